Context: an optimization exercise on an open-source flow, tuned for small area and a short achievable clock period. The choices shown serve that exercise and are no tape-out recipe.
In this exercise RTL edits were held to simulation tests only and were not proved equivalent to the original.
Order is by start time. A run may have started before the one above it ended, and the first run may already hold edits.
Some runs may be left out. An edit can pass the tests and still lose a function that they never use.
Power and IR drop assume default switching activity.

<file path="flow/config.mk">
export PLATFORM = sky130hd
export DESIGN_NAME = spool_queue
export DESIGN_NICKNAME = spool_queue
export VERILOG_FILES = /design/flow/design.v
export SDC_FILE = /design/flow/constraint.sdc
export NUM_CORES = 4
export LEC_CHECK = 0
export CAP_MARGIN = 20
export CORE_MARGIN = 2
export CORE_UTILIZATION = 40
export SLEW_MARGIN = 20
</file>
<file path="flow/constraint.sdc">
create_clock -name core_clock -period 30.0 [get_ports {clk}]
set_input_delay 6.0000 -clock core_clock [delete_from_list [all_inputs] [get_ports {clk}]]
set_output_delay 6.0000 -clock core_clock [all_outputs]
set_load 0.01 [all_outputs]
</file>
<file path="flow/design.v">
module spool_queue (
    input  wire        clk,
    input  wire        rst,          
    input  wire        wr_valid,
    input  wire [63:0] wr_data,
    input  wire        wr_end,       
    output wire        wr_ready,
    input  wire        rd_en,
    output reg         rd_valid,     
    output reg         rd_end,       
    output reg  [63:0] rd_data,
    input  wire        op_valid,
    input  wire [1:0]  op_code,      
    input  wire [6:0]  op_k,         
    output reg         op_refused,
    output wire [5:0]  fill,         
    output wire [5:0]  pkts,         
    output reg  [5:0]  peak          
);
  localparam OP_ADVANCE        = 2'd0;
  localparam OP_REWIND_MARK    = 2'd1;
  localparam OP_RELEASE        = 2'd2;
  localparam OP_REWIND_RELEASE = 2'd3;
  reg  [63:0] mem_data [0:31];
  reg  [31:0] mem_end;
  reg  [5:0]  ptr_l, ptr_m, ptr_p, ptr_w;
  assign fill = ptr_w - ptr_l;
  wire [5:0] span_pw = ptr_w - ptr_p;
  wire [5:0] span_mp = ptr_p - ptr_m;
  wire [5:0] span_lm = ptr_m - ptr_l;
  reg  [5:0] pkt_count;
  reg        adv_found;
  reg  [5:0] adv_off;
  reg        rel_found;
  reg  [5:0] rel_off;
  reg  [6:0] rel_count;
  reg  [4:0] idx;
  integer    o;
  always @* begin
    pkt_count = 6'd0;
    for (o = 0; o < 32; o = o + 1) begin
      idx = ptr_p[4:0] + o[4:0];
      if (o < span_pw && mem_end[idx])
        pkt_count = pkt_count + 6'd1;
    end
    adv_found = 1'b0;
    adv_off   = 6'd0;
    for (o = 0; o < 32; o = o + 1) begin
      idx = ptr_m[4:0] + o[4:0];
      if (!adv_found && o < span_mp && mem_end[idx]) begin
        adv_found = 1'b1;
        adv_off   = o[5:0];
      end
    end
    rel_found = 1'b0;
    rel_off   = 6'd0;
    rel_count = 7'd0;
    for (o = 0; o < 32; o = o + 1) begin
      idx = ptr_l[4:0] + o[4:0];
      if (o < span_lm && mem_end[idx]) begin
        rel_count = rel_count + 7'd1;
        if (!rel_found && rel_count == op_k) begin
          rel_found = 1'b1;
          rel_off   = o[5:0];
        end
      end
    end
  end
  assign pkts = pkt_count;
  reg  [5:0] l_next, m_next, p_op;
  reg        refuse;
  always @* begin
    l_next = ptr_l;
    m_next = ptr_m;
    p_op   = ptr_p;
    refuse = 1'b0;
    if (op_valid) begin
      case (op_code)
        OP_ADVANCE: begin
          if (adv_found) m_next = ptr_m + adv_off + 6'd1;
          else           refuse = 1'b1;
        end
        OP_REWIND_MARK: begin
          p_op = ptr_m;
        end
        OP_RELEASE: begin
          if (rel_found) l_next = ptr_l + rel_off + 6'd1;
          else           refuse = 1'b1;
        end
        default: begin  
          p_op   = ptr_l;
          m_next = ptr_l;
        end
      endcase
    end
  end
  wire       rd_take  = rd_en && !op_valid && (pkt_count != 6'd0);
  wire [5:0] p_next   = rd_take ? ptr_p + 6'd1 : p_op;
  wire [5:0] fill_op  = ptr_w - l_next;
  assign     wr_ready = (fill_op != 6'd32);
  wire       wr_take  = wr_valid && wr_ready;
  wire [5:0] w_next   = wr_take ? ptr_w + 6'd1 : ptr_w;
  wire [5:0] fill_next = w_next - l_next;
  always @(posedge clk) begin
    if (wr_take) begin
      mem_data[ptr_w[4:0]] <= wr_data;
      mem_end[ptr_w[4:0]]  <= wr_end;
    end
  end
  always @(posedge clk) begin
    if (rst) begin
      ptr_l      <= 6'd0;
      ptr_m      <= 6'd0;
      ptr_p      <= 6'd0;
      ptr_w      <= 6'd0;
      peak       <= 6'd0;
      rd_valid   <= 1'b0;
      rd_end     <= 1'b0;
      rd_data    <= 64'd0;
      op_refused <= 1'b0;
    end else begin
      ptr_l      <= l_next;
      ptr_m      <= m_next;
      ptr_p      <= p_next;
      ptr_w      <= w_next;
      if (fill_next > peak) peak <= fill_next;
      op_refused <= op_valid && refuse;
      rd_valid   <= rd_take;
      rd_end     <= rd_take ? mem_end[ptr_p[4:0]] : 1'b0;
      rd_data    <= rd_take ? mem_data[ptr_p[4:0]] : 64'd0;
    end
  end
endmodule
</file>
<file path="flow/run.sh">
#!/bin/bash
# synth_recipe.tcl (not shown) runs the flow's synth.tcl, then flattens the netlist and writes it again
# the make line also repeats each setting of config.mk as NAME=value (left out here)
make -C /OpenROAD-flow-scripts/flow DESIGN_CONFIG=/design/flow/config.mk WORK_HOME=/design/flow/orfs CLKGATE_MAP_FILE= SYNTH_SCRIPT=/design/flow/synth_recipe.tcl finish
</file>
==> results of run 1 <==
==> cell families (layout without fill, tap and decap cells) <==
kind of cell,after synthesis,in the layout
AND/OR/NAND/NOR,1418,1418
buffers and inverters,488,977
multiplexers,1034,1034
adder cells (fa/ha/maj),166,166
AO/OA/AOI/OAI,779,779
flip-flops,2177,2177
XOR/XNOR,649,649
other,0,8
==> sequential cells by signal, indices dropped and copies added (netlist names) <==
| register | cells |
|---|---|
| rd_data | 64 |
| mem_data | 2048 |
| op_refused | 1 |
| rd_valid | 1 |
| peak | 6 |
| mem_end | 32 |
| ptr_l | 6 |
| ptr_m | 6 |
| rd_end | 1 |
| ptr_p | 6 |
| ptr_w | 6 |
==> metrics by stage <==
step                      area (µm²)  instances  TNS (ns)  hold slack [ns]  setup WS (ns)
after floorplan               107700       6711         0           0.5315      0.0003162
after global placement        114400      10316         0           0.5099         0.2182
after detailed placement      114400      10316   -0.1557           0.5161        -0.1557
after CTS                     121600      10721         0           0.5251        0.04683
after global routing          122300      10755   -0.1550           0.5681        -0.1366
final                         122300      10760         0           0.5178          1.127
==> layout by cell type (no fill, tap or decap), types with 158 or more instances in the layout <==
master     Yosys  routed
edfxtp_1    2080    2080
mux4_2       775     775
nand2_1      470     465
xnor2_1      410     404
nor2_1       280     273
buf_4         11     268
clkbuf_16      0     207
a21oi_1      200     194
xor2_1       161     160
mux2i_1      161     158
==> worst max-delay path, delay by kind of cell, from the launching register on <==
family,cells,cell delay (ns)
AOI/OAI and AO/OA,30,3.88
xor gates and xnor gates,2,0.40
adders and majority gates,32,9.07
buffers and inverters,16,1.36
DFF,1,0.40
muxes,9,2.26
and+or+nand+nor,33,4.67
==> worst max-delay path by stage <==
stage,end,slack [ns],cells past startpoint
3_3_place_gp,wr_ready,0.22,124
2_1_floorplan,wr_ready,0.0003,130
4_1_cts,wr_ready,0.05,124
6_report,wr_ready,1.13,122
5_1_grt,wr_ready,-0.14,124
3_5_place_dp,wr_ready,-0.16,126
==> routing by layer <==
metal / GRT usage / part of all wire / wire [µm]
met1: 0.3030 / 0.42 / 127400
met2: 0.3592 / 0.49 / 147200
met3: 0.03063 / 0.065 / 19670
met4: 0.05236 / 0.025 / 7567
met5: 0 / 0.00034 / 103
==> what timing repair did <==
action / 4_1_cts / 5_1_grt
resized for setup: 33 / 84
setup endpoints to repair: 1 / 6
setup buffers: 16 / 30
cloned: 3 / 1
pin swaps: 18 / 35
endpoints found under the hold margin: 0 / 0
==> area by class of cell <==
class | count | area (µm²) | area share
antenna | 8 | 20.02 | 0.0001636
multi-input combinational | 4046 | 42060 | 0.3438
tap | 3552 | 4444 | 0.03633
timing repair buffer | 449 | 3914 | 0.03199
sequential | 2177 | 64430 | 0.5266
clock inverter | 114 | 1285 | 0.01050
inverter | 142 | 554.3 | 0.004531
clock buffer | 272 | 5633 | 0.04604
==> results.ini, run 1 <==
[run_status]
outcome = finished clean

[logic_synthesis]
seq_area_frac_synth = 0.5982
synth_top_area_frac = 0.5802
synth-seq-cells = 2177
synth_area_leader_cell = edfxtp_1
synth_common_cells = edfxtp_1, mux4_2, nand2_1
synth_comb_area_leader = multiplexers
synth-simple-area-share = 0.06502
syn-num-nets = 6949
async_flop_share = 0
yosysWarningCount = 1
yosys.area_share.adder = 0.01962
ys_types = 129
synth_edf_count = 2080
yosysMostFrequentCell = edfxtp_1
ys_dominant_reg_cell = edfxtp_1
synth_xor_area_frac = 0.06154
synth-compound-area-share = 0.04988
synth.area.top_cells = edfxtp_1, mux4_2, xnor2_1
syn_area_per_cell_um2 = 16.04
syn-instance-count = 6711
muxShareOfSynthArea = 0.1874
synth_area_um2 = 107700

[detailed_routing]
wl_per_cell_um = 28.06
drc_errors = 0
ant_nets = 0
via_per_inst = 5.940
routed_wl_um = 301900
drtPass1Iterations = 5
vias = 63910
drt_iter0_drc = 6709

[setup_path]
crit_type = flip-flop to primary output
reg2reg_slack_ns = 3.31
critPathMaxStageDelay_ns = 0.60
r2r-end = peak[5]
cp.required_ns = 24.00
cp-end-kind = primary output
crit_fanout = 7
cp_common_cell = ha_1
timing.rr.start = ptr_l[0]
cp-start-kind = flip-flop
cp_slowest_cell = fa_2
critPathArrivalTime_ns = 22.87
crit_start = ptr_l[0]
rr_worst_depth = 139

[global_routing]
grt_pass1_vias = 63288
grt_use_total = 0.2170
grt_max_degree = 150
antenna_found_initial = 32
grt_pass1_wl_um = 437900
gr-total-overflow = 0

[die]
start_util = 0.4018
die_area_um2 = 273300
rows = 190
io_pins = 165
die_h_um = 522.8
die_w_um = 522.8
core_um2 = 267900

[placement]
portBuffers = 164
hpwl_um = 176000
gp_congestion = 0.8886

[clock_tree]
htree_num_levels = 4
clk_latency_ns = 0.86
postCtsHoldBufs = 0
clkTransAtPathRegs_ns = 0.07
cts_sinks = 2177
cts_inserted_buffers = 206
cts_root_buffer = clkbuf_16
cts_buffer_depth = 3
cts_tree = built

[sta]
period_minus_slack_ns = 28.87
final-setup-viol-count = 0
slew-limit-headroom = 0.2226
finalClockSkew_ns = 0.09151
worst_pin_slew_ns = 1.166
fin_crit_sh = 0.9625
timing_hold_violations_final = 0
slew_violations = 0
max_freq_mhz = 34.63

[worst_hold_path]
holdPathStages = 2
worstHoldStart = peak[1]
min_to = peak[1]
hp-class = flip-flop to flip-flop

[finish]
final_util = 0.4566
fillers = 22883
drive_gt1_frac = 0.2435
area_growth_pct = 13.64
fin_nets = 7260

[run]
drv_cap = 0

Power of run 1 is not shown: default switching activity piles up to over one toggle a cycle in this logic, so the estimate is an artifact.
==> run 2: changes to the inputs <==
==> flow/design.v (replaced) <==
module spool_queue (
    input  wire        clk,
    input  wire        rst,          
    input  wire        wr_valid,
    input  wire [63:0] wr_data,
    input  wire        wr_end,       
    output wire        wr_ready,
    input  wire        rd_en,
    output reg         rd_valid,     
    output wire        rd_end,       
    output wire [63:0] rd_data,
    input  wire        op_valid,
    input  wire [1:0]  op_code,      
    input  wire [6:0]  op_k,         
    output reg         op_refused,
    output reg  [5:0]  fill,         
    output reg  [5:0]  pkts,         
    output reg  [5:0]  peak          
);
  reg  [63:0] mem_data [0:31];
  reg  [31:0] mem_end;
  reg  [4:0]  ptr_l, ptr_m, ptr_p, ptr_w;
  reg  [4:0]  epos [0:31];
  reg  [4:0]  e_l;        
  reg  [4:0]  e_m;        
  reg  [4:0]  e_w;        
  reg  [5:0]  c_lm, c_mp;
  wire is_adv = op_valid && op_code == 2'd0;
  wire is_rm  = op_valid && op_code == 2'd1;
  wire is_rel = op_valid && op_code == 2'd2;
  wire is_rr  = op_valid && op_code == 2'd3;
  wire adv_ok = is_adv && (c_mp != 6'd0);
  wire k_ok   = !op_k[6] && (op_k[5:0] != 6'd0) && (op_k[5:0] <= c_lm);
  wire rel_ok = is_rel && k_ok;
  wire refuse = (is_adv && c_mp == 6'd0) || (is_rel && !k_ok);
  wire       rd_take = rd_en && !op_valid && (pkts != 6'd0);
  wire       e_p     = mem_end[ptr_p + 5'd1];
  assign wr_ready = !fill[5] || rel_ok;
  wire   wr_take  = wr_valid && wr_ready;
  wire   wr_mark  = wr_take && wr_end;
  wire [4:0] rel_idx = e_l + op_k[4:0] - 5'd1;
  wire [4:0] rel_pos = epos[rel_idx];
  wire [4:0] rel_off = rel_pos - ptr_l;               
  wire [4:0] adv_pos = epos[e_m];
  wire [5:0] fill_rel  = rel_ok ? fill + {1'b1, ~rel_off} : fill;
  wire [5:0] fill_next = fill_rel + {5'd0, wr_take};
  always @(posedge clk) begin
    if (wr_take) begin
      mem_data[ptr_w + 5'd1] <= wr_data;
      mem_end[ptr_w + 5'd1]  <= wr_end;
    end
    if (wr_mark)
      epos[e_w] <= ptr_w;
  end
  always @(posedge clk) begin
    if (rst) begin
      ptr_l      <= 5'd0;
      ptr_m      <= 5'd0;
      ptr_p      <= 5'd0;
      ptr_w      <= 5'd0;
      e_l        <= 5'd0;
      e_m        <= 5'd0;
      e_w        <= 5'd0;
      c_lm       <= 6'd0;
      c_mp       <= 6'd0;
      pkts       <= 6'd0;
      fill       <= 6'd0;
      peak       <= 6'd0;
      rd_valid   <= 1'b0;
      op_refused <= 1'b0;
    end else begin
      op_refused <= refuse;
      rd_valid   <= rd_take;
      fill       <= fill_next;
      if (wr_take && !rel_ok && fill == peak) peak <= peak + 6'd1;
      if (wr_take) ptr_w <= ptr_w + 5'd1;
      if (wr_mark) e_w <= e_w + 5'd1;
      if (rel_ok) begin
        ptr_l <= rel_pos + 5'd1;
        e_l   <= e_l + op_k[4:0];
        c_lm  <= c_lm - op_k[5:0];
      end else if (adv_ok) begin
        ptr_m <= adv_pos + 5'd1;
        e_m   <= e_m + 5'd1;
        c_lm  <= c_lm + 6'd1;
        c_mp  <= c_mp - 6'd1;
      end else if (is_rm) begin
        ptr_p <= ptr_m;
        c_mp  <= 6'd0;
      end else if (is_rr) begin
        ptr_p <= ptr_l;
        ptr_m <= ptr_l;
        e_m   <= e_l;
        c_lm  <= 6'd0;
        c_mp  <= 6'd0;
      end else if (rd_take) begin
        ptr_p <= ptr_p + 5'd1;
        c_mp  <= c_mp + {5'd0, e_p};
      end
      pkts <= (is_rm ? pkts + c_mp :
               is_rr ? pkts + c_mp + c_lm :
               rd_take ? pkts - {5'd0, e_p} : pkts) + {5'd0, wr_mark};
    end
  end
  assign rd_end  = rd_valid && mem_end[ptr_p];
  assign rd_data = rd_valid ? mem_data[ptr_p] : 64'd0;
endmodule
==> run 2 against run 1 <==
Fmax grew 91%; sequential cell count grew 140; cell count shrank 29%; sequential share of layout area grew 12 points; clock-buffer cell count grew 5; clock skew shrank 0.041 ns; via count shrank 31%; register-to-register slack gained 20 ns; first-iteration DRC count shrank 33%; die area shrank 14%; hold slack lost 0.039 ns; highest routed layer unchanged.
==> results.ini, run 2 <==
[setup_path]
critPathArrivalTime_ns = 9.13
r2r-end = mem_data[22][1]
crit_start = op_k[2]
cp.required_ns = 24.00
cp_top_family = buffers and inverters
critPathBufInv = 4
crit_chain = clkdlybuf4s50_1, inv_1, ha_1, nor2b_1, o21a_1, o21a_1, o31a_1, o2111ai_2, buf_4, nand2_1, clkdlybuf4s50_1
rr_worst_depth = 16
path_depth = 11
cp-end-kind = primary output
critPathMaxStageDelay_ns = 0.56
reg2reg_slack_ns = 23.59
timing.rr.start = c_lm[0]
crit_fanout = 32
endpoint = wr_ready
cp-start-kind = input pin
cp_slowest_cell = clkdlybuf4s50_1
crit_type = input pin to primary output

[detailed_routing]
vias = 43877
dr_wl_met3_um = 13280
drc_errors = 0
ant_nets = 0
via_per_inst = 5.709
routed_wl_um = 225900
maxUsedRoutingLayer = met5
drtPass1Iterations = 8
met2_length_um = 112700
drt_iter0_drc = 4474
wirelength_met1_um = 95570
wl_per_cell_um = 29.39

[global_routing]
grt_use_total = 0.1912
gr-total-overflow = 0
antenna_found_initial = 19
grt_max_degree = 153
grt_pass1_vias = 45195
grt_pass1_wl_um = 326500

[logic_synthesis]
syn_area_per_cell_um2 = 22.14
yosysWarningCount = 1
seq_area_frac_synth = 0.7426
synth_edf_count = 2240
synth_top_area_frac = 0.7260
ys_types = 62
synth-seq-cells = 2317
synth_area_um2 = 92650
async_flop_share = 0
yosysMostFrequentCell = edfxtp_1
ys_dominant_reg_cell = edfxtp_1
syn-instance-count = 4185
synth_area_leader_cell = edfxtp_1
synth.area.top_cells = edfxtp_1, mux4_2, dfxtp_1
synth_common_cells = edfxtp_1, mux4_2, clkbuf_1
syn-num-nets = 4326

[sta]
rsz0062_at_grt = no
final-setup-viol-count = 0
slew_violations = 0
fin_crit_sh = 0.5045
slew-limit-headroom = 0.1991
worst_pin_slew_ns = 1.201
timing_hold_violations_final = 0
setup_tns_ns = 0
period_minus_slack_ns = 15.13
finalClockSkew_ns = 0.05077
max_freq_mhz = 66.07

[die]
die_h_um = 485.3
core_um2 = 230100
die_area_um2 = 235500
io_pins = 165
start_util = 0.4026
die_w_um = 485.3
rows = 176

[finish]
area_growth_pct = 14.03
final_area_um2 = 105700
final_common_cell = edfxtp_1
fin_nets = 4601
largest_register_ffs = 2048
mostFrequentLayoutCells = edfxtp_1, mux4_2, clkbuf_16
drive_gt1_frac = 0.2690
fillers = 18761

[clock_tree]
post_cts_buffers = 0
htree_num_levels = 4
cts_sinks = 2317
cts_root_buffer = clkbuf_16
clkTransAtPathRegs_ns = 0.06
cts_buffer_depth = 3
cts_inserted_buffers = 225
postCtsHoldBufs = 0
cts_tree = built
cts_resized = 0
clk_latency_ns = 0.86

[placement]
hpwl_um = 115900
gp_congestion = 0.7704
placed_cell_area_um2 = 98360
portBuffers = 164

[run_status]
outcome = finished clean

[run]
drv_cap = 0

[worst_hold_path]
hp-class = flip-flop to flip-flop

[power]
p_per_area_nw_per_um2 = 66.24
p_leak_nw = 32.13
peakVddDrop_mv = 0.05899

[run 2: worst register-to-register path: stages (launching register included)]
cell and delay (ns):
dfxtp_1 0.44, inv_1 0.08, ha_1 0.21, fa_1 0.38
nor2b_1 0.18, o21a_1 0.15, o21a_1 0.14, o31a_1 0.19
o2111ai_2 0.12, buf_4 0.32, nand2_1 0.28, nand2_1 0.31
inv_2 0.14, buf_4 0.47, nand2_1 0.62, nor2_4 0.99
buf_4 0.96
[run 2: cell families after synthesis]
logic type / Yosys count / synth area share
simple gates: 431 / 0.02212
xor+xnor: 70 / 0.007211
flops: 2317 / 0.7426
fa+ha+maj: 62 / 0.008859
mux: 871 / 0.1955
compound gates: 165 / 0.01234
buf+inv: 269 / 0.01129
[run 2: worst min-delay path by stage]
stage / from / end / slack (ns) / cells after the start
after floorplan: e_l[0] / e_l[0] / 0.45 / 2
after global placement: ptr_m[2] / ptr_m[2] / 0.47 / 2
after detailed placement: peak[5] / peak[5] / 0.48 / 2
after CTS: peak[5] / peak[5] / 0.48 / 2
after global routing: ptr_m[4] / ptr_m[4] / 0.52 / 2
final: peak[5] / peak[5] / 0.48 / 2
[run 2: layout make-up]
| class | instances | area, µm² | area share |
|---|---|---|---|
| clock inverter | 141 | 1404 | 0.01329 |
| antenna | 8 | 20.02 | 0.0001895 |
| clock buffer | 277 | 5921 | 0.05604 |
| timing repair buffer | 271 | 2471 | 0.02339 |
| inverter | 46 | 172.7 | 0.001634 |
| multi-input combinational | 1599 | 23050 | 0.2181 |
| sequential | 2317 | 68830 | 0.6515 |
| tap | 3026 | 3786 | 0.03584 |
[run 2: power by group]
group          switching [W]  internal, W
Clock                0.00121      0.00159
Combinational       0.000305     0.000280
Sequential         0.0000299      0.00358
Total                0.00155      0.00545
[run 2: per-stage QoR]
stage                     total power, W  std cells  setup WS, ns  hold slack [ns]  utilization
after floorplan                 0.004064       4185         15.54           0.4533            -
after global placement          0.004267       7257         14.89           0.4662       0.4273
after detailed placement        0.004274       7258         14.89           0.4775       0.4274
after CTS                       0.007071       7676         14.87           0.4849       0.4592
after global routing            0.007226       7679         14.76           0.5215       0.4591
final                           0.006998       7685         14.87           0.4787       0.4591
[run 2: metal layers]
layer  vias up  track usage
li1      18239            -
met1     23977       0.2664
met2      1341       0.3175
met3       302      0.03035
met4        18      0.04425
met5         -            0
==> run 3: changes to the inputs <==
--- a/flow/design.v
+++ b/flow/design.v
@@ -35,12 +35,25 @@
   wire refuse = (is_adv && c_mp == 6'd0) || (is_rel && !k_ok);
   wire       rd_take = rd_en && !op_valid && (pkts != 6'd0);
-  wire       e_p     = mem_end[ptr_p + 5'd1];
   assign wr_ready = !fill[5] || rel_ok;
   wire   wr_take  = wr_valid && wr_ready;
   wire   wr_mark  = wr_take && wr_end;
   wire [4:0] rel_idx = e_l + op_k[4:0] - 5'd1;
-  wire [4:0] rel_pos = epos[rel_idx];
+  wire [31:0] rel_sel = 32'd1 << rel_idx;
+  wire [31:0] adv_sel = 32'd1 << e_m;
+  wire [31:0] p_sel   = 32'd1 << ptr_p;
+  reg  [4:0]  rel_pos, adv_pos;
+  reg         e_p;    
+  integer j;
+  always @* begin
+    rel_pos = 5'd0;
+    adv_pos = 5'd0;
+    e_p     = 1'b0;
+    for (j = 0; j < 32; j = j + 1) begin
+      rel_pos = rel_pos | ({5{rel_sel[j]}} & epos[j]);
+      adv_pos = adv_pos | ({5{adv_sel[j]}} & epos[j]);
+      e_p     = e_p | (p_sel[j] & mem_end[(j + 1) % 32]);
+    end
+  end
   wire [4:0] rel_off = rel_pos - ptr_l;               
-  wire [4:0] adv_pos = epos[e_m];
   wire [5:0] fill_rel  = rel_ok ? fill + {1'b1, ~rel_off} : fill;
   wire [5:0] fill_next = fill_rel + {5'd0, wr_take};
@@ -103,5 +116,13 @@
     end
   end
-  assign rd_end  = rd_valid && mem_end[ptr_p];
-  assign rd_data = rd_valid ? mem_data[ptr_p] : 64'd0;
+  wire [31:0] rsel = p_sel & {32{rd_valid}};
+  reg  [64:0] rd_word;
+  integer i;
+  always @* begin
+    rd_word = 65'd0;
+    for (i = 0; i < 32; i = i + 1)
+      rd_word = rd_word | ({65{rsel[i]}} & {mem_end[i], mem_data[i]});
+  end
+  assign rd_end  = rd_word[64];
+  assign rd_data = rd_word[63:0];
 endmodule
==> run 3 against run 2 <==
Total power fell by 6.0%; critical endpoint unchanged; worst setup slack improved by 0.58 ns; still clean on timing, DRC and antenna; fmax increased by 4.0%; largest cell class unchanged; hold slack improved by 0.016 ns; sequential cell count is 10 lower; routed wire length increased by 22%; combinational power shrank about 60%.
==> results.ini, run 3 <==
[detailed_routing]
wl_per_cell_um = 32.61
routed_wl_um = 275400
wirelength_met1_um = 113300
drc_errors = 0
dr_wl_met3_um = 24730
drt_iter0_drc = 6544
vias = 52947
via_per_inst = 6.270
met2_length_um = 129300
ant_nets = 0
drtPass1Iterations = 7
maxUsedRoutingLayer = met5

[setup_path]
critPathMaxStageDelay_ns = 0.54
path_depth = 10
crit_type = input pin to primary output
cp-end-kind = primary output
cp-start-kind = input pin
cp_slowest_cell = clkdlybuf4s50_1
cp_common_cell = clkdlybuf4s50_1
cp_top_family = buffers and inverters
r2r-end = fill[5]
cp.required_ns = 24.00
timing.rr.start = e_l[0]
reg2reg_slack_ns = 23.71
critPathArrivalTime_ns = 8.56
endpoint = wr_ready
rr_worst_depth = 19
critPathBufInv = 2
crit_start = op_k[0]
crit_chain = clkdlybuf4s50_1, ha_1, fa_1, nor2b_1, o21a_1, o21ai_0, a21boi_1, o2111ai_2, nand2_1, clkdlybuf4s50_1
crit_fanout = 3

[finish]
mostFrequentLayoutCells = edfxtp_1, a22o_1, a221oi_1
area_growth_pct = 14.48
drive_gt1_frac = 0.1129
final_common_cell = edfxtp_1
largest_register_ffs = 2048
fin_nets = 5529
fillers = 18677

[logic_synthesis]
syn-num-nets = 5310
async_flop_share = 0
synth.area.top_cells = edfxtp_1, a22o_1, a221oi_1
yosysWarningCount = 1
ys_dominant_reg_cell = edfxtp_1
synth-seq-cells = 2307
synth_edf_count = 2240
synth_common_cells = edfxtp_1, a22o_1, a221oi_1
yosysMostFrequentCell = edfxtp_1
synth_area_um2 = 88100
synth_top_area_frac = 0.7635
ys_types = 91
syn-instance-count = 5160
synth_area_leader_cell = edfxtp_1
seq_area_frac_synth = 0.7788
syn_area_per_cell_um2 = 17.07

[clock_tree]
cts_sinks = 2307
cts_buffer_depth = 3
clk_latency_ns = 0.90
cts_tree = built
clkTransAtPathRegs_ns = 0.06
cts_root_buffer = clkbuf_16
htree_num_levels = 4
postCtsHoldBufs = 0
cts_resized = 0
post_cts_buffers = 0
cts_inserted_buffers = 229

[power]
netSwitchingPower_w = 0.001417
peakVddDrop_mv = 0.05778
pwr-share-clk = 0.421
switching_share = 0.2153
pwr-share-comb = 0.035
p_per_area_nw_per_um2 = 65.25
p_int_w = 0.005164
p_leak_nw = 31.62
seqPwrFrac = 0.544

[die]
start_util = 0.4017
core_um2 = 219300
die_area_um2 = 224000
io_pins = 165
die_h_um = 473.3
rows = 172
die_w_um = 473.3

[sta]
setup_tns_ns = 0
fin_crit_sh = 0.4853
final-setup-viol-count = 0
max_freq_mhz = 68.69
slew-limit-headroom = 0.2224
finalClockSkew_ns = 0.07418
period_minus_slack_ns = 14.56
worst_pin_slew_ns = 1.163
timing_hold_violations_final = 0
rsz0062_at_grt = no
hold_slack_ns = 0.4947
slew_violations = 0

[global_routing]
grt_pass1_wl_um = 387600
grt_max_degree = 68
gr-total-overflow = 0
antenna_found_initial = 13
grt_pass1_vias = 50927
grt_use_total = 0.2414

[placement]
hpwl_um = 151500
gp_congestion = 0.9213
portBuffers = 164

[run_status]
outcome = finished clean

[worst_hold_path]
hp-class = flip-flop to flip-flop

[run]
drv_cap = 0

## run 3: cell count changes after synthesis, sizes merged, moves of 48 or more
| cell | previous run | this run |
|---|---|---|
| nor2 | 141 | 261 |
| mux4 | 750 | 1 |
| a221oi | 2 | 401 |
| nand4 | 5 | 153 |
| a22oi | 2 | 292 |
| nor2b | 78 | 26 |
| nand2 | 107 | 155 |
| clkbuf | 159 | 256 |
| mux2i | 110 | 37 |
| a22o | 24 | 428 |
| nand3 | 32 | 136 |
## run 3: layout make-up
type,instances,area (µm²),share of cell area
diodes,4,10.01,0.00009925
clock buffers,281,5947,0.05897
clock inverters,141,1326,0.01315
inverters,44,165.2,0.001638
multi-input cells,2484,18580,0.1842
flip-flops and latches,2307,68610,0.6803
well taps,2871,3592,0.03562
repair buffers,313,2628,0.02605
## run 3: power groups by stage
stage,Clock [W],Combinational (W),Sequential [W]
detailed placement,0,0.000234,0.00365
global route,0.00293,0.000252,0.00358
finish,0.00277,0.000232,0.00358
floorplan,0,0.000108,0.00364
CTS,0.00280,0.000235,0.00358
global placement,0,0.000231,0.00365
## run 3: worst min-delay path by stage
stage,slack [ns],cells past startpoint,from,endpoint
final,0.49,2,e_l[3],e_l[3]
after detailed placement,0.49,2,ptr_l[2],ptr_l[2]
after floorplan,0.45,2,e_l[3],e_l[3]
after CTS,0.50,2,e_l[3],e_l[3]
after global placement,0.48,2,ptr_l[2],ptr_l[2]
after global routing,0.53,2,ptr_l[2],ptr_l[2]
## run 3: cell families (layout without fill, tap and decap cells)
group                    count (synthesis)  count (layout)  synth area share
AO/OA/AOI/OAI                         1419            1419            0.1310
flip-flops                            2307            2307            0.7788
other                                    0               4                 0
AND/OR/NAND/NOR                        857             857           0.04771
adder cells (fa/ha/maj)                 71              71           0.01060
multiplexers                            76              76          0.009317
XOR/XNOR                                61              61          0.006533
buffers and inverters                  369             779           0.01608
## run 3: stage by stage
step           setup WS [ns]  instance area, µm²  cells  utilization  total power [W]
2_1_floorplan          16.15               88100   5160            -         0.003751
3_3_place_gp           15.37               93680   8017       0.4272         0.003879
3_5_place_dp           15.42               93710   8018       0.4273         0.003884
4_1_cts                15.40              101000   8440       0.4605         0.006618
5_1_grt                15.22              100800   8443       0.4599         0.006761
6_report               15.44              100900   8445       0.4599         0.006581
## run 3: per-layer routing
metal  GRT usage  vias up
met2      0.3828     2733
met3     0.04286      457
met5           0        -
met4     0.07086        6
met1      0.3406    27741
li1            -    22010
## run 3: worst reg2reg max path, cell delays in order, from the launching register on
cell and delay, ns:
dfxtp_1 0.37, ha_1 0.24, fa_1 0.52, nand3_1 0.21
a21o_1 0.57, nand2_2 0.68, and3_1 0.43, a311oi_1 0.32
a311oi_2 0.12, nor4_4 0.48, ha_1 0.28, fa_1 0.47
fa_1 0.43, a21o_1 0.17, a21oi_1 0.17, xnor2_1 0.14
mux2i_1 0.12, nor3_1 0.25, xnor2_1 0.15, nor2_1 0.05
==> run 4: changes to the inputs <==
--- a/flow/design.v
+++ b/flow/design.v
@@ -20,6 +20,6 @@
   reg  [63:0] mem_data [0:31];
   reg  [31:0] mem_end;
+  reg  [4:0]  epos [0:31];
   reg  [4:0]  ptr_l, ptr_m, ptr_p, ptr_w;
-  reg  [4:0]  epos [0:31];
   reg  [4:0]  e_l;        
   reg  [4:0]  e_m;        
@@ -31,5 +31,7 @@
   wire is_rr  = op_valid && op_code == 2'd3;
   wire adv_ok = is_adv && (c_mp != 6'd0);
-  wire k_ok   = !op_k[6] && (op_k[5:0] != 6'd0) && (op_k[5:0] <= c_lm);
+  reg  [7:0] t_lt, t_eq, t_le;    
+  wire k_ok   = !op_k[6] && (op_k[5:0] != 6'd0) &&
+                (t_lt[op_k[5:3]] || (t_eq[op_k[5:3]] && t_le[op_k[2:0]]));
   wire rel_ok = is_rel && k_ok;
   wire refuse = (is_adv && c_mp == 6'd0) || (is_rel && !k_ok);
@@ -56,14 +58,37 @@
   end
   wire [4:0] rel_off = rel_pos - ptr_l;               
+  wire [5:0] c_lm_next = rel_ok ? c_lm - op_k[5:0] :
+                         adv_ok ? c_lm + 6'd1 :
+                         is_rr  ? 6'd0 : c_lm;
   wire [5:0] fill_rel  = rel_ok ? fill + {1'b1, ~rel_off} : fill;
   wire [5:0] fill_next = fill_rel + {5'd0, wr_take};
-  always @(posedge clk) begin
-    if (wr_take) begin
-      mem_data[ptr_w + 5'd1] <= wr_data;
-      mem_end[ptr_w + 5'd1]  <= wr_end;
+  wire [31:0] w_sel = {31'd0, wr_take} << (ptr_w + 5'd1);
+  wire [31:0] e_sel = {31'd0, wr_mark} << e_w;
+  reg  [31:0] w_keep, e_keep;
+  integer h;
+  always @* begin
+    for (h = 0; h < 32; h = h + 1) begin
+      w_keep[h] = !wr_take || (ptr_w != (h + 31) % 32);
+      e_keep[h] = !wr_mark || (e_w != h);
     end
-    if (wr_mark)
-      epos[e_w] <= ptr_w;
   end
+  genvar s;
+  generate
+    for (s = 0; s < 32; s = s + 1) begin : slot
+      reg [63:0] q_data;
+      reg        q_end;
+      reg [4:0]  q_pos;
+      always @(posedge clk) begin
+        q_data <= ({64{w_sel[s]}} & wr_data) | ({64{w_keep[s]}} & q_data);
+        q_end  <= (w_sel[s] & wr_end) | (w_keep[s] & q_end);
+        q_pos  <= ({5{e_sel[s]}} & ptr_w) | ({5{e_keep[s]}} & q_pos);
+      end
+      always @* begin
+        mem_data[s] = q_data;
+        mem_end[s]  = q_end;
+        epos[s]     = q_pos;
+      end
+    end
+  endgenerate
   always @(posedge clk) begin
     if (rst) begin
@@ -76,4 +101,7 @@
       e_w        <= 5'd0;
       c_lm       <= 6'd0;
+      t_lt       <= 8'd0;
+      t_eq       <= 8'd1;
+      t_le       <= 8'd1;
       c_mp       <= 6'd0;
       pkts       <= 6'd0;
@@ -86,4 +114,5 @@
       rd_valid   <= rd_take;
       fill       <= fill_next;
+      c_lm       <= c_lm_next;
       if (wr_take && !rel_ok && fill == peak) peak <= peak + 6'd1;
       if (wr_take) ptr_w <= ptr_w + 5'd1;
@@ -92,9 +121,7 @@
         ptr_l <= rel_pos + 5'd1;
         e_l   <= e_l + op_k[4:0];
-        c_lm  <= c_lm - op_k[5:0];
       end else if (adv_ok) begin
         ptr_m <= adv_pos + 5'd1;
         e_m   <= e_m + 5'd1;
-        c_lm  <= c_lm + 6'd1;
         c_mp  <= c_mp - 6'd1;
       end else if (is_rm) begin
@@ -105,5 +132,4 @@
         ptr_m <= ptr_l;
         e_m   <= e_l;
-        c_lm  <= 6'd0;
         c_mp  <= 6'd0;
       end else if (rd_take) begin
@@ -111,4 +137,7 @@
         c_mp  <= c_mp + {5'd0, e_p};
       end
+      t_lt <= ~(8'hff << c_lm_next[5:3]);
+      t_eq <= 8'd1 << c_lm_next[5:3];
+      t_le <= ~(8'hfe << c_lm_next[2:0]);
       pkts <= (is_rm ? pkts + c_mp :
                is_rr ? pkts + c_mp + c_lm :
==> flow/flow/run.sh (new file) <==
#!/bin/bash
set -euo pipefail
bash standard.sh \
  SETUP_SLACK_MARGIN=17.5 \
  "BUFFER_PORTS_ARGS=-buffer_cell sky130_fd_sc_hd__buf_2" \
  finish > make.log 2>&1
==> flow/standard.sh (new file) <==
#!/bin/bash
# synth_recipe.tcl (not shown) runs the flow's synth.tcl, then flattens the netlist and writes it again
# the make line also repeats each setting of config.mk as NAME=value (left out here)
make -C /OpenROAD-flow-scripts/flow DESIGN_CONFIG=/design/flow/config.mk WORK_HOME=/design/flow/orfs CLKGATE_MAP_FILE= SYNTH_SCRIPT=/design/flow/synth_recipe.tcl "${@:-finish}"
removed: flow/run.sh
==> run 4 against run 3 <==
Global-route usage rose by 11 points; largest cell class unchanged; largest power group unchanged; clock skew increased by 0.0034 ns; utilization fell by 1.2 points; fmax up 9.6%.
==> results.ini, run 4 <==
[sta]
finalClockSkew_ns = 0.07761
final-setup-viol-count = 0
worst_pin_slew_ns = 1.347
setup_slack_ns = 16.71
fin_crit_sh = 0.4430
period_minus_slack_ns = 13.29
slew_violations = 0
timing_hold_violations_final = 0
setup_tns_ns = 0
rsz0062_at_grt = yes
slew-limit-headroom = 0.1018
max_freq_mhz = 75.25

[finish]
final_area_um2 = 99370
finalNonFillerCells = 10888
area_growth_pct = 11.62
fillers = 20542
largest_register_ffs = 2048
mostFrequentLayoutCells = a22o_1, dfxtp_1, a221oi_1
fin_nets = 7866
drive_gt1_frac = 0.1131
final_common_cell = a22o_1

[die]
die_area_um2 = 226400
core_um2 = 221700
io_pins = 165
die_w_um = 475.8
die_h_um = 475.8
rows = 173
start_util = 0.4016

[logic_synthesis]
synth_area_leader_cell = dfxtp_1
seq_area_frac_synth = 0.5233
yosysWarningCount = 3
syn-instance-count = 8130
syn_area_per_cell_um2 = 10.95
syn-num-nets = 8281
async_flop_share = 0
synth_area_um2 = 89030
synth.area.top_cells = dfxtp_1, a22o_1, a221oi_1
synth-seq-cells = 2327
ys_dominant_reg_cell = dfxtp_1
synth_common_cells = a22o_1, dfxtp_1, clkbuf_1
synth_edf_count = 0
yosysMostFrequentCell = a22o_1
ys_types = 88
synth_top_area_frac = 0.5233

[global_routing]
grt_pass1_wl_um = 573100
grt_use_total = 0.3482
gr-total-overflow = 0
grt_max_degree = 77
use_met1 = 0.4563
use_met2 = 0.5173
grt_pass1_vias = 74592
grt.busiest_layer = met2
grtUsageMet3 = 0.09731
antenna_found_initial = 29

[power]
seqPwrFrac = 0.500
p_leak_nw = 38.11
pwr-share-clk = 0.434
pwr-share-comb = 0.066
p_per_area_nw_per_um2 = 69.97
peakVddDrop_mv = 0.06495
switching_share = 0.2420
netSwitchingPower_w = 0.001682
p_int_w = 0.005270
finalPower_w = 0.006953

[detailed_routing]
ant_nets = 0
vias = 78406
wl_per_cell_um = 37.70
routed_wl_um = 410500
drc_errors = 0
via_per_inst = 7.201
drtPass1Iterations = 6
drt_iter0_drc = 11383

[clock_tree]
cts_inserted_buffers = 227
cts_buffer_depth = 3
clk_latency_ns = 0.92
cts_root_buffer = clkbuf_16
cts_tree = built
clkTransAtPathRegs_ns = 0.06
htree_num_levels = 4
cts_sinks = 2327

[placement]
placed_cell_area_um2 = 91380
dp_cells = 10452
gp_congestion = 0.9356
hpwl_um = 216300
pre_cts_slack_ns = 16.07
portBuffers = 164

[worst_hold_path]
holdPathStages = 1
min_to = slot[2].q_data[51]
worstHoldStart = slot[2].q_data[51]
hp-class = flip-flop to flip-flop

[setup_path]
cp-start-kind = input pin
critPathArrivalTime_ns = 7.29
crit_type = input pin to primary output
timing.rr.start = e_l[0]
rr_worst_depth = 24
r2r-end = fill[5]
cp-end-kind = primary output
reg2reg_slack_ns = 23.89
crit_fanout = 6
cp.required_ns = 24.00

[run]
drv_cap = 0

[run_status]
outcome = finished clean

-- run 4: area by class of cell --
cell class | count | area [µm²] | area share
tap | 2975 | 3722 | 0.03746
sequential | 2327 | 46590 | 0.4688
antenna | 10 | 25.02 | 0.0002518
multi-input combinational | 4747 | 38650 | 0.3889
timing repair buffer | 358 | 2356 | 0.02371
clock inverter | 95 | 1296 | 0.01304
inverter | 54 | 202.7 | 0.002040
clock buffer | 322 | 6538 | 0.06579
-- run 4: worst max-delay path by stage --
stage	start	end
floorplan	op_k[3]	wr_ready
global placement	op_k[0]	wr_ready
detailed placement	op_k[0]	wr_ready
finish	op_k[0]	wr_ready
CTS	op_k[0]	wr_ready
global route	op_k[0]	wr_ready
-- run 4: per-layer routing --
layer / vias up / part of all wire
li1: 31274 / -
met1: 39344 / 0.38
met2: 6170 / 0.42
met3: 1590 / 0.13
met4: 28 / 0.065
met5: - / 0.00046
-- run 4: critical path, stage by stage --
cell      delay [ns]
buf_12          0.11
mux2i_1         0.11
mux4_2          0.50
o221ai_4        0.20
nand4_4         0.13
nand2_2         0.12
buf_6           0.10
-- run 4: repair_timing --
| action | CTS | global route |
|---|---|---|
| resized for setup | 8 | 3 |
| setup endpoints to repair | 1 | 1 |
| hold buffers | 0 | 0 |
| setup buffers | 4 | 3 |
| endpoints found under the hold margin | 0 | 0 |
| cloned | 1 | 0 |
| pin swaps | 3 | 2 |
-- run 4: cell families after synthesis --
family	count (synthesis)	synth area share
AO/OA/AOI/OAI	3617	0.3457
XOR/XNOR	57	0.006015
adder cells (fa/ha/maj)	72	0.01063
buffers and inverters	1057	0.05237
flip-flops	2327	0.5233
multiplexers	81	0.01071
AND/OR/NAND/NOR	919	0.05133
-- run 4: power by group through the flow --
| stage | sequential (W) | combinational [W] | clock (W) |
|---|---|---|---|
| after CTS | 0.00347 | 0.000450 | 0.00302 |
| after global placement | 0.00353 | 0.000435 | 0 |
| after global routing | 0.00350 | 0.000490 | 0.00315 |
| after detailed placement | 0.00353 | 0.000447 | 0 |
| after floorplan | 0.00350 | 0.000331 | 0 |
| final | 0.00348 | 0.000459 | 0.00302 |
-- run 4: metrics by stage --
step / utilization / hold slack [ns]
2_1_floorplan: - / 0.4491
6_report: 0.4483 / 0.4784
3_3_place_gp: 0.4122 / 0.4609
5_1_grt: 0.4483 / 0.4897
3_5_place_dp: 0.4122 / 0.4636
4_1_cts: 0.4479 / 0.4821
==> run 5: changes to the inputs <==
--- a/flow/config.mk
+++ b/flow/config.mk
@@ -9,3 +9,5 @@
 export CORE_MARGIN = 2
 export CORE_UTILIZATION = 40
+export CTS_CLUSTER_DIAMETER = 100
+export CTS_CLUSTER_SIZE = 20
 export SLEW_MARGIN = 20
==> run 5 against run 4 <==
Utilization is 1.8 points lower; combinational power hardly changed; first-iteration DRC count is 2.8% lower; non-clock buffer count is 2 higher; area after synthesis stayed put; cell count is 2.3% lower.
==> results.ini, run 5 <==
[run_status]
outcome = finished clean

[clock_tree]
cts_sinks = 2327
htree_num_levels = 4
postCtsHoldBufs = 0
cts_tree = built
clkTransAtPathRegs_ns = 0.08
clk_latency_ns = 0.85
cts_root_buffer = clkbuf_16
cts_inserted_buffers = 136
cts_buffer_depth = 3

[placement]
placed_cell_area_um2 = 91380
gp_congestion = 0.9356
portBuffers = 164
hpwl_um = 216300

[finish]
final_area_um2 = 95410
mostFrequentLayoutCells = a22o_1, dfxtp_1, a221oi_1
fin_nets = 7777
final_common_cell = a22o_1
largest_register_ffs = 2048
final_util = 0.4304
area_growth_pct = 7.171
drive_gt1_frac = 0.08920

[worst_hold_path]
min_to = slot[15].q_data[61]
holdPathStages = 1
worstHoldStart = slot[15].q_data[61]
hp-class = flip-flop to flip-flop

[setup_path]
rr_worst_depth = 24
r2r-end = fill[5]
reg2reg_slack_ns = 23.86
cp-start-kind = input pin
cp-end-kind = primary output
crit_fanout = 6
cp.required_ns = 24.00
timing.rr.start = e_l[2]
critPathArrivalTime_ns = 7.29
crit_type = input pin to primary output

[logic_synthesis]
synth_edf_count = 0
yosys.area_share.adder = 0.01063
synth_comb_area_leader = compound AO/OA/AOI/OAI gates
synth-seq-cells = 2327
synth_common_cells = a22o_1, dfxtp_1, clkbuf_1
synth_xor_area_frac = 0.006015
muxShareOfSynthArea = 0.01071
syn_area_per_cell_um2 = 10.95
yosysMostFrequentCell = a22o_1
yosysWarningCount = 3
seq_area_frac_synth = 0.5233
synth-simple-area-share = 0.05133
async_flop_share = 0
synth-compound-area-share = 0.3457
synth_area_leader_cell = dfxtp_1
syn-num-nets = 8281
ys_dominant_reg_cell = dfxtp_1
synth_top_area_frac = 0.5233
synth_area_um2 = 89030
syn-instance-count = 8130
ys_types = 88
synth.area.top_cells = dfxtp_1, a22o_1, a221oi_1

[sta]
slew-limit-headroom = 0.1101
setup_tns_ns = 0
max_freq_mhz = 75.27
slew_violations = 0
rsz0062_at_grt = yes
final-setup-viol-count = 0
period_minus_slack_ns = 13.29
timing_hold_violations_final = 0
finalClockSkew_ns = 0.05309
worst_pin_slew_ns = 1.335
fin_crit_sh = 0.4429

[detailed_routing]
maxUsedRoutingLayer = met5
via_per_inst = 7.301
drc_errors = 0
routed_wl_um = 407600
wl_per_cell_um = 38.31
wirelength_met1_um = 158800
drt_iter0_drc = 11061
dr_wl_met3_um = 51360
ant_nets = 0
vias = 77671
drtPass1Iterations = 8
met2_length_um = 172200

[die]
die_h_um = 475.8
start_util = 0.4016
core_um2 = 221700
rows = 173
die_area_um2 = 226400
die_w_um = 475.8
io_pins = 165

[global_routing]
grt_pass1_vias = 73632
grt_max_degree = 77
antenna_found_initial = 30
grt_use_total = 0.3458
grt_pass1_wl_um = 568900
gr-total-overflow = 0

[power]
peakVddDrop_mv = 0.06379
p_per_area_nw_per_um2 = 61.82
p_leak_nw = 36.16
finalPower_w = 0.005898

[run]
drv_cap = 0

==> run 5: cell counts after synthesis <==
Identical to the previous run, type by type.
==> run 5: where the power goes <==
group | internal, W | switching (W) | leakage, nW | total, W
clock network | 0.000878 | 0.00109 | 1.88 | 0.00197
logic | 0.000222 | 0.000236 | 15.2 | 0.000459
registers | 0.00333 | 0.000139 | 19.1 | 0.00347
==> run 5: worst max-delay path, cell delays in order <==
cell	delay [ns]
buf_12	0.11
mux2i_1	0.11
mux4_2	0.50
o221ai_4	0.20
nand4_4	0.13
nand2_2	0.12
buf_6	0.11
==> run 5: worst max-delay path by stage <==
stage / start / end / slack, ns / cells past startpoint
global route: op_k[0] / wr_ready / 16.68 / 7
CTS: op_k[0] / wr_ready / 16.68 / 7
global placement: op_k[0] / wr_ready / 16.05 / 7
finish: op_k[0] / wr_ready / 16.71 / 7
floorplan: op_k[3] / wr_ready / 16.81 / 6
detailed placement: op_k[0] / wr_ready / 16.07 / 7
==> run 5: timing repair <==
| item | 4_1_cts | 5_1_grt |
|---|---|---|
| setup buffers | 4 | 5 |
| pin swaps | 3 | 2 |
| gates resized for setup | 8 | 3 |
| cloned | 1 | 0 |
| endpoints found under the setup margin | 1 | 1 |
==> run 5: cell type report <==
| class | instances | area, µm² |
|---|---|---|
| clock buffer | 141 | 3517 |
| sequential | 2327 | 46590 |
| antenna | 17 | 42.54 |
| tap | 2975 | 3722 |
| inverter | 54 | 202.7 |
| timing repair buffer | 360 | 2371 |
| clock inverter | 17 | 319.1 |
| fill | 20822 | 126200 |
| multi-input combinational | 4747 | 38650 |
==> run 5: per-layer routing <==
metal	vias up	global-route usage
met5	-	0.001066
met4	26	0.1822
met3	1454	0.09228
met2	6082	0.5139
met1	39187	0.4574
li1	30922	-
==> run 5: cell families after synthesis <==
family | Yosys count
compound gates | 3617
xor+xnor | 57
flops | 2327
simple gates | 919
mux | 81
buf+inv | 1057
fa+ha+maj | 72
==> run 5: stage by stage <==
stage	setup slack [ns]	hold WS [ns]	instances
after global routing	16.68	0.4955	10628
after detailed placement	16.07	0.4636	10452
after CTS	16.68	0.4870	10615
after global placement	16.05	0.4609	10451
final	16.71	0.4839	10638
after floorplan	16.81	0.4491	8130
==> run 6: changes to the inputs <==
--- a/flow/design.v
+++ b/flow/design.v
@@ -32,10 +32,12 @@
   wire adv_ok = is_adv && (c_mp != 6'd0);
   reg  [7:0] t_lt, t_eq, t_le;    
-  wire k_ok   = !op_k[6] && (op_k[5:0] != 6'd0) &&
-                (t_lt[op_k[5:3]] || (t_eq[op_k[5:3]] && t_le[op_k[2:0]]));
+  wire k_ok;
   wire rel_ok = is_rel && k_ok;
   wire refuse = (is_adv && c_mp == 6'd0) || (is_rel && !k_ok);
   wire       rd_take = rd_en && !op_valid && (pkts != 6'd0);
-  assign wr_ready = !fill[5] || rel_ok;
+  spool_queue_ready u_ready (
+    .op_valid(op_valid), .op_code(op_code), .op_k(op_k), .full(fill[5]),
+    .t_lt(t_lt), .t_eq(t_eq), .t_le(t_le), .k_ok(k_ok), .wr_ready(wr_ready)
+  );
   wire   wr_take  = wr_valid && wr_ready;
   wire   wr_mark  = wr_take && wr_end;
@@ -57,5 +59,5 @@
     end
   end
-  wire [4:0] rel_off = rel_pos - ptr_l;               
+  wire [4:0] rel_off = rel_pos + ~ptr_l;              
   wire [5:0] c_lm_next = rel_ok ? c_lm - op_k[5:0] :
                          adv_ok ? c_lm + 6'd1 :
@@ -63,5 +65,5 @@
   wire [5:0] fill_rel  = rel_ok ? fill + {1'b1, ~rel_off} : fill;
   wire [5:0] fill_next = fill_rel + {5'd0, wr_take};
-  wire [31:0] w_sel = {31'd0, wr_take} << (ptr_w + 5'd1);
+  wire [31:0] w_sel = {31'd0, wr_take} << ptr_w;
   wire [31:0] e_sel = {31'd0, wr_mark} << e_w;
   reg  [31:0] w_keep, e_keep;
@@ -69,5 +71,5 @@
   always @* begin
     for (h = 0; h < 32; h = h + 1) begin
-      w_keep[h] = !wr_take || (ptr_w != (h + 31) % 32);
+      w_keep[h] = !wr_take || (ptr_w != h);
       e_keep[h] = !wr_mark || (e_w != h);
     end
@@ -96,5 +98,5 @@
       ptr_m      <= 5'd0;
       ptr_p      <= 5'd0;
-      ptr_w      <= 5'd0;
+      ptr_w      <= 5'd1;
       e_l        <= 5'd0;
       e_m        <= 5'd0;
@@ -119,8 +121,8 @@
       if (wr_mark) e_w <= e_w + 5'd1;
       if (rel_ok) begin
-        ptr_l <= rel_pos + 5'd1;
+        ptr_l <= rel_pos;
         e_l   <= e_l + op_k[4:0];
       end else if (adv_ok) begin
-        ptr_m <= adv_pos + 5'd1;
+        ptr_m <= adv_pos;
         e_m   <= e_m + 5'd1;
         c_mp  <= c_mp - 6'd1;
@@ -156,2 +158,15 @@
   assign rd_data = rd_word[63:0];
 endmodule
+module spool_queue_ready (
+    input  wire       op_valid,
+    input  wire [1:0] op_code,
+    input  wire [6:0] op_k,
+    input  wire       full,
+    input  wire [7:0] t_lt, t_eq, t_le,
+    output wire       k_ok,
+    output wire       wr_ready
+);
+  assign k_ok = !op_k[6] && (op_k[5:0] != 6'd0) &&
+                (t_lt[op_k[5:3]] || (t_eq[op_k[5:3]] && t_le[op_k[2:0]]));
+  assign wr_ready = !full || (op_valid && op_code == 2'd2 && k_ok);
+endmodule
--- a/flow/config.mk
+++ b/flow/config.mk
@@ -9,5 +9,6 @@
 export CORE_MARGIN = 2
 export CORE_UTILIZATION = 40
+export CTS_BUF_LIST = sky130_fd_sc_hd__clkbuf_8
 export CTS_CLUSTER_DIAMETER = 100
-export CTS_CLUSTER_SIZE = 20
+export CTS_CLUSTER_SIZE = 12
 export SLEW_MARGIN = 20
==> run 6 against run 5 <==
Still clean; sequential power is 6.9% higher; die area decreased by 0.27%; synthesized cell count down 1.2%; register-to-register slack got worse by 0.34 ns; total power rose by 3.5%; combinational power increased by 35%; global-route usage grew 0.39 points; clock-buffer cell count up 77; clock power is 9.6% lower; utilization is 0.13 points lower; area after synthesis decreased by 0.28%.
==> results.ini, run 6 <==
[detailed_routing]
vias = 77948
ant_nets = 0
wl_per_cell_um = 38.78
drtPass1Iterations = 10
routed_wl_um = 411600
via_per_inst = 7.343
drt_iter0_drc = 11229
drc_errors = 0

[finish]
final_common_cell = a22o_1
largest_register_ffs = 2048
fillers = 20511
area_growth_pct = 6.425
fin_nets = 7774
drive_gt1_frac = 0.1003
mostFrequentLayoutCells = a22o_1, dfxtp_1, a22oi_1

[die]
core_um2 = 220200
die_h_um = 475.1
rows = 172
start_util = 0.4033
die_area_um2 = 225700
io_pins = 165
die_w_um = 475.1

[power]
p_leak_nw = 35.61
peakVddDrop_mv = 0.05446
p_per_area_nw_per_um2 = 64.61

[setup_path]
rr_worst_depth = 21
cp.required_ns = 24.00
crit_fanout = 5
cp-start-kind = input pin
critPathArrivalTime_ns = 7.31
cp-end-kind = primary output
crit_type = input pin to primary output

[placement]
portBuffers = 164
gp_congestion = 0.9478
hpwl_um = 215100
pre_cts_slack_ns = 16.13

[sta]
rsz0062_at_grt = yes
finalClockSkew_ns = 0.08078
slew-limit-headroom = 0.1672
final-setup-viol-count = 0
period_minus_slack_ns = 13.31
fin_crit_sh = 0.4437
setup_tns_ns = 0
max_freq_mhz = 75.13
timing_hold_violations_final = 0
setup_slack_ns = 16.69
worst_pin_slew_ns = 1.249
slew_violations = 0

[clock_tree]
cts_inserted_buffers = 213
cts_sinks = 2327
htree_num_levels = 4
postCtsHoldBufs = 0
cts_buffer_depth = 3
cts_tree = built
cts_root_buffer = clkbuf_8
clk_latency_ns = 1.09
clkTransAtPathRegs_ns = 0.08

[logic_synthesis]
synth_area_leader_cell = dfxtp_1
seq_area_frac_synth = 0.5247
synth_area_um2 = 88780
synth_edf_count = 0
ys_dominant_reg_cell = dfxtp_1
ys_types = 79
synth.area.top_cells = dfxtp_1, a22o_1, a221oi_1
syn_area_per_cell_um2 = 11.05
yosysWarningCount = 3
yosysMostFrequentCell = a22o_1
async_flop_share = 0
syn-instance-count = 8033
synth_top_area_frac = 0.5247
syn-num-nets = 8182
synth-seq-cells = 2327
synth_common_cells = a22o_1, dfxtp_1, clkbuf_1

[global_routing]
antenna_found_initial = 29
grt_pass1_vias = 73369
gr-total-overflow = 0
grt_pass1_wl_um = 572700
grt_max_degree = 77
grt_use_total = 0.3498

[run]
drv_cap = 0

[worst_hold_path]
holdPathStages = 1
hp-class = flip-flop to flip-flop

[run_status]
outcome = finished clean

[run 6: changes by cell type after synthesis, sizes merged, moves of 16 or more]
| cell | before | now |
|---|---|---|
| a221oi | 403 | 329 |
| a222oi | 4 | 62 |
| a22o | 2625 | 2569 |
| a22oi | 283 | 343 |
| buf | 452 | 480 |
| clkbuf | 551 | 506 |
| nand2 | 161 | 136 |
| nand3 | 175 | 159 |
| nor2 | 260 | 213 |
| nor3 | 38 | 63 |
[run 6: through the flow]
step / total power, W / util / instances / area, µm² / hold WS, ns
floorplan: 0.004176 / - / 8033 / 88850 / 0.4446
global placement: 0.004337 / 0.4134 / 10359 / 91020 / 0.4603
detailed placement: 0.004368 / 0.4136 / 10360 / 91060 / 0.4631
CTS: 0.006080 / 0.4287 / 10599 / 94390 / 0.4852
global route: 0.006297 / 0.4291 / 10607 / 94460 / 0.4947
finish: 0.006104 / 0.4292 / 10615 / 94480 / 0.4821
[run 6: repair_timing]
action,4_1_cts,5_1_grt
endpoints found under the setup margin,1,1
gates resized for setup,9,3
setup buffers,4,2
pin swaps,3,2
gates cloned,1,0
[run 6: report_power, final]
group          switching [W]  internal (W)
sequential          0.000225       0.00348
clock                0.00110      0.000673
combinational       0.000280      0.000338
total                0.00161       0.00449
[run 6: final timing paths]
check / end / slack [ns] / startpoint
hold reg to reg: slot[23].q_data[45] / 0.48 / slot[23].q_data[45]
setup reg to reg: fill[5] / 23.52 / e_l[0]
hold / removal: slot[23].q_data[45] / 0.48 / slot[23].q_data[45]
setup / recovery: wr_ready / 16.69 / op_k[1]
[run 6: cell type report]
cell class,count,area (µm²),share of cell area
Inverter,53,201.4,0.002132
Timing Repair Buffer,362,2382,0.02521
Clock inverter,16,239.0,0.002529
Multi-Input combinational cell,4668,38340,0.4058
Antenna cell,13,32.53,0.0003443
Clock buffer,218,3000,0.03176
Tap cell,2958,3701,0.03917
Sequential cell,2327,46590,0.4931
[run 6: critical path: stages]
cell and delay, ns:
buf_12 0.11, mux2i_1 0.12, mux4_2 0.52, o22ai_4 0.20
nand4b_4 0.16, nand2_4 0.09, buf_6 0.10
[run 6: logic make-up (layout without fill, tap and decap cells)]
logic type,after synthesis,in the layout,share of synthesized area
flops,2327,2327,0.5247
buf+inv,1039,649,0.05454
other cells,0,13,0
compound gates,3565,3565,0.3415
simple gates,883,884,0.05089
mux,96,96,0.01271
xor+xnor,53,53,0.005229
fa+ha+maj,70,70,0.01037
[run 6: metal layers]
| metal | routed length, µm | vias up | GRT usage |
|---|---|---|---|
| li1 | - | 30812 | - |
| met1 | 159300 | 39177 | 0.4674 |
| met2 | 172200 | 6311 | 0.5145 |
| met3 | 54170 | 1616 | 0.09197 |
| met4 | 25690 | 32 | 0.1851 |
| met5 | 244 | - | 0.001919 |
==> run 7: changes to the inputs <==
--- a/flow/design.v
+++ b/flow/design.v
@@ -167,6 +167,10 @@
     output wire       wr_ready
 );
-  assign k_ok = !op_k[6] && (op_k[5:0] != 6'd0) &&
-                (t_lt[op_k[5:3]] || (t_eq[op_k[5:3]] && t_le[op_k[2:0]]));
+  wire [7:0] cl_hot = t_le & ~{1'b0, t_le[7:1]};
+  wire [2:0] kh = op_k[5:3], kl = op_k[2:0];
+  wire lt = |(t_eq[4:0] & {kh < 3'd4, kh < 3'd3, kh < 3'd2, kh < 3'd1, 1'b0});
+  wire eq = |(t_eq[4:0] & {kh == 3'd4, kh == 3'd3, kh == 3'd2, kh == 3'd1, kh == 3'd0});
+  wire le = |(cl_hot & {kl <= 3'd7, kl <= 3'd6, kl <= 3'd5, kl <= 3'd4, kl <= 3'd3, kl <= 3'd2, kl <= 3'd1, kl == 3'd0});
+  assign k_ok = !op_k[6] && (op_k[5:0] != 6'd0) && (lt || (eq && le));
   assign wr_ready = !full || (op_valid && op_code == 2'd2 && k_ok);
 endmodule
==> run 7 against run 6 <==
Clock skew shrank 0.014 ns; total power down 4.3%; via count rose by 1.2%; hold slack got worse by 0.0078 ns; utilization increased by 0.057 points; critical path depth grew 1; combinational power fell by 18%; worst setup slack better by 0.29 ns; register-to-register slack improved by 0.19 ns; sequential cell count decreased by 9; cell count up 1.2%; critical endpoint unchanged.
==> results.ini, run 7 <==
[clock_tree]
cts_root_buffer = clkbuf_8
postCtsHoldBufs = 0
cts_buffer_depth = 3
clk_latency_ns = 1.11
cts_sinks = 2318
cts_tree = built
clkTransAtPathRegs_ns = 0.09
cts_inserted_buffers = 213
htree_num_levels = 4

[detailed_routing]
routed_wl_um = 417000
via_per_inst = 7.344
vias = 78916
ant_nets = 0
wl_per_cell_um = 38.81
drc_errors = 0
drt_iter0_drc = 11164
drtPass1Iterations = 6

[setup_path]
crit_fanout = 6
critPathArrivalTime_ns = 7.02
cp-end-kind = primary output
cp.required_ns = 24.00
cp-start-kind = input pin
crit_type = input pin to primary output

[sta]
setup_slack_ns = 16.98
slew-limit-headroom = 0.1267
final-setup-viol-count = 0
finalClockSkew_ns = 0.06713
slew_violations = 0
max_freq_mhz = 76.78
period_minus_slack_ns = 13.02
fin_crit_sh = 0.4341
timing_hold_violations_final = 0
rsz0062_at_grt = yes
setup_tns_ns = 0
hold_slack_ns = 0.4742
worst_pin_slew_ns = 1.310

[logic_synthesis]
synth-seq-cells = 2318
synth.area.top_cells = dfxtp_1, a22o_1, a221oi_1
synth_area_um2 = 88560
yosysMostFrequentCell = a22o_1
async_flop_share = 0
syn-instance-count = 8161
synth_common_cells = a22o_1, dfxtp_1, clkbuf_1
synth_top_area_frac = 0.5240
seq_area_frac_synth = 0.5240
syn-num-nets = 8310
synth_edf_count = 0
synth_area_leader_cell = dfxtp_1
yosysWarningCount = 3
ys_dominant_reg_cell = dfxtp_1
syn_area_per_cell_um2 = 10.85
ys_types = 73

[placement]
hpwl_um = 220700
pre_cts_slack_ns = 16.87
portBuffers = 164
gp_congestion = 0.9637

[die]
die_h_um = 474.5
io_pins = 165
rows = 172
die_area_um2 = 225200
start_util = 0.4027
core_um2 = 219900
die_w_um = 474.5

[finish]
mostFrequentLayoutCells = a22o_1, dfxtp_1, a221oi_1
fin_nets = 7903
drive_gt1_frac = 0.09738
final_common_cell = a22o_1
regArea_um2 = 46410
largest_register_ffs = 2048
area_growth_pct = 6.722
multiInputGateArea_um2 = 38390
fillers = 20866

[run_status]
outcome = finished clean

[power]
pwr-share-clk = 0.302
p_int_w = 0.004313
seqPwrFrac = 0.611
switching_share = 0.2621
p_leak_nw = 35.10
peakVddDrop_mv = 0.05767
p_per_area_nw_per_um2 = 61.84
pwr-share-comb = 0.087
netSwitchingPower_w = 0.001532

[global_routing]
grt_max_degree = 74
antenna_found_initial = 33
gr-total-overflow = 0
grt_pass1_wl_um = 579700
grt_pass1_vias = 74459
grt_use_total = 0.3546

[worst_hold_path]
hp-class = flip-flop to flip-flop

[run]
drv_cap = 0

[run 7: changes by cell type after synthesis, moves of 41 or more]
cell / previous run / this run
a221oi_1: 329 / 404
a222oi_1: 62 / 3
a22o_1: 2569 / 2484
a22oi_1: 343 / 289
buf_1: 82 / 123
buf_6: 52 / 0
clkbuf_1: 506 / 552
o21ai_0: 60 / 120
o2bb2ai_1: 3 / 130
[run 7: per-stage QoR]
stage | power (W) | util | instances | area, µm²
after CTS | 0.005826 | 0.4293 | 10729 | 94430
after global placement | 0.004101 | 0.4141 | 10487 | 91070
after global routing | 0.006024 | 0.4297 | 10740 | 94500
after floorplan | 0.003958 | - | 8161 | 88600
after detailed placement | 0.004127 | 0.4143 | 10489 | 91130
final | 0.005845 | 0.4297 | 10746 | 94520
[run 7: power by group through the flow]
| stage | sequential, W | clock [W] | combinational (W) |
|---|---|---|---|
| after global placement | 0.00362 | 0 | 0.000480 |
| after CTS | 0.00356 | 0.00177 | 0.000498 |
| final | 0.00357 | 0.00177 | 0.000508 |
| after detailed placement | 0.00363 | 0 | 0.000496 |
| after global routing | 0.00360 | 0.00188 | 0.000544 |
| after floorplan | 0.00358 | 0 | 0.000381 |
[run 7: cell type report]
cell class | count | area share
flip-flops and latches | 2318 | 0.4910
multi-input cells | 4785 | 0.4062
well taps | 2958 | 0.03916
clock buffers | 215 | 0.03131
repair buffers | 386 | 0.02698
clock inverters | 20 | 0.002939
inverters | 50 | 0.002039
diodes | 14 | 0.0003707
[run 7: layer usage]
layer | up-vias | wire, µm | track usage | part of all wire
li1 | 31282 | - | - | -
met1 | 39775 | 160700 | 0.4625 | 0.39
met2 | 6232 | 174900 | 0.5244 | 0.42
met3 | 1585 | 54540 | 0.1050 | 0.13
met4 | 42 | 26560 | 0.1921 | 0.064
met5 | - | 340 | 0.001298 | 0.00082
[run 7: final timing paths]
| kind | startpoint | endpoint | depth (start not counted) | slack [ns] |
|---|---|---|---|---|
| worst max-delay path | op_k[5] | wr_ready | 8 | 16.98 |
| worst min-delay path | slot[12].q_pos[3] | slot[12].q_pos[3] | 1 | 0.47 |
| worst min register to register | slot[12].q_pos[3] | slot[12].q_pos[3] | 1 | 0.47 |
| worst max register to register | e_l[0] | fill[5] | 22 | 23.71 |
[run 7: timing repair]
item                       in CTS  in global routing
setup endpoints to repair       1                  1
gates resized for setup        12                  6
setup buffers                   5                  3
pin swaps                       7                  8
[run 7: critical path, cell delays in order]
cell and delay, ns:
buf_4 0.13, inv_4 0.07, nand4_1 0.11, o311ai_2 0.33
nor2_2 0.10, o21ai_2 0.11, nand2_4 0.06, buf_6 0.12
[run 7: logic make-up after synthesis]
logic type,after synthesis,share of synthesized area
compound gates,3690,0.3509
mux,62,0.007700
buf+inv,1058,0.05071
xor+xnor,48,0.004747
fa+ha+maj,70,0.01040
simple gates,915,0.05158
flops,2318,0.5240
==> run 8: changes to the inputs <==
--- a/flow/design.v
+++ b/flow/design.v
@@ -18,4 +18,5 @@
     output reg  [5:0]  peak          
 );
+  reg         phase;
   reg  [63:0] mem_data [0:31];
   reg  [31:0] mem_end;
@@ -58,4 +59,7 @@
       e_p     = e_p | (p_sel[j] & mem_end[(j + 1) % 32]);
     end
+    rel_pos = rel_pos ^ {5{phase}};
+    adv_pos = adv_pos ^ {5{phase}};
+    e_p     = e_p ^ phase;
   end
   wire [4:0] rel_off = rel_pos + ~ptr_l;              
@@ -75,4 +79,7 @@
     end
   end
+  wire [63:0] wd_enc  = wr_data ^ {64{phase}};
+  wire        we_enc  = wr_end ^ phase;
+  wire [4:0]  wp_enc  = ptr_w ^ {5{phase}};
   genvar s;
   generate
@@ -82,7 +89,7 @@
       reg [4:0]  q_pos;
       always @(posedge clk) begin
-        q_data <= ({64{w_sel[s]}} & wr_data) | ({64{w_keep[s]}} & q_data);
-        q_end  <= (w_sel[s] & wr_end) | (w_keep[s] & q_end);
-        q_pos  <= ({5{e_sel[s]}} & ptr_w) | ({5{e_keep[s]}} & q_pos);
+        q_data <= ~(({64{w_sel[s]}} & wd_enc) | ({64{w_keep[s]}} & q_data));
+        q_end  <= ~((w_sel[s] & we_enc) | (w_keep[s] & q_end));
+        q_pos  <= ~(({5{e_sel[s]}} & wp_enc) | ({5{e_keep[s]}} & q_pos));
       end
       always @* begin
@@ -93,4 +100,6 @@
     end
   endgenerate
+  always @(posedge clk)
+    phase <= !rst && !phase;
   always @(posedge clk) begin
     if (rst) begin
@@ -155,6 +164,6 @@
       rd_word = rd_word | ({65{rsel[i]}} & {mem_end[i], mem_data[i]});
   end
-  assign rd_end  = rd_word[64];
-  assign rd_data = rd_word[63:0];
+  assign rd_end  = rd_word[64] ^ (phase & rd_valid);
+  assign rd_data = rd_word[63:0] ^ {64{phase & rd_valid}};
 endmodule
 module spool_queue_ready (
==> run 8 against run 7 <==
Critical endpoint unchanged; critical path depth is the same; worst setup slack worse by 0.11 ns; routed wire length rose by 0.14%; cell count grew 0.64%; still clean; combinational power up 41%; non-clock buffer count is 68 higher; total power is 8.0% higher; die area shrank 1.8%; clock-buffer cell count fell by 2.
==> results.ini, run 8 <==
[power]
p_per_area_nw_per_um2 = 67.26
p_leak_nw = 33.65
peakVddDrop_mv = 0.04884

[worst_hold_path]
hp-class = flip-flop to flip-flop

[logic_synthesis]
synth_edf_count = 0
syn-num-nets = 8425
synth_common_cells = a22oi_1, dfxtp_1, clkbuf_1
syn_area_per_cell_um2 = 10.51
ys_dominant_reg_cell = dfxtp_1
yosysMostFrequentCell = a22oi_1
synth-seq-cells = 2319
ys_types = 89
synth_area_leader_cell = dfxtp_1
synth_top_area_frac = 0.5338
async_flop_share = 0
seq_area_frac_synth = 0.5338
synth.area.top_cells = dfxtp_1, a22oi_1, a221oi_1
syn-instance-count = 8276
yosysWarningCount = 3
synth_area_um2 = 86970

[sta]
period_minus_slack_ns = 13.13
rsz0062_at_grt = yes
worst_pin_slew_ns = 1.302
fin_crit_sh = 0.4378
finalClockSkew_ns = 0.09358
setup_tns_ns = 0
timing_hold_violations_final = 0
max_freq_mhz = 76.14
slew-limit-headroom = 0.1297
slew_violations = 0
final-setup-viol-count = 0

[global_routing]
gr-total-overflow = 0
grt_pass1_wl_um = 581800
grt_pass1_vias = 75707
grt_use_total = 0.3598
antenna_found_initial = 17
grt_max_degree = 65

[setup_path]
endpoint = wr_ready
crit_start = op_k[2]
cp-end-kind = primary output
crit_type = input pin to primary output
rr_worst_depth = 23
r2r-end = fill[5]
critPathArrivalTime_ns = 7.13
cp.required_ns = 24.00
timing.rr.start = e_l[0]
crit_fanout = 4
reg2reg_slack_ns = 23.05
cp-start-kind = input pin

[die]
die_area_um2 = 221200
die_h_um = 470.3
start_util = 0.4013
die_w_um = 470.3
core_um2 = 216700
rows = 171
io_pins = 165

[finish]
mostFrequentLayoutCells = a22oi_1, dfxtp_1, a221oi_1
fin_nets = 8080
largest_register_ffs = 2048
fillers = 20272
final_util = 0.4330
area_growth_pct = 7.903
final_common_cell = a22oi_1
drive_gt1_frac = 0.1133

[run_status]
outcome = finished clean

[clock_tree]
cts_root_buffer = clkbuf_8
cts_inserted_buffers = 212
postCtsHoldBufs = 0
clkTransAtPathRegs_ns = 0.08
htree_num_levels = 4
cts_buffer_depth = 3
cts_sinks = 2319
clk_latency_ns = 1.09
cts_tree = built

[detailed_routing]
via_per_inst = 7.383
drtPass1Iterations = 7
routed_wl_um = 417600
wl_per_cell_um = 38.61
drc_errors = 0
drt_iter0_drc = 13935
vias = 79842
ant_nets = 0

[placement]
portBuffers = 164
gp_congestion = 0.9557
hpwl_um = 218900

[run]
drv_cap = 0

## run 8: cell count changes after synthesis, sizes merged, moves of 13 or more
cell / delta
a22o: -2142
nand4: -13
o21ai: -70
nand2: -22
xor2: +141
a22oi: +2365
buf: +16
nor3: +65
nor2: -38
a221oi: -57
o2bb2ai: -126
## run 8: worst min-delay path by stage
stage | slack, ns | start | cells after the start | end
global route | 0.45 | slot[22].q_data[17] | 1 | slot[22].q_data[17]
floorplan | 0.42 | slot[1].q_pos[3] | 1 | slot[1].q_pos[3]
global placement | 0.43 | slot[27].q_data[11] | 1 | slot[27].q_data[11]
detailed placement | 0.43 | slot[7].q_data[50] | 1 | slot[7].q_data[50]
finish | 0.44 | slot[20].q_data[62] | 1 | slot[20].q_data[62]
CTS | 0.44 | slot[25].q_data[2] | 1 | slot[25].q_data[2]
## run 8: power breakdown
part	total (W)	leakage [nW]	internal (W)	switching (W)
combinational	0.000715	11.3	0.000301	0.000413
sequential	0.00385	20.7	0.00356	0.000288
clock	0.00175	1.67	0.000655	0.00109
total	0.00631	33.7	0.00452	0.00179
## run 8: repair_timing
action	4_1_cts	5_1_grt
setup buffers	2	0
resized for setup	19	1
pin swaps	8	1
endpoints found under the setup margin	1	1
gates cloned	0	0
## run 8: per-stage QoR
stage / total power, W / cell area [µm²] / cells / hold WS [ns] / setup WS [ns]
after detailed placement: 0.004599 / 90470 / 10566 / 0.4305 / 16.57
after global placement: 0.004561 / 90430 / 10564 / 0.4276 / 16.58
after floorplan: 0.004314 / 86990 / 8276 / 0.4174 / 16.68
after global routing: 0.006524 / 93820 / 10806 / 0.4504 / 16.79
after CTS: 0.006281 / 93750 / 10800 / 0.4431 / 16.86
final: 0.006312 / 93840 / 10815 / 0.4403 / 16.87
## run 8: kinds of logic (layout without fill, tap and decap cells)
kind of cell             count (synthesis)  after routing  share of synthesized area
AO/OA/AOI/OAI                         3647           3647                     0.3229
flip-flops                            2319           2319                     0.5338
buffers and inverters                 1070            743                    0.05153
AND/OR/NAND/NOR                        901            901                    0.05201
XOR/XNOR                               200            200                    0.02054
adder cells (fa/ha/maj)                 70             70                    0.01059
multiplexers                            69             69                   0.008589
other                                    0             12                          0
## run 8: worst max-delay path: stages
cell       delay [ns]
buf_6            0.10
inv_4            0.05
a21o_1           0.15
a221oi_2         0.28
o2bb2ai_2        0.17
a211o_1          0.21
nand2_4          0.05
buf_6            0.12
## run 8: layout make-up
type | instances | area, µm² | share of cell area
Sequential cell | 2319 | 46430 | 0.4948
Multi-Input combinational cell | 4887 | 37300 | 0.3974
Tap cell | 2854 | 3571 | 0.03805
Timing Repair Buffer | 454 | 3095 | 0.03299
Clock buffer | 213 | 2932 | 0.03124
Clock inverter | 19 | 274.0 | 0.002920
Inverter | 57 | 216.5 | 0.002307
Antenna cell | 12 | 30.03 | 0.0003200
## run 8: layer usage
metal  part of all wire  GRT usage  vias to the layer above
met1               0.37     0.4658                    39520
met3               0.14     0.1080                     1759
met5            0.00029          0                        -
li1                   -          -                    31697
met4              0.070     0.2038                       18
met2               0.42     0.5320                     6848
==> run 9: changes to the inputs <==
--- a/flow/config.mk
+++ b/flow/config.mk
@@ -10,5 +10,5 @@
 export CORE_UTILIZATION = 40
 export CTS_BUF_LIST = sky130_fd_sc_hd__clkbuf_8
-export CTS_CLUSTER_DIAMETER = 100
-export CTS_CLUSTER_SIZE = 12
+export CTS_CLUSTER_DIAMETER = 80
+export CTS_CLUSTER_SIZE = 16
 export SLEW_MARGIN = 20
==> run 9 against run 8 <==
Hold slack better by 0.0021 ns; die area stayed put; sequential power hardly changed; non-clock buffer count stayed put; total power is 2.1% lower; highest routed layer unchanged.
==> results.ini, run 9 <==
[sta]
slew-limit-headroom = 0.1361
timing_hold_violations_final = 0
final-setup-viol-count = 0
worst_pin_slew_ns = 1.293
setup_tns_ns = 0
hold_slack_ns = 0.4424
slew_violations = 0
period_minus_slack_ns = 13.13
rsz0062_at_grt = yes
max_freq_mhz = 76.14
finalClockSkew_ns = 0.06807
fin_crit_sh = 0.4378

[global_routing]
grt_pass1_vias = 75132
grt_max_degree = 65
grt_use_total = 0.3591
grt_pass1_wl_um = 580500
antenna_found_initial = 11
gr-total-overflow = 0

[detailed_routing]
drc_errors = 0
ant_nets = 0
vias = 79483
via_per_inst = 7.374
wl_per_cell_um = 38.69
drt_iter0_drc = 13754
drtPass1Iterations = 10
routed_wl_um = 417100

[die]
die_w_um = 470.3
die_h_um = 470.3
core_um2 = 216700
rows = 171
start_util = 0.4013
die_area_um2 = 221200
io_pins = 165

[setup_path]
cp-end-kind = primary output
critPathBufInv = 2
critPathArrivalTime_ns = 7.13
critPathMaxStageDelay_ns = 0.34
crit_fanout = 4
timing.rr.start = e_l[0]
crit_start = op_code[0]
crit_type = input pin to primary output
cp-start-kind = input pin
cp_top_family = simple AND/OR/NAND/NOR gates
cp.required_ns = 24.00
cp_slowest_cell = or2_2
crit_chain = buf_2, nand2b_1, or2_2, a211o_1, nand2_4, buf_6

[logic_synthesis]
async_flop_share = 0
synth_common_cells = a22oi_1, dfxtp_1, clkbuf_1
yosysWarningCount = 3
syn-num-nets = 8425
synth_area_um2 = 86970
ys_types = 89
synth_edf_count = 0
synth_top_area_frac = 0.5338
seq_area_frac_synth = 0.5338
ys_dominant_reg_cell = dfxtp_1
synth.area.top_cells = dfxtp_1, a22oi_1, a221oi_1
syn_area_per_cell_um2 = 10.51
synth_area_leader_cell = dfxtp_1
syn-instance-count = 8276
synth-seq-cells = 2319
yosysMostFrequentCell = a22oi_1

[finish]
area_growth_pct = 7.340
largest_register_ffs = 2048
fin_nets = 8036
drive_gt1_frac = 0.1100
final_common_cell = a22oi_1
fillers = 20285
mostFrequentLayoutCells = a22oi_1, dfxtp_1, a221oi_1
finalNonFillerCells = 10779

[power]
p_leak_nw = 33.39
p_per_area_nw_per_um2 = 66.22
peakVddDrop_mv = 0.05315

[worst_hold_path]
worstHoldStart = slot[19].q_data[10]
hp-class = flip-flop to flip-flop

[clock_tree]
cts_sinks = 2319
clkTransAtPathRegs_ns = 0.10
htree_num_levels = 4
cts_tree = built
cts_root_buffer = clkbuf_8
cts_buffer_depth = 3
cts_inserted_buffers = 168
clk_latency_ns = 1.04

[placement]
hpwl_um = 218900
gp_congestion = 0.9557
dp_cells = 10566
portBuffers = 164

[run_status]
outcome = finished clean

[run]
drv_cap = 0

[run 9: changes by cell type in the layout (fill, tap and decap cells not counted), sizes merged]
cell      delta
clkinvlp     +6
bufinv       +2
clkbuf      -42
diode        -7
clkinv       +2
inv          +3
[run 9: logic make-up after synthesis]
group,Yosys count,synth area share
AOI/OAI and AO/OA,3647,0.3229
DFF,2319,0.5338
muxes,69,0.008589
buffers and inverters,1070,0.05153
and+or+nand+nor,901,0.05201
xor gates and xnor gates,200,0.02054
adders and majority gates,70,0.01059
[run 9: worst register-to-register path: cells and delay by family (launching register included)]
kind | cells | cell delay, ns
and+or+nand+nor | 4 | 1.00
DFF | 1 | 0.39
buffers and inverters | 1 | 0.35
xor gates and xnor gates | 6 | 1.22
AOI/OAI and AO/OA | 6 | 1.76
muxes | 1 | 0.27
adders and majority gates | 5 | 1.85
[run 9: path summary, 6_finish.rpt]
check,to,slack [ns],cells past startpoint
max reg2reg,fill[5],23.04,23
min reg2reg,slot[19].q_data[10],0.44,1
max,wr_ready,16.87,6
min,slot[19].q_data[10],0.44,1
[run 9: what timing repair did]
item | in CTS | in global routing
hold buffers | 0 | 0
setup endpoints to repair | 1 | 1
setup buffers | 2 | 0
pin swaps | 8 | 1
resized for setup | 19 | 1
[run 9: power by group]
group / internal (W) / switching, W / leakage [nW] / total (W)
combinational: 0.000302 / 0.000414 / 11.3 / 0.000716
sequential: 0.00356 / 0.000288 / 20.7 / 0.00385
clock: 0.000556 / 0.00106 / 1.40 / 0.00162
total: 0.00442 / 0.00176 / 33.4 / 0.00618
[run 9: per-stage QoR]
stage / util / area, µm² / setup slack, ns / power (W)
floorplan: - / 86990 / 16.68 / 0.004314
detailed placement: 0.4174 / 90470 / 16.57 / 0.004599
global placement: 0.4172 / 90430 / 16.58 / 0.004561
global route: 0.4307 / 93340 / 16.79 / 0.006392
finish: 0.4307 / 93350 / 16.87 / 0.006182
CTS: 0.4304 / 93270 / 16.86 / 0.006151
[run 9: final cells by class]
class / count / area [µm²] / area share
diodes: 5 / 12.51 / 0.0001340
clock buffers: 171 / 2354 / 0.02521
clock inverters: 32 / 375.4 / 0.004021
inverters: 57 / 216.5 / 0.002319
multi-input cells: 4887 / 37300 / 0.3996
flip-flops and latches: 2319 / 46430 / 0.4973
well taps: 2854 / 3571 / 0.03825
repair buffers: 454 / 3095 / 0.03316
[run 9: layer usage]
layer | up-vias | routed length [µm] | global-route usage | share of wire
met5 | - | 196 | 0.001514 | 0.00047
li1 | 31614 | - | - | -
met1 | 39318 | 155900 | 0.4658 | 0.37
met3 | 1699 | 57780 | 0.1066 | 0.14
met4 | 20 | 29820 | 0.2052 | 0.071
met2 | 6832 | 173400 | 0.5299 | 0.42
==> run 10: changes to the inputs <==
--- a/flow/design.v
+++ b/flow/design.v
@@ -37,9 +37,16 @@
   wire refuse = (is_adv && c_mp == 6'd0) || (is_rel && !k_ok);
   wire       rd_take = rd_en && !op_valid && (pkts != 6'd0);
+  wire [7:0] cl_hot = t_le & ~{1'b0, t_le[7:1]};
+  wire [2:0] kh = op_k[5:3], kl = op_k[2:0];
+  wire k_lt = |(t_eq[4:0] & {kh < 3'd4, kh < 3'd3, kh < 3'd2, kh < 3'd1, 1'b0});
+  wire k_eq = |(t_eq[4:0] & {kh == 3'd4, kh == 3'd3, kh == 3'd2, kh == 3'd1, kh == 3'd0});
+  wire k_le = |(cl_hot & {kl <= 3'd7, kl <= 3'd6, kl <= 3'd5, kl <= 3'd4,
+                          kl <= 3'd3, kl <= 3'd2, kl <= 3'd1, kl == 3'd0});
+  assign k_ok = !op_k[6] && (op_k[5:0] != 6'd0) && (k_lt || (k_eq && k_le));
   spool_queue_ready u_ready (
     .op_valid(op_valid), .op_code(op_code), .op_k(op_k), .full(fill[5]),
-    .t_lt(t_lt), .t_eq(t_eq), .t_le(t_le), .k_ok(k_ok), .wr_ready(wr_ready)
+    .ch_hot(t_eq[4:0]), .cl_hot(cl_hot), .wr_ready(wr_ready)
   );
-  wire   wr_take  = wr_valid && wr_ready;
+  wire   wr_take  = wr_valid && (!fill[5] || rel_ok);
   wire   wr_mark  = wr_take && wr_end;
   wire [4:0] rel_idx = e_l + op_k[4:0] - 5'd1;
@@ -172,14 +179,58 @@
     input  wire [6:0] op_k,
     input  wire       full,
-    input  wire [7:0] t_lt, t_eq, t_le,
-    output wire       k_ok,
+    input  wire [4:0] ch_hot,
+    input  wire [7:0] cl_hot,
     output wire       wr_ready
 );
-  wire [7:0] cl_hot = t_le & ~{1'b0, t_le[7:1]};
-  wire [2:0] kh = op_k[5:3], kl = op_k[2:0];
-  wire lt = |(t_eq[4:0] & {kh < 3'd4, kh < 3'd3, kh < 3'd2, kh < 3'd1, 1'b0});
-  wire eq = |(t_eq[4:0] & {kh == 3'd4, kh == 3'd3, kh == 3'd2, kh == 3'd1, kh == 3'd0});
-  wire le = |(cl_hot & {kl <= 3'd7, kl <= 3'd6, kl <= 3'd5, kl <= 3'd4, kl <= 3'd3, kl <= 3'd2, kl <= 3'd1, kl == 3'd0});
-  assign k_ok = !op_k[6] && (op_k[5:0] != 6'd0) && (lt || (eq && le));
-  assign wr_ready = !full || (op_valid && op_code == 2'd2 && k_ok);
+  wire [6:0] k = op_k;
+  wire f0, f1, f2, f3, f4, f5, f6;             
+  sq_nor3  g_f0 (.a(k[2]), .b(k[1]), .c(k[0]), .y(f0));
+  sq_nor2  g_f1 (.a(k[2]), .b(k[1]), .y(f1));
+  sq_a21oi g_f2 (.a1(k[1]), .a2(k[0]), .b1(k[2]), .y(f2));
+  sq_inv   g_f3 (.a(k[2]), .y(f3));
+  sq_o21ai g_f4 (.a1(k[1]), .a2(k[0]), .b1(k[2]), .y(f4));
+  sq_nand2 g_f5 (.a(k[2]), .b(k[1]), .y(f5));
+  sq_nand3 g_f6 (.a(k[2]), .b(k[1]), .c(k[0]), .y(f6));
+  wire h1, h2, h3, h4;                         
+  sq_nor3  g_h1 (.a(k[5]), .b(k[4]), .c(k[3]), .y(h1));
+  sq_nor2  g_h2 (.a(k[5]), .b(k[4]), .y(h2));
+  sq_a21oi g_h3 (.a1(k[4]), .a2(k[3]), .b1(k[5]), .y(h3));
+  sq_inv   g_h4 (.a(k[5]), .y(h4));
+  wire e1, e2, e3, e4;                         
+  sq_nor3b g_e1 (.a(k[5]), .b(k[4]), .c_n(k[3]), .y(e1));
+  sq_nor3b g_e2 (.a(k[5]), .b(k[3]), .c_n(k[4]), .y(e2));
+  sq_and3b g_e3 (.a_n(k[5]), .b(k[4]), .c(k[3]), .y(e3));
+  sq_nor3b g_e4 (.a(k[4]), .b(k[3]), .c_n(k[5]), .y(e4));
+  wire oc;                                     
+  sq_nor2  g_oc (.a(op_code[0]), .b(k[6]), .y(oc));
+  wire p0, p1, p2, p3, q0, q1, r0, r1, r2, kn0;
+  sq_a22oi g_p0 (.a1(cl_hot[0]), .a2(f0), .b1(cl_hot[1]), .b2(f1), .y(p0));
+  sq_a22oi g_p1 (.a1(cl_hot[2]), .a2(f2), .b1(cl_hot[3]), .b2(f3), .y(p1));
+  sq_a22oi g_p2 (.a1(cl_hot[4]), .a2(f4), .b1(cl_hot[5]), .b2(f5), .y(p2));
+  sq_a21oi g_p3 (.a1(cl_hot[6]), .a2(f6), .b1(cl_hot[7]), .y(p3));
+  sq_a22oi g_q0 (.a1(ch_hot[1]), .a2(h1), .b1(ch_hot[2]), .b2(h2), .y(q0));
+  sq_a22oi g_q1 (.a1(ch_hot[3]), .a2(h3), .b1(ch_hot[4]), .b2(h4), .y(q1));
+  sq_a22oi g_r0 (.a1(ch_hot[0]), .a2(h1), .b1(ch_hot[1]), .b2(e1), .y(r0));
+  sq_a22oi g_r1 (.a1(ch_hot[2]), .a2(e2), .b1(ch_hot[3]), .b2(e3), .y(r1));
+  sq_nand2 g_r2 (.a(ch_hot[4]), .b(e4), .y(r2));
+  sq_nand2 g_k0 (.a(f0), .b(h1), .y(kn0));     
+  wire le, lt, eq, nq;
+  sq_nand4 g_le (.a(p0), .b(p1), .c(p2), .d(p3), .y(le));
+  sq_nand2 g_lt (.a(q0), .b(q1), .y(lt));
+  sq_nand3 g_eq (.a(r0), .b(r1), .c(r2), .y(eq));
+  sq_nand4 g_nq (.a(op_valid), .b(op_code[1]), .c(oc), .d(kn0), .y(nq));
+  wire ncmp;
+  sq_a21oi g_cmp (.a1(eq), .a2(le), .b1(lt), .y(ncmp));
+  sq_o21ai g_out (.a1(nq), .a2(ncmp), .b1(full), .y(wr_ready));
 endmodule
+module sq_inv   (input wire a, output wire y);                  assign y = ~a;                      endmodule
+module sq_nand2 (input wire a, b, output wire y);               assign y = ~(a & b);                endmodule
+module sq_nand3 (input wire a, b, c, output wire y);            assign y = ~(a & b & c);            endmodule
+module sq_nand4 (input wire a, b, c, d, output wire y);         assign y = ~(a & b & c & d);        endmodule
+module sq_nor2  (input wire a, b, output wire y);               assign y = ~(a | b);                endmodule
+module sq_nor3  (input wire a, b, c, output wire y);            assign y = ~(a | b | c);            endmodule
+module sq_nor3b (input wire a, b, c_n, output wire y);          assign y = ~a & ~b & c_n;           endmodule
+module sq_and3b (input wire a_n, b, c, output wire y);          assign y = ~a_n & b & c;            endmodule
+module sq_a21oi (input wire a1, a2, b1, output wire y);         assign y = ~((a1 & a2) | b1);       endmodule
+module sq_o21ai (input wire a1, a2, b1, output wire y);         assign y = ~((a1 | a2) & b1);       endmodule
+module sq_a22oi (input wire a1, a2, b1, b2, output wire y);     assign y = ~((a1 & a2) | (b1 & b2)); endmodule
--- a/flow/config.mk
+++ b/flow/config.mk
@@ -11,4 +11,5 @@
 export CTS_BUF_LIST = sky130_fd_sc_hd__clkbuf_8
 export CTS_CLUSTER_DIAMETER = 80
-export CTS_CLUSTER_SIZE = 16
+export CTS_CLUSTER_SIZE = 14
 export SLEW_MARGIN = 20
+export SYNTH_HIERARCHICAL = 1
==> run 10 against run 9 <==
Still clean; die area rose by 1.2%; hold slack got worse by 0.0025 ns; clock skew rose by 0.0015 ns; utilization barely moved; cell count rose by 0.90%; clock power rose by 2%; first-iteration DRC count fell by 7.9%; sequential cell count did not move; via count rose by 1.1%; cell area rose by 1.1%; area after synthesis rose by 1.2%; highest routed layer unchanged.
==> results.ini, run 10 <==
[run_status]
outcome = finished clean

[setup_path]
cp-end-kind = primary output
critPathBufInv = 2
cp_common_cell = o21ai_2
cp_slowest_cell = a21oi_2
path_depth = 7
crit_fanout = 12
rr_worst_depth = 22
critPathMaxStageDelay_ns = 0.22
cp.required_ns = 24.00
cp_top_family = compound AO/OA/AOI/OAI gates
crit_chain = buf_12, o21ai_2, a22oi_2, nand4_1, a21oi_2, o21ai_2, buf_2
crit_type = input pin to primary output
critPathArrivalTime_ns = 6.92
cp-start-kind = input pin

[global_routing]
grt_max_degree = 56
grtUsageMet3 = 0.1033
grt_pass1_vias = 75712
use_met2 = 0.5343
antenna_found_initial = 11
grt_use_total = 0.3566
use_met1 = 0.4591
grt.busiest_layer = met2
grt_pass1_wl_um = 580600
gr-total-overflow = 0

[power]
p_leak_nw = 33.35
pwr-share-comb = 0.118
switching_share = 0.2855
seqPwrFrac = 0.617
peakVddDrop_mv = 0.04223
p_int_w = 0.004484
netSwitchingPower_w = 0.001791
p_per_area_nw_per_um2 = 66.50
pwr-share-clk = 0.265

[placement]
gp_congestion = 0.9632
portBuffers = 164
hpwl_um = 224100

[worst_hold_path]
holdPathStages = 1
hp-class = flip-flop to flip-flop

[finish]
area_growth_pct = 7.226
final_common_cell = a22oi_1
fin_nets = 8114
mostFrequentLayoutCells = a22oi_1, dfxtp_1, a22o_1
drive_gt1_frac = 0.1154
largest_register_ffs = 2048

[logic_synthesis]
yosysWarningCount = 9
synth_top_area_frac = 0.5275
seq_area_frac_synth = 0.5275
ys_types = 89
synth_area_leader_cell = dfxtp_1
synth_edf_count = 0
syn_area_per_cell_um2 = 10.56
synth_common_cells = a22oi_1, dfxtp_1, clkbuf_1
syn-num-nets = 8479
yosysMostFrequentCell = a22oi_1
ys_dominant_reg_cell = dfxtp_1
async_flop_share = 0
synth.area.top_cells = dfxtp_1, a22oi_1, a22o_1
syn-instance-count = 8330
synth-seq-cells = 2319
synth_area_um2 = 88000

[clock_tree]
clk_latency_ns = 1.04
cts_inserted_buffers = 190
htree_num_levels = 4
clkTransAtPathRegs_ns = 0.09
cts_tree = built
cts_root_buffer = clkbuf_8
cts_sinks = 2319
cts_buffer_depth = 3

[die]
rows = 172
die_area_um2 = 223800
die_h_um = 473.0
io_pins = 165
die_w_um = 473.0
start_util = 0.4013
core_um2 = 219300

[detailed_routing]
routed_wl_um = 418100
drc_errors = 0
drtPass1Iterations = 8
via_per_inst = 7.387
ant_nets = 0
drt_iter0_drc = 12667
vias = 80345
wl_per_cell_um = 38.45

[sta]
max_freq_mhz = 77.39
fin_crit_sh = 0.4307
period_minus_slack_ns = 12.92
rsz0062_at_grt = yes
hold_slack_ns = 0.4399
timing_hold_violations_final = 0
final-setup-viol-count = 0
slew-limit-headroom = 0.1290
worst_pin_slew_ns = 1.306
slew_violations = 0
setup_tns_ns = 0
finalClockSkew_ns = 0.06952

[run]
drv_cap = 0

-- run 10: cell count changes in the layout (fill, tap and decap cells not counted), moves of 14 or more --
cell	before	now
nand3_1	149	127
a31oi_1	16	31
nand2_1	146	131
o21ai_0	46	60
a22o_1	342	302
a22oi_1	2653	2699
clkbuf_8	171	192
nand4_1	173	194
nand3_4	15	30
a221oi_1	346	299
a32oi_1	11	40
-- run 10: final cells by class --
class                   instances  area [µm²]
diodes                         15       37.54
clock buffers                 192        2643
clock inverters                25       244.0
fillers                     20624      124900
inverters                      61       231.5
multi-input cells            4937       38020
flip-flops and latches       2319       46430
well taps                    2871        3592
repair buffers                456        3164
-- run 10: power groups by stage --
stage                     clock network (W)  logic [W]  registers, W
after floorplan                           0   0.000516       0.00384
after global placement                    0   0.000696       0.00391
after detailed placement                  0   0.000726       0.00392
after CTS                           0.00166   0.000729       0.00386
after global routing                0.00176   0.000802       0.00392
final                               0.00166   0.000740       0.00387
-- run 10: metal layers --
metal,wire [µm],part of all wire
met5,83,0.00020
met4,28050,0.067
met3,57380,0.14
met2,176800,0.42
met1,155800,0.37
-- run 10: per-stage QoR --
step / area, µm² / power (W) / util / worst slack (ns) / cells
after floorplan: 88010 / 0.004355 / - / 17.40 / 8330
after global placement: 91140 / 0.004603 / 0.4156 / 16.85 / 10631
after detailed placement: 91180 / 0.004645 / 0.4158 / 16.84 / 10632
after CTS: 94180 / 0.006241 / 0.4295 / 17.03 / 10853
after global routing: 94330 / 0.006486 / 0.4302 / 17.04 / 10865
final: 94360 / 0.006275 / 0.4303 / 17.08 / 10876
-- run 10: Yosys stat by module, one instance, submodules excluded, excerpt --
| module | flops+latches | cells | copies in the design | cell area [µm²] |
|---|---|---|---|---|
| sq_a21oi | 0 | 1 | 4 | 8.758 |
| sq_nor3b | 0 | 1 | 3 | 12.51 |
| sq_inv | 0 | 1 | 2 | 3.754 |
| sq_a22oi | 0 | 1 | 7 | 12.51 |
| sq_and3b | 0 | 1 | 1 | 8.758 |
| sq_nand2 | 0 | 1 | 4 | 3.754 |
| spool_queue | 2319 | 8298 | 1 | 87750 |
| sq_nor2 | 0 | 1 | 3 | 3.754 |
| sq_o21ai | 0 | 1 | 2 | 5.005 |
| sq_nand3 | 0 | 1 | 2 | 5.005 |
| sq_nand4 | 0 | 1 | 2 | 6.256 |
| sq_nor3 | 0 | 1 | 2 | 10.01 |
-- run 10: cells by family after synthesis --
kind of cell	Yosys count	synth area share
adders and majority gates	70	0.01046
muxes	77	0.01036
xor gates and xnor gates	201	0.02025
and+or+nand+nor	906	0.05315
buffers and inverters	1074	0.05657
DFF	2319	0.5275
AOI/OAI and AO/OA	3683	0.3217
-- run 10: final timing paths --
| check | start | slack, ns | to |
|---|---|---|---|
| worst max register to register | e_l[0] | 22.78 | fill[5] |
| worst max-delay path | op_k[2] | 17.08 | wr_ready |
| worst min-delay path | slot[10].q_data[35] | 0.44 | slot[10].q_data[35] |
| worst min register to register | slot[10].q_data[35] | 0.44 | slot[10].q_data[35] |
-- run 10: what timing repair did --
action / CTS / global route
hold buffers: 0 / 0
cloned: 0 / 2
resized for setup: 24 / 4
setup buffers: 4 / 5
setup endpoints to repair: 1 / 1
pin swaps: 7 / 7
==> run 11: changes to the inputs <==
--- a/flow/design.v
+++ b/flow/design.v
@@ -54,20 +54,26 @@
   wire [31:0] adv_sel = 32'd1 << e_m;
   wire [31:0] p_sel   = 32'd1 << ptr_p;
-  reg  [4:0]  rel_pos, adv_pos;
-  reg         e_p;    
-  integer j;
-  always @* begin
-    rel_pos = 5'd0;
-    adv_pos = 5'd0;
-    e_p     = 1'b0;
-    for (j = 0; j < 32; j = j + 1) begin
-      rel_pos = rel_pos | ({5{rel_sel[j]}} & epos[j]);
-      adv_pos = adv_pos | ({5{adv_sel[j]}} & epos[j]);
-      e_p     = e_p | (p_sel[j] & mem_end[(j + 1) % 32]);
-    end
-    rel_pos = rel_pos ^ {5{phase}};
-    adv_pos = adv_pos ^ {5{phase}};
-    e_p     = e_p ^ phase;
-  end
+  wire [4:0]  rel_raw, adv_raw;
+  wire        e_raw;
+  wire [31:0] end_next;    
+  genvar c;
+  generate
+    for (c = 0; c < 5; c = c + 1) begin : pos_col
+      wire [31:0] col;
+      genvar r;
+      for (r = 0; r < 32; r = r + 1) begin : row
+        assign col[r] = epos[r][c];
+      end
+      sq_mux32 u_rel (.sel(rel_sel), .d(col), .y(rel_raw[c]));
+      sq_mux32 u_adv (.sel(adv_sel), .d(col), .y(adv_raw[c]));
+    end
+    for (c = 0; c < 32; c = c + 1) begin : end_rot
+      assign end_next[c] = mem_end[(c + 1) % 32];
+    end
+  endgenerate
+  sq_mux32 u_ep (.sel(p_sel), .d(end_next), .y(e_raw));
+  wire [4:0] rel_pos = rel_raw ^ {5{phase}};
+  wire [4:0] adv_pos = adv_raw ^ {5{phase}};
+  wire       e_p     = e_raw ^ phase;    
   wire [4:0] rel_off = rel_pos + ~ptr_l;              
   wire [5:0] c_lm_next = rel_ok ? c_lm - op_k[5:0] :
@@ -95,8 +101,19 @@
       reg        q_end;
       reg [4:0]  q_pos;
+      wire [63:0] d_data;
+      wire        d_end;
+      wire [4:0]  d_pos;
+      genvar b;
+      for (b = 0; b < 64; b = b + 1) begin : bit_d
+        sq_a22oi g (.a1(w_sel[s]), .a2(wd_enc[b]), .b1(w_keep[s]), .b2(q_data[b]), .y(d_data[b]));
+      end
+      sq_a22oi g_end (.a1(w_sel[s]), .a2(we_enc), .b1(w_keep[s]), .b2(q_end), .y(d_end));
+      for (b = 0; b < 5; b = b + 1) begin : bit_p
+        sq_a22oi g (.a1(e_sel[s]), .a2(wp_enc[b]), .b1(e_keep[s]), .b2(q_pos[b]), .y(d_pos[b]));
+      end
       always @(posedge clk) begin
-        q_data <= ~(({64{w_sel[s]}} & wd_enc) | ({64{w_keep[s]}} & q_data));
-        q_end  <= ~((w_sel[s] & we_enc) | (w_keep[s] & q_end));
-        q_pos  <= ~(({5{e_sel[s]}} & wp_enc) | ({5{e_keep[s]}} & q_pos));
+        q_data <= d_data;
+        q_end  <= d_end;
+        q_pos  <= d_pos;
       end
       always @* begin
@@ -164,11 +181,15 @@
   end
   wire [31:0] rsel = p_sel & {32{rd_valid}};
-  reg  [64:0] rd_word;
-  integer i;
-  always @* begin
-    rd_word = 65'd0;
-    for (i = 0; i < 32; i = i + 1)
-      rd_word = rd_word | ({65{rsel[i]}} & {mem_end[i], mem_data[i]});
-  end
+  wire [64:0] rd_word;
+  generate
+    for (c = 0; c < 65; c = c + 1) begin : rd_col
+      wire [31:0] col;
+      genvar r;
+      for (r = 0; r < 32; r = r + 1) begin : row
+        assign col[r] = (c == 64) ? mem_end[r] : mem_data[r][c % 64];
+      end
+      sq_mux32 u_rd (.sel(rsel), .d(col), .y(rd_word[c]));
+    end
+  endgenerate
   assign rd_end  = rd_word[64] ^ (phase & rd_valid);
   assign rd_data = rd_word[63:0] ^ {64{phase & rd_valid}};
@@ -235,2 +256,20 @@
 module sq_o21ai (input wire a1, a2, b1, output wire y);         assign y = ~((a1 | a2) & b1);       endmodule
 module sq_a22oi (input wire a1, a2, b1, b2, output wire y);     assign y = ~((a1 & a2) | (b1 & b2)); endmodule
+module sq_mux32 (input wire [31:0] sel, input wire [31:0] d, output wire y);
+  wire [10:0] t;
+  genvar i;
+  generate
+    for (i = 0; i < 10; i = i + 1) begin : tri3
+      sq_a222oi g (.a1(sel[3*i]), .a2(d[3*i]), .b1(sel[3*i+1]), .b2(d[3*i+1]),
+                   .c1(sel[3*i+2]), .c2(d[3*i+2]), .y(t[i]));
+    end
+  endgenerate
+  sq_a22oi g10 (.a1(sel[30]), .a2(d[30]), .b1(sel[31]), .b2(d[31]), .y(t[10]));
+  wire [2:0] u;
+  sq_nand4 n0 (.a(t[0]), .b(t[1]), .c(t[2]), .d(t[3]), .y(u[0]));
+  sq_nand4 n1 (.a(t[4]), .b(t[5]), .c(t[6]), .d(t[7]), .y(u[1]));
+  sq_nand3 n2 (.a(t[8]), .b(t[9]), .c(t[10]), .y(u[2]));
+  sq_or3   o  (.a(u[0]), .b(u[1]), .c(u[2]), .y(y));
+endmodule
+module sq_a222oi (input wire a1, a2, b1, b2, c1, c2, output wire y); assign y = ~((a1 & a2) | (b1 & b2) | (c1 & c2)); endmodule
+module sq_or3   (input wire a, b, c, output wire y);            assign y = a | b | c;               endmodule
==> flow/flow/run.sh (replaced) <==
#!/bin/bash
set -euo pipefail
here=$(pwd)
bash standard.sh \
  SETUP_SLACK_MARGIN=17.5 \
  "BUFFER_PORTS_ARGS=-buffer_cell sky130_fd_sc_hd__buf_2" \
  "PRE_FLOORPLAN_TCL=$here/flow/downsize.tcl" \
  finish > make.log 2>&1
==> flow/flow/downsize.tcl (new file) <==
# Pre-floorplan hook: the single-gate modules of the RTL (storage hold gates,
# look-up trees, the wr_ready gates) are mapped once each by synthesis, which
# picks a drive-2 cell for some of them; start them all at drive 1 and let
# the later repair steps size up what needs it.
set swaps {
  sky130_fd_sc_hd__a22oi_2 sky130_fd_sc_hd__a22oi_1
  sky130_fd_sc_hd__a21oi_2 sky130_fd_sc_hd__a21oi_1
  sky130_fd_sc_hd__nor3_2  sky130_fd_sc_hd__nor3_1
  sky130_fd_sc_hd__nor3b_2 sky130_fd_sc_hd__nor3b_1
}
set db [ord::get_db]
set n 0
foreach inst [[ord::get_db_block] getInsts] {
  set m [[$inst getMaster] getName]
  if {[dict exists $swaps $m]} {
    $inst swapMaster [$db findMaster [dict get $swaps $m]]
    incr n
  }
}
puts "downsize.tcl: $n instances set to drive 1"
==> run 11 against run 10 <==
Sequential share of layout area is 2.0 points higher; combinational power is 14% lower; critical path depth stayed put; sequential power is 3% lower; still clean on timing, DRC and antenna; cell count is 7.2% lower; largest cell class unchanged; clock skew is 0.0095 ns higher; fmax is 0.22% higher.
==> results.ini, run 11 <==
[logic_synthesis]
yosysWarningCount = 9
syn-num-nets = 7039
syn-instance-count = 6888

[sta]
slew_violations = 0
fin_crit_sh = 0.4298
hold_slack_ns = 0.4385
finalClockSkew_ns = 0.07900
rsz0062_at_grt = yes
max_freq_mhz = 77.56
setup_tns_ns = 0
period_minus_slack_ns = 12.89
worst_pin_slew_ns = 1.224
slew-limit-headroom = 0.1821
timing_hold_violations_final = 0
setup_slack_ns = 17.11
final-setup-viol-count = 0

[clock_tree]
postCtsHoldBufs = 0
cts_inserted_buffers = 189
clkTransAtPathRegs_ns = 0.09
cts_tree = built
clk_latency_ns = 1.06
cts_root_buffer = clkbuf_8
cts_buffer_depth = 3
cts_sinks = 2319
htree_num_levels = 4

[run_status]
outcome = finished clean

[global_routing]
use_met2 = 0.4781
use_met1 = 0.4144
gr-total-overflow = 0
grtUsageMet3 = 0.08419
grt_pass1_wl_um = 488000
grt_pass1_vias = 72117
grt.busiest_layer = met2
grt_max_degree = 80
antenna_found_initial = 11
grt_use_total = 0.3154

[power]
pwr-share-comb = 0.105
peakVddDrop_mv = 0.04581
p_leak_nw = 32.56
finalPower_w = 0.006077
seqPwrFrac = 0.621
pwr-share-clk = 0.274
p_int_w = 0.004392
netSwitchingPower_w = 0.001685
switching_share = 0.2773
p_per_area_nw_per_um2 = 67.02

[setup_path]
reg2reg_slack_ns = 23.55
cp-start-kind = input pin
cp-end-kind = primary output
cp.required_ns = 24.00
crit_fanout = 10
cp_top_family = compound AO/OA/AOI/OAI gates
critPathArrivalTime_ns = 6.89
critPathBufInv = 2
critPathMaxStageDelay_ns = 0.15
crit_type = input pin to primary output
crit_chain = buf_6, nor3b_1, a22oi_1, nand3_1, a21oi_2, o21ai_2, buf_2
cp_slowest_cell = a22oi_1

[detailed_routing]
vias = 74368
drtPass1Iterations = 13
via_per_inst = 7.365
drc_errors = 0
wl_per_cell_um = 33.84
drt_iter0_drc = 14154
routed_wl_um = 341700
ant_nets = 0

[run]
drv_cap = 0

[worst_hold_path]
hp-class = flip-flop to flip-flop

[die]
die_h_um = 452.9
start_util = 0.4029
die_w_um = 452.9
die_area_um2 = 205100
core_um2 = 200100
rows = 164
io_pins = 165

[finish]
mostFrequentLayoutCells = a22oi_1, dfxtp_1, a222oi_1
final_util = 0.4533
final_common_cell = a22oi_1
fillers = 18491
fin_nets = 7548
drive_gt1_frac = 0.1095
largest_register_ffs = 2048

[placement]
pre_cts_slack_ns = 16.91
portBuffers = 164
gp_congestion = 0.9316
hpwl_um = 188000

==> run 11: layout make-up <==
type	count	area [µm²]	area share
Antenna cell	16	40.04	0.0004415
Clock buffer	193	2656	0.02929
Clock inverter	27	339.1	0.003739
Inverter	56	210.2	0.002318
Multi-Input combinational cell	4438	35000	0.3860
Sequential cell	2319	46430	0.5120
Tap cell	2656	3323	0.03664
Timing Repair Buffer	393	2685	0.02961
==> run 11: stage by stage <==
stage | std cells | area [µm²]
after global routing | 10084 | 90650
after detailed placement | 9855 | 87470
after global placement | 9852 | 87410
after floorplan | 6888 | 80640
after CTS | 10080 | 90570
final | 10098 | 90690
==> run 11: layer usage <==
metal  share of wire  up-vias
met1            0.39    37191
met2            0.43     5566
met5         0.00011        -
li1                -    30443
met3            0.13     1162
met4           0.050        6
==> run 11: path summary, 6_finish.rpt <==
path                      start                  to  depth (start not counted)
max                     op_k[3]            wr_ready                          7
min          slot[3].q_data[19]  slot[3].q_data[19]                          1
max reg2reg              e_l[0]             fill[5]                         25
min reg2reg  slot[3].q_data[19]  slot[3].q_data[19]                          1
==> run 11: repair_timing <==
| action | CTS | global route |
|---|---|---|
| gates resized for setup | 18 | 10 |
| setup buffers | 5 | 1 |
| setup endpoints to repair | 1 | 1 |
| pin swaps | 6 | 6 |
==> run 11: power by group through the flow <==
stage               clock network [W]  logic (W)  registers [W]
global placement                    0   0.000592        0.00381
global route                  0.00178   0.000692        0.00382
floorplan                           0   0.000421        0.00376
CTS                           0.00167   0.000624        0.00376
finish                        0.00167   0.000638        0.00377
detailed placement                  0   0.000623        0.00383
==> run 12: changes to the inputs <==
--- a/flow/design.v
+++ b/flow/design.v
@@ -32,13 +32,13 @@
   wire is_rr  = op_valid && op_code == 2'd3;
   wire adv_ok = is_adv && (c_mp != 6'd0);
-  reg  [7:0] t_lt, t_eq, t_le;    
   wire k_ok;
   wire rel_ok = is_rel && k_ok;
   wire refuse = (is_adv && c_mp == 6'd0) || (is_rel && !k_ok);
   wire       rd_take = rd_en && !op_valid && (pkts != 6'd0);
-  wire [7:0] cl_hot = t_le & ~{1'b0, t_le[7:1]};
+  wire [7:0] cl_hot = 8'd1 << c_lm[2:0];
+  wire [4:0] ch_hot = 5'd1 << c_lm[5:3];       
   wire [2:0] kh = op_k[5:3], kl = op_k[2:0];
-  wire k_lt = |(t_eq[4:0] & {kh < 3'd4, kh < 3'd3, kh < 3'd2, kh < 3'd1, 1'b0});
-  wire k_eq = |(t_eq[4:0] & {kh == 3'd4, kh == 3'd3, kh == 3'd2, kh == 3'd1, kh == 3'd0});
+  wire k_lt = |(ch_hot & {kh < 3'd4, kh < 3'd3, kh < 3'd2, kh < 3'd1, 1'b0});
+  wire k_eq = |(ch_hot & {kh == 3'd4, kh == 3'd3, kh == 3'd2, kh == 3'd1, kh == 3'd0});
   wire k_le = |(cl_hot & {kl <= 3'd7, kl <= 3'd6, kl <= 3'd5, kl <= 3'd4,
                           kl <= 3'd3, kl <= 3'd2, kl <= 3'd1, kl == 3'd0});
@@ -46,5 +46,5 @@
   spool_queue_ready u_ready (
     .op_valid(op_valid), .op_code(op_code), .op_k(op_k), .full(fill[5]),
-    .ch_hot(t_eq[4:0]), .cl_hot(cl_hot), .wr_ready(wr_ready)
+    .ch_hot(ch_hot), .cl_hot(cl_hot), .wr_ready(wr_ready)
   );
   wire   wr_take  = wr_valid && (!fill[5] || rel_ok);
@@ -73,7 +73,7 @@
   endgenerate
   sq_mux32 u_ep (.sel(p_sel), .d(end_next), .y(e_raw));
-  wire [4:0] rel_pos = rel_raw ^ {5{phase}};
-  wire [4:0] adv_pos = adv_raw ^ {5{phase}};
-  wire       e_p     = e_raw ^ phase;    
+  wire [4:0] rel_pos = ~(rel_raw ^ {5{phase}});
+  wire [4:0] adv_pos = ~(adv_raw ^ {5{phase}});
+  wire       e_p     = ~(e_raw ^ phase);    
   wire [4:0] rel_off = rel_pos + ~ptr_l;              
   wire [5:0] c_lm_next = rel_ok ? c_lm - op_k[5:0] :
@@ -136,7 +136,4 @@
       e_w        <= 5'd0;
       c_lm       <= 6'd0;
-      t_lt       <= 8'd0;
-      t_eq       <= 8'd1;
-      t_le       <= 8'd1;
       c_mp       <= 6'd0;
       pkts       <= 6'd0;
@@ -172,7 +169,4 @@
         c_mp  <= c_mp + {5'd0, e_p};
       end
-      t_lt <= ~(8'hff << c_lm_next[5:3]);
-      t_eq <= 8'd1 << c_lm_next[5:3];
-      t_le <= ~(8'hfe << c_lm_next[2:0]);
       pkts <= (is_rm ? pkts + c_mp :
                is_rr ? pkts + c_mp + c_lm :
@@ -192,6 +186,6 @@
     end
   endgenerate
-  assign rd_end  = rd_word[64] ^ (phase & rd_valid);
-  assign rd_data = rd_word[63:0] ^ {64{phase & rd_valid}};
+  assign rd_end  = ~(rd_word[64] ^ (phase & rd_valid));
+  assign rd_data = ~(rd_word[63:0] ^ {64{phase & rd_valid}});
 endmodule
 module spool_queue_ready (
@@ -270,6 +264,5 @@
   sq_nand4 n1 (.a(t[4]), .b(t[5]), .c(t[6]), .d(t[7]), .y(u[1]));
   sq_nand3 n2 (.a(t[8]), .b(t[9]), .c(t[10]), .y(u[2]));
-  sq_or3   o  (.a(u[0]), .b(u[1]), .c(u[2]), .y(y));
+  sq_nor3  o  (.a(u[0]), .b(u[1]), .c(u[2]), .y(y));
 endmodule
 module sq_a222oi (input wire a1, a2, b1, b2, c1, c2, output wire y); assign y = ~((a1 & a2) | (b1 & b2) | (c1 & c2)); endmodule
-module sq_or3   (input wire a, b, c, output wire y);            assign y = a | b | c;               endmodule
==> run 12 against run 11 <==
Still clean on timing, DRC and antenna; non-clock buffer count decreased by 9; cell area decreased by 0.88%; routed wire length increased by 2.7%; critical path depth unchanged.
==> results.ini, run 12 <==
[clock_tree]
postCtsHoldBufs = 0
cts_sinks = 2308
cts_inserted_buffers = 186
cts_root_buffer = clkbuf_8
cts_tree = built
cts_buffer_depth = 3
clk_latency_ns = 1.05
htree_num_levels = 4
clkTransAtPathRegs_ns = 0.07

[sta]
timing_hold_violations_final = 0
rsz0062_at_grt = yes
slew_violations = 0
worst_pin_slew_ns = 1.290
fin_crit_sh = 0.4314
period_minus_slack_ns = 12.94
finalClockSkew_ns = 0.06599
final-setup-viol-count = 0
slew-limit-headroom = 0.1381
max_freq_mhz = 77.27
setup_tns_ns = 0
hold_slack_ns = 0.4367

[finish]
mostFrequentLayoutCells = a22oi_1, dfxtp_1, a222oi_1
fin_nets = 7474
final_common_cell = a22oi_1
largest_register_ffs = 2048
final_area_um2 = 89890
drive_gt1_frac = 0.1070
finalNonFillerCells = 10006

[worst_hold_path]
hp-class = flip-flop to flip-flop

[placement]
portBuffers = 164
dp_cells = 9785
hpwl_um = 189200
placed_cell_area_um2 = 86920
gp_congestion = 0.9001

[die]
core_um2 = 199500
rows = 164
start_util = 0.4018
die_w_um = 451.6
die_area_um2 = 203900
io_pins = 165
die_h_um = 451.6

[detailed_routing]
drtPass1Iterations = 13
drt_iter0_drc = 14938
met2_length_um = 152500
routed_wl_um = 351100
wl_per_cell_um = 35.09
ant_nets = 0
dr_wl_met3_um = 47560
drc_errors = 0
wirelength_met1_um = 130700
maxUsedRoutingLayer = met5
via_per_inst = 7.425
vias = 74294

[setup_path]
cp-start-kind = input pin
crit_type = input pin to primary output
cp_common_cell = o21ai_2
cp.required_ns = 24.00
crit_fanout = 14
cp_slowest_cell = a22oi_1
reg2reg_slack_ns = 23.81
critPathArrivalTime_ns = 6.94
crit_chain = buf_12, o21ai_2, a22oi_1, nand4_1, a21oi_2, o21ai_2, buf_2
cp-end-kind = primary output
critPathMaxStageDelay_ns = 0.22

[logic_synthesis]
syn-instance-count = 6823
yosysWarningCount = 9
syn-num-nets = 6978

[run]
drv_cap = 0

[global_routing]
gr-total-overflow = 0
antenna_found_initial = 12
grt_max_degree = 66
grt_pass1_vias = 71438
grt_pass1_wl_um = 498500
grt_use_total = 0.3257

[run_status]
outcome = finished clean

[power]
peakVddDrop_mv = 0.05753
p_per_area_nw_per_um2 = 68.10
p_leak_nw = 31.82

run 12: per-stage QoR:
stage | power, W | utilization | setup slack (ns)
final | 0.006122 | 0.4507 | 17.06
after detailed placement | 0.004548 | 0.4358 | 16.84
after global routing | 0.006348 | 0.4506 | 17.02
after CTS | 0.006102 | 0.4502 | 17.06
after global placement | 0.004497 | 0.4357 | 16.76
after floorplan | 0.004260 | - | 17.42
run 12: worst paths after layout:
kind                                            to                from  cells after the start
worst min-delay path            slot[7].q_data[54]  slot[7].q_data[54]                      1
worst max-delay path                      wr_ready             op_k[2]                      7
worst min register to register  slot[7].q_data[54]  slot[7].q_data[54]                      1
worst max register to register             fill[5]              e_l[0]                     24
run 12: what timing repair did:
action / in CTS / in global routing
endpoints found under the setup margin: 1 / 1
setup buffers: 0 / 1
gates resized for setup: 17 / 8
pin swaps: 4 / 7
run 12: layer usage:
| layer | vias to the layer above | global-route usage |
|---|---|---|
| met5 | - | 0.0002332 |
| met4 | 8 | 0.1731 |
| met3 | 1289 | 0.09271 |
| met2 | 5902 | 0.4966 |
| met1 | 36967 | 0.4171 |
| li1 | 30128 | - |
run 12: report_power, final:
part	switching [W]	internal (W)	leakage [nW]	total (W)
Sequential	0.000275	0.00355	20.6	0.00383
Combinational	0.000406	0.000276	9.71	0.000682
Clock	0.00103	0.000577	1.46	0.00161
Total	0.00171	0.00441	31.8	0.00612
run 12: critical path, delay by kind of cell:
| kind | cells | cell delay, ns |
|---|---|---|
| buf+inv | 2 | 0.26 |
| compound gates | 4 | 0.53 |
| simple gates | 1 | 0.16 |
run 12: layout make-up:
cell class | count | area [µm²]
Tap cell | 2656 | 3323
Sequential cell | 2308 | 46210
Timing Repair Buffer | 384 | 2653
Inverter | 49 | 186.4
Fill cell | 18334 | 109600
Clock inverter | 25 | 232.7
Antenna cell | 7 | 17.52
Clock buffer | 187 | 2574
Multi-Input combinational cell | 4390 | 34700
==> run 13: changes to the inputs <==
--- a/flow/design.v
+++ b/flow/design.v
@@ -80,4 +80,7 @@
                          adv_ok ? c_lm + 6'd1 :
                          is_rr  ? 6'd0 : c_lm;
+  wire [5:0] pkts_add = is_rm   ? c_mp :
+                        is_rr   ? c_mp + c_lm :
+                        rd_take ? {6{e_p}} : 6'd0;       
   wire [5:0] fill_rel  = rel_ok ? fill + {1'b1, ~rel_off} : fill;
   wire [5:0] fill_next = fill_rel + {5'd0, wr_take};
@@ -88,6 +91,6 @@
   always @* begin
     for (h = 0; h < 32; h = h + 1) begin
-      w_keep[h] = !wr_take || (ptr_w != h);
-      e_keep[h] = !wr_mark || (e_w != h);
+      w_keep[h] = !w_sel[h];
+      e_keep[h] = !e_sel[h];
     end
   end
@@ -147,5 +150,5 @@
       fill       <= fill_next;
       c_lm       <= c_lm_next;
-      if (wr_take && !rel_ok && fill == peak) peak <= peak + 6'd1;
+      if (wr_take && !rel_ok && fill == peak) peak <= fill_next;    
       if (wr_take) ptr_w <= ptr_w + 5'd1;
       if (wr_mark) e_w <= e_w + 5'd1;
@@ -169,7 +172,5 @@
         c_mp  <= c_mp + {5'd0, e_p};
       end
-      pkts <= (is_rm ? pkts + c_mp :
-               is_rr ? pkts + c_mp + c_lm :
-               rd_take ? pkts - {5'd0, e_p} : pkts) + {5'd0, wr_mark};
+      pkts <= pkts + pkts_add + {5'd0, wr_mark};
     end
   end
==> run 13 against run 12 <==
Hold slack improved by 0.0011 ns; global-route usage fell by 0.54 points; register-to-register slack got worse by 0.36 ns; clock skew rose by 0.011 ns; sequential share of layout area rose by 0.21 points; critical endpoint unchanged; first-iteration DRC count rose by 2.5%; cell area fell by 0.40%; combinational power fell by 7.0%; critical path depth did not move; total power fell by 4.3%; still clean on timing, DRC and antenna; utilization rose by 0.23 points; largest power group unchanged; worst setup slack got worse by 0.021 ns; critical path type unchanged.
==> results.ini, run 13 <==
[global_routing]
grt_pass1_vias = 70958
gr-total-overflow = 0
antenna_found_initial = 9
grt_max_degree = 66
grt_pass1_wl_um = 489700
grt_use_total = 0.3203

[power]
pwr-share-clk = 0.277
peakVddDrop_mv = 0.05229
switching_share = 0.2785
pwr-share-comb = 0.108
seqPwrFrac = 0.614
p_int_w = 0.004226
netSwitchingPower_w = 0.001631
p_per_area_nw_per_um2 = 65.43
p_leak_nw = 31.46

[sta]
finalClockSkew_ns = 0.07715
timing_hold_violations_final = 0
rsz0062_at_grt = yes
slew-limit-headroom = 0.1410
final-setup-viol-count = 0
max_freq_mhz = 77.14
setup_slack_ns = 17.04
worst_pin_slew_ns = 1.285
fin_crit_sh = 0.4321
period_minus_slack_ns = 12.96
slew_violations = 0
setup_tns_ns = 0

[clock_tree]
htree_num_levels = 4
cts_inserted_buffers = 186
postCtsHoldBufs = 0
clk_latency_ns = 1.05
cts_root_buffer = clkbuf_8
cts_sinks = 2308
cts_buffer_depth = 3
cts_tree = built
clkTransAtPathRegs_ns = 0.08

[finish]
finalNonFillerCells = 9935
final_common_cell = a22oi_1
drive_gt1_frac = 0.1094
final_util = 0.4530
mostFrequentLayoutCells = a22oi_1, dfxtp_1, a222oi_1
largest_register_ffs = 2048
fin_nets = 7408

[die]
die_area_um2 = 202700
rows = 163
io_pins = 165
die_w_um = 450.2
core_um2 = 197600
start_util = 0.4030
die_h_um = 450.2

[logic_synthesis]
syn-num-nets = 6923
yosysWarningCount = 9
syn-instance-count = 6782

[detailed_routing]
via_per_inst = 7.393
ant_nets = 0
maxUsedRoutingLayer = met5
wl_per_cell_um = 34.66
wirelength_met1_um = 130200
met2_length_um = 149400
dr_wl_met3_um = 44510
drt_iter0_drc = 15312
drc_errors = 0
drtPass1Iterations = 12
routed_wl_um = 344300
vias = 73450

[run]
drv_cap = 0

[setup_path]
crit_type = input pin to primary output
cp.required_ns = 24.00
crit_start = op_k[0]
critPathArrivalTime_ns = 6.96
cp-start-kind = input pin
rr_worst_depth = 22
reg2reg_slack_ns = 23.45
cp-end-kind = primary output
timing.rr.start = e_l[0]
endpoint = wr_ready
r2r-end = peak[4]
crit_fanout = 8

[placement]
dp_cells = 9707
gp_congestion = 0.8918
hpwl_um = 187800
portBuffers = 164
pre_cts_slack_ns = 16.92

[worst_hold_path]
worstHoldStart = slot[0].q_data[46]
hp-class = flip-flop to flip-flop

[run_status]
outcome = finished clean

==> run 13: layer usage <==
| layer | up-vias | track usage |
|---|---|---|
| li1 | 29927 | - |
| met1 | 36621 | 0.4152 |
| met2 | 5744 | 0.4861 |
| met3 | 1154 | 0.08470 |
| met4 | 4 | 0.1715 |
| met5 | - | 0.002131 |
==> run 13: worst max-delay path, cell delays in order <==
cell,delay (ns)
buf_12,0.10
a21oi_1,0.07
a22oi_1,0.21
nand4_1,0.17
a21oi_2,0.20
o21ai_2,0.08
buf_2,0.14
==> run 13: layout make-up <==
class / instances / area, µm²
clock inverters: 26 / 310.3
clock buffers: 188 / 2587
diodes: 2 / 5.005
well taps: 2640 / 3303
inverters: 47 / 178.9
repair buffers: 374 / 2566
flip-flops and latches: 2308 / 46210
fillers: 18235 / 108100
multi-input cells: 4350 / 34370
==> run 13: power by group through the flow <==
stage | logic (W) | registers, W | clock network (W)
final | 0.000634 | 0.00360 | 0.00163
after global routing | 0.000683 | 0.00363 | 0.00175
after CTS | 0.000621 | 0.00359 | 0.00164
after detailed placement | 0.000619 | 0.00366 | 0
after global placement | 0.000596 | 0.00364 | 0
after floorplan | 0.000394 | 0.00361 | 0
==> run 13: timing repair <==
item,in CTS,in global routing
setup buffers,0,9
endpoints found under the setup margin,1,1
pin swaps,4,11
resized for setup,16,19
cloned,0,2
==> run 13: worst min path at each step <==
| stage | cells after the start | endpoint |
|---|---|---|
| CTS | 1 | slot[6].q_data[62] |
| floorplan | 1 | slot[0].q_data[0] |
| finish | 1 | slot[0].q_data[46] |
| global placement | 1 | slot[12].q_data[55] |
| global route | 1 | slot[28].q_data[37] |
| detailed placement | 1 | slot[15].q_data[33] |
==> run 13: stage by stage <==
stage,hold WS [ns],power (W),cell area [µm²]
after floorplan,0.4130,0.004001,79660
after detailed placement,0.4277,0.004277,86350
after CTS,0.4412,0.005847,89300
final,0.4379,0.005858,89530
after global placement,0.4221,0.004240,86320
after global routing,0.4476,0.006070,89530
==> run 14: changes to the inputs <==
--- a/flow/design.v
+++ b/flow/design.v
@@ -8,5 +8,5 @@
     input  wire        rd_en,
     output reg         rd_valid,     
-    output wire        rd_end,       
+    output reg         rd_end,       
     output wire [63:0] rd_data,
     input  wire        op_valid,
@@ -144,8 +144,10 @@
       peak       <= 6'd0;
       rd_valid   <= 1'b0;
+      rd_end     <= 1'b0;
       op_refused <= 1'b0;
     end else begin
       op_refused <= refuse;
       rd_valid   <= rd_take;
+      rd_end     <= rd_take && e_p;
       fill       <= fill_next;
       c_lm       <= c_lm_next;
@@ -176,16 +178,15 @@
   end
   wire [31:0] rsel = p_sel & {32{rd_valid}};
-  wire [64:0] rd_word;
-  generate
-    for (c = 0; c < 65; c = c + 1) begin : rd_col
+  wire [63:0] rd_word;
+  generate
+    for (c = 0; c < 64; c = c + 1) begin : rd_col
       wire [31:0] col;
       genvar r;
       for (r = 0; r < 32; r = r + 1) begin : row
-        assign col[r] = (c == 64) ? mem_end[r] : mem_data[r][c % 64];
+        assign col[r] = mem_data[r][c];
       end
       sq_mux32 u_rd (.sel(rsel), .d(col), .y(rd_word[c]));
     end
   endgenerate
-  assign rd_end  = ~(rd_word[64] ^ (phase & rd_valid));
   assign rd_data = ~(rd_word[63:0] ^ {64{phase & rd_valid}});
 endmodule
==> flow/flow/run.sh (replaced) <==
#!/bin/bash
set -euo pipefail
here=$(pwd)
bash standard.sh \
  SETUP_SLACK_MARGIN=17.5 \
  "BUFFER_PORTS_ARGS=-buffer_cell sky130_fd_sc_hd__buf_1" \
  "PRE_FLOORPLAN_TCL=$here/flow/downsize.tcl" \
  finish > make.log 2>&1
==> run 14 against run 13 <==
Still clean on timing, DRC and antenna; routed wire length barely moved; total power decreased by 0.78%; first-iteration DRC count decreased by 4.4%; worst setup slack better by 0.011 ns; clock-buffer cell count up 1; hold slack hardly changed; critical path type unchanged.
==> results.ini, run 14 <==
[setup_path]
timing.rr.start = e_l[0]
critPathMaxStageDelay_ns = 0.19
critPathBufInv = 2
endpoint = wr_ready
cp-end-kind = primary output
rr_worst_depth = 24
path_depth = 7
crit_type = input pin to primary output
crit_fanout = 12
cp_slowest_cell = a21oi_2
cp.required_ns = 24.00
crit_chain = buf_12, o21ai_1, a22oi_1, nand4_1, a21oi_2, o21ai_2, buf_2
r2r-end = peak[4]
cp-start-kind = input pin
crit_start = op_k[2]
critPathArrivalTime_ns = 6.95
cp_top_family = compound AO/OA/AOI/OAI gates
reg2reg_slack_ns = 23.45

[die]
io_pins = 165
core_um2 = 197400
die_w_um = 449.9
rows = 163
start_util = 0.4029
die_h_um = 449.9
die_area_um2 = 202500

[finish]
mostFrequentLayoutCells = a22oi_1, dfxtp_1, a222oi_1
drive_gt1_frac = 0.08780
largest_register_ffs = 2048
fillers = 18331
fin_nets = 7417
final_common_cell = a22oi_1

[sta]
fin_crit_sh = 0.4317
finalClockSkew_ns = 0.09076
max_freq_mhz = 77.21
setup_tns_ns = 0
slew_violations = 0
timing_hold_violations_final = 0
rsz0062_at_grt = yes
slew-limit-headroom = 0.1421
final-setup-viol-count = 0
period_minus_slack_ns = 12.95
hold_slack_ns = 0.4380
worst_pin_slew_ns = 1.284

[placement]
gp_congestion = 0.8941
portBuffers = 164
hpwl_um = 189600

[logic_synthesis]
syn-num-nets = 6924
yosysWarningCount = 9
syn-instance-count = 6783

[global_routing]
antenna_found_initial = 13
gr-total-overflow = 0
grt_pass1_vias = 70134
grt_max_degree = 66
grt_pass1_wl_um = 487200
grt_use_total = 0.3193

[power]
peakVddDrop_mv = 0.04494
p_leak_nw = 30.85
p_per_area_nw_per_um2 = 65.21

[detailed_routing]
routed_wl_um = 344100
ant_nets = 0
vias = 73620
drt_iter0_drc = 14634
via_per_inst = 7.400
drtPass1Iterations = 13
drc_errors = 0
wl_per_cell_um = 34.59

[clock_tree]
cts_buffer_depth = 3
clk_latency_ns = 1.02
cts_root_buffer = clkbuf_8
cts_inserted_buffers = 185
htree_num_levels = 4
clkTransAtPathRegs_ns = 0.06
postCtsHoldBufs = 0
cts_sinks = 2309
cts_tree = built

[worst_hold_path]
hp-class = flip-flop to flip-flop

[run]
drv_cap = 0

[run_status]
outcome = finished clean

==> run 14: worst min path at each step <==
stage,startpoint,endpoint,slack (ns),cells after the start
after CTS,slot[6].q_data[6],slot[6].q_data[6],0.44,1
after floorplan,slot[0].q_data[0],slot[0].q_data[0],0.41,1
final,slot[11].q_data[13],slot[11].q_data[13],0.44,1
after global placement,slot[9].q_data[40],slot[9].q_data[40],0.42,1
after global routing,slot[1].q_data[48],slot[1].q_data[48],0.45,1
after detailed placement,slot[6].q_data[9],slot[6].q_data[9],0.43,1
==> run 14: report_power, final <==
| group | leakage (nW) | internal, W | switching, W |
|---|---|---|---|
| combinational | 8.59 | 0.000222 | 0.000387 |
| clock | 1.48 | 0.000581 | 0.00103 |
| sequential | 20.8 | 0.00341 | 0.000192 |
==> run 14: layout make-up <==
class                   instances  area, µm²  share of cell area
repair buffers                380       2391             0.02682
multi-input cells            4356      34210              0.3838
flip-flops and latches       2309      46230              0.5186
diodes                          8      20.02           0.0002246
clock inverters                23      212.7            0.002386
clock buffers                 189       2601             0.02918
well taps                    2640       3303             0.03706
inverters                      44      167.7            0.001881
==> run 14: through the flow <==
step	cells	setup slack [ns]	total power (W)	utilization	instance area, µm²
floorplan	6783	17.42	0.003989	-	79570
global placement	9725	16.52	0.004213	0.4361	86100
detailed placement	9728	16.59	0.004251	0.4365	86170
CTS	9940	17.03	0.005801	0.4511	89060
global route	9943	17.01	0.006011	0.4514	89120
finish	9949	17.05	0.005812	0.4515	89140
==> run 14: what timing repair did <==
item                                    in CTS  in global routing
endpoints found under the setup margin       1                  1
gates resized for setup                     28                 11
pin swaps                                    5                  6
setup buffers                                0                  1
==> run 14: metal layers <==
layer | wire length (µm) | part of all wire | up-vias | track usage
met5 | 80 | 0.00023 | - | 0.001420
met4 | 19320 | 0.056 | 10 | 0.1666
met3 | 46900 | 0.14 | 1245 | 0.09201
met2 | 149200 | 0.43 | 5882 | 0.4858
met1 | 128700 | 0.37 | 36547 | 0.4095
li1 | - | - | 29936 | -
==> run 14: worst register-to-register path, stage by stage (launching register included) <==
cell       delay [ns]
dfxtp_1          0.35
ha_1             0.22
fa_1             0.41
xnor2_1          0.51
inv_1            0.10
ha_1             0.37
or3b_2           0.49
or2_2            0.32
nor2_1           0.37
a222oi_1         0.17
nand4_1          0.18
nor3_1           0.11
xnor2_1          0.21
ha_1             0.21
inv_1            0.05
fa_1             0.41
xor2_1           0.17
ha_1             0.21
a211oi_1         0.28
nor2_1           0.10
xor2_1           0.31
a31o_2           0.21
a21oi_1          0.07
a2111oi_0        0.45
a31o_2           0.16
==> run 15: changes to the inputs <==
--- a/flow/design.v
+++ b/flow/design.v
@@ -51,8 +51,8 @@
   wire   wr_mark  = wr_take && wr_end;
   wire [4:0] rel_idx = e_l + op_k[4:0] - 5'd1;
-  wire [31:0] rel_sel = 32'd1 << rel_idx;
-  wire [31:0] adv_sel = 32'd1 << e_m;
+  wire [4:0] pos_idx = op_code[1] ? rel_idx : e_m;
+  wire [31:0] pos_sel = 32'd1 << pos_idx;
   wire [31:0] p_sel   = 32'd1 << ptr_p;
-  wire [4:0]  rel_raw, adv_raw;
+  wire [4:0]  pos_raw;
   wire        e_raw;
   wire [31:0] end_next;    
@@ -65,6 +65,5 @@
         assign col[r] = epos[r][c];
       end
-      sq_mux32 u_rel (.sel(rel_sel), .d(col), .y(rel_raw[c]));
-      sq_mux32 u_adv (.sel(adv_sel), .d(col), .y(adv_raw[c]));
+      sq_mux32 u_pos (.sel(pos_sel), .d(col), .y(pos_raw[c]));
     end
     for (c = 0; c < 32; c = c + 1) begin : end_rot
@@ -73,6 +72,7 @@
   endgenerate
   sq_mux32 u_ep (.sel(p_sel), .d(end_next), .y(e_raw));
-  wire [4:0] rel_pos = ~(rel_raw ^ {5{phase}});
-  wire [4:0] adv_pos = ~(adv_raw ^ {5{phase}});
+  wire [4:0] pos     = ~(pos_raw ^ {5{phase}});
+  wire [4:0] rel_pos = pos;    
+  wire [4:0] adv_pos = pos;    
   wire       e_p     = ~(e_raw ^ phase);    
   wire [4:0] rel_off = rel_pos + ~ptr_l;              
--- a/flow/config.mk
+++ b/flow/config.mk
@@ -8,8 +8,8 @@
 export CAP_MARGIN = 20
 export CORE_MARGIN = 2
-export CORE_UTILIZATION = 40
+export CORE_UTILIZATION = 70
 export CTS_BUF_LIST = sky130_fd_sc_hd__clkbuf_8
 export CTS_CLUSTER_DIAMETER = 80
-export CTS_CLUSTER_SIZE = 14
+export CTS_CLUSTER_SIZE = 16
 export SLEW_MARGIN = 20
 export SYNTH_HIERARCHICAL = 1
==> run 15 against run 14 <==
Routed wire length fell by 10%; global-route usage is 19 points higher; cell area is 3.2% lower; clock skew fell by 0.043 ns; sequential power shrank 2%.
==> results.ini, run 15 <==
[setup_path]
critPathMaxStageDelay_ns = 0.22
cp_top_family = compound AO/OA/AOI/OAI gates
cp.required_ns = 24.00
crit_chain = buf_12, a21oi_1, a22oi_1, nand4_1, a21oi_2, o21ai_2, buf_2
cp-end-kind = primary output
reg2reg_slack_ns = 23.34
critPathBufInv = 2
cp-start-kind = input pin
cp_slowest_cell = a22oi_1
crit_type = input pin to primary output
critPathArrivalTime_ns = 6.93
crit_fanout = 14

[global_routing]
gr-total-overflow = 0
grt_pass1_vias = 70353
grt_use_total = 0.5060
antenna_found_initial = 10
grt_pass1_wl_um = 444600
grt_max_degree = 72

[clock_tree]
cts_tree = built
cts_buffer_depth = 3
htree_num_levels = 4
cts_root_buffer = clkbuf_8
cts_inserted_buffers = 162
clk_latency_ns = 0.94
clkTransAtPathRegs_ns = 0.09
cts_sinks = 2309

[die]
core_um2 = 112200
die_w_um = 339.7
rows = 123
die_h_um = 339.7
start_util = 0.7033
io_pins = 165
die_area_um2 = 115400

[finish]
fillers = 7503
mostFrequentLayoutCells = a22oi_1, dfxtp_1, a222oi_1
fin_nets = 7249
largest_register_ffs = 2048
final_common_cell = a22oi_1
regArea_um2 = 46230
multiInputGateArea_um2 = 33350
final_util = 0.7689
final_area_um2 = 86260
drive_gt1_frac = 0.08113

[placement]
portBuffers = 164
hpwl_um = 160200
placed_cell_area_um2 = 83710
gp_congestion = 0.9279

[power]
pwr-share-comb = 0.100
p_leak_nw = 29.83
peakVddDrop_mv = 0.05848
p_int_w = 0.004058
pwr-share-clk = 0.264
netSwitchingPower_w = 0.001481
seqPwrFrac = 0.636
switching_share = 0.2674
p_per_area_nw_per_um2 = 64.21

[detailed_routing]
routed_wl_um = 309000
drtPass1Iterations = 17
ant_nets = 0
drt_iter0_drc = 17092
vias = 74167
via_per_inst = 8.590
wl_per_cell_um = 35.79
drc_errors = 0

[sta]
max_freq_mhz = 77.33
fin_crit_sh = 0.4310
period_minus_slack_ns = 12.93
timing_hold_violations_final = 0
slew-limit-headroom = 0.1162
slew_violations = 0
finalClockSkew_ns = 0.04794
worst_pin_slew_ns = 1.326
rsz0062_at_grt = yes
final-setup-viol-count = 0
setup_tns_ns = 0

[logic_synthesis]
syn-num-nets = 6808
syn-instance-count = 6673
yosysWarningCount = 9

[worst_hold_path]
hp-class = flip-flop to flip-flop

[run_status]
outcome = finished clean

[run]
drv_cap = 0

## run 15: metrics by stage
stage / instances / power, W / worst slack [ns] / hold slack (ns)
3_3_place_gp: 8446 / 0.004075 / 16.63 / 0.4224
3_5_place_dp: 8447 / 0.004110 / 16.62 / 0.4277
4_1_cts: 8621 / 0.005487 / 17.07 / 0.4420
6_report: 8634 / 0.005539 / 17.07 / 0.4395
2_1_floorplan: 6673 / 0.003888 / 17.42 / 0.4130
5_1_grt: 8625 / 0.005693 / 17.04 / 0.4492
## run 15: worst paths after layout
| kind | from | endpoint | cells after the start |
|---|---|---|---|
| max reg2reg | e_l[0] | fill[5] | 24 |
| min | slot[5].q_data[28] | slot[5].q_data[28] | 1 |
| max | op_k[1] | wr_ready | 7 |
| min reg2reg | slot[5].q_data[28] | slot[5].q_data[28] | 1 |
## run 15: layer usage
metal / global-route usage / routed length (µm) / vias to the layer above / part of all wire
li1: - / - / 29249 / -
met1: 0.6302 / 103500 / 35412 / 0.33
met2: 0.7215 / 125300 / 7593 / 0.41
met3: 0.2167 / 56200 / 1905 / 0.18
met4: 0.3169 / 23790 / 8 / 0.077
met5: 0.01062 / 157 / - / 0.00051
## run 15: what timing repair did
item,in CTS,in global routing
setup buffers,0,0
setup endpoints to repair,1,1
gates resized for setup,23,6
cloned,0,0
hold endpoints to repair,0,0
hold buffers,0,0
pin swaps,4,5
## run 15: power by group through the flow
stage | Combinational [W] | Sequential, W | Clock (W)
5_1_grt | 0.000589 | 0.00355 | 0.00156
3_5_place_dp | 0.000532 | 0.00358 | 0
6_report | 0.000555 | 0.00352 | 0.00146
3_3_place_gp | 0.000507 | 0.00357 | 0
2_1_floorplan | 0.000354 | 0.00353 | 0
4_1_cts | 0.000533 | 0.00351 | 0.00144
## run 15: cell type report
cell class / instances / area share
well taps: 1500 / 0.02176
flip-flops and latches: 2309 / 0.5359
inverters: 51 / 0.002654
clock inverters: 7 / 0.0005802
diodes: 10 / 0.0002901
repair buffers: 354 / 0.02554
multi-input cells: 4236 / 0.3866
clock buffers: 167 / 0.02665
==> run 16: changes to the inputs <==
--- a/flow/config.mk
+++ b/flow/config.mk
@@ -8,8 +8,8 @@
 export CAP_MARGIN = 20
 export CORE_MARGIN = 2
-export CORE_UTILIZATION = 70
+export CORE_UTILIZATION = 40
 export CTS_BUF_LIST = sky130_fd_sc_hd__clkbuf_8
 export CTS_CLUSTER_DIAMETER = 80
-export CTS_CLUSTER_SIZE = 16
+export CTS_CLUSTER_SIZE = 14
 export SLEW_MARGIN = 20
 export SYNTH_HIERARCHICAL = 1
==> run 16 against run 15 <==
Fmax is 0.12% higher; critical endpoint unchanged; utilization is 32 points lower; sequential share of layout area is 1.4 points lower.
==> results.ini, run 16 <==
[global_routing]
grt_use_total = 0.3214
grt_pass1_wl_um = 482400
grt_max_degree = 72
grt_pass1_vias = 69567
gr-total-overflow = 0
antenna_found_initial = 10

[sta]
max_freq_mhz = 77.43
rsz0062_at_grt = yes
timing_hold_violations_final = 0
slew-limit-headroom = 0.2005
slew_violations = 0
period_minus_slack_ns = 12.92
setup_tns_ns = 0
final-setup-viol-count = 0
fin_crit_sh = 0.4305
worst_pin_slew_ns = 1.199
hold_slack_ns = 0.4388
finalClockSkew_ns = 0.06299

[worst_hold_path]
hp-class = flip-flop to flip-flop
min_to = slot[16].q_data[57]
holdPathStages = 1
worstHoldStart = slot[16].q_data[57]

[die]
io_pins = 165
start_util = 0.4013
rows = 163
die_h_um = 448.1
die_w_um = 448.1
die_area_um2 = 200800
core_um2 = 196600

[detailed_routing]
drtPass1Iterations = 11
drt_iter0_drc = 13759
wl_per_cell_um = 34.47
ant_nets = 0
via_per_inst = 7.355
vias = 72337
drc_errors = 0
routed_wl_um = 339000

[clock_tree]
postCtsHoldBufs = 0
htree_num_levels = 4
cts_buffer_depth = 3
cts_inserted_buffers = 186
cts_tree = built
cts_sinks = 2309
clkTransAtPathRegs_ns = 0.08
cts_root_buffer = clkbuf_8
clk_latency_ns = 1.06

[setup_path]
crit_fanout = 11
cp_slowest_cell = a22oi_1
cp-end-kind = primary output
crit_chain = buf_12, nor3b_1, a22oi_1, nand3_1, a21oi_2, o21ai_2, buf_2
cp-start-kind = input pin
rr_worst_depth = 24
cp.required_ns = 24.00
reg2reg_slack_ns = 23.36
timing.rr.start = e_l[0]
crit_type = input pin to primary output
critPathArrivalTime_ns = 6.92
critPathMaxStageDelay_ns = 0.16
r2r-end = fill[5]

[logic_synthesis]
yosysWarningCount = 9
syn-num-nets = 6808
syn-instance-count = 6673

[power]
p_per_area_nw_per_um2 = 64.59
switching_share = 0.2756
pwr-share-comb = 0.098
netSwitchingPower_w = 0.001576
pwr-share-clk = 0.286
seqPwrFrac = 0.615
p_int_w = 0.004141
finalPower_w = 0.005717
peakVddDrop_mv = 0.04957
p_leak_nw = 30.29

[placement]
portBuffers = 164
gp_congestion = 0.8594
hpwl_um = 180300
dp_cells = 9606

[finish]
final_util = 0.4502
mostFrequentLayoutCells = a22oi_1, dfxtp_1, a222oi_1
final_common_cell = a22oi_1
finalNonFillerCells = 9835
fin_nets = 7304
drive_gt1_frac = 0.09050
largest_register_ffs = 2048

[run]
drv_cap = 0

[run_status]
outcome = finished clean

run 16: cell types whose count changed in the layout (fill, tap and decap cells not counted), sizes merged:
cell      previous run  this run
buf                353       381
clkbuf             168       190
inv                 55        66
clkinv               1         9
diode               10         2
bufinv               0         1
clkinvlp             2         1
run 16: what timing repair did:
action / in CTS / in global routing
endpoints found under the setup margin: 1 / 1
setup buffers: 6 / 6
resized for setup: 28 / 13
gates cloned: 0 / 2
hold endpoints to repair: 0 / 0
pin swaps: 7 / 7
run 16: worst max-delay path by stage:
| stage | from | end | slack, ns | depth (start not counted) |
|---|---|---|---|---|
| after floorplan | op_k[3] | wr_ready | 17.42 | 5 |
| after global placement | op_k[1] | wr_ready | 16.56 | 7 |
| after CTS | op_k[4] | wr_ready | 17.07 | 7 |
| after detailed placement | op_k[1] | wr_ready | 16.60 | 7 |
| after global routing | op_k[4] | wr_ready | 17.03 | 8 |
| final | op_k[3] | wr_ready | 17.08 | 7 |
run 16: stage by stage:
stage / setup slack (ns) / cell area, µm²
floorplan: 17.42 / 78930
global placement: 16.56 / 85250
detailed placement: 16.60 / 85310
CTS: 17.07 / 88330
global route: 17.03 / 88520
finish: 17.08 / 88520
run 16: final cells by class:
type                    count  area, µm²
diodes                      2      5.005
clock buffers             186       2560
clock inverters            26      339.1
fillers                 18222     108100
inverters                  51      221.5
multi-input cells        4236      33400
flip-flops and latches   2309      46230
well taps                2640       3303
repair buffers            385       2465
run 16: metal layers:
metal | vias up | routed length (µm) | track usage
met5 | - | 38 | 0
met4 | 4 | 21270 | 0.1741
met3 | 1304 | 44240 | 0.08607
met2 | 5673 | 147800 | 0.4929
met1 | 35937 | 125700 | 0.4116
li1 | 29419 | - | -
run 16: power groups by stage:
stage / sequential (W) / clock (W) / combinational, W
floorplan: 0.00353 / 0 / 0.000354
global placement: 0.00357 / 0 / 0.000525
detailed placement: 0.00358 / 0 / 0.000547
CTS: 0.00351 / 0.00165 / 0.000548
global route: 0.00355 / 0.00176 / 0.000606
finish: 0.00352 / 0.00164 / 0.000562
run 16: worst max-delay path: cells and delay by family:
family	cells	cell delay, ns
AOI/OAI and AO/OA	3	0.38
and+or+nand+nor	2	0.26
buffers and inverters	2	0.27
==> run 17: changes to the inputs <==
--- a/flow/config.mk
+++ b/flow/config.mk
@@ -8,8 +8,8 @@
 export CAP_MARGIN = 20
 export CORE_MARGIN = 2
-export CORE_UTILIZATION = 40
+export CORE_UTILIZATION = 55
 export CTS_BUF_LIST = sky130_fd_sc_hd__clkbuf_8
 export CTS_CLUSTER_DIAMETER = 80
-export CTS_CLUSTER_SIZE = 14
+export CTS_CLUSTER_SIZE = 16
 export SLEW_MARGIN = 20
 export SYNTH_HIERARCHICAL = 1
==> run 17 against run 16 <==
Worst setup slack got worse by 0.046 ns; largest power group unchanged; via count grew 0.49%; hold slack hardly changed; still clean; die area decreased by 27%; critical path type unchanged; synthesized cell count unchanged; clock power shrank 9%.
==> results.ini, run 17 <==
[die]
core_um2 = 141900
start_util = 0.5559
die_w_um = 382.8
rows = 138
die_h_um = 382.8
io_pins = 165
die_area_um2 = 146500

[clock_tree]
cts_inserted_buffers = 163
cts_tree = built
htree_num_levels = 4
cts_buffer_depth = 3
clkTransAtPathRegs_ns = 0.09
cts_root_buffer = clkbuf_8
cts_sinks = 2309
clk_latency_ns = 0.95

[sta]
slew-limit-headroom = 0.1062
slew_violations = 0
timing_hold_violations_final = 0
rsz0062_at_grt = yes
fin_crit_sh = 0.4321
finalClockSkew_ns = 0.03408
max_freq_mhz = 77.15
hold_slack_ns = 0.4392
setup_tns_ns = 0
final-setup-viol-count = 0
worst_pin_slew_ns = 1.341
period_minus_slack_ns = 12.96

[power]
peakVddDrop_mv = 0.05063
p_per_area_nw_per_um2 = 63.96
p_leak_nw = 30.03
finalPower_w = 0.005570

[detailed_routing]
ant_nets = 0
wl_per_cell_um = 36.99
drt_iter0_drc = 14431
vias = 72693
drtPass1Iterations = 14
routed_wl_um = 334800
via_per_inst = 8.031
drc_errors = 0

[placement]
gp_congestion = 0.8934
hpwl_um = 174700
dp_cells = 8857
portBuffers = 164

[worst_hold_path]
hp-class = flip-flop to flip-flop

[logic_synthesis]
yosysWarningCount = 9
syn-instance-count = 6673
syn-num-nets = 6808

[finish]
drive_gt1_frac = 0.08538
regArea_um2 = 46230
multiInputGateArea_um2 = 33440
final_util = 0.6136
fin_nets = 7279
largest_register_ffs = 2048
final_common_cell = a22oi_1
fillers = 11778
mostFrequentLayoutCells = a22oi_1, dfxtp_1, a222oi_1
finalNonFillerCells = 9051

[setup_path]
cp_slowest_cell = nor3b_2
critPathMaxStageDelay_ns = 0.17
critPathBufInv = 2
crit_type = input pin to primary output
cp.required_ns = 24.00
critPathArrivalTime_ns = 6.96
cp-end-kind = primary output
cp-start-kind = input pin
crit_chain = buf_12, nor3b_2, a22oi_1, nand3_1, a21oi_2, o21ai_2, buf_2
cp_top_family = compound AO/OA/AOI/OAI gates
crit_fanout = 11

[global_routing]
grt_max_degree = 72
grt_pass1_wl_um = 473400
antenna_found_initial = 3
grt_pass1_vias = 68010
grt_use_total = 0.4345
gr-total-overflow = 0

[run_status]
outcome = finished clean

[run]
drv_cap = 0

-- run 17: layout make-up --
class,instances,area share
well taps,1890,0.02716
clock buffers,167,0.02639
clock inverters,10,0.0008621
repair buffers,383,0.02812
multi-input cells,4236,0.3840
flip-flops and latches,2309,0.5308
diodes,5,0.0001437
inverters,51,0.002514
-- run 17: path summary, 6_finish.rpt --
path                       start             endpoint  slack [ns]  cells past startpoint
min          slot[10].q_data[53]  slot[10].q_data[53]        0.44                      1
min reg2reg  slot[10].q_data[53]  slot[10].q_data[53]        0.44                      1
max                      op_k[3]             wr_ready       17.04                      7
max reg2reg               e_l[0]              fill[5]       23.50                     24
-- run 17: stage by stage --
stage,worst slack (ns),cell area (µm²)
floorplan,17.42,78930
global placement,16.58,84390
detailed placement,16.63,84430
CTS,17.07,86870
global route,17.02,87070
finish,17.04,87080
-- run 17: routing by layer --
layer / GRT usage / vias up / part of all wire
met2: 0.6334 / 6151 / 0.42
li1: - / 29337 / -
met4: 0.2295 / 4 / 0.057
met1: 0.5741 / 35883 / 0.37
met5: 0 / - / 0.000078
met3: 0.1392 / 1318 / 0.15
-- run 17: timing repair --
action,4_1_cts,5_1_grt
cloned,0,1
endpoints found under the setup margin,1,1
gates resized for setup,22,17
pin swaps,2,7
hold buffers,0,0
setup buffers,0,9
-- run 17: power breakdown --
part           total (W)  internal [W]  leakage [nW]  switching, W
Clock            0.00149      0.000504          1.24      0.000988
Sequential       0.00351       0.00335          20.8      0.000160
Combinational   0.000563      0.000203          7.96      0.000360

## what the ideal ports hide
The flow's constraints put no driver on any port. The routed layouts listed below were extracted and timed again, unchanged, in two steps.
Step 1 sets driving cells, clkbuf_16 on the clock port and buf_2 on the other inputs (assumed; they add their load-dependent delay and slew).
Step 2 adds t to the input delays and takes it off the output delays; t is the mean of the earliest and latest rising clock arrival at the registers after step 1. Input paths then give back, and output paths get back, about the clock's delay inside the block.
Three values: no drivers, after step 1, after step 2; two values: the first two.
run	shift t [ns]	setup slack, ns	hold WS [ns]	latest minus earliest clock arrival (ns)	worst data-port slew with drivers (ns)
run 1	0.911	1.126 / 1.034 / 1.945	0.518 / 0.518 / 0.518	0.092 / 0.092	0.23
run 2	0.931	14.865 / 14.834 / 14.834	0.479 / 0.479 / 0.479	0.069 / 0.070	0.18
run 3	0.950	15.441 / 15.414 / 15.414	0.495 / 0.495 / 0.495	0.074 / 0.074	0.23
run 4	0.971	16.711 / 16.657 / 16.657	0.478 / 0.478 / 0.478	0.078 / 0.078	0.25
run 5	0.932	16.714 / 16.658 / 16.658	0.484 / 0.484 / 0.484	0.056 / 0.056	0.26
run 6	1.143	16.690 / 16.640 / 16.640	0.482 / 0.482 / 0.482	0.086 / 0.085	0.23
run 7	1.145	16.976 / 16.947 / 16.947	0.474 / 0.474 / 0.474	0.093 / 0.093	0.28
run 8	1.129	16.866 / 16.822 / 16.822	0.440 / 0.440 / 0.440	0.099 / 0.100	0.16
run 9	1.089	16.867 / 16.820 / 16.820	0.442 / 0.442 / 0.442	0.074 / 0.074	0.15
run 10	1.086	17.079 / 16.932 / 16.912	0.440 / 0.440 / 0.440	0.092 / 0.092	0.16
run 11	1.104	17.107 / 17.057 / 17.057	0.438 / 0.438 / 0.438	0.097 / 0.096	0.10
run 12	1.103	17.058 / 16.993 / 16.993	0.437 / 0.437 / 0.437	0.089 / 0.089	0.20
run 13	1.093	17.037 / 16.933 / 16.933	0.438 / 0.438 / 0.438	0.088 / 0.089	0.13
run 14	1.052	17.048 / 16.986 / 16.986	0.438 / 0.438 / 0.438	0.091 / 0.091	0.13
run 15	0.989	17.069 / 17.009 / 17.009	0.440 / 0.440 / 0.440	0.052 / 0.052	0.14
run 16	1.085	17.084 / 17.006 / 17.006	0.439 / 0.439 / 0.439	0.112 / 0.112	0.10
run 17	1.030	17.038 / 16.991 / 16.991	0.439 / 0.439 / 0.439	0.045 / 0.045	0.11
After both steps every run listed still meets setup and hold. For run 10, which loses most, drivers alone change the setup slack by -0.147 ns; drivers and shift together by -0.167 ns.
